What follows belongs to an exercise in optimizing a design on an open flow for small area, a short achievable clock period and few clock cycles per item; a production flow would make more cautious choices. Where RTL was checked, it was by simulation tests only, not by an equivalence proof against the original. The runs stand in the order in which they began. Some may have run side by side, so a run need not build on the results above it, and the first need not be the original design. Not every run is shown, and edits may drop behaviour that the tests do not exercise. Function not checked in run 2: the RTL went through the layout flow alone.

$ cat flow/run.sh
#!/bin/bash
# synth_recipe.tcl (not shown) runs the flow's synth.tcl, then flattens the netlist and writes it again
# the make line also repeats each setting of config.mk as NAME=value (left out here)
make -C /OpenROAD-flow-scripts/flow DESIGN_CONFIG=/design/flow/config.mk WORK_HOME=/design/flow/orfs CLKGATE_MAP_FILE= SYNTH_SCRIPT=/design/flow/synth_recipe.tcl finish
$ cat flow/design.v
module gf128_mul (
    input  wire [6:0] a,
    input  wire [6:0] b,
    output wire [6:0] p
);
    reg [12:0] prod;
    reg [12:0] red;
    integer i;
    always @* begin
        prod = 13'd0;
        for (i = 0; i < 7; i = i + 1)
            if (b[i]) prod = prod ^ ({6'd0, a} << i);
        red = prod;
        for (i = 12; i >= 7; i = i - 1)
            if (red[i]) red = red ^ (13'b0000010001001 << (i - 7));
    end
    assign p = red[6:0];
endmodule
module gf128_inv (
    input  wire [6:0] a,
    output wire [6:0] y
);
    wire [6:0] a2, a3, a6, a7, a14, a15, a30, a31, a62, a63;
    gf128_mul u_a2  (.a(a),   .b(a),   .p(a2));
    gf128_mul u_a3  (.a(a2),  .b(a),   .p(a3));
    gf128_mul u_a6  (.a(a3),  .b(a3),  .p(a6));
    gf128_mul u_a7  (.a(a6),  .b(a),   .p(a7));
    gf128_mul u_a14 (.a(a7),  .b(a7),  .p(a14));
    gf128_mul u_a15 (.a(a14), .b(a),   .p(a15));
    gf128_mul u_a30 (.a(a15), .b(a15), .p(a30));
    gf128_mul u_a31 (.a(a30), .b(a),   .p(a31));
    gf128_mul u_a62 (.a(a31), .b(a31), .p(a62));
    gf128_mul u_a63 (.a(a62), .b(a),   .p(a63));
    gf128_mul u_y   (.a(a63), .b(a63), .p(y));
endmodule
module ecc80_enc (
    input  wire [63:0] d,
    output wire [15:0] c
);
    localparam [13:0] G_LOW = 14'h0377;   
    reg [13:0] rem;
    integer i;
    always @* begin
        rem = 14'd0;
        for (i = 63; i >= 0; i = i - 1)
            if (d[i] ^ rem[13]) rem = {rem[12:0], 1'b0} ^ G_LOW;
            else                rem = {rem[12:0], 1'b0};
    end
    assign c[13:0] = rem;
    assign c[14]   = ^d[15:0] ^ ^d[47:33];
    assign c[15]   = ^d[31:16] ^ ^d[63:48] ^ d[32] ^ ^rem;
endmodule
module ecc80_dec (
    input  wire [63:0] d,
    input  wire [15:0] c,
    input  wire        volatile_frame,
    output reg  [63:0] d_out,
    output reg  [15:0] c_out,
    output reg  [1:0]  ncorr,
    output reg         uncorr,
    output reg         marker
);
    localparam N = 78;
    wire [N-1:0] v = {d, c[13:0]};
    reg [6:0] s1, s3;
    integer i, k;
    always @* begin
        s1 = 7'd0;
        s3 = 7'd0;
        for (i = N - 1; i >= 0; i = i - 1) begin
            s1 = {s1[5:0], 1'b0} ^ {3'd0, s1[6], 2'd0, s1[6]} ^ {6'd0, v[i]};
            for (k = 0; k < 3; k = k + 1)
                s3 = {s3[5:0], 1'b0} ^ {3'd0, s3[6], 2'd0, s3[6]};
            s3 = s3 ^ {6'd0, v[i]};
        end
    end
    wire [6:0] s1_sq, s1_cu, s1_inv, s3_div_s1;
    gf128_mul u_s1_sq  (.a(s1),    .b(s1),     .p(s1_sq));
    gf128_mul u_s1_cu  (.a(s1_sq), .b(s1),     .p(s1_cu));
    gf128_inv u_s1_inv (.a(s1),    .y(s1_inv));
    gf128_mul u_s3_div (.a(s3),    .b(s1_inv), .p(s3_div_s1));
    wire [6:0] sigma1 = s1;
    wire [6:0] sigma2 = s3_div_s1 ^ s1_sq;
    localparam [889-1:0] ALPHA_POW = 889'h11111198989cdc4c6e2e2f3f1f5fcfede9e0e0e0e0f1f3f7ffefcf878787c3cb_d9dd9d0d0d0d8486a2a2b393d7dfcfefa7b696d253414141416323abb9bdfd7c_7e3e3f2f0f47476525acae8ec6c6e4e060606060717333bba9ade5f4f6f27361_6161707232332121213010101010101;
    reg [N-1:0] loc;
    reg [6:0]   term;
    integer     j, m;
    always @* begin
        for (j = 0; j < N; j = j + 1) begin
            term = 7'd0;
            for (m = 0; m < 7; m = m + 1)
                if (sigma1[m]) term = term ^ ALPHA_POW[7 * (j + m) +: 7];
            loc[j] = ((ALPHA_POW[7 * ((2 * j) % 127) +: 7] ^ term ^ sigma2) == 7'd0);
        end
    end
    reg [6:0]   nroots;
    reg         bch_ok;
    reg [1:0]   bch_n;
    reg [N-1:0] v_fix;
    reg [63:0]  d_fix;
    reg [15:0]  c_fix;
    reg         p1, p2;
    reg [2:0]   total;
    always @* begin
        nroots = 7'd0;
        for (i = 0; i < N; i = i + 1)
            nroots = nroots + {6'd0, loc[i]};
        if (s1 == 7'd0) begin
            bch_ok = (s3 == 7'd0);
            bch_n  = 2'd0;
        end else if (s3 == s1_cu) begin
            bch_ok = (nroots == 7'd1);
            bch_n  = 2'd1;
        end else begin
            bch_ok = (nroots == 7'd2);
            bch_n  = 2'd2;
        end
        v_fix = (s1 == 7'd0) ? v : (v ^ loc);
        d_fix = v_fix[N-1:14];
        p1 = ^d_fix[15:0] ^ ^d_fix[47:33] ^ c[14];
        p2 = ^d_fix[31:16] ^ ^d_fix[63:48] ^ d_fix[32] ^ ^v_fix[13:0] ^ c[15];
        c_fix = {c[15] ^ p2, c[14] ^ p1, v_fix[13:0]};
        total = {1'b0, bch_n} + {2'd0, p1} + {2'd0, p2};
        marker = volatile_frame && (d == 64'd0) && (c == 16'hC000);
        if (marker || !bch_ok || total > 3'd2) begin
            d_out  = d;
            c_out  = c;
            ncorr  = 2'd0;
            uncorr = !marker;
        end else begin
            d_out  = d_fix;
            c_out  = c_fix;
            ncorr  = total[1:0];
            uncorr = 1'b0;
        end
    end
endmodule
module ecc80_codec (
    input  wire        clk,
    input  wire        rst,
    input  wire        in_valid,
    output wire        in_ready,
    input  wire        in_op,           
    input  wire        in_volatile,     
    input  wire [63:0] in_data,
    input  wire [15:0] in_check,        
    output reg         out_valid,
    output reg  [63:0] out_data,
    output reg  [15:0] out_check,
    output reg  [1:0]  out_ncorr,
    output reg         out_uncorr,
    output reg         out_marker
);
    assign in_ready = 1'b1;
    reg        r_valid;
    reg        r_op;
    reg        r_volatile;
    reg [63:0] r_data;
    reg [15:0] r_check;
    always @(posedge clk) begin
        if (rst) begin
            r_valid <= 1'b0;
        end else begin
            r_valid <= in_valid;
        end
        if (in_valid) begin
            r_op       <= in_op;
            r_volatile <= in_volatile;
            r_data     <= in_data;
            r_check    <= in_check;
        end
    end
    wire [15:0] enc_check;
    wire [63:0] dec_data;
    wire [15:0] dec_check;
    wire [1:0]  dec_ncorr;
    wire        dec_uncorr;
    wire        dec_marker;
    ecc80_enc u_enc (
        .d (r_data),
        .c (enc_check)
    );
    ecc80_dec u_dec (
        .d              (r_data),
        .c              (r_check),
        .volatile_frame (r_volatile),
        .d_out          (dec_data),
        .c_out          (dec_check),
        .ncorr          (dec_ncorr),
        .uncorr         (dec_uncorr),
        .marker         (dec_marker)
    );
    always @(posedge clk) begin
        if (rst) begin
            out_valid <= 1'b0;
        end else begin
            out_valid <= r_valid;
        end
        if (r_valid) begin
            if (r_op) begin
                out_data   <= dec_data;
                out_check  <= dec_check;
                out_ncorr  <= dec_ncorr;
                out_uncorr <= dec_uncorr;
                out_marker <= dec_marker;
            end else begin
                out_data   <= r_data;
                out_check  <= enc_check;
                out_ncorr  <= 2'd0;
                out_uncorr <= 1'b0;
                out_marker <= 1'b0;
            end
        end
    end
endmodule
$ cat flow/config.mk
export PLATFORM = sky130hd
export DESIGN_NAME = ecc80_codec
export DESIGN_NICKNAME = ecc80_codec
export VERILOG_FILES = /design/flow/design.v
export SDC_FILE = /design/flow/constraint.sdc
export NUM_CORES = 4
export LEC_CHECK = 0
export CAP_MARGIN = 20
export CORE_MARGIN = 2
export CORE_UTILIZATION = 40
export SLEW_MARGIN = 20
$ cat flow/constraint.sdc
create_clock -name core_clock -period 32.0 [get_ports {clk}]
set_input_delay 6.4000 -clock core_clock [delete_from_list [all_inputs] [get_ports {clk}]]
set_output_delay 6.4000 -clock core_clock [all_outputs]
set_load 0.01 [all_outputs]
==> results of run 1 <==
flip-flops by register name, indices dropped and copies added (netlist names):
signal	cells
r_volatile	1
r_op	1
out_ncorr	2
r_check	16
r_data	64
out_valid	1
out_data	64
out_check	16
r_valid	1
out_uncorr	1
out_marker	1
per-stage QoR:
stage / instances / instance area, um^2 / utilization (%)
global placement: 4616 / 35900 / 43.8
global route: 4648 / 36500 / 44.6
CTS: 4648 / 36500 / 44.6
finish: 4648 / 36500 / 44.6
detailed placement: 4616 / 35900 / 43.8
floorplan: 3493 / 33000 / -
kinds of logic (layout without fill, tap and decap cells):
logic type	count (synthesis)	in the layout	synth area share, %
multiplexers	52	52	1.75
other	1	1	0.0114
XOR/XNOR	1741	1741	54.9
AO/OA/AOI/OAI	228	228	4.76
AND/OR/NAND/NOR	796	796	11.9
buffers and inverters	380	465	5.10
adder cells (fa/ha/maj)	127	127	6.37
flip-flops	168	168	15.2
worst paths after layout:
path              slack, ns  cells past startpoint            startpoint                     end
hold reg to reg        0.64                      0    r_valid$_SDFF_PP0_   out_data[7]$_DFFE_PP_
setup / recovery       3.42                     77  r_data[57]$_DFFE_PP_  out_data[29]$_DFFE_PP_
setup reg to reg       3.42                     77  r_data[57]$_DFFE_PP_  out_data[29]$_DFFE_PP_
hold / removal         0.64                      0    r_valid$_SDFF_PP0_   out_data[7]$_DFFE_PP_
cell type report:
type	instances	share of cell area, %
clock buffers	18	1.20
clock inverters	14	0.555
well taps	1070	3.66
multi-input cells	2945	72.3
inverters	150	1.54
repair buffers	283	6.97
flip-flops and latches	168	13.8
worst max-delay path, delay by kind of cell, from the launching register on:
kind / cells / cell delay [ns]
compound gates: 5 / 1.55
xor+xnor: 37 / 14.90
fa+ha+maj: 11 / 5.06
buf+inv: 12 / 2.84
flops: 1 / 0.64
simple gates: 12 / 3.10
cell usage in the layout (no fill, tap or decap), types with 23 or more instances in the layout:
cell | synthesis | routed
xnor3_1 | 147 | 144
nor2_1 | 213 | 212
nand2_1 | 221 | 220
buf_4 | 40 | 115
nor4_1 | 47 | 45
xor2_1 | 355 | 354
mux2_2 | 24 | 24
a21oi_1 | 41 | 41
o21ai_0 | 61 | 61
nor3_1 | 62 | 62
clkdlybuf4s50_1 | 0 | 168
inv_1 | 142 | 142
xnor2_1 | 1171 | 1166
ha_1 | 59 | 59
fa_1 | 68 | 68
nand3_1 | 53 | 53
nand4_1 | 66 | 66
edfxtp_1 | 166 | 166
mux2i_1 | 26 | 26
xnor2_2 | 24 | 23
metal layers:
metal	vias to the layer above	share of wire (%)	track usage [%]
met5	-	0	0
met4	0	4.9	11.8
met3	225	7.0	3.43
met2	1112	46	43.3
met1	12400	42	35.3
li1	11600	-	-
==> results.cfg, run 1 <==
[outcome]
status = finished clean

[logic_synthesis]
async_flop_share_pct = 0
ys_seq_elements = 168
synthTopCellsByArea = xnor2_1, edfxtp_1, xnor3_1
synth-seq-area-share_pct = 15.2
synth_area_mm2 = 0.0330
ys.flop_type = edfxtp_1
synthMostInstantiatedCell = xnor2_1
yosysTopAreaCell = xnor2_1
yosys-top-cells-count = xnor2_1, xor2_1, nand2_1
synthCells = 3493
syn_area_per_cell_um2 = 9.44
synth_edf_count = 166
yosysUniqueCellTypes = 95
yosys_warnings = 4
synth_top_cell_area_share_pct = 31.1

[drt]
drt-total-wl_um = 116000
drtPass1Iterations = 5
drc_errors = 0
num_vias = 25400
wl_per_cell_um = 24.9
ant_nets = 0
drt_iter0_drc = 2517
vias_per_cell = 5.46

[sta]
post-route-min-period_ns = 28.58
hold_violations = 0
max_slew_margin_pct = 20.4
setup_violations = 0
hold_slack_ns = 0.640
final_max_slew_viol_count = 0
fin_skew_ns = 0.0175
rsz0062_at_grt = no
max_slew.worst_pin.slew_ns = 1.18
fmax_mhz = 35.0
fin_tns_setup_ns = 0
fin_crit_sh_pct = 89.3
worst_slack_ns = 3.42

[die]
die_h_um = 291
ioPinCount = 171
die_area_mm2 = 0.0847
fp.dieW_um = 291
row_count = 105
start_util_pct = 40.3
core_area_mm2 = 0.0818

[global_route]
grt-ovfl-total = 0
grt_pass1_vias = 24600
grt_pass1_wl_um = 169000
grt.total_usage_pct = 26.6
antenna_found_initial = 1
grt_max_degree = 65

[clock_tree]
post_cts_buffers = 0
ctsHoldBuffers = 0
ctsLongestPathBuffers = 2
htree_levels = 4
cts_resized = 0
clkLatencyLatePin_ns = 0.46
cts-root-buf = clkbuf_16
path_clk_slew_ns = 0.08
cts_made_buffers = 17
clock_sinks = 168
cts_tree = built

[placement]
port_buffers = 169
place.gp.congestion = 0.979
dp_slack_ns = 3.76
hpwl_um = 89100

[finish]
nFillCells = 7905
drive_gt1_share_pct = 7.83
ff_latch_area_mm2 = 0.00503
fin_nets = 3777
diodes = 0
multi_input_area_mm2 = 0.0264
area_growth_pct = 10.8

[worst_setup_path]
required_ns = 32.18
cp_data_arrival_time_ns = 28.75
critPathCaptureType = flop
critPathKind = flop to flop
path_common_cell = xnor3_1
crit_path_start_kind = flop
worstPathMaxFanout = 60
crit_path_max_incr_delay_ns = 0.86
crit_slowest_cell = nor2_1

[job]
max_cap_viol_count = 0

[worst_hold_path]
hold_class = flop to flop
Testbench counts, summed over its fixed seeds: cycles 16,016, words 16,000.
Power of run 1 is left out: the tool's default activity adds up to more than one toggle a clock period on the data nets, which glitch-free logic cannot reach.
==> inputs of run 2 (changes only) <==
==> flow/design.v (replaced) <==
module gf128_mul (
    input  wire [6:0] a,
    input  wire [6:0] b,
    output wire [6:0] p
);
    reg [12:0] prod;
    reg [12:0] red;
    integer i;
    always @* begin
        prod = 13'd0;
        for (i = 0; i < 7; i = i + 1)
            if (b[i]) prod = prod ^ ({6'd0, a} << i);
        red = prod;
        for (i = 12; i >= 7; i = i - 1)
            if (red[i]) red = red ^ (13'b0000010001001 << (i - 7));
    end
    assign p = red[6:0];
endmodule
module gf128_inv (
    input  wire [6:0] a,
    output reg  [6:0] y
);
    always @* begin
        case (a)
        7'd0: y = 7'd0;
        7'd1: y = 7'd1;
        7'd2: y = 7'd17;
        7'd3: y = 7'd24;
        7'd4: y = 7'd19;
        7'd5: y = 7'd82;
        7'd6: y = 7'd3;
        7'd7: y = 7'd122;
        7'd8: y = 7'd49;
        7'd9: y = 7'd56;
        7'd10: y = 7'd40;
        7'd11: y = 7'd33;
        7'd12: y = 7'd51;
        7'd13: y = 7'd4;
        7'd14: y = 7'd45;
        7'd15: y = 7'd71;
        7'd16: y = 7'd23;
        7'd17: y = 7'd36;
        7'd18: y = 7'd7;
        7'd19: y = 7'd88;
        7'd20: y = 7'd5;
        7'd21: y = 7'd44;
        7'd22: y = 7'd21;
        7'd23: y = 7'd96;
        7'd24: y = 7'd53;
        7'd25: y = 7'd30;
        7'd26: y = 7'd68;
        7'd27: y = 7'd100;
        7'd28: y = 7'd80;
        7'd29: y = 7'd46;
        7'd30: y = 7'd127;
        7'd31: y = 7'd103;
        7'd32: y = 7'd117;
        7'd33: y = 7'd18;
        7'd34: y = 7'd64;
        7'd35: y = 7'd115;
        7'd36: y = 7'd119;
        7'd37: y = 7'd38;
        7'd38: y = 7'd11;
        7'd39: y = 7'd47;
        7'd40: y = 7'd85;
        7'd41: y = 7'd124;
        7'd42: y = 7'd65;
        7'd43: y = 7'd2;
        7'd44: y = 7'd87;
        7'd45: y = 7'd58;
        7'd46: y = 7'd12;
        7'd47: y = 7'd110;
        7'd48: y = 7'd83;
        7'd49: y = 7'd93;
        7'd50: y = 7'd101;
        7'd51: y = 7'd86;
        7'd52: y = 7'd76;
        7'd53: y = 7'd62;
        7'd54: y = 7'd72;
        7'd55: y = 7'd66;
        7'd56: y = 7'd10;
        7'd57: y = 7'd90;
        7'd58: y = 7'd99;
        7'd59: y = 7'd79;
        7'd60: y = 7'd120;
        7'd61: y = 7'd81;
        7'd62: y = 7'd123;
        7'd63: y = 7'd31;
        7'd64: y = 7'd91;
        7'd65: y = 7'd26;
        7'd66: y = 7'd32;
        7'd67: y = 7'd28;
        7'd68: y = 7'd8;
        7'd69: y = 7'd73;
        7'd70: y = 7'd61;
        7'd71: y = 7'd111;
        7'd72: y = 7'd121;
        7'd73: y = 7'd22;
        7'd74: y = 7'd98;
        7'd75: y = 7'd14;
        7'd76: y = 7'd50;
        7'd77: y = 7'd109;
        7'd78: y = 7'd114;
        7'd79: y = 7'd54;
        7'd80: y = 7'd95;
        7'd81: y = 7'd16;
        7'd82: y = 7'd75;
        7'd83: y = 7'd70;
        7'd84: y = 7'd25;
        7'd85: y = 7'd39;
        7'd86: y = 7'd34;
        7'd87: y = 7'd106;
        7'd88: y = 7'd125;
        7'd89: y = 7'd92;
        7'd90: y = 7'd37;
        7'd91: y = 7'd113;
        7'd92: y = 7'd69;
        7'd93: y = 7'd29;
        7'd94: y = 7'd107;
        7'd95: y = 7'd52;
        7'd96: y = 7'd57;
        7'd97: y = 7'd112;
        7'd98: y = 7'd94;
        7'd99: y = 7'd43;
        7'd100: y = 7'd89;
        7'd101: y = 7'd105;
        7'd102: y = 7'd108;
        7'd103: y = 7'd78;
        7'd104: y = 7'd77;
        7'd105: y = 7'd55;
        7'd106: y = 7'd97;
        7'd107: y = 7'd59;
        7'd108: y = 7'd9;
        7'd109: y = 7'd20;
        7'd110: y = 7'd42;
        7'd111: y = 7'd102;
        7'd112: y = 7'd35;
        7'd113: y = 7'd67;
        7'd114: y = 7'd41;
        7'd115: y = 7'd6;
        7'd116: y = 7'd63;
        7'd117: y = 7'd74;
        7'd118: y = 7'd126;
        7'd119: y = 7'd84;
        7'd120: y = 7'd15;
        7'd121: y = 7'd118;
        7'd122: y = 7'd27;
        7'd123: y = 7'd104;
        7'd124: y = 7'd60;
        7'd125: y = 7'd48;
        7'd126: y = 7'd116;
        7'd127: y = 7'd13;
        default: y = 7'd0;
        endcase
    end
endmodule
module ecc80_enc (
    input  wire [63:0] d,
    output wire [13:0] r,
    output wire        pd1,
    output wire        pd2
);
    assign r[0] = d[0] ^ d[5] ^ d[6] ^ d[8] ^ d[9] ^ d[13] ^ d[14] ^ d[15] ^ d[17] ^ d[18] ^ d[19] ^ d[22] ^ d[27] ^ d[28] ^ d[29] ^ d[30] ^ d[33] ^ d[34] ^ d[37] ^ d[39] ^ d[43] ^ d[44] ^ d[45] ^ d[46] ^ d[48] ^ d[50] ^ d[51] ^ d[53] ^ d[57] ^ d[59] ^ d[61];
    assign r[1] = d[0] ^ d[1] ^ d[5] ^ d[7] ^ d[8] ^ d[10] ^ d[13] ^ d[16] ^ d[17] ^ d[20] ^ d[22] ^ d[23] ^ d[27] ^ d[31] ^ d[33] ^ d[35] ^ d[37] ^ d[38] ^ d[39] ^ d[40] ^ d[43] ^ d[47] ^ d[48] ^ d[49] ^ d[50] ^ d[52] ^ d[53] ^ d[54] ^ d[57] ^ d[58] ^ d[59] ^ d[60] ^ d[61] ^ d[62];
    assign r[2] = d[0] ^ d[1] ^ d[2] ^ d[5] ^ d[11] ^ d[13] ^ d[15] ^ d[19] ^ d[21] ^ d[22] ^ d[23] ^ d[24] ^ d[27] ^ d[29] ^ d[30] ^ d[32] ^ d[33] ^ d[36] ^ d[37] ^ d[38] ^ d[40] ^ d[41] ^ d[43] ^ d[45] ^ d[46] ^ d[49] ^ d[54] ^ d[55] ^ d[57] ^ d[58] ^ d[60] ^ d[62] ^ d[63];
    assign r[3] = d[1] ^ d[2] ^ d[3] ^ d[6] ^ d[12] ^ d[14] ^ d[16] ^ d[20] ^ d[22] ^ d[23] ^ d[24] ^ d[25] ^ d[28] ^ d[30] ^ d[31] ^ d[33] ^ d[34] ^ d[37] ^ d[38] ^ d[39] ^ d[41] ^ d[42] ^ d[44] ^ d[46] ^ d[47] ^ d[50] ^ d[55] ^ d[56] ^ d[58] ^ d[59] ^ d[61] ^ d[63];
    assign r[4] = d[0] ^ d[2] ^ d[3] ^ d[4] ^ d[5] ^ d[6] ^ d[7] ^ d[8] ^ d[9] ^ d[14] ^ d[18] ^ d[19] ^ d[21] ^ d[22] ^ d[23] ^ d[24] ^ d[25] ^ d[26] ^ d[27] ^ d[28] ^ d[30] ^ d[31] ^ d[32] ^ d[33] ^ d[35] ^ d[37] ^ d[38] ^ d[40] ^ d[42] ^ d[44] ^ d[46] ^ d[47] ^ d[50] ^ d[53] ^ d[56] ^ d[60] ^ d[61] ^ d[62];
    assign r[5] = d[0] ^ d[1] ^ d[3] ^ d[4] ^ d[7] ^ d[10] ^ d[13] ^ d[14] ^ d[17] ^ d[18] ^ d[20] ^ d[23] ^ d[24] ^ d[25] ^ d[26] ^ d[30] ^ d[31] ^ d[32] ^ d[36] ^ d[37] ^ d[38] ^ d[41] ^ d[44] ^ d[46] ^ d[47] ^ d[50] ^ d[53] ^ d[54] ^ d[59] ^ d[62] ^ d[63];
    assign r[6] = d[0] ^ d[1] ^ d[2] ^ d[4] ^ d[6] ^ d[9] ^ d[11] ^ d[13] ^ d[17] ^ d[21] ^ d[22] ^ d[24] ^ d[25] ^ d[26] ^ d[28] ^ d[29] ^ d[30] ^ d[31] ^ d[32] ^ d[34] ^ d[38] ^ d[42] ^ d[43] ^ d[44] ^ d[46] ^ d[47] ^ d[50] ^ d[53] ^ d[54] ^ d[55] ^ d[57] ^ d[59] ^ d[60] ^ d[61] ^ d[63];
    assign r[7] = d[1] ^ d[2] ^ d[3] ^ d[5] ^ d[7] ^ d[10] ^ d[12] ^ d[14] ^ d[18] ^ d[22] ^ d[23] ^ d[25] ^ d[26] ^ d[27] ^ d[29] ^ d[30] ^ d[31] ^ d[32] ^ d[33] ^ d[35] ^ d[39] ^ d[43] ^ d[44] ^ d[45] ^ d[47] ^ d[48] ^ d[51] ^ d[54] ^ d[55] ^ d[56] ^ d[58] ^ d[60] ^ d[61] ^ d[62];
    assign r[8] = d[0] ^ d[2] ^ d[3] ^ d[4] ^ d[5] ^ d[9] ^ d[11] ^ d[14] ^ d[17] ^ d[18] ^ d[22] ^ d[23] ^ d[24] ^ d[26] ^ d[29] ^ d[31] ^ d[32] ^ d[36] ^ d[37] ^ d[39] ^ d[40] ^ d[43] ^ d[49] ^ d[50] ^ d[51] ^ d[52] ^ d[53] ^ d[55] ^ d[56] ^ d[62] ^ d[63];
    assign r[9] = d[0] ^ d[1] ^ d[3] ^ d[4] ^ d[8] ^ d[9] ^ d[10] ^ d[12] ^ d[13] ^ d[14] ^ d[17] ^ d[22] ^ d[23] ^ d[24] ^ d[25] ^ d[28] ^ d[29] ^ d[32] ^ d[34] ^ d[38] ^ d[39] ^ d[40] ^ d[41] ^ d[43] ^ d[45] ^ d[46] ^ d[48] ^ d[52] ^ d[54] ^ d[56] ^ d[59] ^ d[61] ^ d[63];
    assign r[10] = d[1] ^ d[2] ^ d[4] ^ d[5] ^ d[9] ^ d[10] ^ d[11] ^ d[13] ^ d[14] ^ d[15] ^ d[18] ^ d[23] ^ d[24] ^ d[25] ^ d[26] ^ d[29] ^ d[30] ^ d[33] ^ d[35] ^ d[39] ^ d[40] ^ d[41] ^ d[42] ^ d[44] ^ d[46] ^ d[47] ^ d[49] ^ d[53] ^ d[55] ^ d[57] ^ d[60] ^ d[62];
    assign r[11] = d[2] ^ d[3] ^ d[5] ^ d[6] ^ d[10] ^ d[11] ^ d[12] ^ d[14] ^ d[15] ^ d[16] ^ d[19] ^ d[24] ^ d[25] ^ d[26] ^ d[27] ^ d[30] ^ d[31] ^ d[34] ^ d[36] ^ d[40] ^ d[41] ^ d[42] ^ d[43] ^ d[45] ^ d[47] ^ d[48] ^ d[50] ^ d[54] ^ d[56] ^ d[58] ^ d[61] ^ d[63];
    assign r[12] = d[3] ^ d[4] ^ d[6] ^ d[7] ^ d[11] ^ d[12] ^ d[13] ^ d[15] ^ d[16] ^ d[17] ^ d[20] ^ d[25] ^ d[26] ^ d[27] ^ d[28] ^ d[31] ^ d[32] ^ d[35] ^ d[37] ^ d[41] ^ d[42] ^ d[43] ^ d[44] ^ d[46] ^ d[48] ^ d[49] ^ d[51] ^ d[55] ^ d[57] ^ d[59] ^ d[62];
    assign r[13] = d[4] ^ d[5] ^ d[7] ^ d[8] ^ d[12] ^ d[13] ^ d[14] ^ d[16] ^ d[17] ^ d[18] ^ d[21] ^ d[26] ^ d[27] ^ d[28] ^ d[29] ^ d[32] ^ d[33] ^ d[36] ^ d[38] ^ d[42] ^ d[43] ^ d[44] ^ d[45] ^ d[47] ^ d[49] ^ d[50] ^ d[52] ^ d[56] ^ d[58] ^ d[60] ^ d[63];
    assign pd1 = ^d[15:0] ^ ^d[47:33];
    assign pd2 = ^d[31:16] ^ ^d[63:48] ^ d[32];
endmodule
module ecc80_dec (
    input  wire        op,              
    input  wire        volatile_frame,
    input  wire [63:0] d,
    input  wire [15:0] c,
    input  wire [13:0] r,               
    input  wire        pd1,             
    input  wire        pd2,             
    output wire [63:0] d_out,
    output wire [15:0] c_out,
    output wire [1:0]  ncorr,
    output wire        uncorr,
    output wire        marker
);
    wire [13:0] rv = r ^ c[13:0];
    wire [6:0]  s1, s3, y;
    wire [6:0]  t, u, x1, x2;
    wire        tru;
    wire [77:0] hx1, hx2;
    wire        g1x1, g1x2;
    gf128_inv u_t  (.a(s1), .y(t));
    gf128_mul u_u  (.a(s3), .b(t), .p(u));
    gf128_mul u_x1 (.a(s1), .b(y), .p(x1));
    assign x2 = x1 ^ s1;
    assign s1[0] = rv[0] ^ rv[7] ^ rv[11];
    assign s1[1] = rv[1] ^ rv[8] ^ rv[12];
    assign s1[2] = rv[2] ^ rv[9] ^ rv[13];
    assign s1[3] = rv[3] ^ rv[7] ^ rv[10] ^ rv[11];
    assign s1[4] = rv[4] ^ rv[8] ^ rv[11] ^ rv[12];
    assign s1[5] = rv[5] ^ rv[9] ^ rv[12] ^ rv[13];
    assign s1[6] = rv[6] ^ rv[10] ^ rv[13];
    assign s3[0] = rv[0] ^ rv[5] ^ rv[7] ^ rv[9] ^ rv[10];
    assign s3[1] = rv[4] ^ rv[5] ^ rv[8] ^ rv[13];
    assign s3[2] = rv[3] ^ rv[7] ^ rv[8] ^ rv[9] ^ rv[10] ^ rv[11] ^ rv[13];
    assign s3[3] = rv[1] ^ rv[5] ^ rv[6] ^ rv[7] ^ rv[8] ^ rv[9] ^ rv[11];
    assign s3[4] = rv[4] ^ rv[6] ^ rv[8] ^ rv[9] ^ rv[13];
    assign s3[5] = rv[3] ^ rv[4] ^ rv[7] ^ rv[12] ^ rv[13];
    assign s3[6] = rv[2] ^ rv[6] ^ rv[7] ^ rv[8] ^ rv[9] ^ rv[10] ^ rv[12];
    assign y[0] = 1'b0;
    assign y[1] = u[2] ^ u[3] ^ u[4] ^ u[6];
    assign y[2] = u[3] ^ u[4] ^ u[6];
    assign y[3] = u[5] ^ u[6];
    assign y[4] = u[1] ^ u[2] ^ u[4];
    assign y[5] = u[3] ^ u[5] ^ u[6];
    assign y[6] = u[3] ^ u[6];
    assign tru = u[0];
    assign hx1[0] = (x1 == 7'd1);
    assign hx2[0] = (x2 == 7'd1);
    assign hx1[1] = (x1 == 7'd2);
    assign hx2[1] = (x2 == 7'd2);
    assign hx1[2] = (x1 == 7'd4);
    assign hx2[2] = (x2 == 7'd4);
    assign hx1[3] = (x1 == 7'd8);
    assign hx2[3] = (x2 == 7'd8);
    assign hx1[4] = (x1 == 7'd16);
    assign hx2[4] = (x2 == 7'd16);
    assign hx1[5] = (x1 == 7'd32);
    assign hx2[5] = (x2 == 7'd32);
    assign hx1[6] = (x1 == 7'd64);
    assign hx2[6] = (x2 == 7'd64);
    assign hx1[7] = (x1 == 7'd9);
    assign hx2[7] = (x2 == 7'd9);
    assign hx1[8] = (x1 == 7'd18);
    assign hx2[8] = (x2 == 7'd18);
    assign hx1[9] = (x1 == 7'd36);
    assign hx2[9] = (x2 == 7'd36);
    assign hx1[10] = (x1 == 7'd72);
    assign hx2[10] = (x2 == 7'd72);
    assign hx1[11] = (x1 == 7'd25);
    assign hx2[11] = (x2 == 7'd25);
    assign hx1[12] = (x1 == 7'd50);
    assign hx2[12] = (x2 == 7'd50);
    assign hx1[13] = (x1 == 7'd100);
    assign hx2[13] = (x2 == 7'd100);
    assign hx1[14] = (x1 == 7'd65);
    assign hx2[14] = (x2 == 7'd65);
    assign hx1[15] = (x1 == 7'd11);
    assign hx2[15] = (x2 == 7'd11);
    assign hx1[16] = (x1 == 7'd22);
    assign hx2[16] = (x2 == 7'd22);
    assign hx1[17] = (x1 == 7'd44);
    assign hx2[17] = (x2 == 7'd44);
    assign hx1[18] = (x1 == 7'd88);
    assign hx2[18] = (x2 == 7'd88);
    assign hx1[19] = (x1 == 7'd57);
    assign hx2[19] = (x2 == 7'd57);
    assign hx1[20] = (x1 == 7'd114);
    assign hx2[20] = (x2 == 7'd114);
    assign hx1[21] = (x1 == 7'd109);
    assign hx2[21] = (x2 == 7'd109);
    assign hx1[22] = (x1 == 7'd83);
    assign hx2[22] = (x2 == 7'd83);
    assign hx1[23] = (x1 == 7'd47);
    assign hx2[23] = (x2 == 7'd47);
    assign hx1[24] = (x1 == 7'd94);
    assign hx2[24] = (x2 == 7'd94);
    assign hx1[25] = (x1 == 7'd53);
    assign hx2[25] = (x2 == 7'd53);
    assign hx1[26] = (x1 == 7'd106);
    assign hx2[26] = (x2 == 7'd106);
    assign hx1[27] = (x1 == 7'd93);
    assign hx2[27] = (x2 == 7'd93);
    assign hx1[28] = (x1 == 7'd51);
    assign hx2[28] = (x2 == 7'd51);
    assign hx1[29] = (x1 == 7'd102);
    assign hx2[29] = (x2 == 7'd102);
    assign hx1[30] = (x1 == 7'd69);
    assign hx2[30] = (x2 == 7'd69);
    assign hx1[31] = (x1 == 7'd3);
    assign hx2[31] = (x2 == 7'd3);
    assign hx1[32] = (x1 == 7'd6);
    assign hx2[32] = (x2 == 7'd6);
    assign hx1[33] = (x1 == 7'd12);
    assign hx2[33] = (x2 == 7'd12);
    assign hx1[34] = (x1 == 7'd24);
    assign hx2[34] = (x2 == 7'd24);
    assign hx1[35] = (x1 == 7'd48);
    assign hx2[35] = (x2 == 7'd48);
    assign hx1[36] = (x1 == 7'd96);
    assign hx2[36] = (x2 == 7'd96);
    assign hx1[37] = (x1 == 7'd73);
    assign hx2[37] = (x2 == 7'd73);
    assign hx1[38] = (x1 == 7'd27);
    assign hx2[38] = (x2 == 7'd27);
    assign hx1[39] = (x1 == 7'd54);
    assign hx2[39] = (x2 == 7'd54);
    assign hx1[40] = (x1 == 7'd108);
    assign hx2[40] = (x2 == 7'd108);
    assign hx1[41] = (x1 == 7'd81);
    assign hx2[41] = (x2 == 7'd81);
    assign hx1[42] = (x1 == 7'd43);
    assign hx2[42] = (x2 == 7'd43);
    assign hx1[43] = (x1 == 7'd86);
    assign hx2[43] = (x2 == 7'd86);
    assign hx1[44] = (x1 == 7'd37);
    assign hx2[44] = (x2 == 7'd37);
    assign hx1[45] = (x1 == 7'd74);
    assign hx2[45] = (x2 == 7'd74);
    assign hx1[46] = (x1 == 7'd29);
    assign hx2[46] = (x2 == 7'd29);
    assign hx1[47] = (x1 == 7'd58);
    assign hx2[47] = (x2 == 7'd58);
    assign hx1[48] = (x1 == 7'd116);
    assign hx2[48] = (x2 == 7'd116);
    assign hx1[49] = (x1 == 7'd97);
    assign hx2[49] = (x2 == 7'd97);
    assign hx1[50] = (x1 == 7'd75);
    assign hx2[50] = (x2 == 7'd75);
    assign hx1[51] = (x1 == 7'd31);
    assign hx2[51] = (x2 == 7'd31);
    assign hx1[52] = (x1 == 7'd62);
    assign hx2[52] = (x2 == 7'd62);
    assign hx1[53] = (x1 == 7'd124);
    assign hx2[53] = (x2 == 7'd124);
    assign hx1[54] = (x1 == 7'd113);
    assign hx2[54] = (x2 == 7'd113);
    assign hx1[55] = (x1 == 7'd107);
    assign hx2[55] = (x2 == 7'd107);
    assign hx1[56] = (x1 == 7'd95);
    assign hx2[56] = (x2 == 7'd95);
    assign hx1[57] = (x1 == 7'd55);
    assign hx2[57] = (x2 == 7'd55);
    assign hx1[58] = (x1 == 7'd110);
    assign hx2[58] = (x2 == 7'd110);
    assign hx1[59] = (x1 == 7'd85);
    assign hx2[59] = (x2 == 7'd85);
    assign hx1[60] = (x1 == 7'd35);
    assign hx2[60] = (x2 == 7'd35);
    assign hx1[61] = (x1 == 7'd70);
    assign hx2[61] = (x2 == 7'd70);
    assign hx1[62] = (x1 == 7'd5);
    assign hx2[62] = (x2 == 7'd5);
    assign hx1[63] = (x1 == 7'd10);
    assign hx2[63] = (x2 == 7'd10);
    assign hx1[64] = (x1 == 7'd20);
    assign hx2[64] = (x2 == 7'd20);
    assign hx1[65] = (x1 == 7'd40);
    assign hx2[65] = (x2 == 7'd40);
    assign hx1[66] = (x1 == 7'd80);
    assign hx2[66] = (x2 == 7'd80);
    assign hx1[67] = (x1 == 7'd41);
    assign hx2[67] = (x2 == 7'd41);
    assign hx1[68] = (x1 == 7'd82);
    assign hx2[68] = (x2 == 7'd82);
    assign hx1[69] = (x1 == 7'd45);
    assign hx2[69] = (x2 == 7'd45);
    assign hx1[70] = (x1 == 7'd90);
    assign hx2[70] = (x2 == 7'd90);
    assign hx1[71] = (x1 == 7'd61);
    assign hx2[71] = (x2 == 7'd61);
    assign hx1[72] = (x1 == 7'd122);
    assign hx2[72] = (x2 == 7'd122);
    assign hx1[73] = (x1 == 7'd125);
    assign hx2[73] = (x2 == 7'd125);
    assign hx1[74] = (x1 == 7'd115);
    assign hx2[74] = (x2 == 7'd115);
    assign hx1[75] = (x1 == 7'd111);
    assign hx2[75] = (x2 == 7'd111);
    assign hx1[76] = (x1 == 7'd87);
    assign hx2[76] = (x2 == 7'd87);
    assign hx1[77] = (x1 == 7'd39);
    assign hx2[77] = (x2 == 7'd39);
    assign g1x1 = |(hx1 & 78'h3fff80003fffc000);
    assign g1x2 = |(hx2 & 78'h3fff80003fffc000);
    wire s1z   = (s1 == 7'd0);
    wire s3z   = (s3 == 7'd0);
    wire one   = !s1z && (u == 7'd1);           
    wire hit1  = |hx1;
    wire hit2  = |hx2;
    wire gpar  = g1x1 ^ g1x2;                   
    wire p1raw = pd1 ^ c[14];
    wire p2raw = pd2 ^ ^c[13:0] ^ c[15];
    wire p1    = p1raw ^ gpar;                  
    wire p2    = p2raw ^ gpar ^ one;            
    wire ok    = s1z ? s3z :
                 one ? (hit2 && !(p1 && p2)) :
                       (tru && hit1 && hit2 && !p1 && !p2);
    wire [1:0] nbch = s1z ? 2'd0 : one ? 2'd1 : 2'd2;
    assign marker = op && volatile_frame && (d == 64'd0) && (c == 16'hC000);
    wire   en     = op && ok && !marker;
    wire [77:0] fix = (hx1 | hx2) & {78{en}};
    assign d_out        = d ^ fix[77:14];
    assign c_out[13:0]  = (op ? c[13:0] : r) ^ fix[13:0];
    assign c_out[14]    = op ? c[14] ^ (en && p1) : pd1;
    assign c_out[15]    = op ? c[15] ^ (en && p2) : pd2 ^ ^r;
    assign ncorr        = en ? nbch + {1'b0, p1} + {1'b0, p2} : 2'd0;
    assign uncorr       = op && !marker && !ok;
endmodule
module ecc80_codec (
    input  wire        clk,
    input  wire        rst,
    input  wire        in_valid,
    output wire        in_ready,
    input  wire        in_op,           
    input  wire        in_volatile,     
    input  wire [63:0] in_data,
    input  wire [15:0] in_check,        
    output reg         out_valid,
    output reg  [63:0] out_data,
    output reg  [15:0] out_check,
    output reg  [1:0]  out_ncorr,
    output reg         out_uncorr,
    output reg         out_marker
);
    assign in_ready = 1'b1;
    reg        r_valid;
    reg        r_op;
    reg        r_volatile;
    reg [63:0] r_data;
    reg [15:0] r_check;
    always @(posedge clk) begin
        if (rst) r_valid <= 1'b0;
        else     r_valid <= in_valid;
        r_op       <= in_op;
        r_volatile <= in_volatile;
        r_data     <= in_data;
        r_check    <= in_check;
    end
    wire [13:0] rem;
    wire        pd1, pd2;
    wire [63:0] res_data;
    wire [15:0] res_check;
    wire [1:0]  res_ncorr;
    wire        res_uncorr, res_marker;
    ecc80_enc u_enc (
        .d   (r_data),
        .r   (rem),
        .pd1 (pd1),
        .pd2 (pd2)
    );
    ecc80_dec u_dec (
        .op             (r_op),
        .volatile_frame (r_volatile),
        .d              (r_data),
        .c              (r_check),
        .r              (rem),
        .pd1            (pd1),
        .pd2            (pd2),
        .d_out          (res_data),
        .c_out          (res_check),
        .ncorr          (res_ncorr),
        .uncorr         (res_uncorr),
        .marker         (res_marker)
    );
    always @(posedge clk) begin
        if (rst) out_valid <= 1'b0;
        else     out_valid <= r_valid;
        out_data   <= res_data;
        out_check  <= res_check;
        out_ncorr  <= res_ncorr;
        out_uncorr <= res_uncorr;
        out_marker <= res_marker;
    end
endmodule
==> run 2 against run 1 <==
  * Die area fell by 51%
  * Count of clock-buffer cells in the layout fell by 1
  * Via count fell by 43%
  * Cell area fell by 49%
  * Hold slack got worse by 0.18 ns
  * Register-to-register slack improved by 14 ns
  * Synthesized cell count fell by 50%
  * Non-clock buffer count fell by 77
  * Wire length fell by 46%
  * Critical path type unchanged
==> results.cfg, run 2 <==
[outcome]
status = finished clean

[die]
row_count = 72
ioPinCount = 171
die_h_um = 203
start_util_pct = 40.8
core_area_mm2 = 0.0388
fp.dieW_um = 203
die_area_mm2 = 0.0412

[sta]
fin_crit_sh_pct = 44.8
rsz0062_at_grt = no
hold_violations = 0
max_slew_margin_pct = 22.6
fin_tns_setup_ns = 0
final_max_slew_viol_count = 0
setup_violations = 0
fin_skew_ns = 0.0117
max_slew.worst_pin.slew_ns = 1.16
fmax_mhz = 69.8
post-route-min-period_ns = 14.32

[drt]
vias_per_cell = 6.00
wl_per_cell_um = 25.8
num_vias = 14400
drtPass1Iterations = 6
drc_errors = 0
drt-total-wl_um = 62000
drt_iter0_drc = 1961
ant_nets = 0

[global_route]
grt_max_degree = 80
grt.total_usage_pct = 29.5
grt_use_met3_pct = 4.57
grt_pass1_wl_um = 90400
grt-ovfl-total = 0
met2_usage_pct = 44.5
busiest_layer = met2
use_met1_pct = 43.5
antenna_found_initial = 0
grt_pass1_vias = 13500

[worst_setup_path]
critPathCaptureType = flop
cp_data_arrival_time_ns = 14.61
rrSetupSlack_ns = 17.68
critPathKind = flop to flop
path_common_cell = xnor3_1
required_ns = 32.29
crit_slowest_cell = xnor3_1
worstPathMaxFanout = 79
crit_path_start_kind = flop
crit_path_max_incr_delay_ns = 0.78

[logic_synthesis]
synth_fa_ha_area_share_pct = 3.29
synth_comb_area_leader = XOR/XNOR gates
synth_compound_area_share_pct = 17.1
synth_area_mm2 = 0.0158
yosys_warnings = 3
synth_xor_area_share_pct = 36.5
async_flop_share_pct = 0
yosysTopAreaCell = dfxtp_1
synth-simple-area-share_pct = 14.7
yosys-top-cells-count = xnor2_1, nor2_1, dfxtp_1
syn_area_per_cell_um2 = 9.01
synth_edf_count = 0
synth-seq-area-share_pct = 21.2
synthMostInstantiatedCell = xnor2_1
ys.flop_type = dfxtp_1
synth_top_cell_area_share_pct = 21.2
yosysUniqueCellTypes = 99
synthTopCellsByArea = dfxtp_1, xnor2_1, xnor3_1
synth.area.mux_share_pct = 2.00
ys_seq_elements = 168
synthCells = 1757

[clock_tree]
ctsHoldBuffers = 0
cts_made_buffers = 17
post_cts_buffers = 0
clock_sinks = 168
cts_resized = 0
clkLatencyLatePin_ns = 0.45
htree_levels = 4
cts_tree = built
path_clk_slew_ns = 0.07
cts-root-buf = clkbuf_16
ctsLongestPathBuffers = 2

[placement]
hpwl_um = 47300
port_buffers = 169
place_inst = 2370
place.gp.congestion = 1.05

[finish]
diodes = 0
final_common_cell = xnor2_1
stdcell_count = 2402
nFillCells = 3628
mostFrequentLayoutCells = xnor2_1, nor2_1, clkdlybuf4s50_1, dfxtp_1, xor2_1
drive_gt1_share_pct = 8.49
area_growth_pct = 17.0
fin_nets = 1997
reg_top3 = out_data x64, r_data x64

[job]
max_cap_viol_count = 0

[worst_hold_path]
hold_class = flop to flop
==> run 2: cell types whose count changed in the layout (fill, tap and decap cells not counted), sizes merged, moves of 30 or more <==
| cell | delta |
|---|---|
| a22oi | +57 |
| buf | -78 |
| dfxtp | +166 |
| edfxtp | -166 |
| fa | -67 |
| inv | -70 |
| nand2 | -143 |
| nand4 | -49 |
| nor2 | -30 |
| nor4 | -39 |
| xnor2 | -890 |
| xnor3 | -76 |
| xor2 | -277 |
==> run 2: logic make-up after synthesis <==
logic type | count (synthesis)
multiplexers | 29
adder cells (fa/ha/maj) | 41
flip-flops | 168
AO/OA/AOI/OAI | 370
AND/OR/NAND/NOR | 471
buffers and inverters | 189
XOR/XNOR | 488
other | 1
==> run 2: routing by layer <==
layer | up-vias | wire [um]
met5 | - | 0
met4 | 0 | 1640
met3 | 101 | 5710
met2 | 824 | 26900
met1 | 7021 | 27700
li1 | 6466 | -
==> run 2: final timing paths <==
path,startpoint,endpoint,cells after the start
worst min-delay path,r_valid$_SDFF_PP0_,out_valid$_SDFF_PP0_,1
worst min register to register,r_valid$_SDFF_PP0_,out_valid$_SDFF_PP0_,1
worst max register to register,r_data[32]$_DFF_P_,out_check[13]$_DFF_P_,38
worst max-delay path,r_data[32]$_DFF_P_,out_check[13]$_DFF_P_,38
==> run 2: cell type report <==
cell class / count / area [um^2] / share of cell area (%)
clock buffer: 17 / 425 / 2.30
clock inverter: 15 / 150 / 0.810
inverter: 78 / 293 / 1.58
multi-input combinational: 1400 / 11700 / 63.0
sequential: 168 / 3360 / 18.2
tap: 518 / 648 / 3.50
timing repair buffer: 206 / 1970 / 10.6
==> run 2: critical path, delay by kind of cell, from the launching register on <==
family,cells,cell delay (ns)
flip-flops,1,0.76
AO/OA/AOI/OAI,10,3.14
XOR/XNOR,16,6.77
buffers and inverters,6,1.44
adder cells (fa/ha/maj),2,0.93
AND/OR/NAND/NOR,2,0.52
multiplexers,2,0.53
==> run 2: per-stage QoR <==
stage	hold slack (ns)	utilization, %	instance area, um^2	setup slack, ns
6_report	0.456	47.7	18500	17.68
5_1_grt	0.463	47.7	18500	17.10
4_1_cts	0.461	47.7	18500	18.14
3_5_place_dp	0.448	46.2	17900	18.19
3_3_place_gp	0.422	46.2	17900	18.36
2_1_floorplan	0.414	-	15800	20.42
Power of run 2 is left out for the same reason.
==> inputs of run 3 (changes only) <==
--- a/flow/design.v
+++ b/flow/design.v
@@ -160,24 +160,248 @@
     output wire        pd1,
     output wire        pd2
 );
-    assign r[0] = d[0] ^ d[5] ^ d[6] ^ d[8] ^ d[9] ^ d[13] ^ d[14] ^ d[15] ^ d[17] ^ d[18] ^ d[19] ^ d[22] ^ d[27] ^ d[28] ^ d[29] ^ d[30] ^ d[33] ^ d[34] ^ d[37] ^ d[39] ^ d[43] ^ d[44] ^ d[45] ^ d[46] ^ d[48] ^ d[50] ^ d[51] ^ d[53] ^ d[57] ^ d[59] ^ d[61];
-    assign r[1] = d[0] ^ d[1] ^ d[5] ^ d[7] ^ d[8] ^ d[10] ^ d[13] ^ d[16] ^ d[17] ^ d[20] ^ d[22] ^ d[23] ^ d[27] ^ d[31] ^ d[33] ^ d[35] ^ d[37] ^ d[38] ^ d[39] ^ d[40] ^ d[43] ^ d[47] ^ d[48] ^ d[49] ^ d[50] ^ d[52] ^ d[53] ^ d[54] ^ d[57] ^ d[58] ^ d[59] ^ d[60] ^ d[61] ^ d[62];
-    assign r[2] = d[0] ^ d[1] ^ d[2] ^ d[5] ^ d[11] ^ d[13] ^ d[15] ^ d[19] ^ d[21] ^ d[22] ^ d[23] ^ d[24] ^ d[27] ^ d[29] ^ d[30] ^ d[32] ^ d[33] ^ d[36] ^ d[37] ^ d[38] ^ d[40] ^ d[41] ^ d[43] ^ d[45] ^ d[46] ^ d[49] ^ d[54] ^ d[55] ^ d[57] ^ d[58] ^ d[60] ^ d[62] ^ d[63];
-    assign r[3] = d[1] ^ d[2] ^ d[3] ^ d[6] ^ d[12] ^ d[14] ^ d[16] ^ d[20] ^ d[22] ^ d[23] ^ d[24] ^ d[25] ^ d[28] ^ d[30] ^ d[31] ^ d[33] ^ d[34] ^ d[37] ^ d[38] ^ d[39] ^ d[41] ^ d[42] ^ d[44] ^ d[46] ^ d[47] ^ d[50] ^ d[55] ^ d[56] ^ d[58] ^ d[59] ^ d[61] ^ d[63];
-    assign r[4] = d[0] ^ d[2] ^ d[3] ^ d[4] ^ d[5] ^ d[6] ^ d[7] ^ d[8] ^ d[9] ^ d[14] ^ d[18] ^ d[19] ^ d[21] ^ d[22] ^ d[23] ^ d[24] ^ d[25] ^ d[26] ^ d[27] ^ d[28] ^ d[30] ^ d[31] ^ d[32] ^ d[33] ^ d[35] ^ d[37] ^ d[38] ^ d[40] ^ d[42] ^ d[44] ^ d[46] ^ d[47] ^ d[50] ^ d[53] ^ d[56] ^ d[60] ^ d[61] ^ d[62];
-    assign r[5] = d[0] ^ d[1] ^ d[3] ^ d[4] ^ d[7] ^ d[10] ^ d[13] ^ d[14] ^ d[17] ^ d[18] ^ d[20] ^ d[23] ^ d[24] ^ d[25] ^ d[26] ^ d[30] ^ d[31] ^ d[32] ^ d[36] ^ d[37] ^ d[38] ^ d[41] ^ d[44] ^ d[46] ^ d[47] ^ d[50] ^ d[53] ^ d[54] ^ d[59] ^ d[62] ^ d[63];
-    assign r[6] = d[0] ^ d[1] ^ d[2] ^ d[4] ^ d[6] ^ d[9] ^ d[11] ^ d[13] ^ d[17] ^ d[21] ^ d[22] ^ d[24] ^ d[25] ^ d[26] ^ d[28] ^ d[29] ^ d[30] ^ d[31] ^ d[32] ^ d[34] ^ d[38] ^ d[42] ^ d[43] ^ d[44] ^ d[46] ^ d[47] ^ d[50] ^ d[53] ^ d[54] ^ d[55] ^ d[57] ^ d[59] ^ d[60] ^ d[61] ^ d[63];
-    assign r[7] = d[1] ^ d[2] ^ d[3] ^ d[5] ^ d[7] ^ d[10] ^ d[12] ^ d[14] ^ d[18] ^ d[22] ^ d[23] ^ d[25] ^ d[26] ^ d[27] ^ d[29] ^ d[30] ^ d[31] ^ d[32] ^ d[33] ^ d[35] ^ d[39] ^ d[43] ^ d[44] ^ d[45] ^ d[47] ^ d[48] ^ d[51] ^ d[54] ^ d[55] ^ d[56] ^ d[58] ^ d[60] ^ d[61] ^ d[62];
-    assign r[8] = d[0] ^ d[2] ^ d[3] ^ d[4] ^ d[5] ^ d[9] ^ d[11] ^ d[14] ^ d[17] ^ d[18] ^ d[22] ^ d[23] ^ d[24] ^ d[26] ^ d[29] ^ d[31] ^ d[32] ^ d[36] ^ d[37] ^ d[39] ^ d[40] ^ d[43] ^ d[49] ^ d[50] ^ d[51] ^ d[52] ^ d[53] ^ d[55] ^ d[56] ^ d[62] ^ d[63];
-    assign r[9] = d[0] ^ d[1] ^ d[3] ^ d[4] ^ d[8] ^ d[9] ^ d[10] ^ d[12] ^ d[13] ^ d[14] ^ d[17] ^ d[22] ^ d[23] ^ d[24] ^ d[25] ^ d[28] ^ d[29] ^ d[32] ^ d[34] ^ d[38] ^ d[39] ^ d[40] ^ d[41] ^ d[43] ^ d[45] ^ d[46] ^ d[48] ^ d[52] ^ d[54] ^ d[56] ^ d[59] ^ d[61] ^ d[63];
-    assign r[10] = d[1] ^ d[2] ^ d[4] ^ d[5] ^ d[9] ^ d[10] ^ d[11] ^ d[13] ^ d[14] ^ d[15] ^ d[18] ^ d[23] ^ d[24] ^ d[25] ^ d[26] ^ d[29] ^ d[30] ^ d[33] ^ d[35] ^ d[39] ^ d[40] ^ d[41] ^ d[42] ^ d[44] ^ d[46] ^ d[47] ^ d[49] ^ d[53] ^ d[55] ^ d[57] ^ d[60] ^ d[62];
-    assign r[11] = d[2] ^ d[3] ^ d[5] ^ d[6] ^ d[10] ^ d[11] ^ d[12] ^ d[14] ^ d[15] ^ d[16] ^ d[19] ^ d[24] ^ d[25] ^ d[26] ^ d[27] ^ d[30] ^ d[31] ^ d[34] ^ d[36] ^ d[40] ^ d[41] ^ d[42] ^ d[43] ^ d[45] ^ d[47] ^ d[48] ^ d[50] ^ d[54] ^ d[56] ^ d[58] ^ d[61] ^ d[63];
-    assign r[12] = d[3] ^ d[4] ^ d[6] ^ d[7] ^ d[11] ^ d[12] ^ d[13] ^ d[15] ^ d[16] ^ d[17] ^ d[20] ^ d[25] ^ d[26] ^ d[27] ^ d[28] ^ d[31] ^ d[32] ^ d[35] ^ d[37] ^ d[41] ^ d[42] ^ d[43] ^ d[44] ^ d[46] ^ d[48] ^ d[49] ^ d[51] ^ d[55] ^ d[57] ^ d[59] ^ d[62];
-    assign r[13] = d[4] ^ d[5] ^ d[7] ^ d[8] ^ d[12] ^ d[13] ^ d[14] ^ d[16] ^ d[17] ^ d[18] ^ d[21] ^ d[26] ^ d[27] ^ d[28] ^ d[29] ^ d[32] ^ d[33] ^ d[36] ^ d[38] ^ d[42] ^ d[43] ^ d[44] ^ d[45] ^ d[47] ^ d[49] ^ d[50] ^ d[52] ^ d[56] ^ d[58] ^ d[60] ^ d[63];
-    assign pd1 = ^d[15:0] ^ ^d[47:33];
-    assign pd2 = ^d[31:16] ^ ^d[63:48] ^ d[32];
+    wire e0 = d[5] ^ d[14];
+    wire e1 = d[13] ^ d[43];
+    wire e2 = d[22] ^ d[61];
+    wire e3 = d[44] ^ d[46];
+    wire e4 = d[23] ^ d[62];
+    wire e5 = d[31] ^ d[50];
+    wire e6 = d[24] ^ d[30];
+    wire e7 = d[25] ^ d[26];
+    wire e8 = d[0] ^ d[37];
+    wire e9 = d[17] ^ d[59];
+    wire e10 = d[1] ^ d[38];
+    wire e11 = d[33] ^ d[47];
+    wire e12 = d[29] ^ d[32];
+    wire e13 = d[18] ^ d[53];
+    wire e14 = d[27] ^ d[48];
+    wire e15 = d[2] ^ d[11];
+    wire e16 = d[54] ^ d[63];
+    wire e17 = d[3] ^ d[12];
+    wire e18 = d[6] ^ d[42];
+    wire e19 = d[4] ^ d[9];
+    wire e20 = d[28] ^ e2;
+    wire e21 = d[60] ^ e4;
+    wire e22 = e5 ^ e6;
+    wire e23 = d[7] ^ d[35];
+    wire e24 = d[10] ^ d[39];
+    wire e25 = d[16] ^ d[58];
+    wire e26 = d[49] ^ d[57];
+    wire e27 = d[15] ^ d[41];
+    wire e28 = d[8] ^ e1;
+    wire e29 = d[45] ^ e0;
+    wire e30 = d[40] ^ e8;
+    wire e31 = d[55] ^ e12;
+    wire e32 = e3 ^ e18;
+    wire e33 = e7 ^ e22;
+    wire e34 = d[52] ^ d[56];
+    wire e35 = d[51] ^ e14;
+    wire e36 = d[20] ^ e9;
+    wire e37 = d[36] ^ e15;
+    wire e38 = d[34] ^ e10;
+    wire e39 = e11 ^ e23;
+    wire e40 = e21 ^ e26;
+    wire e41 = e16 ^ e33;
+    wire e42 = d[19] ^ d[21];
+    wire e43 = d[2] ^ d[56];
+    wire e44 = d[14] ^ d[41];
+    wire e45 = d[3] ^ e13;
+    wire e46 = e0 ^ e19;
+    wire e47 = e17 ^ e24;
+    wire e48 = e9 ^ e20;
+    wire e49 = e27 ^ e37;
+    wire e50 = e19 ^ e38;
+    wire e51 = e28 ^ e29;
+    wire e52 = e30 ^ e39;
+    wire e53 = d[47] ^ e41;
+    wire e54 = d[19] ^ d[34];
+    wire e55 = d[45] ^ d[46];
+    wire e56 = d[23] ^ d[25];
+    wire e57 = d[37] ^ d[55];
+    wire e58 = d[39] ^ d[63];
+    wire e59 = d[27] ^ d[38];
+    wire e60 = d[4] ^ d[7];
+    wire e61 = d[21] ^ d[60];
+    wire e62 = d[18] ^ d[44];
+    wire e63 = d[17] ^ d[26];
+    wire e64 = d[29] ^ e3;
+    wire e65 = d[5] ^ e10;
+    wire e66 = d[54] ^ e2;
+    wire e67 = d[36] ^ e60;
+    wire e68 = d[1] ^ e7;
+    wire e69 = d[24] ^ e34;
+    wire e70 = d[49] ^ e63;
+    wire e71 = d[42] ^ e11;
+    wire e72 = e14 ^ e25;
+    wire e73 = e16 ^ e55;
+    wire e74 = e17 ^ e57;
+    wire e75 = e44 ^ e56;
+    wire e76 = e25 ^ e34;
+    wire e77 = d[30] ^ e35;
+    wire e78 = d[22] ^ e30;
+    wire e79 = d[58] ^ e31;
+    wire e80 = d[32] ^ e32;
+    wire e81 = d[43] ^ e29;
+    wire e82 = e13 ^ e64;
+    wire e83 = e20 ^ e43;
+    wire e84 = e4 ^ e45;
+    wire e85 = e35 ^ e36;
+    wire e86 = d[50] ^ e51;
+    wire e87 = d[57] ^ e48;
+    wire e88 = d[0] ^ e50;
+    wire e89 = e24 ^ e40;
+    wire e90 = e40 ^ e42;
+    wire e91 = d[10] ^ e53;
+    wire e92 = d[15] ^ d[33];
+    wire e93 = d[39] ^ d[6];
+    wire e94 = d[9] ^ e54;
+    wire e95 = e8 ^ e92;
+    wire e96 = e93 ^ e94;
+    wire e97 = e95 ^ e77;
+    wire e98 = e82 ^ e96;
+    wire e99 = e86 ^ e87;
+    wire e100 = e97 ^ e98;
+    assign r[0] = e100 ^ e99;
+    wire e101 = d[52] ^ d[53];
+    wire e102 = e101 ^ e5;
+    wire e103 = e102 ^ e28;
+    wire e104 = e36 ^ e65;
+    wire e105 = e66 ^ e72;
+    wire e106 = e103 ^ e104;
+    wire e107 = e105 ^ e52;
+    wire e108 = e106 ^ e107;
+    assign r[1] = e89 ^ e108;
+    wire e109 = d[27] ^ d[33];
+    wire e110 = e1 ^ e109;
+    wire e111 = e6 ^ e110;
+    wire e112 = e65 ^ e73;
+    wire e113 = e111 ^ e112;
+    wire e114 = e49 ^ e78;
+    wire e115 = e79 ^ e113;
+    wire e116 = e114 ^ e90;
+    assign r[2] = e115 ^ e116;
+    wire e117 = d[20] ^ d[59];
+    wire e118 = e11 ^ e117;
+    wire e119 = e25 ^ e58;
+    wire e120 = e118 ^ e119;
+    wire e121 = e22 ^ e32;
+    wire e122 = e38 ^ e74;
+    wire e123 = e75 ^ e120;
+    wire e124 = e121 ^ e122;
+    wire e125 = e83 ^ e123;
+    assign r[3] = e124 ^ e125;
+    wire e126 = d[8] ^ e42;
+    wire e127 = e59 ^ e126;
+    wire e128 = e21 ^ e45;
+    wire e129 = e46 ^ e127;
+    wire e130 = e128 ^ e33;
+    wire e131 = e52 ^ e80;
+    wire e132 = e83 ^ e129;
+    wire e133 = e130 ^ e131;
+    assign r[4] = e132 ^ e133;
+    wire e134 = d[13] ^ d[32];
+    wire e135 = e10 ^ e134;
+    wire e136 = e3 ^ e44;
+    wire e137 = e8 ^ e135;
+    wire e138 = e136 ^ e36;
+    wire e139 = e67 ^ e137;
+    wire e140 = e138 ^ e84;
+    wire e141 = e139 ^ e140;
+    assign r[5] = e141 ^ e91;
+    wire e142 = d[53] ^ e1;
+    wire e143 = e15 ^ e61;
+    wire e144 = e142 ^ e143;
+    wire e145 = e31 ^ e32;
+    wire e146 = e144 ^ e145;
+    wire e147 = e146 ^ e87;
+    wire e148 = e88 ^ e147;
+    assign r[6] = e53 ^ e148;
+    wire e149 = d[31] ^ e43;
+    wire e150 = e62 ^ e149;
+    wire e151 = e21 ^ e39;
+    wire e152 = e47 ^ e66;
+    wire e153 = e68 ^ e150;
+    wire e154 = e151 ^ e152;
+    wire e155 = e77 ^ e79;
+    wire e156 = e81 ^ e153;
+    wire e157 = e154 ^ e155;
+    assign r[7] = e156 ^ e157;
+    wire e158 = d[43] ^ d[51];
+    wire e159 = e158 ^ e5;
+    wire e160 = e58 ^ e159;
+    wire e161 = e31 ^ e37;
+    wire e162 = e46 ^ e69;
+    wire e163 = e70 ^ e160;
+    wire e164 = e161 ^ e162;
+    wire e165 = e78 ^ e84;
+    wire e166 = e163 ^ e164;
+    assign r[8] = e165 ^ e166;
+    wire e167 = d[40] ^ d[48];
+    wire e168 = e12 ^ e167;
+    wire e169 = e168 ^ e28;
+    wire e170 = e47 ^ e69;
+    wire e171 = e73 ^ e75;
+    wire e172 = e169 ^ e170;
+    wire e173 = e171 ^ e48;
+    wire e174 = e172 ^ e173;
+    assign r[9] = e88 ^ e174;
+    wire e175 = d[13] ^ d[35];
+    wire e176 = d[40] ^ d[55];
+    wire e177 = e15 ^ e175;
+    wire e178 = e176 ^ e27;
+    wire e179 = e6 ^ e177;
+    wire e180 = e178 ^ e46;
+    wire e181 = e68 ^ e71;
+    wire e182 = e179 ^ e180;
+    wire e183 = e181 ^ e82;
+    wire e184 = e182 ^ e183;
+    assign r[10] = e89 ^ e184;
+    wire e185 = d[40] ^ d[56];
+    wire e186 = d[61] ^ e17;
+    wire e187 = e18 ^ e185;
+    wire e188 = e54 ^ e186;
+    wire e189 = e187 ^ e72;
+    wire e190 = e188 ^ e189;
+    wire e191 = e49 ^ e81;
+    wire e192 = e190 ^ e191;
+    assign r[11] = e192 ^ e91;
+    wire e193 = d[11] ^ d[16];
+    wire e194 = d[28] ^ d[31];
+    wire e195 = d[4] ^ d[62];
+    wire e196 = e1 ^ e193;
+    wire e197 = e194 ^ e195;
+    wire e198 = e23 ^ e26;
+    wire e199 = e27 ^ e7;
+    wire e200 = e196 ^ e197;
+    wire e201 = e198 ^ e199;
+    wire e202 = e74 ^ e200;
+    wire e203 = e201 ^ e80;
+    wire e204 = e85 ^ e202;
+    assign r[12] = e203 ^ e204;
+    wire e205 = d[12] ^ d[28];
+    wire e206 = d[63] ^ e12;
+    wire e207 = e205 ^ e59;
+    wire e208 = e61 ^ e62;
+    wire e209 = e206 ^ e207;
+    wire e210 = e208 ^ e67;
+    wire e211 = e70 ^ e71;
+    wire e212 = e76 ^ e209;
+    wire e213 = e210 ^ e211;
+    wire e214 = e212 ^ e213;
+    assign r[13] = e86 ^ e214;
+    wire e215 = e32 ^ e47;
+    wire e216 = e215 ^ e49;
+    wire e217 = e50 ^ e51;
+    wire e218 = e52 ^ e216;
+    assign pd1 = e217 ^ e218;
+    wire e219 = e13 ^ e20;
+    wire e220 = e31 ^ e76;
+    wire e221 = e219 ^ e220;
+    wire e222 = e85 ^ e221;
+    wire e223 = e41 ^ e90;
+    assign pd2 = e222 ^ e223;
 endmodule
-module ecc80_dec (
+module ecc80_dec_a (
     input  wire        op,              
     input  wire        volatile_frame,
     input  wire [63:0] d,
@@ -185,36 +409,85 @@
     input  wire [13:0] r,               
     input  wire        pd1,             
     input  wire        pd2,             
+    output wire [15:0] cbase,           
+    output wire        p1raw,           
+    output wire        p2raw,           
+    output wire [6:0]  s1,
+    output wire [6:0]  u,
+    output wire        s3z,
+    output wire        marker
+);
+    wire [13:0] rv = r ^ c[13:0];
+    wire [6:0]  s3, t;
+    wire sx0 = rv[7] ^ rv[11];
+    wire sx1 = rv[9] ^ rv[13];
+    wire sx2 = rv[8] ^ rv[12];
+    wire sx3 = rv[3] ^ rv[10];
+    wire sx4 = rv[6] ^ rv[10];
+    wire sx5 = rv[5] ^ rv[9];
+    wire sx6 = rv[4] ^ rv[8];
+    wire sx7 = rv[8] ^ sx0;
+    assign s1[0] = rv[0] ^ sx0;
+    assign s1[1] = rv[1] ^ sx2;
+    assign s1[2] = rv[2] ^ sx1;
+    assign s1[3] = sx0 ^ sx3;
+    wire sx8 = rv[11] ^ rv[4];
+    assign s1[4] = sx2 ^ sx8;
+    wire sx9 = rv[12] ^ rv[5];
+    assign s1[5] = sx1 ^ sx9;
+    assign s1[6] = rv[13] ^ sx4;
+    wire sx10 = rv[0] ^ rv[10];
+    wire sx11 = rv[7] ^ sx10;
+    assign s3[0] = sx5 ^ sx11;
+    wire sx12 = rv[13] ^ rv[5];
+    assign s3[1] = sx12 ^ sx6;
+    wire sx13 = sx1 ^ sx3;
+    assign s3[2] = sx13 ^ sx7;
+    wire sx14 = rv[1] ^ rv[6];
+    wire sx15 = sx14 ^ sx5;
+    assign s3[3] = sx15 ^ sx7;
+    wire sx16 = rv[6] ^ sx1;
+    assign s3[4] = sx6 ^ sx16;
+    wire sx17 = rv[12] ^ rv[13];
+    wire sx18 = rv[3] ^ rv[4];
+    wire sx19 = rv[7] ^ sx17;
+    assign s3[5] = sx18 ^ sx19;
+    wire sx20 = rv[2] ^ rv[7];
+    wire sx21 = rv[9] ^ sx2;
+    wire sx22 = sx20 ^ sx4;
+    assign s3[6] = sx21 ^ sx22;
+    gf128_inv u_t (.a(s1), .y(t));
+    gf128_mul u_u (.a(s3), .b(t), .p(u));
+    assign s3z = (s3 == 7'd0);
+    assign cbase[13:0] = op ? c[13:0] : r;
+    wire   q           = pd2 ^ ^cbase[13:0];
+    assign cbase[14]   = op ? c[14] : pd1;
+    assign cbase[15]   = op ? c[15] : q;
+    assign p1raw       = pd1 ^ c[14];
+    assign p2raw       = q ^ c[15];
+    assign marker      = op && volatile_frame && (d == 64'd0) && (c == 16'hC000);
+endmodule
+module ecc80_dec_b (
+    input  wire        op,
+    input  wire        marker,
+    input  wire [63:0] d,
+    input  wire [15:0] cbase,
+    input  wire        p1raw,
+    input  wire        p2raw,
+    input  wire [6:0]  s1,
+    input  wire [6:0]  u,
+    input  wire        s3z,
     output wire [63:0] d_out,
     output wire [15:0] c_out,
     output wire [1:0]  ncorr,
-    output wire        uncorr,
-    output wire        marker
+    output wire        uncorr
 );
-    wire [13:0] rv = r ^ c[13:0];
-    wire [6:0]  s1, s3, y;
-    wire [6:0]  t, u, x1, x2;
+    wire [6:0]  y, x1, x2;
     wire        tru;
     wire [77:0] hx1, hx2;
     wire        g1x1, g1x2;
-    gf128_inv u_t  (.a(s1), .y(t));
-    gf128_mul u_u  (.a(s3), .b(t), .p(u));
     gf128_mul u_x1 (.a(s1), .b(y), .p(x1));
     assign x2 = x1 ^ s1;
-    assign s1[0] = rv[0] ^ rv[7] ^ rv[11];
-    assign s1[1] = rv[1] ^ rv[8] ^ rv[12];
-    assign s1[2] = rv[2] ^ rv[9] ^ rv[13];
-    assign s1[3] = rv[3] ^ rv[7] ^ rv[10] ^ rv[11];
-    assign s1[4] = rv[4] ^ rv[8] ^ rv[11] ^ rv[12];
-    assign s1[5] = rv[5] ^ rv[9] ^ rv[12] ^ rv[13];
-    assign s1[6] = rv[6] ^ rv[10] ^ rv[13];
-    assign s3[0] = rv[0] ^ rv[5] ^ rv[7] ^ rv[9] ^ rv[10];
-    assign s3[1] = rv[4] ^ rv[5] ^ rv[8] ^ rv[13];
-    assign s3[2] = rv[3] ^ rv[7] ^ rv[8] ^ rv[9] ^ rv[10] ^ rv[11] ^ rv[13];
-    assign s3[3] = rv[1] ^ rv[5] ^ rv[6] ^ rv[7] ^ rv[8] ^ rv[9] ^ rv[11];
-    assign s3[4] = rv[4] ^ rv[6] ^ rv[8] ^ rv[9] ^ rv[13];
-    assign s3[5] = rv[3] ^ rv[4] ^ rv[7] ^ rv[12] ^ rv[13];
-    assign s3[6] = rv[2] ^ rv[6] ^ rv[7] ^ rv[8] ^ rv[9] ^ rv[10] ^ rv[12];
     assign y[0] = 1'b0;
     assign y[1] = u[2] ^ u[3] ^ u[4] ^ u[6];
     assign y[2] = u[3] ^ u[4] ^ u[6];
@@ -382,28 +655,24 @@
     assign g1x1 = |(hx1 & 78'h3fff80003fffc000);
     assign g1x2 = |(hx2 & 78'h3fff80003fffc000);
     wire s1z   = (s1 == 7'd0);
-    wire s3z   = (s3 == 7'd0);
     wire one   = !s1z && (u == 7'd1);           
     wire hit1  = |hx1;
     wire hit2  = |hx2;
     wire gpar  = g1x1 ^ g1x2;                   
-    wire p1raw = pd1 ^ c[14];
-    wire p2raw = pd2 ^ ^c[13:0] ^ c[15];
     wire p1    = p1raw ^ gpar;                  
     wire p2    = p2raw ^ gpar ^ one;            
     wire ok    = s1z ? s3z :
                  one ? (hit2 && !(p1 && p2)) :
                        (tru && hit1 && hit2 && !p1 && !p2);
     wire [1:0] nbch = s1z ? 2'd0 : one ? 2'd1 : 2'd2;
-    assign marker = op && volatile_frame && (d == 64'd0) && (c == 16'hC000);
-    wire   en     = op && ok && !marker;
+    wire en    = op && ok && !marker;
     wire [77:0] fix = (hx1 | hx2) & {78{en}};
-    assign d_out        = d ^ fix[77:14];
-    assign c_out[13:0]  = (op ? c[13:0] : r) ^ fix[13:0];
-    assign c_out[14]    = op ? c[14] ^ (en && p1) : pd1;
-    assign c_out[15]    = op ? c[15] ^ (en && p2) : pd2 ^ ^r;
-    assign ncorr        = en ? nbch + {1'b0, p1} + {1'b0, p2} : 2'd0;
-    assign uncorr       = op && !marker && !ok;
+    assign d_out       = d ^ fix[77:14];
+    assign c_out[13:0] = cbase[13:0] ^ fix[13:0];
+    assign c_out[14]   = cbase[14] ^ (en && p1);
+    assign c_out[15]   = cbase[15] ^ (en && p2);
+    assign ncorr       = en ? nbch + {1'b0, p1} + {1'b0, p2} : 2'd0;
+    assign uncorr      = op && !marker && !ok;
 endmodule
 module ecc80_codec (
     input  wire        clk,
@@ -437,17 +706,16 @@
     end
     wire [13:0] rem;
     wire        pd1, pd2;
-    wire [63:0] res_data;
-    wire [15:0] res_check;
-    wire [1:0]  res_ncorr;
-    wire        res_uncorr, res_marker;
+    wire [15:0] a_cbase;
+    wire        a_p1raw, a_p2raw, a_s3z, a_marker;
+    wire [6:0]  a_s1, a_u;
     ecc80_enc u_enc (
         .d   (r_data),
         .r   (rem),
         .pd1 (pd1),
         .pd2 (pd2)
     );
-    ecc80_dec u_dec (
+    ecc80_dec_a u_dec_a (
         .op             (r_op),
         .volatile_frame (r_volatile),
         .d              (r_data),
@@ -455,19 +723,60 @@
         .r              (rem),
         .pd1            (pd1),
         .pd2            (pd2),
-        .d_out          (res_data),
-        .c_out          (res_check),
-        .ncorr          (res_ncorr),
-        .uncorr         (res_uncorr),
-        .marker         (res_marker)
+        .cbase          (a_cbase),
+        .p1raw          (a_p1raw),
+        .p2raw          (a_p2raw),
+        .s1             (a_s1),
+        .u              (a_u),
+        .s3z            (a_s3z),
+        .marker         (a_marker)
+    );
+    reg        m_valid;
+    reg        m_op;
+    reg        m_marker;
+    reg [63:0] m_data;
+    reg [15:0] m_cbase;
+    reg        m_p1raw, m_p2raw, m_s3z;
+    reg [6:0]  m_s1, m_u;
+    always @(posedge clk) begin
+        if (rst) m_valid <= 1'b0;
+        else     m_valid <= r_valid;
+        m_op     <= r_op;
+        m_marker <= a_marker;
+        m_data   <= r_data;
+        m_cbase  <= a_cbase;
+        m_p1raw  <= a_p1raw;
+        m_p2raw  <= a_p2raw;
+        m_s3z    <= a_s3z;
+        m_s1     <= a_s1;
+        m_u      <= a_u;
+    end
+    wire [63:0] res_data;
+    wire [15:0] res_check;
+    wire [1:0]  res_ncorr;
+    wire        res_uncorr;
+    ecc80_dec_b u_dec_b (
+        .op     (m_op),
+        .marker (m_marker),
+        .d      (m_data),
+        .cbase  (m_cbase),
+        .p1raw  (m_p1raw),
+        .p2raw  (m_p2raw),
+        .s1     (m_s1),
+        .u      (m_u),
+        .s3z    (m_s3z),
+        .d_out  (res_data),
+        .c_out  (res_check),
+        .ncorr  (res_ncorr),
+        .uncorr (res_uncorr)
     );
     always @(posedge clk) begin
         if (rst) out_valid <= 1'b0;
-        else     out_valid <= r_valid;
+        else     out_valid <= m_valid;
         out_data   <= res_data;
         out_check  <= res_check;
         out_ncorr  <= res_ncorr;
         out_uncorr <= res_uncorr;
-        out_marker <= res_marker;
+        out_marker <= m_marker;
     end
 endmodule
==> run 3 against run 2 <==
  * Hold slack got worse by 0.040 ns
  * Synthesized area increased by 5.9%
  * Global-route usage decreased by 4.5 points
  * Sequential cell count increased by 100
  * Final cell count increased by 1.6%
  * Critical path type is now flop to output pin
  * Critical endpoint is now out_check[11]
==> results.cfg, run 3 <==
[outcome]
status = finished clean

[drt]
wl_per_cell_um = 23.1
num_vias = 14200
vias_per_cell = 5.81
drt-total-wl_um = 56300
drc_errors = 0
ant_nets = 0
drtPass1Iterations = 9
drt_iter0_drc = 1984

[die]
core_area_mm2 = 0.0411
die_area_mm2 = 0.0435
start_util_pct = 40.8
ioPinCount = 171
die_h_um = 209
fp.dieW_um = 209
row_count = 74

[placement]
dp_slack_ns = 24.76
port_buffers = 169
hpwl_um = 42000
place.gp.congestion = 0.989

[worst_hold_path]
hold_class = flop to flop

[sta]
post-route-min-period_ns = 7.85
fmax_mhz = 127
max_slew_margin_pct = 31.0
hold_violations = 0
worst_slack_ns = 24.15
final_max_slew_viol_count = 0
fin_tns_setup_ns = 0
rsz0062_at_grt = no
max_slew.worst_pin.slew_ns = 1.03
fin_skew_ns = 0.0186
fin_crit_sh_pct = 24.5
setup_violations = 0

[clock_tree]
clock_sinks = 268
ctsLongestPathBuffers = 3
cts_tree = built
cts_made_buffers = 29
clkLatencyLatePin_ns = 0.59
cts_resized = 0
htree_levels = 1
path_clk_slew_ns = 0.08
post_cts_buffers = 0
ctsHoldBuffers = 0
cts-root-buf = clkbuf_16

[worst_setup_path]
cpLargestDelayFamily = buffers and inverters
crit_path_max_incr_delay_ns = 0.54
crit_slowest_cell = clkdlybuf4s50_1
critPathCaptureType = output pin
r2r_start = r_data[44]$_DFF_P_
worstPathMaxFanout = 1
required_ns = 25.60
crit_end = out_check[11]
cp_data_arrival_time_ns = 1.45
rr_worst_depth = 18
startpoint = out_check[11]$_DFF_P_
rrSetupSlack_ns = 24.81
critPathKind = flop to output pin
critPathBufInv = 1
crit_cells = 1
cp_cell_sequence = clkdlybuf4s50_1
worstReg2RegEnd = m_u[5]$_DFF_P_
crit_path_start_kind = flop

[logic_synthesis]
synth_area_mm2 = 0.0168
syn_area_per_cell_um2 = 9.46
synthCells = 1772
synth_top_cell_area_share_pct = 32.0
yosysTopAreaCell = dfxtp_1
ys.flop_type = dfxtp_1
synthTopCellsByArea = dfxtp_1, xnor2_1, xnor3_1
synth-seq-area-share_pct = 32.0
synth_edf_count = 0
async_flop_share_pct = 0
ys_seq_elements = 268
yosys-top-cells-count = xnor2_1, dfxtp_1, nand2_1
synthMostInstantiatedCell = xnor2_1
yosysUniqueCellTypes = 91
yosys_warnings = 3

[job]
max_cap_viol_count = 0

[finish]
area_growth_pct = 18.4
fin_nets = 1982
drive_gt1_share_pct = 6.66
nFillCells = 3917
final_common_cell = xnor2_1
mostFrequentLayoutCells = xnor2_1, dfxtp_1, clkdlybuf4s50_1, nand2_1, nor2_1
reg_top3 = m_data x64, out_data x64, r_data x64

[global_route]
grt-ovfl-total = 0
grt_pass1_vias = 13100
grt_pass1_wl_um = 83400
antenna_found_initial = 2
grt_max_degree = 83
grt.total_usage_pct = 25.0
[run 3: worst min-delay path by stage]
stage	start	to	cells after the start
4_1_cts	r_data[52]$_DFF_P_	m_data[52]$_DFF_P_	0
6_report	r_data[52]$_DFF_P_	m_data[52]$_DFF_P_	0
2_1_floorplan	r_data[13]$_DFF_P_	m_data[13]$_DFF_P_	0
5_1_grt	r_data[52]$_DFF_P_	m_data[52]$_DFF_P_	0
3_5_place_dp	r_data[52]$_DFF_P_	m_data[52]$_DFF_P_	0
3_3_place_gp	r_data[52]$_DFF_P_	m_data[52]$_DFF_P_	0
[run 3: cells by family (layout without fill, tap and decap cells)]
family / count (synthesis) / count (layout) / share of synthesized area [%]
and+or+nand+nor: 499 / 499 / 14.0
xor gates and xnor gates: 461 / 461 / 32.2
adders and majority gates: 14 / 14 / 1.05
buffers and inverters: 135 / 269 / 3.65
other: 1 / 3 / 0.0224
DFF: 268 / 268 / 32.0
muxes: 35 / 35 / 2.35
AOI/OAI and AO/OA: 359 / 359 / 14.6
[run 3: metal layers]
metal | vias up | track usage [%] | share of wire (%) | wire [um]
li1 | 6531 | - | - | -
met1 | 6749 | 34.2 | 42 | 23600
met2 | 788 | 40.1 | 46 | 25800
met3 | 102 | 4.84 | 9.3 | 5240
met4 | 0 | 7.07 | 2.9 | 1620
met5 | - | 0 | 0 | 0
[run 3: cell type report]
class / instances / area (um^2) / area share [%]
Antenna cell: 2 / 5.00 / 0.0252
Tap cell: 532 / 666 / 3.35
Multi-Input combinational cell: 1369 / 10800 / 54.5
Inverter: 30 / 113 / 0.567
Clock buffer: 36 / 802 / 4.04
Clock inverter: 18 / 263 / 1.32
Sequential cell: 268 / 5370 / 27.0
Timing Repair Buffer: 185 / 1810 / 9.13
[run 3: stage by stage]
stage	cell area (um^2)	utilization [%]	std cells	hold slack, ns
finish	19800	48.3	2440	0.416
global route	19800	48.3	2439	0.429
CTS	19800	48.2	2438	0.419
detailed placement	18800	45.7	2384	0.413
global placement	18800	45.7	2384	0.415
floorplan	16800	-	1772	0.326
Testbench counts for the RTL of run 3, summed over its fixed seeds: cycles 16,024, words 16,000.
Power of run 3 is left out for the same reason.
==> inputs of run 4 (changes only) <==
==> flow/flow/run.sh (new file) <==
#!/bin/bash
# The standard layout (standard.sh, all steps), with the port buffers
# that ORFS inserts at placement made of sky130_fd_sc_hd__buf_1 cells.
set -euo pipefail
export BUFFER_PORTS_ARGS="-buffer_cell sky130_fd_sc_hd__buf_1"
bash standard.sh > standard.log 2>&1
==> flow/standard.sh (new file) <==
#!/bin/bash
# synth_recipe.tcl (not shown) runs the flow's synth.tcl, then flattens the netlist and writes it again
# the make line also repeats each setting of config.mk as NAME=value (left out here)
make -C /OpenROAD-flow-scripts/flow DESIGN_CONFIG=/design/flow/config.mk WORK_HOME=/design/flow/orfs CLKGATE_MAP_FILE= SYNTH_SCRIPT=/design/flow/synth_recipe.tcl "${@:-finish}"
--- a/flow/config.mk
+++ b/flow/config.mk
@@ -7,5 +7,7 @@
 export LEC_CHECK = 0
 export CAP_MARGIN = 20
 export CORE_MARGIN = 2
-export CORE_UTILIZATION = 40
+export CORE_UTILIZATION = 65
+export CTS_BUF_LIST = sky130_fd_sc_hd__clkbuf_8
+export CTS_CLUSTER_SIZE = 30
 export SLEW_MARGIN = 20
removed: flow/run.sh
==> run 4 against run 3 <==
  * Core utilization increased by 24 points
  * Critical path depth unchanged
  * Hold slack got worse by 0.0069 ns
  * Register-to-register slack about the same
  * Highest routed layer is now met5
  * Largest cell class unchanged
  * Still clean on timing, DRC and antenna
  * Die area decreased by 38%
  * Cell area decreased by 8.3%
  * Sequential cell count unchanged
  * Sequential share of layout area increased by 2.4 points
  * First-iteration DRC count increased by 18%
==> results.cfg, run 4 <==
[outcome]
status = finished clean

[worst_setup_path]
critPathKind = flop to output pin
crit_slowest_cell = dfxtp_1
critPathCaptureType = output pin
rrSetupSlack_ns = 24.82
worstReg2RegEnd = out_check[6]$_DFF_P_
worstPathMaxFanout = 1
cp_data_arrival_time_ns = 1.06
crit_path_start_kind = flop
rr_worst_depth = 18
required_ns = 25.60
crit_path_max_incr_delay_ns = 0.32
cpLargestDelayFamily = flip-flops
critPathBufInv = 1
cp_cell_sequence = buf_1
r2r_start = m_u[3]$_DFF_P_

[global_route]
grt_pass1_wl_um = 76200
grt_use_met3_pct = 8.59
use_met1_pct = 50.9
grt-ovfl-total = 0
antenna_found_initial = 3
grt_pass1_vias = 13200
grt.total_usage_pct = 37.2
busiest_layer = met2
met2_usage_pct = 57.8
grt_max_degree = 83

[clock_tree]
clkLatencyLatePin_ns = 0.58
post_cts_buffers = 0
cts_resized = 0
ctsLongestPathBuffers = 3
htree_levels = 2
ctsHoldBuffers = 0
cts-root-buf = clkbuf_8
cts_tree = built
clock_sinks = 268
path_clk_slew_ns = 0.06
cts_made_buffers = 41

[finish]
reg_top3 = m_data x64, out_data x64, r_data x64
final_common_cell = xnor2_1
nFillCells = 1934
multi_input_area_mm2 = 0.0108
ff_latch_area_mm2 = 0.00537
mostFrequentLayoutCells = xnor2_1, dfxtp_1, buf_1, nand2_1, nor2_1
fin_nets = 1993
area_growth_pct = 8.66
final_core_util_pct = 72.1
drive_gt1_share_pct = 6.63

[die]
die_area_mm2 = 0.0271
core_area_mm2 = 0.0253
ioPinCount = 171
fp.dieW_um = 165
start_util_pct = 66.4
die_h_um = 165
row_count = 58

[sta]
final_max_slew_viol_count = 0
fin_tns_setup_ns = 0
fin_crit_sh_pct = 23.3
rsz0062_at_grt = no
post-route-min-period_ns = 7.46
fmax_mhz = 134
fin_skew_ns = 0.0433
setup_violations = 0
max_slew_margin_pct = 26.2
worst_slack_ns = 24.54
hold_violations = 0
max_slew.worst_pin.slew_ns = 1.09

[logic_synthesis]
synthTopCellsByArea = dfxtp_1, xnor2_1, xnor3_1
synth_edf_count = 0
yosysTopAreaCell = dfxtp_1
yosys-top-cells-count = xnor2_1, dfxtp_1, nand2_1
synth-seq-area-share_pct = 32.0
synth_top_cell_area_share_pct = 32.0
ys.flop_type = dfxtp_1
synthMostInstantiatedCell = xnor2_1
syn_area_per_cell_um2 = 9.46
yosysUniqueCellTypes = 91
synth_area_mm2 = 0.0168
synthCells = 1772
ys_seq_elements = 268
async_flop_share_pct = 0
yosys_warnings = 3

[worst_hold_path]
min-delay-start = r_data[44]$_DFF_P_
min_path_cells = 0
hold_class = flop to flop
min_to = m_data[44]$_DFF_P_

[drt]
drtPass1Iterations = 8
vias_per_cell = 6.47
drt-total-wl_um = 51600
drt_iter0_drc = 2345
ant_nets = 0
num_vias = 14500
drc_errors = 0
wl_per_cell_um = 22.9

[placement]
place.gp.congestion = 1.04
dp_slack_ns = 25.11
port_buffers = 169
hpwl_um = 38000

[job]
max_cap_viol_count = 0
run 4: cell counts after synthesis:
No cell type changed its count.
run 4: cell type report:
type	count	area share (%)
multi-input combinational	1369	59.3
sequential	268	29.5
timing repair buffer	184	4.10
clock buffer	48	3.63
tap	330	2.27
inverter	30	0.618
clock inverter	17	0.557
antenna	1	0.0137
run 4: metrics by stage:
stage	cell area, um^2	std cells	hold slack [ns]
after floorplan	16800	1772	0.326
after global placement	17400	2181	0.390
after detailed placement	17400	2181	0.403
after CTS	18200	2246	0.408
after global routing	18200	2246	0.422
final	18200	2247	0.409
run 4: worst max-delay path by stage:
stage	from	to	slack, ns	depth (start not counted)
final	out_data[45]$_DFF_P_	out_data[45]	24.54	1
after global routing	m_u[3]$_DFF_P_	out_data[0]$_DFF_P_	24.37	18
after CTS	out_data[45]$_DFF_P_	out_data[45]	24.52	1
after detailed placement	m_u[3]$_DFF_P_	out_data[0]$_DFF_P_	25.11	20
after global placement	out_data[45]$_DFF_P_	out_data[45]	25.15	1
after floorplan	out_check[0]$_DFF_P_	out_check[0]	25.27	0
run 4: worst reg2reg max path, cell delays in order, from the launching register on:
cell      delay (ns)
dfxtp_1         0.69
clkinv_1        0.41
ha_1            0.49
xnor2_1         0.27
nand2_1         0.10
xor2_1          0.50
xor2_1          0.67
nor3_1          0.22
o21ai_1         0.83
o311ai_0        0.36
nand3_1         0.18
o211ai_1        0.15
or3_1           0.40
a21oi_1         0.16
o211ai_1        0.18
o21ai_4         0.17
buf_4           0.57
nand3_1         0.42
xnor2_1         0.29
run 4: per-layer routing:
layer  part of all wire, %  up-vias  wire [um]
met1                    40     6762      20500
li1                      -     6537          -
met5                 0.048        -         25
met4                   4.4        4       2260
met3                    12      196       6200
met2                    44     1045      22600
run 4: kinds of logic (layout without fill, tap and decap cells):
logic type                 count (synthesis)  in the layout  share of synthesized area (%)
buffers and inverters                    135            279                           3.65
adders and majority gates                 14             14                           1.05
other                                      1              2                         0.0224
xor gates and xnor gates                 461            461                           32.2
AOI/OAI and AO/OA                        359            359                           14.6
DFF                                      268            268                           32.0
and+or+nand+nor                          499            499                           14.0
muxes                                     35             35                           2.35
Power of run 4 is left out for the same reason.
==> inputs of run 5 (changes only) <==
--- a/flow/design.v
+++ b/flow/design.v
@@ -484,8 +484,8 @@
 );
     wire [6:0]  y, x1, x2;
     wire        tru;
-    wire [77:0] hx1, hx2;
-    wire        g1x1, g1x2;
+    wire [77:0] fix;
+    reg         hit1, hit2, g1x1, g1x2;
     gf128_mul u_x1 (.a(s1), .b(y), .p(x1));
     assign x2 = x1 ^ s1;
     assign y[0] = 1'b0;
@@ -496,168 +496,337 @@
     assign y[5] = u[3] ^ u[5] ^ u[6];
     assign y[6] = u[3] ^ u[6];
     assign tru = u[0];
-    assign hx1[0] = (x1 == 7'd1);
-    assign hx2[0] = (x2 == 7'd1);
-    assign hx1[1] = (x1 == 7'd2);
-    assign hx2[1] = (x2 == 7'd2);
-    assign hx1[2] = (x1 == 7'd4);
-    assign hx2[2] = (x2 == 7'd4);
-    assign hx1[3] = (x1 == 7'd8);
-    assign hx2[3] = (x2 == 7'd8);
-    assign hx1[4] = (x1 == 7'd16);
-    assign hx2[4] = (x2 == 7'd16);
-    assign hx1[5] = (x1 == 7'd32);
-    assign hx2[5] = (x2 == 7'd32);
-    assign hx1[6] = (x1 == 7'd64);
-    assign hx2[6] = (x2 == 7'd64);
-    assign hx1[7] = (x1 == 7'd9);
-    assign hx2[7] = (x2 == 7'd9);
-    assign hx1[8] = (x1 == 7'd18);
-    assign hx2[8] = (x2 == 7'd18);
-    assign hx1[9] = (x1 == 7'd36);
-    assign hx2[9] = (x2 == 7'd36);
-    assign hx1[10] = (x1 == 7'd72);
-    assign hx2[10] = (x2 == 7'd72);
-    assign hx1[11] = (x1 == 7'd25);
-    assign hx2[11] = (x2 == 7'd25);
-    assign hx1[12] = (x1 == 7'd50);
-    assign hx2[12] = (x2 == 7'd50);
-    assign hx1[13] = (x1 == 7'd100);
-    assign hx2[13] = (x2 == 7'd100);
-    assign hx1[14] = (x1 == 7'd65);
-    assign hx2[14] = (x2 == 7'd65);
-    assign hx1[15] = (x1 == 7'd11);
-    assign hx2[15] = (x2 == 7'd11);
-    assign hx1[16] = (x1 == 7'd22);
-    assign hx2[16] = (x2 == 7'd22);
-    assign hx1[17] = (x1 == 7'd44);
-    assign hx2[17] = (x2 == 7'd44);
-    assign hx1[18] = (x1 == 7'd88);
-    assign hx2[18] = (x2 == 7'd88);
-    assign hx1[19] = (x1 == 7'd57);
-    assign hx2[19] = (x2 == 7'd57);
-    assign hx1[20] = (x1 == 7'd114);
-    assign hx2[20] = (x2 == 7'd114);
-    assign hx1[21] = (x1 == 7'd109);
-    assign hx2[21] = (x2 == 7'd109);
-    assign hx1[22] = (x1 == 7'd83);
-    assign hx2[22] = (x2 == 7'd83);
-    assign hx1[23] = (x1 == 7'd47);
-    assign hx2[23] = (x2 == 7'd47);
-    assign hx1[24] = (x1 == 7'd94);
-    assign hx2[24] = (x2 == 7'd94);
-    assign hx1[25] = (x1 == 7'd53);
-    assign hx2[25] = (x2 == 7'd53);
-    assign hx1[26] = (x1 == 7'd106);
-    assign hx2[26] = (x2 == 7'd106);
-    assign hx1[27] = (x1 == 7'd93);
-    assign hx2[27] = (x2 == 7'd93);
-    assign hx1[28] = (x1 == 7'd51);
-    assign hx2[28] = (x2 == 7'd51);
-    assign hx1[29] = (x1 == 7'd102);
-    assign hx2[29] = (x2 == 7'd102);
-    assign hx1[30] = (x1 == 7'd69);
-    assign hx2[30] = (x2 == 7'd69);
-    assign hx1[31] = (x1 == 7'd3);
-    assign hx2[31] = (x2 == 7'd3);
-    assign hx1[32] = (x1 == 7'd6);
-    assign hx2[32] = (x2 == 7'd6);
-    assign hx1[33] = (x1 == 7'd12);
-    assign hx2[33] = (x2 == 7'd12);
-    assign hx1[34] = (x1 == 7'd24);
-    assign hx2[34] = (x2 == 7'd24);
-    assign hx1[35] = (x1 == 7'd48);
-    assign hx2[35] = (x2 == 7'd48);
-    assign hx1[36] = (x1 == 7'd96);
-    assign hx2[36] = (x2 == 7'd96);
-    assign hx1[37] = (x1 == 7'd73);
-    assign hx2[37] = (x2 == 7'd73);
-    assign hx1[38] = (x1 == 7'd27);
-    assign hx2[38] = (x2 == 7'd27);
-    assign hx1[39] = (x1 == 7'd54);
-    assign hx2[39] = (x2 == 7'd54);
-    assign hx1[40] = (x1 == 7'd108);
-    assign hx2[40] = (x2 == 7'd108);
-    assign hx1[41] = (x1 == 7'd81);
-    assign hx2[41] = (x2 == 7'd81);
-    assign hx1[42] = (x1 == 7'd43);
-    assign hx2[42] = (x2 == 7'd43);
-    assign hx1[43] = (x1 == 7'd86);
-    assign hx2[43] = (x2 == 7'd86);
-    assign hx1[44] = (x1 == 7'd37);
-    assign hx2[44] = (x2 == 7'd37);
-    assign hx1[45] = (x1 == 7'd74);
-    assign hx2[45] = (x2 == 7'd74);
-    assign hx1[46] = (x1 == 7'd29);
-    assign hx2[46] = (x2 == 7'd29);
-    assign hx1[47] = (x1 == 7'd58);
-    assign hx2[47] = (x2 == 7'd58);
-    assign hx1[48] = (x1 == 7'd116);
-    assign hx2[48] = (x2 == 7'd116);
-    assign hx1[49] = (x1 == 7'd97);
-    assign hx2[49] = (x2 == 7'd97);
-    assign hx1[50] = (x1 == 7'd75);
-    assign hx2[50] = (x2 == 7'd75);
-    assign hx1[51] = (x1 == 7'd31);
-    assign hx2[51] = (x2 == 7'd31);
-    assign hx1[52] = (x1 == 7'd62);
-    assign hx2[52] = (x2 == 7'd62);
-    assign hx1[53] = (x1 == 7'd124);
-    assign hx2[53] = (x2 == 7'd124);
-    assign hx1[54] = (x1 == 7'd113);
-    assign hx2[54] = (x2 == 7'd113);
-    assign hx1[55] = (x1 == 7'd107);
-    assign hx2[55] = (x2 == 7'd107);
-    assign hx1[56] = (x1 == 7'd95);
-    assign hx2[56] = (x2 == 7'd95);
-    assign hx1[57] = (x1 == 7'd55);
-    assign hx2[57] = (x2 == 7'd55);
-    assign hx1[58] = (x1 == 7'd110);
-    assign hx2[58] = (x2 == 7'd110);
-    assign hx1[59] = (x1 == 7'd85);
-    assign hx2[59] = (x2 == 7'd85);
-    assign hx1[60] = (x1 == 7'd35);
-    assign hx2[60] = (x2 == 7'd35);
-    assign hx1[61] = (x1 == 7'd70);
-    assign hx2[61] = (x2 == 7'd70);
-    assign hx1[62] = (x1 == 7'd5);
-    assign hx2[62] = (x2 == 7'd5);
-    assign hx1[63] = (x1 == 7'd10);
-    assign hx2[63] = (x2 == 7'd10);
-    assign hx1[64] = (x1 == 7'd20);
-    assign hx2[64] = (x2 == 7'd20);
-    assign hx1[65] = (x1 == 7'd40);
-    assign hx2[65] = (x2 == 7'd40);
-    assign hx1[66] = (x1 == 7'd80);
-    assign hx2[66] = (x2 == 7'd80);
-    assign hx1[67] = (x1 == 7'd41);
-    assign hx2[67] = (x2 == 7'd41);
-    assign hx1[68] = (x1 == 7'd82);
-    assign hx2[68] = (x2 == 7'd82);
-    assign hx1[69] = (x1 == 7'd45);
-    assign hx2[69] = (x2 == 7'd45);
-    assign hx1[70] = (x1 == 7'd90);
-    assign hx2[70] = (x2 == 7'd90);
-    assign hx1[71] = (x1 == 7'd61);
-    assign hx2[71] = (x2 == 7'd61);
-    assign hx1[72] = (x1 == 7'd122);
-    assign hx2[72] = (x2 == 7'd122);
-    assign hx1[73] = (x1 == 7'd125);
-    assign hx2[73] = (x2 == 7'd125);
-    assign hx1[74] = (x1 == 7'd115);
-    assign hx2[74] = (x2 == 7'd115);
-    assign hx1[75] = (x1 == 7'd111);
-    assign hx2[75] = (x2 == 7'd111);
-    assign hx1[76] = (x1 == 7'd87);
-    assign hx2[76] = (x2 == 7'd87);
-    assign hx1[77] = (x1 == 7'd39);
-    assign hx2[77] = (x2 == 7'd39);
-    assign g1x1 = |(hx1 & 78'h3fff80003fffc000);
-    assign g1x2 = |(hx2 & 78'h3fff80003fffc000);
+    wire [7:0]  h1, h2, h1u, h2u;
+    wire [15:0] l1, l2;
+    genvar gk;
+    generate for (gk = 0; gk < 8; gk = gk + 1) begin : g_hi
+        assign h1u[gk] = (x1[6:4] == gk);
+        assign h2u[gk] = (x2[6:4] == gk);
+    end endgenerate
+    generate for (gk = 0; gk < 16; gk = gk + 1) begin : g_lo
+        assign l1[gk] = (x1[3:0] == gk);
+        assign l2[gk] = (x2[3:0] == gk);
+    end endgenerate
+    assign h1 = h1u & {8{en}};
+    assign h2 = h2u & {8{en}};
+    assign fix[0] = (h1[0] & l1[1]) | (h2[0] & l2[1]);
+    assign fix[1] = (h1[0] & l1[2]) | (h2[0] & l2[2]);
+    assign fix[2] = (h1[0] & l1[4]) | (h2[0] & l2[4]);
+    assign fix[3] = (h1[0] & l1[8]) | (h2[0] & l2[8]);
+    assign fix[4] = (h1[1] & l1[0]) | (h2[1] & l2[0]);
+    assign fix[5] = (h1[2] & l1[0]) | (h2[2] & l2[0]);
+    assign fix[6] = (h1[4] & l1[0]) | (h2[4] & l2[0]);
+    assign fix[7] = (h1[0] & l1[9]) | (h2[0] & l2[9]);
+    assign fix[8] = (h1[1] & l1[2]) | (h2[1] & l2[2]);
+    assign fix[9] = (h1[2] & l1[4]) | (h2[2] & l2[4]);
+    assign fix[10] = (h1[4] & l1[8]) | (h2[4] & l2[8]);
+    assign fix[11] = (h1[1] & l1[9]) | (h2[1] & l2[9]);
+    assign fix[12] = (h1[3] & l1[2]) | (h2[3] & l2[2]);
+    assign fix[13] = (h1[6] & l1[4]) | (h2[6] & l2[4]);
+    assign fix[14] = (h1[4] & l1[1]) | (h2[4] & l2[1]);
+    assign fix[15] = (h1[0] & l1[11]) | (h2[0] & l2[11]);
+    assign fix[16] = (h1[1] & l1[6]) | (h2[1] & l2[6]);
+    assign fix[17] = (h1[2] & l1[12]) | (h2[2] & l2[12]);
+    assign fix[18] = (h1[5] & l1[8]) | (h2[5] & l2[8]);
+    assign fix[19] = (h1[3] & l1[9]) | (h2[3] & l2[9]);
+    assign fix[20] = (h1[7] & l1[2]) | (h2[7] & l2[2]);
+    assign fix[21] = (h1[6] & l1[13]) | (h2[6] & l2[13]);
+    assign fix[22] = (h1[5] & l1[3]) | (h2[5] & l2[3]);
+    assign fix[23] = (h1[2] & l1[15]) | (h2[2] & l2[15]);
+    assign fix[24] = (h1[5] & l1[14]) | (h2[5] & l2[14]);
+    assign fix[25] = (h1[3] & l1[5]) | (h2[3] & l2[5]);
+    assign fix[26] = (h1[6] & l1[10]) | (h2[6] & l2[10]);
+    assign fix[27] = (h1[5] & l1[13]) | (h2[5] & l2[13]);
+    assign fix[28] = (h1[3] & l1[3]) | (h2[3] & l2[3]);
+    assign fix[29] = (h1[6] & l1[6]) | (h2[6] & l2[6]);
+    assign fix[30] = (h1[4] & l1[5]) | (h2[4] & l2[5]);
+    assign fix[31] = (h1[0] & l1[3]) | (h2[0] & l2[3]);
+    assign fix[32] = (h1[0] & l1[6]) | (h2[0] & l2[6]);
+    assign fix[33] = (h1[0] & l1[12]) | (h2[0] & l2[12]);
+    assign fix[34] = (h1[1] & l1[8]) | (h2[1] & l2[8]);
+    assign fix[35] = (h1[3] & l1[0]) | (h2[3] & l2[0]);
+    assign fix[36] = (h1[6] & l1[0]) | (h2[6] & l2[0]);
+    assign fix[37] = (h1[4] & l1[9]) | (h2[4] & l2[9]);
+    assign fix[38] = (h1[1] & l1[11]) | (h2[1] & l2[11]);
+    assign fix[39] = (h1[3] & l1[6]) | (h2[3] & l2[6]);
+    assign fix[40] = (h1[6] & l1[12]) | (h2[6] & l2[12]);
+    assign fix[41] = (h1[5] & l1[1]) | (h2[5] & l2[1]);
+    assign fix[42] = (h1[2] & l1[11]) | (h2[2] & l2[11]);
+    assign fix[43] = (h1[5] & l1[6]) | (h2[5] & l2[6]);
+    assign fix[44] = (h1[2] & l1[5]) | (h2[2] & l2[5]);
+    assign fix[45] = (h1[4] & l1[10]) | (h2[4] & l2[10]);
+    assign fix[46] = (h1[1] & l1[13]) | (h2[1] & l2[13]);
+    assign fix[47] = (h1[3] & l1[10]) | (h2[3] & l2[10]);
+    assign fix[48] = (h1[7] & l1[4]) | (h2[7] & l2[4]);
+    assign fix[49] = (h1[6] & l1[1]) | (h2[6] & l2[1]);
+    assign fix[50] = (h1[4] & l1[11]) | (h2[4] & l2[11]);
+    assign fix[51] = (h1[1] & l1[15]) | (h2[1] & l2[15]);
+    assign fix[52] = (h1[3] & l1[14]) | (h2[3] & l2[14]);
+    assign fix[53] = (h1[7] & l1[12]) | (h2[7] & l2[12]);
+    assign fix[54] = (h1[7] & l1[1]) | (h2[7] & l2[1]);
+    assign fix[55] = (h1[6] & l1[11]) | (h2[6] & l2[11]);
+    assign fix[56] = (h1[5] & l1[15]) | (h2[5] & l2[15]);
+    assign fix[57] = (h1[3] & l1[7]) | (h2[3] & l2[7]);
+    assign fix[58] = (h1[6] & l1[14]) | (h2[6] & l2[14]);
+    assign fix[59] = (h1[5] & l1[5]) | (h2[5] & l2[5]);
+    assign fix[60] = (h1[2] & l1[3]) | (h2[2] & l2[3]);
+    assign fix[61] = (h1[4] & l1[6]) | (h2[4] & l2[6]);
+    assign fix[62] = (h1[0] & l1[5]) | (h2[0] & l2[5]);
+    assign fix[63] = (h1[0] & l1[10]) | (h2[0] & l2[10]);
+    assign fix[64] = (h1[1] & l1[4]) | (h2[1] & l2[4]);
+    assign fix[65] = (h1[2] & l1[8]) | (h2[2] & l2[8]);
+    assign fix[66] = (h1[5] & l1[0]) | (h2[5] & l2[0]);
+    assign fix[67] = (h1[2] & l1[9]) | (h2[2] & l2[9]);
+    assign fix[68] = (h1[5] & l1[2]) | (h2[5] & l2[2]);
+    assign fix[69] = (h1[2] & l1[13]) | (h2[2] & l2[13]);
+    assign fix[70] = (h1[5] & l1[10]) | (h2[5] & l2[10]);
+    assign fix[71] = (h1[3] & l1[13]) | (h2[3] & l2[13]);
+    assign fix[72] = (h1[7] & l1[10]) | (h2[7] & l2[10]);
+    assign fix[73] = (h1[7] & l1[13]) | (h2[7] & l2[13]);
+    assign fix[74] = (h1[7] & l1[3]) | (h2[7] & l2[3]);
+    assign fix[75] = (h1[6] & l1[15]) | (h2[6] & l2[15]);
+    assign fix[76] = (h1[5] & l1[7]) | (h2[5] & l2[7]);
+    assign fix[77] = (h1[2] & l1[7]) | (h2[2] & l2[7]);
+    always @* begin
+        case (x1)
+        7'd1: hit1 = 1'b1;
+        7'd2: hit1 = 1'b1;
+        7'd3: hit1 = 1'b1;
+        7'd4: hit1 = 1'b1;
+        7'd5: hit1 = 1'b1;
+        7'd6: hit1 = 1'b1;
+        7'd8: hit1 = 1'b1;
+        7'd9: hit1 = 1'b1;
+        7'd10: hit1 = 1'b1;
+        7'd11: hit1 = 1'b1;
+        7'd12: hit1 = 1'b1;
+        7'd16: hit1 = 1'b1;
+        7'd18: hit1 = 1'b1;
+        7'd20: hit1 = 1'b1;
+        7'd22: hit1 = 1'b1;
+        7'd24: hit1 = 1'b1;
+        7'd25: hit1 = 1'b1;
+        7'd27: hit1 = 1'b1;
+        7'd29: hit1 = 1'b1;
+        7'd31: hit1 = 1'b1;
+        7'd32: hit1 = 1'b1;
+        7'd35: hit1 = 1'b1;
+        7'd36: hit1 = 1'b1;
+        7'd37: hit1 = 1'b1;
+        7'd39: hit1 = 1'b1;
+        7'd40: hit1 = 1'b1;
+        7'd41: hit1 = 1'b1;
+        7'd43: hit1 = 1'b1;
+        7'd44: hit1 = 1'b1;
+        7'd45: hit1 = 1'b1;
+        7'd47: hit1 = 1'b1;
+        7'd48: hit1 = 1'b1;
+        7'd50: hit1 = 1'b1;
+        7'd51: hit1 = 1'b1;
+        7'd53: hit1 = 1'b1;
+        7'd54: hit1 = 1'b1;
+        7'd55: hit1 = 1'b1;
+        7'd57: hit1 = 1'b1;
+        7'd58: hit1 = 1'b1;
+        7'd61: hit1 = 1'b1;
+        7'd62: hit1 = 1'b1;
+        7'd64: hit1 = 1'b1;
+        7'd65: hit1 = 1'b1;
+        7'd69: hit1 = 1'b1;
+        7'd70: hit1 = 1'b1;
+        7'd72: hit1 = 1'b1;
+        7'd73: hit1 = 1'b1;
+        7'd74: hit1 = 1'b1;
+        7'd75: hit1 = 1'b1;
+        7'd80: hit1 = 1'b1;
+        7'd81: hit1 = 1'b1;
+        7'd82: hit1 = 1'b1;
+        7'd83: hit1 = 1'b1;
+        7'd85: hit1 = 1'b1;
+        7'd86: hit1 = 1'b1;
+        7'd87: hit1 = 1'b1;
+        7'd88: hit1 = 1'b1;
+        7'd90: hit1 = 1'b1;
+        7'd93: hit1 = 1'b1;
+        7'd94: hit1 = 1'b1;
+        7'd95: hit1 = 1'b1;
+        7'd96: hit1 = 1'b1;
+        7'd97: hit1 = 1'b1;
+        7'd100: hit1 = 1'b1;
+        7'd102: hit1 = 1'b1;
+        7'd106: hit1 = 1'b1;
+        7'd107: hit1 = 1'b1;
+        7'd108: hit1 = 1'b1;
+        7'd109: hit1 = 1'b1;
+        7'd110: hit1 = 1'b1;
+        7'd111: hit1 = 1'b1;
+        7'd113: hit1 = 1'b1;
+        7'd114: hit1 = 1'b1;
+        7'd115: hit1 = 1'b1;
+        7'd116: hit1 = 1'b1;
+        7'd122: hit1 = 1'b1;
+        7'd124: hit1 = 1'b1;
+        7'd125: hit1 = 1'b1;
+        default: hit1 = 1'b0;
+        endcase
+    end
+    always @* begin
+        case (x2)
+        7'd1: hit2 = 1'b1;
+        7'd2: hit2 = 1'b1;
+        7'd3: hit2 = 1'b1;
+        7'd4: hit2 = 1'b1;
+        7'd5: hit2 = 1'b1;
+        7'd6: hit2 = 1'b1;
+        7'd8: hit2 = 1'b1;
+        7'd9: hit2 = 1'b1;
+        7'd10: hit2 = 1'b1;
+        7'd11: hit2 = 1'b1;
+        7'd12: hit2 = 1'b1;
+        7'd16: hit2 = 1'b1;
+        7'd18: hit2 = 1'b1;
+        7'd20: hit2 = 1'b1;
+        7'd22: hit2 = 1'b1;
+        7'd24: hit2 = 1'b1;
+        7'd25: hit2 = 1'b1;
+        7'd27: hit2 = 1'b1;
+        7'd29: hit2 = 1'b1;
+        7'd31: hit2 = 1'b1;
+        7'd32: hit2 = 1'b1;
+        7'd35: hit2 = 1'b1;
+        7'd36: hit2 = 1'b1;
+        7'd37: hit2 = 1'b1;
+        7'd39: hit2 = 1'b1;
+        7'd40: hit2 = 1'b1;
+        7'd41: hit2 = 1'b1;
+        7'd43: hit2 = 1'b1;
+        7'd44: hit2 = 1'b1;
+        7'd45: hit2 = 1'b1;
+        7'd47: hit2 = 1'b1;
+        7'd48: hit2 = 1'b1;
+        7'd50: hit2 = 1'b1;
+        7'd51: hit2 = 1'b1;
+        7'd53: hit2 = 1'b1;
+        7'd54: hit2 = 1'b1;
+        7'd55: hit2 = 1'b1;
+        7'd57: hit2 = 1'b1;
+        7'd58: hit2 = 1'b1;
+        7'd61: hit2 = 1'b1;
+        7'd62: hit2 = 1'b1;
+        7'd64: hit2 = 1'b1;
+        7'd65: hit2 = 1'b1;
+        7'd69: hit2 = 1'b1;
+        7'd70: hit2 = 1'b1;
+        7'd72: hit2 = 1'b1;
+        7'd73: hit2 = 1'b1;
+        7'd74: hit2 = 1'b1;
+        7'd75: hit2 = 1'b1;
+        7'd80: hit2 = 1'b1;
+        7'd81: hit2 = 1'b1;
+        7'd82: hit2 = 1'b1;
+        7'd83: hit2 = 1'b1;
+        7'd85: hit2 = 1'b1;
+        7'd86: hit2 = 1'b1;
+        7'd87: hit2 = 1'b1;
+        7'd88: hit2 = 1'b1;
+        7'd90: hit2 = 1'b1;
+        7'd93: hit2 = 1'b1;
+        7'd94: hit2 = 1'b1;
+        7'd95: hit2 = 1'b1;
+        7'd96: hit2 = 1'b1;
+        7'd97: hit2 = 1'b1;
+        7'd100: hit2 = 1'b1;
+        7'd102: hit2 = 1'b1;
+        7'd106: hit2 = 1'b1;
+        7'd107: hit2 = 1'b1;
+        7'd108: hit2 = 1'b1;
+        7'd109: hit2 = 1'b1;
+        7'd110: hit2 = 1'b1;
+        7'd111: hit2 = 1'b1;
+        7'd113: hit2 = 1'b1;
+        7'd114: hit2 = 1'b1;
+        7'd115: hit2 = 1'b1;
+        7'd116: hit2 = 1'b1;
+        7'd122: hit2 = 1'b1;
+        7'd124: hit2 = 1'b1;
+        7'd125: hit2 = 1'b1;
+        default: hit2 = 1'b0;
+        endcase
+    end
+    always @* begin
+        case (x1)
+        7'd11: g1x1 = 1'b1;
+        7'd22: g1x1 = 1'b1;
+        7'd31: g1x1 = 1'b1;
+        7'd35: g1x1 = 1'b1;
+        7'd44: g1x1 = 1'b1;
+        7'd47: g1x1 = 1'b1;
+        7'd51: g1x1 = 1'b1;
+        7'd53: g1x1 = 1'b1;
+        7'd55: g1x1 = 1'b1;
+        7'd57: g1x1 = 1'b1;
+        7'd58: g1x1 = 1'b1;
+        7'd62: g1x1 = 1'b1;
+        7'd65: g1x1 = 1'b1;
+        7'd70: g1x1 = 1'b1;
+        7'd75: g1x1 = 1'b1;
+        7'd83: g1x1 = 1'b1;
+        7'd85: g1x1 = 1'b1;
+        7'd88: g1x1 = 1'b1;
+        7'd93: g1x1 = 1'b1;
+        7'd94: g1x1 = 1'b1;
+        7'd95: g1x1 = 1'b1;
+        7'd97: g1x1 = 1'b1;
+        7'd102: g1x1 = 1'b1;
+        7'd106: g1x1 = 1'b1;
+        7'd107: g1x1 = 1'b1;
+        7'd109: g1x1 = 1'b1;
+        7'd110: g1x1 = 1'b1;
+        7'd113: g1x1 = 1'b1;
+        7'd114: g1x1 = 1'b1;
+        7'd116: g1x1 = 1'b1;
+        7'd124: g1x1 = 1'b1;
+        default: g1x1 = 1'b0;
+        endcase
+    end
+    always @* begin
+        case (x2)
+        7'd11: g1x2 = 1'b1;
+        7'd22: g1x2 = 1'b1;
+        7'd31: g1x2 = 1'b1;
+        7'd35: g1x2 = 1'b1;
+        7'd44: g1x2 = 1'b1;
+        7'd47: g1x2 = 1'b1;
+        7'd51: g1x2 = 1'b1;
+        7'd53: g1x2 = 1'b1;
+        7'd55: g1x2 = 1'b1;
+        7'd57: g1x2 = 1'b1;
+        7'd58: g1x2 = 1'b1;
+        7'd62: g1x2 = 1'b1;
+        7'd65: g1x2 = 1'b1;
+        7'd70: g1x2 = 1'b1;
+        7'd75: g1x2 = 1'b1;
+        7'd83: g1x2 = 1'b1;
+        7'd85: g1x2 = 1'b1;
+        7'd88: g1x2 = 1'b1;
+        7'd93: g1x2 = 1'b1;
+        7'd94: g1x2 = 1'b1;
+        7'd95: g1x2 = 1'b1;
+        7'd97: g1x2 = 1'b1;
+        7'd102: g1x2 = 1'b1;
+        7'd106: g1x2 = 1'b1;
+        7'd107: g1x2 = 1'b1;
+        7'd109: g1x2 = 1'b1;
+        7'd110: g1x2 = 1'b1;
+        7'd113: g1x2 = 1'b1;
+        7'd114: g1x2 = 1'b1;
+        7'd116: g1x2 = 1'b1;
+        7'd124: g1x2 = 1'b1;
+        default: g1x2 = 1'b0;
+        endcase
+    end
     wire s1z   = (s1 == 7'd0);
     wire one   = !s1z && (u == 7'd1);           
-    wire hit1  = |hx1;
-    wire hit2  = |hx2;
     wire gpar  = g1x1 ^ g1x2;                   
     wire p1    = p1raw ^ gpar;                  
     wire p2    = p2raw ^ gpar ^ one;            
@@ -666,7 +835,6 @@
                        (tru && hit1 && hit2 && !p1 && !p2);
     wire [1:0] nbch = s1z ? 2'd0 : one ? 2'd1 : 2'd2;
     wire en    = op && ok && !marker;
-    wire [77:0] fix = (hx1 | hx2) & {78{en}};
     assign d_out       = d ^ fix[77:14];
     assign c_out[13:0] = cbase[13:0] ^ fix[13:0];
     assign c_out[14]   = cbase[14] ^ (en && p1);
--- a/flow/config.mk
+++ b/flow/config.mk
@@ -9,5 +9,7 @@
 export CORE_MARGIN = 2
 export CORE_UTILIZATION = 65
 export CTS_BUF_LIST = sky130_fd_sc_hd__clkbuf_8
-export CTS_CLUSTER_SIZE = 30
+export CTS_CLUSTER_DIAMETER = 80
+export CTS_CLUSTER_SIZE = 20
 export SLEW_MARGIN = 20
+export SYNTH_HIERARCHICAL = 1
==> run 5 against run 4 <==
  * Still clean
  * Core utilization fell by 1.8 points
  * Synthesized area fell by 5.9%
  * Fmax shrank 0.26%
  * Clock skew decreased by 0.0029 ns
  * Register-to-register slack gained 0.09 ns
  * Cell area fell by 6.9%
  * Final cell count down 9.7%
  * Worst setup slack got worse by 0.019 ns
  * Non-clock buffer count unchanged
  * First-iteration DRC count decreased by 21%
==> results.cfg, run 5 <==
[outcome]
status = finished clean

[worst_hold_path]
min-delay-start = m_marker$_DFF_P_
min_path_cells = 0
hold_class = flop to flop
min_to = out_marker$_DFF_P_

[logic_synthesis]
syn_area_per_cell_um2 = 10.0
synthTopCellsByArea = dfxtp_1, xnor2_1, xnor3_1
yosys-top-cells-count = dfxtp_1, xnor2_1, nand2_1
async_flop_share_pct = 0
synthCells = 1571
synthMostInstantiatedCell = dfxtp_1
synth_edf_count = 0
yosysTopAreaCell = dfxtp_1
ys.flop_type = dfxtp_1
synth_top_cell_area_share_pct = 34.0
ys_seq_elements = 268
synth_area_mm2 = 0.0158
yosysUniqueCellTypes = 90
yosys_warnings = 10
synth-seq-area-share_pct = 34.0

[drt]
drt-total-wl_um = 46000
wl_per_cell_um = 22.7
drt_iter0_drc = 1851
drtPass1Iterations = 6
num_vias = 12600
drc_errors = 0
vias_per_cell = 6.19
ant_nets = 0

[finish]
diodes = 0
reg_top3 = m_data x64, out_data x64, r_data x64
area_growth_pct = 7.46
drive_gt1_share_pct = 6.57
final_common_cell = dfxtp_1
stdcell_area_mm2 = 0.0170
mostFrequentLayoutCells = dfxtp_1, xnor2_1, buf_1, nand2_1, nand3_1
fin_nets = 1807

[die]
row_count = 57
fp.dieW_um = 160
start_util_pct = 65.4
ioPinCount = 171
die_area_mm2 = 0.0255
die_h_um = 160
core_area_mm2 = 0.0241

[worst_setup_path]
critPathKind = flop to output pin
r2r_start = m_u[2]$_DFF_P_
rrSetupSlack_ns = 24.91
startpoint = out_data[29]$_DFF_P_
crit_path_start_kind = flop
worstPathMaxFanout = 1
cp_cell_sequence = buf_1
cp_data_arrival_time_ns = 1.08
critPathBufInv = 1
cpLargestDelayFamily = flip-flops
worstReg2RegEnd = out_check[12]$_DFF_P_
critPathCaptureType = output pin
rr_worst_depth = 18
required_ns = 25.60
crit_path_max_incr_delay_ns = 0.34
crit_slowest_cell = dfxtp_1
crit_cells = 1

[sta]
fin_crit_sh_pct = 23.4
setup_violations = 0
fin_skew_ns = 0.0404
fin_tns_setup_ns = 0
post-route-min-period_ns = 7.48
final_max_slew_viol_count = 0
max_slew.worst_pin.slew_ns = 1.14
fmax_mhz = 134
rsz0062_at_grt = no
hold_violations = 0
max_slew_margin_pct = 23.8
hold_slack_ns = 0.417

[global_route]
use_met1_pct = 50.3
grt_pass1_wl_um = 69400
grt_pass1_vias = 11800
grt_max_degree = 83
grt.total_usage_pct = 35.2
antenna_found_initial = 0
busiest_layer = met2
grt-ovfl-total = 0
met2_usage_pct = 54.4
grt_use_met3_pct = 7.45

[clock_tree]
clkLatencyLatePin_ns = 0.57
cts_tree = built
cts_made_buffers = 19
ctsHoldBuffers = 0
clock_sinks = 268
cts-root-buf = clkbuf_8
cts_resized = 0
path_clk_slew_ns = 0.12
post_cts_buffers = 0
htree_levels = 1
ctsLongestPathBuffers = 3

[placement]
hpwl_um = 34800
place.gp.congestion = 1.00
port_buffers = 169
dpl-instance-area_mm2 = 0.0166

[job]
max_cap_viol_count = 0
==> run 5: cell count changes after synthesis, sizes merged, moves of 20 or more <==
cell | before | now
o22ai | 92 | 55
nor2 | 117 | 76
a21oi | 56 | 36
nand3 | 115 | 76
o21ai | 67 | 28
xnor2 | 306 | 265
nand2 | 135 | 167
==> run 5: final cells by class <==
type	instances	area (um^2)
clock buffers	19	262
clock inverters	7	73.8
fillers	1945	7150
inverters	27	101
multi-input cells	1200	10000
flip-flops and latches	268	5370
well taps	324	405
repair buffers	184	747
==> run 5: stage by stage <==
stage	util (%)	cells	setup slack, ns
5_1_grt	70.3	2029	24.47
3_5_place_dp	68.9	2003	25.12
4_1_cts	70.3	2029	24.51
2_1_floorplan	-	1577	25.27
6_report	70.3	2029	24.52
3_3_place_gp	68.9	2003	25.12
==> run 5: per-layer routing <==
metal | part of all wire, % | wire [um] | vias up
met4 | 3.1 | 1450 | 0
met2 | 44 | 20400 | 805
met3 | 11 | 5060 | 121
met5 | 0 | 0 | -
met1 | 42 | 19200 | 5923
li1 | - | - | 5701
==> run 5: kinds of logic (layout without fill, tap and decap cells) <==
family,Yosys count,after routing,share of synthesized area (%)
AND/OR/NAND/NOR,452,452,13.7
adder cells (fa/ha/maj),22,22,1.74
other,2,8,0.0476
flip-flops,268,268,34.0
AO/OA/AOI/OAI,236,236,10.6
XOR/XNOR,440,440,33.6
multiplexers,42,42,3.17
buffers and inverters,109,237,3.17
==> run 5: worst max-delay path by stage <==
stage / endpoint
4_1_cts: out_data[61]
3_5_place_dp: out_data[61]
2_1_floorplan: out_check[0]
5_1_grt: out_data[61]
3_3_place_gp: out_data[61]
6_report: out_data[29]
==> run 5: per-module statistics from Yosys, one instance, submodules excluded <==
module	area (um^2)	copies in the design	flops+latches	cells inside
ecc80_dec_b	3590	1	0	549
gf128_inv	1600	1	0	253
gf128_mul	686	2	0	92
ecc80_enc	2700	1	0	194
ecc80_dec_a	1120	1	0	118
ecc80_codec	5400	1	268	273
Testbench counts for the RTL of run 5, summed over its fixed seeds: cycles 16,024, words 16,000.
Power of run 5 is left out for the same reason.
==> inputs of run 6 (changes only) <==
--- a/flow/config.mk
+++ b/flow/config.mk
@@ -8,8 +8,8 @@
 export CAP_MARGIN = 20
 export CORE_MARGIN = 2
 export CORE_UTILIZATION = 65
-export CTS_BUF_LIST = sky130_fd_sc_hd__clkbuf_8
-export CTS_CLUSTER_DIAMETER = 80
-export CTS_CLUSTER_SIZE = 20
+export CTS_BUF_LIST = sky130_fd_sc_hd__clkbuf_16
+export CTS_CLUSTER_DIAMETER = 120
+export CTS_CLUSTER_SIZE = 30
 export SLEW_MARGIN = 20
 export SYNTH_HIERARCHICAL = 1
==> run 6 against run 5 <==
  * Hold slack improved by 0.0020 ns
  * Wire length about the same
  * Synthesized area unchanged
==> results.cfg, run 6 <==
[logic_synthesis]
synthCells = 1571
synthMostInstantiatedCell = dfxtp_1
synthTopCellsByArea = dfxtp_1, xnor2_1, xnor3_1
async_flop_share_pct = 0
synth_top_cell_area_share_pct = 34.0
synth_xor_area_share_pct = 33.6
synth_compound_area_share_pct = 10.6
syn_area_per_cell_um2 = 10.0
synth.area.mux_share_pct = 3.17
ys.flop_type = dfxtp_1
yosysUniqueCellTypes = 90
synth-simple-area-share_pct = 13.7
ys_seq_elements = 268
synth_comb_area_leader = XOR/XNOR gates
synth_edf_count = 0
yosys_warnings = 10
synth_fa_ha_area_share_pct = 1.74
yosys-top-cells-count = dfxtp_1, xnor2_1, nand2_1
yosysTopAreaCell = dfxtp_1
synth_area_mm2 = 0.0158
synth-seq-area-share_pct = 34.0

[sta]
max_slew_margin_pct = 24.9
rsz0062_at_grt = no
final_max_slew_viol_count = 0
fin_skew_ns = 0.0245
fmax_mhz = 135
post-route-min-period_ns = 7.42
max_slew.worst_pin.slew_ns = 1.12
fin_tns_setup_ns = 0
fin_crit_sh_pct = 23.2
hold_violations = 0
setup_violations = 0

[die]
die_area_mm2 = 0.0255
row_count = 57
die_h_um = 160
ioPinCount = 171
fp.dieW_um = 160
core_area_mm2 = 0.0241
start_util_pct = 65.4

[worst_hold_path]
hold_class = flop to flop
min-delay-start = m_marker$_DFF_P_
min_to = out_marker$_DFF_P_
min_path_cells = 0

[global_route]
grt.total_usage_pct = 35.2
grt_max_degree = 83
antenna_found_initial = 0
grt_pass1_wl_um = 69200
grt_pass1_vias = 11700
grt-ovfl-total = 0

[placement]
place.gp.congestion = 1.00
port_buffers = 169
hpwl_um = 34800

[finish]
final_common_cell = dfxtp_1
mostFrequentLayoutCells = dfxtp_1, xnor2_1, buf_1, nand2_1, nand3_1
multi_input_area_mm2 = 0.0100
diodes = 0
area_growth_pct = 7.68
ff_latch_area_mm2 = 0.00537
drive_gt1_share_pct = 6.14
reg_top3 = m_data x64, out_data x64, r_data x64
nFillCells = 1927
fin_nets = 1801

[worst_setup_path]
rrSetupSlack_ns = 24.96
crit_path_max_incr_delay_ns = 0.34
crit_cells = 1
cpLargestDelayFamily = flip-flops
cp_cell_sequence = buf_1
r2r_start = m_u[2]$_DFF_P_
critPathKind = flop to output pin
required_ns = 25.60
startpoint = out_data[29]$_DFF_P_
crit_slowest_cell = dfxtp_1
critPathCaptureType = output pin
worstPathMaxFanout = 1
rr_worst_depth = 18
worstReg2RegEnd = out_check[12]$_DFF_P_
crit_path_start_kind = flop
critPathBufInv = 1
cp_data_arrival_time_ns = 1.02

[outcome]
status = finished clean

[drt]
wl_per_cell_um = 22.8
vias_per_cell = 6.19
ant_nets = 0
drtPass1Iterations = 8
num_vias = 12500
drt_iter0_drc = 1813
drt-total-wl_um = 46100
drc_errors = 0

[clock_tree]
post_cts_buffers = 0
cts_made_buffers = 13
clock_sinks = 268
cts_tree = built
path_clk_slew_ns = 0.11
cts_resized = 0
htree_levels = 1
ctsLongestPathBuffers = 3
clkLatencyLatePin_ns = 0.51
cts-root-buf = clkbuf_16
ctsHoldBuffers = 0

[job]
max_cap_viol_count = 0
[run 6: cell type report]
class | instances | area share, %
timing repair buffer | 184 | 4.40
inverter | 27 | 0.597
tap | 324 | 2.39
clock buffer | 13 | 1.92
sequential | 268 | 31.6
clock inverter | 3 | 0.265
multi-input combinational | 1200 | 58.9
[run 6: layer usage]
layer  global-route usage (%)  vias to the layer above  wire length [um]  share of wire [%]
li1                         -                     5679                 -                  -
met1                     50.8                     5930             19100                 41
met2                     54.3                      771             20400                 44
met3                     6.21                      118              4970                 11
met4                     10.6                        0              1590                3.4
met5                        0                        -                 0                  0
[run 6: modules after synthesis, one instance, submodules excluded]
| module | times used | flip-flops and latches |
|---|---|---|
| ecc80_dec_b | 1 | 0 |
| gf128_mul | 2 | 0 |
| ecc80_enc | 1 | 0 |
| ecc80_dec_a | 1 | 0 |
| gf128_inv | 1 | 0 |
| ecc80_codec | 1 | 268 |
[run 6: logic make-up after synthesis]
family          Yosys count
compound gates          236
mux                      42
other cells               2
flops                   268
xor+xnor                440
simple gates            452
buf+inv                 109
fa+ha+maj                22
[run 6: how the worst max path moves through the flow]
stage / end / slack, ns
floorplan: out_check[0] / 25.27
global placement: out_data[61] / 25.12
detailed placement: out_data[61] / 25.12
CTS: out_data[61] / 24.57
global route: out_data[61] / 24.54
finish: out_data[29] / 24.58
[run 6: stage by stage]
stage	hold WS (ns)	setup slack [ns]	instance area, um^2	util, %	std cells
floorplan	0.344	25.27	15800	-	1577
global placement	0.401	25.12	16600	68.9	2003
detailed placement	0.408	25.12	16600	68.9	2003
CTS	0.423	24.57	17000	70.5	2019
global route	0.424	24.54	17000	70.5	2019
finish	0.419	24.58	17000	70.5	2019
Power of run 6 is left out for the same reason.
==> inputs of run 7 (changes only) <==
--- a/flow/design.v
+++ b/flow/design.v
@@ -16,143 +16,468 @@
     end
     assign p = red[6:0];
 endmodule
-module gf128_inv (
-    input  wire [6:0] a,
-    output reg  [6:0] y
-);
-    always @* begin
-        case (a)
-        7'd0: y = 7'd0;
-        7'd1: y = 7'd1;
-        7'd2: y = 7'd17;
-        7'd3: y = 7'd24;
-        7'd4: y = 7'd19;
-        7'd5: y = 7'd82;
-        7'd6: y = 7'd3;
-        7'd7: y = 7'd122;
-        7'd8: y = 7'd49;
-        7'd9: y = 7'd56;
-        7'd10: y = 7'd40;
-        7'd11: y = 7'd33;
-        7'd12: y = 7'd51;
-        7'd13: y = 7'd4;
-        7'd14: y = 7'd45;
-        7'd15: y = 7'd71;
-        7'd16: y = 7'd23;
-        7'd17: y = 7'd36;
-        7'd18: y = 7'd7;
-        7'd19: y = 7'd88;
-        7'd20: y = 7'd5;
-        7'd21: y = 7'd44;
-        7'd22: y = 7'd21;
-        7'd23: y = 7'd96;
-        7'd24: y = 7'd53;
-        7'd25: y = 7'd30;
-        7'd26: y = 7'd68;
-        7'd27: y = 7'd100;
-        7'd28: y = 7'd80;
-        7'd29: y = 7'd46;
-        7'd30: y = 7'd127;
-        7'd31: y = 7'd103;
-        7'd32: y = 7'd117;
-        7'd33: y = 7'd18;
-        7'd34: y = 7'd64;
-        7'd35: y = 7'd115;
-        7'd36: y = 7'd119;
-        7'd37: y = 7'd38;
-        7'd38: y = 7'd11;
-        7'd39: y = 7'd47;
-        7'd40: y = 7'd85;
-        7'd41: y = 7'd124;
-        7'd42: y = 7'd65;
-        7'd43: y = 7'd2;
-        7'd44: y = 7'd87;
-        7'd45: y = 7'd58;
-        7'd46: y = 7'd12;
-        7'd47: y = 7'd110;
-        7'd48: y = 7'd83;
-        7'd49: y = 7'd93;
-        7'd50: y = 7'd101;
-        7'd51: y = 7'd86;
-        7'd52: y = 7'd76;
-        7'd53: y = 7'd62;
-        7'd54: y = 7'd72;
-        7'd55: y = 7'd66;
-        7'd56: y = 7'd10;
-        7'd57: y = 7'd90;
-        7'd58: y = 7'd99;
-        7'd59: y = 7'd79;
-        7'd60: y = 7'd120;
-        7'd61: y = 7'd81;
-        7'd62: y = 7'd123;
-        7'd63: y = 7'd31;
-        7'd64: y = 7'd91;
-        7'd65: y = 7'd26;
-        7'd66: y = 7'd32;
-        7'd67: y = 7'd28;
-        7'd68: y = 7'd8;
-        7'd69: y = 7'd73;
-        7'd70: y = 7'd61;
-        7'd71: y = 7'd111;
-        7'd72: y = 7'd121;
-        7'd73: y = 7'd22;
-        7'd74: y = 7'd98;
-        7'd75: y = 7'd14;
-        7'd76: y = 7'd50;
-        7'd77: y = 7'd109;
-        7'd78: y = 7'd114;
-        7'd79: y = 7'd54;
-        7'd80: y = 7'd95;
-        7'd81: y = 7'd16;
-        7'd82: y = 7'd75;
-        7'd83: y = 7'd70;
-        7'd84: y = 7'd25;
-        7'd85: y = 7'd39;
-        7'd86: y = 7'd34;
-        7'd87: y = 7'd106;
-        7'd88: y = 7'd125;
-        7'd89: y = 7'd92;
-        7'd90: y = 7'd37;
-        7'd91: y = 7'd113;
-        7'd92: y = 7'd69;
-        7'd93: y = 7'd29;
-        7'd94: y = 7'd107;
-        7'd95: y = 7'd52;
-        7'd96: y = 7'd57;
-        7'd97: y = 7'd112;
-        7'd98: y = 7'd94;
-        7'd99: y = 7'd43;
-        7'd100: y = 7'd89;
-        7'd101: y = 7'd105;
-        7'd102: y = 7'd108;
-        7'd103: y = 7'd78;
-        7'd104: y = 7'd77;
-        7'd105: y = 7'd55;
-        7'd106: y = 7'd97;
-        7'd107: y = 7'd59;
-        7'd108: y = 7'd9;
-        7'd109: y = 7'd20;
-        7'd110: y = 7'd42;
-        7'd111: y = 7'd102;
-        7'd112: y = 7'd35;
-        7'd113: y = 7'd67;
-        7'd114: y = 7'd41;
-        7'd115: y = 7'd6;
-        7'd116: y = 7'd63;
-        7'd117: y = 7'd74;
-        7'd118: y = 7'd126;
-        7'd119: y = 7'd84;
-        7'd120: y = 7'd15;
-        7'd121: y = 7'd118;
-        7'd122: y = 7'd27;
-        7'd123: y = 7'd104;
-        7'd124: y = 7'd60;
-        7'd125: y = 7'd48;
-        7'd126: y = 7'd116;
-        7'd127: y = 7'd13;
-        default: y = 7'd0;
-        endcase
-    end
+module gf128_inv(a, y);
+  input [6:0] a;
+  wire [6:0] a;
+  output [6:0] y;
+  wire [6:0] y;
+  wire _000_;
+  wire _001_;
+  wire _002_;
+  wire _003_;
+  wire _004_;
+  wire _005_;
+  wire _006_;
+  wire _007_;
+  wire _008_;
+  wire _009_;
+  wire _010_;
+  wire _011_;
+  wire _012_;
+  wire _013_;
+  wire _014_;
+  wire _015_;
+  wire _016_;
+  wire _017_;
+  wire _018_;
+  wire _019_;
+  wire _020_;
+  wire _021_;
+  wire _022_;
+  wire _023_;
+  wire _024_;
+  wire _025_;
+  wire _026_;
+  wire _027_;
+  wire _028_;
+  wire _029_;
+  wire _030_;
+  wire _031_;
+  wire _032_;
+  wire _033_;
+  wire _034_;
+  wire _035_;
+  wire _036_;
+  wire _037_;
+  wire _038_;
+  wire _039_;
+  wire _040_;
+  wire _041_;
+  wire _042_;
+  wire _043_;
+  wire _044_;
+  wire _045_;
+  wire _046_;
+  wire _047_;
+  wire _048_;
+  wire _049_;
+  wire _050_;
+  wire _051_;
+  wire _052_;
+  wire _053_;
+  wire _054_;
+  wire _055_;
+  wire _056_;
+  wire _057_;
+  wire _058_;
+  wire _059_;
+  wire _060_;
+  wire _061_;
+  wire _062_;
+  wire _063_;
+  wire _064_;
+  wire _065_;
+  wire _066_;
+  wire _067_;
+  wire _068_;
+  wire _069_;
+  wire _070_;
+  wire _071_;
+  wire _072_;
+  wire _073_;
+  wire _074_;
+  wire _075_;
+  wire _076_;
+  wire _077_;
+  wire _078_;
+  wire _079_;
+  wire _080_;
+  wire _081_;
+  wire _082_;
+  wire _083_;
+  wire _084_;
+  wire _085_;
+  wire _086_;
+  wire _087_;
+  wire _088_;
+  wire _089_;
+  wire _090_;
+  wire _091_;
+  wire _092_;
+  wire _093_;
+  wire _094_;
+  wire _095_;
+  wire _096_;
+  wire _097_;
+  wire _098_;
+  wire _099_;
+  wire _100_;
+  wire _101_;
+  wire _102_;
+  wire _103_;
+  wire _104_;
+  wire _105_;
+  wire _106_;
+  wire _107_;
+  wire _108_;
+  wire _109_;
+  wire _110_;
+  wire _111_;
+  wire _112_;
+  wire _113_;
+  wire _114_;
+  wire _115_;
+  wire _116_;
+  wire _117_;
+  wire _118_;
+  wire _119_;
+  wire _120_;
+  wire _121_;
+  wire _122_;
+  wire _123_;
+  wire _124_;
+  wire _125_;
+  wire _126_;
+  wire _127_;
+  wire _128_;
+  wire _129_;
+  wire _130_;
+  wire _131_;
+  wire _132_;
+  wire _133_;
+  wire _134_;
+  wire _135_;
+  wire _136_;
+  wire _137_;
+  wire _138_;
+  wire _139_;
+  wire _140_;
+  wire _141_;
+  wire _142_;
+  wire _143_;
+  wire _144_;
+  wire _145_;
+  wire _146_;
+  wire _147_;
+  wire _148_;
+  wire _149_;
+  wire _150_;
+  wire _151_;
+  wire _152_;
+  wire _153_;
+  wire _154_;
+  wire _155_;
+  wire _156_;
+  wire _157_;
+  wire _158_;
+  wire _159_;
+  wire _160_;
+  wire _161_;
+  wire _162_;
+  wire _163_;
+  wire _164_;
+  wire _165_;
+  wire _166_;
+  wire _167_;
+  wire _168_;
+  wire _169_;
+  wire _170_;
+  wire _171_;
+  wire _172_;
+  wire _173_;
+  wire _174_;
+  wire _175_;
+  wire _176_;
+  wire _177_;
+  wire _178_;
+  wire _179_;
+  wire _180_;
+  wire _181_;
+  wire _182_;
+  wire _183_;
+  wire _184_;
+  wire _185_;
+  wire _186_;
+  wire _187_;
+  wire _188_;
+  wire _189_;
+  wire _190_;
+  wire _191_;
+  wire _192_;
+  wire _193_;
+  wire _194_;
+  wire _195_;
+  wire _196_;
+  wire _197_;
+  wire _198_;
+  wire _199_;
+  wire _200_;
+  wire _201_;
+  wire _202_;
+  wire _203_;
+  wire _204_;
+  wire _205_;
+  wire _206_;
+  wire _207_;
+  wire _208_;
+  wire _209_;
+  wire _210_;
+  wire _211_;
+  wire _212_;
+  wire _213_;
+  wire _214_;
+  wire _215_;
+  wire _216_;
+  wire _217_;
+  wire _218_;
+  wire _219_;
+  wire _220_;
+  wire _221_;
+  wire _222_;
+  wire _223_;
+  wire _224_;
+  assign _048_ = ~a[6];
+  assign _059_ = a[0] & ~(a[1]);
+  assign _069_ = ~(a[1] | a[3]);
+  assign _080_ = ~_069_;
+  assign _090_ = ~a[3];
+  assign _101_ = ~(a[0] | a[2]);
+  assign _112_ = _090_ & ~(_101_);
+  assign _122_ = ~_112_;
+  assign _132_ = ~((_122_ & _080_) | _059_);
+  assign _143_ = a[2] & ~(a[0]);
+  assign _150_ = a[2] | ~(a[1]);
+  assign _151_ = _150_ & ~(_143_);
+  assign _152_ = _151_ & ~(_090_);
+  assign _153_ = a[0] & a[2];
+  assign _154_ = a[0] & a[3];
+  assign _155_ = a[4] & ~(_154_);
+  assign _156_ = ~((_080_ | _153_) & _155_);
+  assign _157_ = ~(_156_ | _152_);
+  assign _158_ = _132_ | ~(_157_);
+  assign _159_ = a[3] & ~(_153_);
+  assign _160_ = ~a[4];
+  assign _161_ = a[1] & a[2];
+  assign _162_ = _161_ & ~(a[3]);
+  assign _163_ = _160_ & ~(_162_);
+  assign _164_ = a[2] & ~(a[1]);
+  assign _165_ = a[1] & a[0];
+  assign _166_ = _160_ & ~(_165_);
+  assign _167_ = _164_ | ~(_166_);
+  assign _168_ = _167_ & ~(_163_);
+  assign _169_ = _168_ | _159_;
+  assign _170_ = a[0] & ~(a[3]);
+  assign _171_ = a[4] & ~(_170_);
+  assign _172_ = ~(_161_ | _059_);
+  assign _173_ = _172_ | _154_;
+  assign _174_ = ~_154_;
+  assign _175_ = ~((_174_ | a[2]) & a[4]);
+  assign _176_ = _173_ & ~(_175_);
+  assign _177_ = ~(_161_ | _153_);
+  assign _178_ = _177_ & ~(_090_);
+  assign _179_ = ~a[2];
+  assign _180_ = a[1] & ~(a[0]);
+  assign _181_ = _180_ | _059_;
+  assign _182_ = _179_ & ~(_181_);
+  assign _183_ = _178_ & ~(_182_);
+  assign _184_ = _183_ | _090_;
+  assign _185_ = ~((_176_ | _171_) & _184_);
+  assign _186_ = ~((_185_ & _169_) | a[5]);
+  assign _187_ = a[0] & ~(a[2]);
+  assign _188_ = a[3] & ~(_187_);
+  assign _189_ = ~_188_;
+  assign _190_ = ~_177_;
+  assign _191_ = ~((_190_ | _189_) & _160_);
+  assign _192_ = ~_152_;
+  assign _193_ = _187_ & ~(a[1]);
+  assign _194_ = _180_ | a[3];
+  assign _195_ = _194_ | _193_;
+  assign _196_ = ~((_195_ & _192_) | _191_);
+  assign _197_ = a[5] & ~(_196_);
+  assign _198_ = ~((_197_ & _158_) | _186_);
+  assign _199_ = _090_ & ~(_143_);
+  assign _200_ = a[1] & ~(_199_);
+  assign _201_ = ~_200_;
+  assign _202_ = _179_ & ~(_165_);
+  assign _203_ = _202_ | a[3];
+  assign _204_ = a[1] | ~(a[3]);
+  assign _205_ = ~(_204_ | _153_);
+  assign _206_ = _203_ & ~(_205_);
+  assign _207_ = _206_ & ~(a[1]);
+  assign _208_ = _059_ | _179_;
+  assign _209_ = _208_ & ~(_193_);
+  assign _210_ = ~(_209_ & _170_);
+  assign _211_ = a[3] & ~(_209_);
+  assign _212_ = _210_ & ~(_211_);
+  assign _213_ = _212_ & ~(_207_);
+  assign _214_ = ~((_213_ | _188_) & _201_);
+  assign _215_ = ~_171_;
+  assign _216_ = a[3] & ~(_164_);
+  assign _217_ = ~(_101_ | _153_);
+  assign _218_ = _216_ & ~(_217_);
+  assign _219_ = ~((_218_ | _215_) & a[5]);
+  assign _220_ = ~((_214_ & _160_) | _219_);
+  assign _221_ = _177_ & ~(a[3]);
+  assign _222_ = ~((_101_ | _204_) & a[4]);
+  assign _223_ = ~_187_;
+  assign _224_ = _160_ & ~(_069_);
+  assign _000_ = ~((_224_ & _223_) | a[5]);
+  assign _001_ = ~((_222_ | _221_) & _000_);
+  assign _002_ = _001_ & ~(_220_);
+  assign y[5] = _048_ ? _198_ : _002_;
+  assign _003_ = ~a[1];
+  assign _004_ = ~(_153_ & _003_);
+  assign _005_ = _004_ & ~(a[3]);
+  assign _006_ = ~(_005_ & _214_);
+  assign _007_ = _211_ | a[4];
+  assign _008_ = ~(_007_ | _205_);
+  assign _009_ = _157_ | a[5];
+  assign _010_ = ~((_008_ & _006_) | _009_);
+  assign _011_ = _154_ | _178_;
+  assign _012_ = _011_ & _181_;
+  assign _013_ = ~_012_;
+  assign _014_ = _143_ | _160_;
+  assign _015_ = ~(_014_ | _162_);
+  assign _016_ = ~a[5];
+  assign _017_ = _154_ & ~(_161_);
+  assign _018_ = _017_ | a[4];
+  assign _019_ = ~_165_;
+  assign _020_ = ~(_221_ & _019_);
+  assign _021_ = _020_ & ~(_018_);
+  assign _022_ = _021_ | _016_;
+  assign _023_ = ~((_015_ & _013_) | _022_);
+  assign _024_ = ~((_023_ | _010_) & a[6]);
+  assign _025_ = ~((_207_ | _200_) & _160_);
+  assign _026_ = ~((_150_ & _159_) | _160_);
+  assign _027_ = ~((_006_ | _059_) & _026_);
+  assign _028_ = ~((_027_ & _025_) | a[5]);
+  assign _029_ = _090_ & ~(_182_);
+  assign _030_ = ~((_029_ & a[1]) | a[4]);
+  assign _031_ = _153_ & ~(_018_);
+  assign _032_ = _031_ | _200_;
+  assign _033_ = _030_ & ~(_032_);
+  assign _034_ = ~((_213_ | _160_) & a[5]);
+  assign _035_ = ~((_034_ | _033_) & _048_);
+  assign y[4] = ~((_035_ | _028_) & _024_);
+  assign _036_ = a[3] & ~(_172_);
+  assign _037_ = ~((_036_ & _181_) | _160_);
+  assign _038_ = _170_ & ~(_003_);
+  assign _039_ = ~((_181_ & _159_) | _038_);
+  assign _040_ = _039_ & ~(a[4]);
+  assign _041_ = ~((_037_ & _210_) | _040_);
+  assign _042_ = _016_ & ~(_041_);
+  assign _043_ = ~_059_;
+  assign _044_ = ~((_043_ & _199_) | _160_);
+  assign _045_ = ~((_013_ | _189_) & _044_);
+  assign _046_ = _224_ & ~(_172_);
+  assign _047_ = a[5] & ~(_046_);
+  assign _049_ = ~((_047_ & _045_) | _042_);
+  assign _050_ = _180_ & ~(a[2]);
+  assign _051_ = _007_ | _050_;
+  assign _052_ = ~((_151_ | _090_) & _019_);
+  assign _053_ = a[2] & ~(_181_);
+  assign _054_ = ~((_053_ | _122_) & a[4]);
+  assign _055_ = ~((_052_ & _011_) | _054_);
+  assign _056_ = _016_ & ~(_055_);
+  assign _057_ = ~((_194_ | _164_) & _037_);
+  assign _058_ = _159_ & ~(_050_);
+  assign _060_ = a[3] & ~(_058_);
+  assign _061_ = _193_ | a[4];
+  assign _062_ = ~((_061_ | _060_) & a[5]);
+  assign _063_ = _057_ & ~(_062_);
+  assign _064_ = ~((_056_ & _051_) | _063_);
+  assign y[3] = _048_ ? _049_ : _064_;
+  assign _065_ = ~((_190_ & a[3]) | a[4]);
+  assign _066_ = _052_ & ~(_206_);
+  assign _067_ = ~((_066_ | _065_) & _048_);
+  assign _068_ = _058_ & ~(_003_);
+  assign _070_ = _068_ | _160_;
+  assign _071_ = _005_ & ~(_182_);
+  assign _072_ = _112_ | a[0];
+  assign _073_ = ~((_072_ & _224_) | _048_);
+  assign _074_ = ~((_071_ | _070_) & _073_);
+  assign _075_ = ~((_074_ & _067_) | a[5]);
+  assign _076_ = ~((_194_ | _187_) & _008_);
+  assign _077_ = ~_029_;
+  assign _078_ = ~((_077_ & _019_) | _162_);
+  assign _079_ = ~((_078_ | _160_) & _048_);
+  assign _081_ = _079_ | ~(_076_);
+  assign _082_ = ~(_030_ & _192_);
+  assign _083_ = _208_ & ~(_038_);
+  assign _084_ = ~((_083_ & _026_) | _048_);
+  assign _085_ = ~((_084_ & _082_) | _016_);
+  assign y[2] = ~((_085_ & _081_) | _075_);
+  assign _086_ = a[1] & ~(_143_);
+  assign _087_ = _086_ | _211_;
+  assign _088_ = _087_ & ~(_191_);
+  assign _089_ = ~((_202_ | _090_) & a[4]);
+  assign _091_ = ~((_086_ & _029_) | _089_);
+  assign _092_ = a[5] & ~(_091_);
+  assign _093_ = _092_ & ~(_088_);
+  assign _094_ = ~((_101_ & a[4]) | _157_);
+  assign _095_ = ~(_101_ & _090_);
+  assign _096_ = _003_ & ~(_217_);
+  assign _097_ = ~((_151_ | a[3]) & _160_);
+  assign _098_ = ~((_096_ & _095_) | _097_);
+  assign _099_ = _016_ & ~(_098_);
+  assign _100_ = ~((_094_ | _011_) & _099_);
+  assign _102_ = _100_ & ~(_093_);
+  assign _103_ = ~(_195_ | _143_);
+  assign _104_ = a[4] & ~(_216_);
+  assign _105_ = _104_ & ~(_103_);
+  assign _106_ = _122_ & ~(_167_);
+  assign _107_ = ~((_106_ | _105_) & a[5]);
+  assign _108_ = ~((_053_ | _189_) & _160_);
+  assign _109_ = _108_ | _179_;
+  assign _110_ = _095_ & ~(_036_);
+  assign _111_ = ~((_110_ | _160_) & _016_);
+  assign _113_ = _109_ & ~(_111_);
+  assign _114_ = _107_ & ~(_113_);
+  assign y[1] = a[6] ? _102_ : _114_;
+  assign _115_ = _020_ & ~(_218_);
+  assign _116_ = ~((_077_ | _164_) & _065_);
+  assign _117_ = ~((_115_ | _160_) & _116_);
+  assign _118_ = _132_ | _191_;
+  assign _119_ = _206_ | _160_;
+  assign _120_ = _119_ & _118_;
+  assign _121_ = a[6] ? _117_ : _120_;
+  assign _123_ = ~(_161_ | _187_);
+  assign _124_ = _163_ & ~(_096_);
+  assign _125_ = a[6] & ~(_124_);
+  assign _126_ = ~((_123_ | _070_) & _125_);
+  assign _127_ = _171_ & ~(_017_);
+  assign _128_ = _127_ & ~(_183_);
+  assign _129_ = _160_ & ~(_103_);
+  assign _130_ = ~((_129_ & _013_) | _128_);
+  assign _131_ = ~((_130_ | a[6]) & _126_);
+  assign y[0] = a[5] ? _121_ : _131_;
+  assign _133_ = _194_ | _217_;
+  assign _134_ = _133_ & ~(_108_);
+  assign _135_ = _160_ & ~(_218_);
+  assign _136_ = _029_ | ~(_135_);
+  assign _137_ = a[5] & ~(_176_);
+  assign _138_ = ~(_137_ & _136_);
+  assign _139_ = _044_ & ~(_058_);
+  assign _140_ = _139_ | a[5];
+  assign _141_ = ~((_140_ | _134_) & _138_);
+  assign _142_ = ~((_172_ & _090_) | _183_);
+  assign _144_ = _142_ & _135_;
+  assign _145_ = _052_ & ~(_160_);
+  assign _146_ = ~((_145_ | _031_) & _016_);
+  assign _147_ = _004_ & ~(_152_);
+  assign _148_ = ~((_147_ | _222_) & a[5]);
+  assign _149_ = ~((_148_ | _144_) & _146_);
+  assign y[6] = a[6] ? _141_ : _149_;
 endmodule
 module ecc80_enc (
     input  wire [63:0] d,
@@ -160,246 +485,22 @@
     output wire        pd1,
     output wire        pd2
 );
-    wire e0 = d[5] ^ d[14];
-    wire e1 = d[13] ^ d[43];
-    wire e2 = d[22] ^ d[61];
-    wire e3 = d[44] ^ d[46];
-    wire e4 = d[23] ^ d[62];
-    wire e5 = d[31] ^ d[50];
-    wire e6 = d[24] ^ d[30];
-    wire e7 = d[25] ^ d[26];
-    wire e8 = d[0] ^ d[37];
-    wire e9 = d[17] ^ d[59];
-    wire e10 = d[1] ^ d[38];
-    wire e11 = d[33] ^ d[47];
-    wire e12 = d[29] ^ d[32];
-    wire e13 = d[18] ^ d[53];
-    wire e14 = d[27] ^ d[48];
-    wire e15 = d[2] ^ d[11];
-    wire e16 = d[54] ^ d[63];
-    wire e17 = d[3] ^ d[12];
-    wire e18 = d[6] ^ d[42];
-    wire e19 = d[4] ^ d[9];
-    wire e20 = d[28] ^ e2;
-    wire e21 = d[60] ^ e4;
-    wire e22 = e5 ^ e6;
-    wire e23 = d[7] ^ d[35];
-    wire e24 = d[10] ^ d[39];
-    wire e25 = d[16] ^ d[58];
-    wire e26 = d[49] ^ d[57];
-    wire e27 = d[15] ^ d[41];
-    wire e28 = d[8] ^ e1;
-    wire e29 = d[45] ^ e0;
-    wire e30 = d[40] ^ e8;
-    wire e31 = d[55] ^ e12;
-    wire e32 = e3 ^ e18;
-    wire e33 = e7 ^ e22;
-    wire e34 = d[52] ^ d[56];
-    wire e35 = d[51] ^ e14;
-    wire e36 = d[20] ^ e9;
-    wire e37 = d[36] ^ e15;
-    wire e38 = d[34] ^ e10;
-    wire e39 = e11 ^ e23;
-    wire e40 = e21 ^ e26;
-    wire e41 = e16 ^ e33;
-    wire e42 = d[19] ^ d[21];
-    wire e43 = d[2] ^ d[56];
-    wire e44 = d[14] ^ d[41];
-    wire e45 = d[3] ^ e13;
-    wire e46 = e0 ^ e19;
-    wire e47 = e17 ^ e24;
-    wire e48 = e9 ^ e20;
-    wire e49 = e27 ^ e37;
-    wire e50 = e19 ^ e38;
-    wire e51 = e28 ^ e29;
-    wire e52 = e30 ^ e39;
-    wire e53 = d[47] ^ e41;
-    wire e54 = d[19] ^ d[34];
-    wire e55 = d[45] ^ d[46];
-    wire e56 = d[23] ^ d[25];
-    wire e57 = d[37] ^ d[55];
-    wire e58 = d[39] ^ d[63];
-    wire e59 = d[27] ^ d[38];
-    wire e60 = d[4] ^ d[7];
-    wire e61 = d[21] ^ d[60];
-    wire e62 = d[18] ^ d[44];
-    wire e63 = d[17] ^ d[26];
-    wire e64 = d[29] ^ e3;
-    wire e65 = d[5] ^ e10;
-    wire e66 = d[54] ^ e2;
-    wire e67 = d[36] ^ e60;
-    wire e68 = d[1] ^ e7;
-    wire e69 = d[24] ^ e34;
-    wire e70 = d[49] ^ e63;
-    wire e71 = d[42] ^ e11;
-    wire e72 = e14 ^ e25;
-    wire e73 = e16 ^ e55;
-    wire e74 = e17 ^ e57;
-    wire e75 = e44 ^ e56;
-    wire e76 = e25 ^ e34;
-    wire e77 = d[30] ^ e35;
-    wire e78 = d[22] ^ e30;
-    wire e79 = d[58] ^ e31;
-    wire e80 = d[32] ^ e32;
-    wire e81 = d[43] ^ e29;
-    wire e82 = e13 ^ e64;
-    wire e83 = e20 ^ e43;
-    wire e84 = e4 ^ e45;
-    wire e85 = e35 ^ e36;
-    wire e86 = d[50] ^ e51;
-    wire e87 = d[57] ^ e48;
-    wire e88 = d[0] ^ e50;
-    wire e89 = e24 ^ e40;
-    wire e90 = e40 ^ e42;
-    wire e91 = d[10] ^ e53;
-    wire e92 = d[15] ^ d[33];
-    wire e93 = d[39] ^ d[6];
-    wire e94 = d[9] ^ e54;
-    wire e95 = e8 ^ e92;
-    wire e96 = e93 ^ e94;
-    wire e97 = e95 ^ e77;
-    wire e98 = e82 ^ e96;
-    wire e99 = e86 ^ e87;
-    wire e100 = e97 ^ e98;
-    assign r[0] = e100 ^ e99;
-    wire e101 = d[52] ^ d[53];
-    wire e102 = e101 ^ e5;
-    wire e103 = e102 ^ e28;
-    wire e104 = e36 ^ e65;
-    wire e105 = e66 ^ e72;
-    wire e106 = e103 ^ e104;
-    wire e107 = e105 ^ e52;
-    wire e108 = e106 ^ e107;
-    assign r[1] = e89 ^ e108;
-    wire e109 = d[27] ^ d[33];
-    wire e110 = e1 ^ e109;
-    wire e111 = e6 ^ e110;
-    wire e112 = e65 ^ e73;
-    wire e113 = e111 ^ e112;
-    wire e114 = e49 ^ e78;
-    wire e115 = e79 ^ e113;
-    wire e116 = e114 ^ e90;
-    assign r[2] = e115 ^ e116;
-    wire e117 = d[20] ^ d[59];
-    wire e118 = e11 ^ e117;
-    wire e119 = e25 ^ e58;
-    wire e120 = e118 ^ e119;
-    wire e121 = e22 ^ e32;
-    wire e122 = e38 ^ e74;
-    wire e123 = e75 ^ e120;
-    wire e124 = e121 ^ e122;
-    wire e125 = e83 ^ e123;
-    assign r[3] = e124 ^ e125;
-    wire e126 = d[8] ^ e42;
-    wire e127 = e59 ^ e126;
-    wire e128 = e21 ^ e45;
-    wire e129 = e46 ^ e127;
-    wire e130 = e128 ^ e33;
-    wire e131 = e52 ^ e80;
-    wire e132 = e83 ^ e129;
-    wire e133 = e130 ^ e131;
-    assign r[4] = e132 ^ e133;
-    wire e134 = d[13] ^ d[32];
-    wire e135 = e10 ^ e134;
-    wire e136 = e3 ^ e44;
-    wire e137 = e8 ^ e135;
-    wire e138 = e136 ^ e36;
-    wire e139 = e67 ^ e137;
-    wire e140 = e138 ^ e84;
-    wire e141 = e139 ^ e140;
-    assign r[5] = e141 ^ e91;
-    wire e142 = d[53] ^ e1;
-    wire e143 = e15 ^ e61;
-    wire e144 = e142 ^ e143;
-    wire e145 = e31 ^ e32;
-    wire e146 = e144 ^ e145;
-    wire e147 = e146 ^ e87;
-    wire e148 = e88 ^ e147;
-    assign r[6] = e53 ^ e148;
-    wire e149 = d[31] ^ e43;
-    wire e150 = e62 ^ e149;
-    wire e151 = e21 ^ e39;
-    wire e152 = e47 ^ e66;
-    wire e153 = e68 ^ e150;
-    wire e154 = e151 ^ e152;
-    wire e155 = e77 ^ e79;
-    wire e156 = e81 ^ e153;
-    wire e157 = e154 ^ e155;
-    assign r[7] = e156 ^ e157;
-    wire e158 = d[43] ^ d[51];
-    wire e159 = e158 ^ e5;
-    wire e160 = e58 ^ e159;
-    wire e161 = e31 ^ e37;
-    wire e162 = e46 ^ e69;
-    wire e163 = e70 ^ e160;
-    wire e164 = e161 ^ e162;
-    wire e165 = e78 ^ e84;
-    wire e166 = e163 ^ e164;
-    assign r[8] = e165 ^ e166;
-    wire e167 = d[40] ^ d[48];
-    wire e168 = e12 ^ e167;
-    wire e169 = e168 ^ e28;
-    wire e170 = e47 ^ e69;
-    wire e171 = e73 ^ e75;
-    wire e172 = e169 ^ e170;
-    wire e173 = e171 ^ e48;
-    wire e174 = e172 ^ e173;
-    assign r[9] = e88 ^ e174;
-    wire e175 = d[13] ^ d[35];
-    wire e176 = d[40] ^ d[55];
-    wire e177 = e15 ^ e175;
-    wire e178 = e176 ^ e27;
-    wire e179 = e6 ^ e177;
-    wire e180 = e178 ^ e46;
-    wire e181 = e68 ^ e71;
-    wire e182 = e179 ^ e180;
-    wire e183 = e181 ^ e82;
-    wire e184 = e182 ^ e183;
-    assign r[10] = e89 ^ e184;
-    wire e185 = d[40] ^ d[56];
-    wire e186 = d[61] ^ e17;
-    wire e187 = e18 ^ e185;
-    wire e188 = e54 ^ e186;
-    wire e189 = e187 ^ e72;
-    wire e190 = e188 ^ e189;
-    wire e191 = e49 ^ e81;
-    wire e192 = e190 ^ e191;
-    assign r[11] = e192 ^ e91;
-    wire e193 = d[11] ^ d[16];
-    wire e194 = d[28] ^ d[31];
-    wire e195 = d[4] ^ d[62];
-    wire e196 = e1 ^ e193;
-    wire e197 = e194 ^ e195;
-    wire e198 = e23 ^ e26;
-    wire e199 = e27 ^ e7;
-    wire e200 = e196 ^ e197;
-    wire e201 = e198 ^ e199;
-    wire e202 = e74 ^ e200;
-    wire e203 = e201 ^ e80;
-    wire e204 = e85 ^ e202;
-    assign r[12] = e203 ^ e204;
-    wire e205 = d[12] ^ d[28];
-    wire e206 = d[63] ^ e12;
-    wire e207 = e205 ^ e59;
-    wire e208 = e61 ^ e62;
-    wire e209 = e206 ^ e207;
-    wire e210 = e208 ^ e67;
-    wire e211 = e70 ^ e71;
-    wire e212 = e76 ^ e209;
-    wire e213 = e210 ^ e211;
-    wire e214 = e212 ^ e213;
-    assign r[13] = e86 ^ e214;
-    wire e215 = e32 ^ e47;
-    wire e216 = e215 ^ e49;
-    wire e217 = e50 ^ e51;
-    wire e218 = e52 ^ e216;
-    assign pd1 = e217 ^ e218;
-    wire e219 = e13 ^ e20;
-    wire e220 = e31 ^ e76;
-    wire e221 = e219 ^ e220;
-    wire e222 = e85 ^ e221;
-    wire e223 = e41 ^ e90;
-    assign pd2 = e222 ^ e223;
+    assign r[0] = d[0] ^ d[5] ^ d[6] ^ d[8] ^ d[9] ^ d[13] ^ d[14] ^ d[15] ^ d[17] ^ d[18] ^ d[19] ^ d[22] ^ d[27] ^ d[28] ^ d[29] ^ d[30] ^ d[33] ^ d[34] ^ d[37] ^ d[39] ^ d[43] ^ d[44] ^ d[45] ^ d[46] ^ d[48] ^ d[50] ^ d[51] ^ d[53] ^ d[57] ^ d[59] ^ d[61];
+    assign r[1] = d[0] ^ d[1] ^ d[5] ^ d[7] ^ d[8] ^ d[10] ^ d[13] ^ d[16] ^ d[17] ^ d[20] ^ d[22] ^ d[23] ^ d[27] ^ d[31] ^ d[33] ^ d[35] ^ d[37] ^ d[38] ^ d[39] ^ d[40] ^ d[43] ^ d[47] ^ d[48] ^ d[49] ^ d[50] ^ d[52] ^ d[53] ^ d[54] ^ d[57] ^ d[58] ^ d[59] ^ d[60] ^ d[61] ^ d[62];
+    assign r[2] = d[0] ^ d[1] ^ d[2] ^ d[5] ^ d[11] ^ d[13] ^ d[15] ^ d[19] ^ d[21] ^ d[22] ^ d[23] ^ d[24] ^ d[27] ^ d[29] ^ d[30] ^ d[32] ^ d[33] ^ d[36] ^ d[37] ^ d[38] ^ d[40] ^ d[41] ^ d[43] ^ d[45] ^ d[46] ^ d[49] ^ d[54] ^ d[55] ^ d[57] ^ d[58] ^ d[60] ^ d[62] ^ d[63];
+    assign r[3] = d[1] ^ d[2] ^ d[3] ^ d[6] ^ d[12] ^ d[14] ^ d[16] ^ d[20] ^ d[22] ^ d[23] ^ d[24] ^ d[25] ^ d[28] ^ d[30] ^ d[31] ^ d[33] ^ d[34] ^ d[37] ^ d[38] ^ d[39] ^ d[41] ^ d[42] ^ d[44] ^ d[46] ^ d[47] ^ d[50] ^ d[55] ^ d[56] ^ d[58] ^ d[59] ^ d[61] ^ d[63];
+    assign r[4] = d[0] ^ d[2] ^ d[3] ^ d[4] ^ d[5] ^ d[6] ^ d[7] ^ d[8] ^ d[9] ^ d[14] ^ d[18] ^ d[19] ^ d[21] ^ d[22] ^ d[23] ^ d[24] ^ d[25] ^ d[26] ^ d[27] ^ d[28] ^ d[30] ^ d[31] ^ d[32] ^ d[33] ^ d[35] ^ d[37] ^ d[38] ^ d[40] ^ d[42] ^ d[44] ^ d[46] ^ d[47] ^ d[50] ^ d[53] ^ d[56] ^ d[60] ^ d[61] ^ d[62];
+    assign r[5] = d[0] ^ d[1] ^ d[3] ^ d[4] ^ d[7] ^ d[10] ^ d[13] ^ d[14] ^ d[17] ^ d[18] ^ d[20] ^ d[23] ^ d[24] ^ d[25] ^ d[26] ^ d[30] ^ d[31] ^ d[32] ^ d[36] ^ d[37] ^ d[38] ^ d[41] ^ d[44] ^ d[46] ^ d[47] ^ d[50] ^ d[53] ^ d[54] ^ d[59] ^ d[62] ^ d[63];
+    assign r[6] = d[0] ^ d[1] ^ d[2] ^ d[4] ^ d[6] ^ d[9] ^ d[11] ^ d[13] ^ d[17] ^ d[21] ^ d[22] ^ d[24] ^ d[25] ^ d[26] ^ d[28] ^ d[29] ^ d[30] ^ d[31] ^ d[32] ^ d[34] ^ d[38] ^ d[42] ^ d[43] ^ d[44] ^ d[46] ^ d[47] ^ d[50] ^ d[53] ^ d[54] ^ d[55] ^ d[57] ^ d[59] ^ d[60] ^ d[61] ^ d[63];
+    assign r[7] = d[1] ^ d[2] ^ d[3] ^ d[5] ^ d[7] ^ d[10] ^ d[12] ^ d[14] ^ d[18] ^ d[22] ^ d[23] ^ d[25] ^ d[26] ^ d[27] ^ d[29] ^ d[30] ^ d[31] ^ d[32] ^ d[33] ^ d[35] ^ d[39] ^ d[43] ^ d[44] ^ d[45] ^ d[47] ^ d[48] ^ d[51] ^ d[54] ^ d[55] ^ d[56] ^ d[58] ^ d[60] ^ d[61] ^ d[62];
+    assign r[8] = d[0] ^ d[2] ^ d[3] ^ d[4] ^ d[5] ^ d[9] ^ d[11] ^ d[14] ^ d[17] ^ d[18] ^ d[22] ^ d[23] ^ d[24] ^ d[26] ^ d[29] ^ d[31] ^ d[32] ^ d[36] ^ d[37] ^ d[39] ^ d[40] ^ d[43] ^ d[49] ^ d[50] ^ d[51] ^ d[52] ^ d[53] ^ d[55] ^ d[56] ^ d[62] ^ d[63];
+    assign r[9] = d[0] ^ d[1] ^ d[3] ^ d[4] ^ d[8] ^ d[9] ^ d[10] ^ d[12] ^ d[13] ^ d[14] ^ d[17] ^ d[22] ^ d[23] ^ d[24] ^ d[25] ^ d[28] ^ d[29] ^ d[32] ^ d[34] ^ d[38] ^ d[39] ^ d[40] ^ d[41] ^ d[43] ^ d[45] ^ d[46] ^ d[48] ^ d[52] ^ d[54] ^ d[56] ^ d[59] ^ d[61] ^ d[63];
+    assign r[10] = d[1] ^ d[2] ^ d[4] ^ d[5] ^ d[9] ^ d[10] ^ d[11] ^ d[13] ^ d[14] ^ d[15] ^ d[18] ^ d[23] ^ d[24] ^ d[25] ^ d[26] ^ d[29] ^ d[30] ^ d[33] ^ d[35] ^ d[39] ^ d[40] ^ d[41] ^ d[42] ^ d[44] ^ d[46] ^ d[47] ^ d[49] ^ d[53] ^ d[55] ^ d[57] ^ d[60] ^ d[62];
+    assign r[11] = d[2] ^ d[3] ^ d[5] ^ d[6] ^ d[10] ^ d[11] ^ d[12] ^ d[14] ^ d[15] ^ d[16] ^ d[19] ^ d[24] ^ d[25] ^ d[26] ^ d[27] ^ d[30] ^ d[31] ^ d[34] ^ d[36] ^ d[40] ^ d[41] ^ d[42] ^ d[43] ^ d[45] ^ d[47] ^ d[48] ^ d[50] ^ d[54] ^ d[56] ^ d[58] ^ d[61] ^ d[63];
+    assign r[12] = d[3] ^ d[4] ^ d[6] ^ d[7] ^ d[11] ^ d[12] ^ d[13] ^ d[15] ^ d[16] ^ d[17] ^ d[20] ^ d[25] ^ d[26] ^ d[27] ^ d[28] ^ d[31] ^ d[32] ^ d[35] ^ d[37] ^ d[41] ^ d[42] ^ d[43] ^ d[44] ^ d[46] ^ d[48] ^ d[49] ^ d[51] ^ d[55] ^ d[57] ^ d[59] ^ d[62];
+    assign r[13] = d[4] ^ d[5] ^ d[7] ^ d[8] ^ d[12] ^ d[13] ^ d[14] ^ d[16] ^ d[17] ^ d[18] ^ d[21] ^ d[26] ^ d[27] ^ d[28] ^ d[29] ^ d[32] ^ d[33] ^ d[36] ^ d[38] ^ d[42] ^ d[43] ^ d[44] ^ d[45] ^ d[47] ^ d[49] ^ d[50] ^ d[52] ^ d[56] ^ d[58] ^ d[60] ^ d[63];
+    assign pd1 = d[0] ^ d[1] ^ d[2] ^ d[3] ^ d[4] ^ d[5] ^ d[6] ^ d[7] ^ d[8] ^ d[9] ^ d[10] ^ d[11] ^ d[12] ^ d[13] ^ d[14] ^ d[15] ^ d[33] ^ d[34] ^ d[35] ^ d[36] ^ d[37] ^ d[38] ^ d[39] ^ d[40] ^ d[41] ^ d[42] ^ d[43] ^ d[44] ^ d[45] ^ d[46] ^ d[47];
+    assign pd2 = d[16] ^ d[17] ^ d[18] ^ d[19] ^ d[20] ^ d[21] ^ d[22] ^ d[23] ^ d[24] ^ d[25] ^ d[26] ^ d[27] ^ d[28] ^ d[29] ^ d[30] ^ d[31] ^ d[32] ^ d[48] ^ d[49] ^ d[50] ^ d[51] ^ d[52] ^ d[53] ^ d[54] ^ d[55] ^ d[56] ^ d[57] ^ d[58] ^ d[59] ^ d[60] ^ d[61] ^ d[62] ^ d[63];
 endmodule
 module ecc80_dec_a (
     input  wire        op,              
--- a/flow/config.mk
+++ b/flow/config.mk
@@ -7,7 +7,7 @@
 export LEC_CHECK = 0
 export CAP_MARGIN = 20
 export CORE_MARGIN = 2
-export CORE_UTILIZATION = 65
+export CORE_UTILIZATION = 75
 export CTS_BUF_LIST = sky130_fd_sc_hd__clkbuf_16
 export CTS_CLUSTER_DIAMETER = 120
 export CTS_CLUSTER_SIZE = 30
==> run 7 against run 6 <==
  * Synthesized cell count fell by 3.5%
  * Synthesized area fell by 1.0%
  * Count of clock-buffer cells in the layout did not move
  * First-iteration DRC count rose by 1.9%
  * Worst setup slack got worse by 0.091 ns
==> results.cfg, run 7 <==
[outcome]
status = finished clean

[logic_synthesis]
synth_top_cell_area_share_pct = 34.4
ys.flop_type = dfxtp_1
synth-seq-area-share_pct = 34.4
synthCells = 1516
async_flop_share_pct = 0
yosys-top-cells-count = dfxtp_1, xnor2_1, nand2_1
yosys_warnings = 9
syn_area_per_cell_um2 = 10.3
synthMostInstantiatedCell = dfxtp_1
synthTopCellsByArea = dfxtp_1, xnor2_1, xnor3_1
ys_seq_elements = 268
synth_edf_count = 0
synth_area_mm2 = 0.0156
yosysUniqueCellTypes = 99
yosysTopAreaCell = dfxtp_1

[sta]
max_slew.worst_pin.slew_ns = 1.07
final_max_slew_viol_count = 0
hold_violations = 0
fin_tns_setup_ns = 0
fin_skew_ns = 0.0301
post-route-min-period_ns = 7.51
fin_crit_sh_pct = 23.5
fmax_mhz = 133
setup_violations = 0
hold_slack_ns = 0.411
max_slew_margin_pct = 28.7
rsz0062_at_grt = no

[placement]
dpl-instance-area_mm2 = 0.0163
place_inst = 1889
port_buffers = 169
place.gp.congestion = 0.983
hpwl_um = 36100

[drt]
drtPass1Iterations = 10
drt_iter0_drc = 1847
vias_per_cell = 6.75
ant_nets = 0
num_vias = 12900
wl_per_cell_um = 25.5
drc_errors = 0
drt-total-wl_um = 48600

[finish]
mostFrequentLayoutCells = dfxtp_1, xnor2_1, nand2_1, buf_1, xor2_1
stdcell_count = 1906
nFillCells = 1184
final_common_cell = dfxtp_1
multi_input_area_mm2 = 0.00978
stdcell_area_mm2 = 0.0167
drive_gt1_share_pct = 6.05
fin_nets = 1740
reg_top3 = m_data x64, out_data x64, r_data x64
area_growth_pct = 6.88
diodes = 0
ff_latch_area_mm2 = 0.00537

[clock_tree]
cts_made_buffers = 13
post_cts_buffers = 0
path_clk_slew_ns = 0.11
cts_resized = 0
ctsLongestPathBuffers = 3
cts-root-buf = clkbuf_16
cts_tree = built
clock_sinks = 268
clkLatencyLatePin_ns = 0.51
htree_levels = 1
ctsHoldBuffers = 0

[worst_setup_path]
crit_path_max_incr_delay_ns = 0.41
rr_worst_depth = 17
startpoint = out_check[1]$_DFF_P_
critPathBufInv = 1
worstPathMaxFanout = 1
crit_path_start_kind = flop
crit_slowest_cell = dfxtp_1
r2r_start = m_u[2]$_DFF_P_
rrSetupSlack_ns = 24.58
critPathKind = flop to output pin
cp_cell_sequence = buf_1
required_ns = 25.60
worstReg2RegEnd = out_data[4]$_DFF_P_
cp_data_arrival_time_ns = 1.11
cpLargestDelayFamily = flip-flops
critPathCaptureType = output pin

[global_route]
grt_pass1_wl_um = 72500
grt_max_degree = 49
antenna_found_initial = 0
grt.total_usage_pct = 43.4
grt_pass1_vias = 12300
grt-ovfl-total = 0

[die]
die_area_mm2 = 0.0220
start_util_pct = 76.7
fp.dieW_um = 148
core_area_mm2 = 0.0204
row_count = 52
die_h_um = 148
ioPinCount = 171

[job]
max_cap_viol_count = 0

[worst_hold_path]
hold_class = flop to flop
min_to = out_marker$_DFF_P_
min-delay-start = m_marker$_DFF_P_
min_path_cells = 0
[run 7: stage by stage]
stage               setup WS (ns)  utilization, %
finish                      24.49            82.0
global route                24.19            82.0
CTS                         24.51            82.0
detailed placement          24.79            80.1
global placement            24.77            80.1
floorplan                   25.27               -
[run 7: modules after synthesis, one instance, submodules excluded]
module,cell area (um^2),times used
ecc80_dec_a,1120,1
ecc80_enc,2780,1
ecc80_codec,5400,1
gf128_inv,1410,1
gf128_mul,686,2
ecc80_dec_b,3540,1
[run 7: kinds of logic after synthesis]
family | count (synthesis) | share of synthesized area, %
flops | 268 | 34.4
simple gates | 383 | 11.9
other cells | 2 | 0.0481
buf+inv | 113 | 3.41
mux | 34 | 2.61
xor+xnor | 445 | 34.2
compound gates | 250 | 11.7
fa+ha+maj | 21 | 1.68
[run 7: how the worst max path moves through the flow]
stage	to	cells after the start
CTS	out_check[1]	1
finish	out_check[1]	1
detailed placement	out_data[4]$_DFF_P_	17
global route	out_data[4]$_DFF_P_	17
floorplan	out_check[0]	0
global placement	out_data[17]$_DFF_P_	16
[run 7: layer usage]
metal  global-route usage [%]  vias up  routed length (um)
met5                        0        -                   0
met4                     19.3        0                2780
met3                     11.0      253                6940
met2                     67.6     1139               21500
met1                     57.8     5998               17400
li1                         -     5470                   -
[run 7: area by class of cell]
type | instances | share of cell area (%)
clock inverters | 4 | 0.270
repair buffers | 181 | 4.34
well taps | 270 | 2.02
multi-input cells | 1141 | 58.6
inverters | 29 | 0.682
flip-flops and latches | 268 | 32.1
clock buffers | 13 | 1.95
Testbench counts for the RTL of run 7, summed over its fixed seeds: cycles 16,024, words 16,000.
Power of run 7 is left out for the same reason.
==> inputs of run 8 (changes only) <==
--- a/flow/config.mk
+++ b/flow/config.mk
@@ -7,7 +7,7 @@
 export LEC_CHECK = 0
 export CAP_MARGIN = 20
 export CORE_MARGIN = 2
-export CORE_UTILIZATION = 75
+export CORE_UTILIZATION = 65
 export CTS_BUF_LIST = sky130_fd_sc_hd__clkbuf_16
 export CTS_CLUSTER_DIAMETER = 120
 export CTS_CLUSTER_SIZE = 30
==> run 8 against run 7 <==
  * Still clean on timing, DRC and antenna
  * Synthesized cell count did not move
  * Die area rose by 15%
  * Clock skew fell by 0.0094 ns
  * Cell area rose by 0.41%
  * Critical path depth did not move
  * First-iteration DRC count fell by 8.9%
  * Highest routed layer unchanged
==> results.cfg, run 8 <==
[finish]
final_common_cell = dfxtp_1
reg_top3 = m_data x64, out_data x64, r_data x64
area_growth_pct = 7.32
mostFrequentLayoutCells = dfxtp_1, xnor2_1, nand2_1, buf_1, xor2_1
diodes = 0
drive_gt1_share_pct = 5.99
fin_nets = 1741

[sta]
fin_skew_ns = 0.0207
fin_crit_sh_pct = 23.4
max_slew_margin_pct = 27.7
rsz0062_at_grt = no
post-route-min-period_ns = 7.50
final_max_slew_viol_count = 0
fin_tns_setup_ns = 0
setup_violations = 0
hold_violations = 0
fmax_mhz = 133
max_slew.worst_pin.slew_ns = 1.08

[clock_tree]
clock_sinks = 268
cts-root-buf = clkbuf_16
ctsLongestPathBuffers = 3
htree_levels = 1
cts_resized = 0
ctsHoldBuffers = 0
clkLatencyLatePin_ns = 0.51
post_cts_buffers = 0
cts_made_buffers = 13
cts_tree = built
path_clk_slew_ns = 0.11

[job]
max_cap_viol_count = 0

[worst_setup_path]
rr_worst_depth = 18
worstReg2RegEnd = out_data[17]$_DFF_P_
crit_slowest_cell = dfxtp_1
crit_path_start_kind = flop
cp_data_arrival_time_ns = 1.10
critPathCaptureType = output pin
startpoint = out_check[3]$_DFF_P_
worstPathMaxFanout = 1
r2r_start = m_u[6]$_DFF_P_
required_ns = 25.60
cpLargestDelayFamily = flip-flops
critPathBufInv = 1
crit_path_max_incr_delay_ns = 0.42
critPathKind = flop to output pin
rrSetupSlack_ns = 24.65
cp_cell_sequence = buf_1

[die]
row_count = 56
core_area_mm2 = 0.0235
fp.dieW_um = 159
start_util_pct = 66.3
ioPinCount = 171
die_area_mm2 = 0.0253
die_h_um = 159

[placement]
place.gp.congestion = 0.982
port_buffers = 169
hpwl_um = 35000

[logic_synthesis]
async_flop_share_pct = 0
synth-simple-area-share_pct = 11.9
yosysTopAreaCell = dfxtp_1
yosysUniqueCellTypes = 99
synth_area_mm2 = 0.0156
synthCells = 1516
synthTopCellsByArea = dfxtp_1, xnor2_1, xnor3_1
yosys_warnings = 9
synthMostInstantiatedCell = dfxtp_1
ys_seq_elements = 268
syn_area_per_cell_um2 = 10.3
synth_fa_ha_area_share_pct = 1.68
synth.area.mux_share_pct = 2.61
synth-seq-area-share_pct = 34.4
synth_compound_area_share_pct = 11.7
synth_comb_area_leader = XOR/XNOR gates
ys.flop_type = dfxtp_1
synth_edf_count = 0
synth_xor_area_share_pct = 34.2
synth_top_cell_area_share_pct = 34.4
yosys-top-cells-count = dfxtp_1, xnor2_1, nand2_1

[global_route]
grt.total_usage_pct = 35.4
grt-ovfl-total = 0
antenna_found_initial = 0
grt_pass1_vias = 11300
grt_max_degree = 49
grt_pass1_wl_um = 68700

[worst_hold_path]
min_path_cells = 0
min-delay-start = m_marker$_DFF_P_
hold_class = flop to flop
min_to = out_marker$_DFF_P_

[drt]
drt-total-wl_um = 46400
num_vias = 12200
ant_nets = 0
drc_errors = 0
vias_per_cell = 6.23
drt_iter0_drc = 1682
drtPass1Iterations = 6
wl_per_cell_um = 23.7

[outcome]
status = finished clean
-- run 8: cell counts after synthesis --
No cell type changed its count.
-- run 8: cells by family after synthesis --
| logic type | count (synthesis) |
|---|---|
| xor+xnor | 445 |
| simple gates | 383 |
| flops | 268 |
| compound gates | 250 |
| buf+inv | 113 |
| mux | 34 |
| fa+ha+maj | 21 |
| other cells | 2 |
-- run 8: Yosys stat by module (local to each module, per instance) --
module	copies in the design	cells
ecc80_dec_a	1	118
ecc80_enc	1	207
ecc80_codec	1	273
gf128_inv	1	226
gf128_mul	2	92
ecc80_dec_b	1	508
-- run 8: area by class of cell --
class | count | area [um^2]
multi-input cells | 1141 | 9780
fillers | 1821 | 6780
flip-flops and latches | 268 | 5370
repair buffers | 182 | 732
well taps | 319 | 399
clock buffers | 13 | 325
inverters | 29 | 114
clock inverters | 3 | 45.0
-- run 8: stage by stage --
step                hold WS, ns  util, %  instances  cell area [um^2]  worst slack (ns)
floorplan                 0.344        -       1522             15600             25.27
global placement          0.410     69.6       1939             16400             24.91
detailed placement        0.407     69.6       1939             16400             24.70
CTS                       0.415     71.2       1955             16800             24.49
global route              0.435     71.2       1955             16800             24.19
finish                    0.425     71.2       1955             16800             24.50
-- run 8: layer usage --
metal | share of wire (%) | track usage, % | vias to the layer above
met5 | 0 | 0 | -
met4 | 3.3 | 9.26 | 0
met3 | 12 | 7.16 | 118
met2 | 44 | 54.2 | 840
met1 | 41 | 51.7 | 5750
li1 | - | - | 5479
-- run 8: worst max-delay path by stage --
stage,end,slack (ns),cells after the start
floorplan,out_check[0],25.27,0
global placement,out_check[3]$_DFF_P_,24.91,18
detailed placement,out_check[3]$_DFF_P_,24.70,18
CTS,out_check[1],24.49,1
global route,out_check[2]$_DFF_P_,24.19,18
finish,out_check[3],24.50,1
Power of run 8 is left out for the same reason.
==> inputs of run 9 (changes only) <==
--- a/flow/design.v
+++ b/flow/design.v
@@ -586,6 +586,7 @@
     wire [6:0]  y, x1, x2;
     wire        tru;
     wire [77:0] fix;
+    wire        en;                             
     reg         hit1, hit2, g1x1, g1x2;
     gf128_mul u_x1 (.a(s1), .b(y), .p(x1));
     assign x2 = x1 ^ s1;
@@ -935,7 +936,7 @@
                  one ? (hit2 && !(p1 && p2)) :
                        (tru && hit1 && hit2 && !p1 && !p2);
     wire [1:0] nbch = s1z ? 2'd0 : one ? 2'd1 : 2'd2;
-    wire en    = op && ok && !marker;
+    assign en  = op && ok && !marker;
     assign d_out       = d ^ fix[77:14];
     assign c_out[13:0] = cbase[13:0] ^ fix[13:0];
     assign c_out[14]   = cbase[14] ^ (en && p1);
==> run 9 against run 8 <==
  * Still clean on timing, DRC and antenna
  * Via count stayed put
  * Synthesized area stayed put
  * Clock skew stayed put
  * Register-to-register slack about the same
  * Die area stayed put
  * Sequential share of layout area unchanged
  * First-iteration DRC count is the same
  * Critical endpoint unchanged
==> results.cfg, run 9 <==
[outcome]
status = finished clean

[finish]
stdcell_area_mm2 = 0.0168
fin_nets = 1741
mostFrequentLayoutCells = dfxtp_1, xnor2_1, nand2_1, buf_1, xor2_1
diodes = 0
nFillCells = 1821
final_common_cell = dfxtp_1
stdcell_count = 1955
multi_input_area_mm2 = 0.00978
ff_latch_area_mm2 = 0.00537
area_growth_pct = 7.32
drive_gt1_share_pct = 5.99
reg_top3 = m_data x64, out_data x64, r_data x64

[logic_synthesis]
yosysUniqueCellTypes = 99
synth-seq-area-share_pct = 34.4
syn_area_per_cell_um2 = 10.3
synthTopCellsByArea = dfxtp_1, xnor2_1, xnor3_1
synth_edf_count = 0
ys_seq_elements = 268
async_flop_share_pct = 0
synthCells = 1516
synth_area_mm2 = 0.0156
ys.flop_type = dfxtp_1
yosys-top-cells-count = dfxtp_1, xnor2_1, nand2_1
yosysTopAreaCell = dfxtp_1
synthMostInstantiatedCell = dfxtp_1
synth_top_cell_area_share_pct = 34.4
yosys_warnings = 9

[clock_tree]
path_clk_slew_ns = 0.11
cts_made_buffers = 13
clock_sinks = 268
cts_tree = built
ctsLongestPathBuffers = 3
ctsHoldBuffers = 0
post_cts_buffers = 0
clkLatencyLatePin_ns = 0.51
cts-root-buf = clkbuf_16
cts_resized = 0
htree_levels = 1

[worst_setup_path]
crit_slowest_cell = dfxtp_1
cp_cell_sequence = buf_1
rrSetupSlack_ns = 24.65
worstPathMaxFanout = 1
cp_data_arrival_time_ns = 1.10
rr_worst_depth = 18
required_ns = 25.60
critPathBufInv = 1
worstReg2RegEnd = out_data[17]$_DFF_P_
crit_path_start_kind = flop
critPathKind = flop to output pin
cpLargestDelayFamily = flip-flops
r2r_start = m_u[6]$_DFF_P_
critPathCaptureType = output pin
crit_path_max_incr_delay_ns = 0.42

[die]
die_h_um = 159
core_area_mm2 = 0.0235
row_count = 56
fp.dieW_um = 159
die_area_mm2 = 0.0253
ioPinCount = 171
start_util_pct = 66.3

[sta]
fin_skew_ns = 0.0207
setup_violations = 0
final_max_slew_viol_count = 0
hold_violations = 0
post-route-min-period_ns = 7.50
max_slew_margin_pct = 27.7
hold_slack_ns = 0.425
rsz0062_at_grt = no
fin_tns_setup_ns = 0
max_slew.worst_pin.slew_ns = 1.08
fmax_mhz = 133
fin_crit_sh_pct = 23.4

[drt]
vias_per_cell = 6.23
drt-total-wl_um = 46400
drt_iter0_drc = 1682
num_vias = 12200
wl_per_cell_um = 23.7
drtPass1Iterations = 6
drc_errors = 0
ant_nets = 0

[global_route]
grt_max_degree = 49
antenna_found_initial = 0
grt_pass1_vias = 11300
grt_pass1_wl_um = 68700
grt.total_usage_pct = 35.4
grt-ovfl-total = 0

[placement]
place_inst = 1939
port_buffers = 169
hpwl_um = 35000
place.gp.congestion = 0.982
dpl-instance-area_mm2 = 0.0164

[worst_hold_path]
hold_class = flop to flop
min_path_cells = 0
min-delay-start = m_marker$_DFF_P_
min_to = out_marker$_DFF_P_

[job]
max_cap_viol_count = 0
==> run 9: cell counts after synthesis <==
No cell type changed its count.
==> run 9: how the worst max path moves through the flow <==
stage	cells past startpoint	slack, ns	end	startpoint
5_1_grt	18	24.19	out_check[2]$_DFF_P_	m_u[6]$_DFF_P_
2_1_floorplan	0	25.27	out_check[0]	out_check[0]$_DFF_P_
4_1_cts	1	24.49	out_check[1]	out_check[1]$_DFF_P_
6_report	1	24.50	out_check[3]	out_check[3]$_DFF_P_
3_3_place_gp	18	24.91	out_check[3]$_DFF_P_	m_u[6]$_DFF_P_
3_5_place_dp	18	24.70	out_check[3]$_DFF_P_	m_u[6]$_DFF_P_
==> run 9: final cells by class <==
cell class | count | share of cell area, %
multi-input combinational | 1141 | 58.4
timing repair buffer | 182 | 4.37
tap | 319 | 2.38
inverter | 29 | 0.679
clock inverter | 3 | 0.269
sequential | 268 | 32.0
clock buffer | 13 | 1.94
==> run 9: kinds of logic (layout without fill, tap and decap cells) <==
kind of cell / after synthesis / count (layout) / share of synthesized area, %
AO/OA/AOI/OAI: 250 / 250 / 11.7
XOR/XNOR: 445 / 445 / 34.2
adder cells (fa/ha/maj): 21 / 21 / 1.68
buffers and inverters: 113 / 227 / 3.41
flip-flops: 268 / 268 / 34.4
multiplexers: 34 / 34 / 2.61
other: 2 / 8 / 0.0481
AND/OR/NAND/NOR: 383 / 383 / 11.9
==> run 9: per-stage QoR <==
step                util [%]  setup WS [ns]
finish                  71.2          24.50
floorplan                  -          25.27
global placement        69.6          24.91
CTS                     71.2          24.49
detailed placement      69.6          24.70
global route            71.2          24.19
==> run 9: Yosys stat by module, one instance, submodules excluded <==
module       times used  flip-flops and latches  area, um^2  cells inside
ecc80_dec_b           1                       0        3540           508
ecc80_enc             1                       0        2780           207
gf128_inv             1                       0        1410           226
ecc80_dec_a           1                       0        1120           118
gf128_mul             2                       0         686            92
ecc80_codec           1                     268        5400           273
==> run 9: routing by layer <==
layer / wire length (um) / part of all wire (%) / vias to the layer above / track usage [%]
li1: - / - / 5479 / -
met3: 5410 / 12 / 118 / 7.16
met1: 19100 / 41 / 5750 / 51.7
met5: 0 / 0 / - / 0
met4: 1530 / 3.3 / 0 / 9.26
met2: 20300 / 44 / 840 / 54.2
Testbench counts for the RTL of run 9, summed over its fixed seeds: cycles 16,024, words 16,000.
Power of run 9 is left out for the same reason.

==> separate check: timing with driven ports <==
The results above use ideal ports. As a check the final layouts listed here were re-extracted and re-timed, cells and wires unchanged. Step 1, drivers: a clkbuf_16 drives clk and a buf_2 each remaining input, both assumed. Step 2, shift: input delay + t, output delay - t, t = (earliest + latest rising clock arrival at the registers) / 2. This alone moves slack from input paths to output paths. Three values: no drivers, after step 1, after step 2; two values: the first two.
| run | shift t [ns] | slack for setup (ns) | worst hold slack (ns) | slew at the worst register clock pin (ns) | pins driven straight from the clock port |
|---|---|---|---|---|---|
| run 1 | 0.512 | 3.424 / 3.424 / 3.424 | 0.640 / 0.640 / 0.640 | 0.08 / 0.08 | 1 |
| run 2 | 0.490 | 17.679 / 17.679 / 17.679 | 0.456 / 0.456 / 0.456 | 0.08 / 0.08 | 1 |
| run 3 | 0.636 | 24.150 / 24.095 / 24.731 | 0.416 / 0.416 / 0.416 | 0.08 / 0.08 | 1 |
| run 4 | 0.601 | 24.536 / 24.489 / 24.816 | 0.409 / 0.409 / 0.409 | 0.07 / 0.07 | 1 |
| run 5 | 0.599 | 24.517 / 24.469 / 24.907 | 0.417 / 0.417 / 0.417 | 0.12 / 0.12 | 1 |
| run 6 | 0.544 | 24.583 / 24.533 / 24.965 | 0.419 / 0.419 / 0.419 | 0.11 / 0.11 | 1 |
| run 7 | 0.542 | 24.492 / 24.445 / 24.581 | 0.411 / 0.411 / 0.411 | 0.11 / 0.11 | 1 |
| run 8 | 0.546 | 24.502 / 24.453 / 24.651 | 0.425 / 0.425 / 0.425 | 0.11 / 0.11 | 1 |
| run 9 | 0.546 | 24.502 / 24.453 / 24.651 | 0.425 / 0.425 / 0.425 | 0.11 / 0.11 | 1 |
After both steps every run listed still meets setup and hold.
